What follows belongs to an exercise in optimizing a design on an open flow for small area, a short achievable clock period and few clock cycles per item; a production flow would make more cautious choices.
At most, simulation tests tie the RTL to the original design; equivalence was not proved.
Order is by start time. A run may have started before the one above it ended, and the first run may already hold edits.
The series may have gaps, and a smaller design here may also do less where the tests do not look.
Function not checked in runs 1 and 3: the RTL went through the layout flow alone.

==> flow/design.v <==
module sorrel_cu (
    input  wire        clk,
    input  wire        rst,         
    input  wire        in_valid,
    output wire        in_ready,
    input  wire [15:0] in_instr,
    input  wire [31:0] in_data,
    output reg         out_valid,
    output reg  [31:0] out_data,
    output reg  [2:0]  out_flags    
);
    localparam [79:0] ACC_MAX = {1'b0, {79{1'b1}}};
    localparam [79:0] ACC_MIN = {1'b1, {79{1'b0}}};
    localparam [31:0] D_MAX   = 32'h7FFF_FFFF;
    localparam [31:0] D_MIN   = 32'h8000_0000;
    reg [31:0] d  [0:15];
    reg [15:0] ax [0:3];       
    reg [31:0] ah [0:3];       
    reg [31:0] al [0:3];       
    reg        t_flag;
    reg        aov;
    reg        sov;
    reg        cfg_sat;
    reg [1:0]  cfg_mode;
    reg [4:0]  cfg_scale;      
    reg        rdy;
    reg        ir_v;
    reg [15:0] ir;
    reg [31:0] ir_d;
    reg [3:0]  ir_xi;          
    reg [3:0]  ir_yi;          
    assign in_ready = rdy;
    wire [1:0] i_cls = in_instr[15:14];
    wire [4:0] i_op  = in_instr[13:9];
    wire i_c0   = (i_cls == 2'b00);
    wire i_mac  = i_c0 & (i_op >= 5'h01) & (i_op <= 5'h04);
    wire i_lda  = i_c0 & (i_op == 5'h05);
    wire i_std  = (i_cls == 2'b10) & ~in_instr[13] & ~in_instr[4];
    wire i_ux   = i_c0 & (((i_op >= 5'h0C) & (i_op <= 5'h10)) |
                          ((i_op >= 5'h14) & (i_op <= 5'h1A)));
    wire i_uy   = i_c0 & (((i_op >= 5'h0C) & (i_op <= 5'h15)) |
                          ((i_op >= 5'h19) & (i_op <= 5'h1B)));
    wire [3:0] i_xi = i_mac ? {1'b0, in_instr[6:4]} :
                      i_lda ? in_instr[6:3] :
                      i_std ? in_instr[3:0] : in_instr[8:5];
    wire [3:0] i_yi = i_mac ? {1'b1, in_instr[3:1]} : in_instr[4:1];
    wire e1_go  = ir_v & rdy;
    wire [1:0] c1 = ir[15:14];
    wire [4:0] o1 = ir[13:9];
    wire e1_c0  = (c1 == 2'b00);
    wire e1_rnd = e1_c0 & (o1 == 5'h0B);
    wire hazard = e1_go & e1_rnd & in_valid &
                  (((i_mac | i_lda | i_std | i_ux) & (i_xi == ir[8:5])) |
                   ((i_mac | i_uy) & (i_yi == ir[8:5])));
    always @(posedge clk) begin
        if (rst) begin
            rdy  <= 1'b1;
            ir_v <= 1'b0;
        end else begin
            rdy <= ~hazard;
            if (rdy) ir_v <= in_valid;
        end
        if (rdy) begin
            ir    <= in_instr;
            ir_d  <= in_data;
            ir_xi <= i_xi;
            ir_yi <= i_yi;
        end
    end
    reg        e2_v;
    reg [15:0] e2_ir;
    reg [79:0] e2_s;           
    reg [79:0] e2_c;           
    reg        e2_sp;          
    reg        e2_ovf;         
    reg        e2_sg;          
    reg        e2_satop;       
    reg        e2_t;           
    reg        e2_dwe;         
    reg        e2_rnd;         
    reg [3:0]  e2_dst;         
    reg [1:0]  e2_pi;          
    wire [31:0] e2_dval = (e2_satop & e2_ovf & cfg_sat) ? (e2_sg ? D_MIN : D_MAX)
                                                        : e2_s[31:0];
    wire [31:0] xr = d[ir_xi];
    wire [31:0] yr = d[ir_yi];
    wire fwd_x = e2_v & e2_dwe & (e2_dst == ir_xi);
    wire fwd_y = e2_v & e2_dwe & (e2_dst == ir_yi);
    wire [31:0] xv = fwd_x ? e2_dval : xr;
    wire [31:0] yv = fwd_y ? e2_dval : yr;
    wire        e1_mul = e1_c0 & (o1 >= 5'h01) & (o1 <= 5'h04);
    wire        neg1   = (o1 == 5'h03) | (o1 == 5'h04);         
    wire [79:0] ms, mc;
    sorrel_mul u_mul (.a(xv), .b(yv), .neg(neg1), .s(ms), .c(mc));
    wire        sp1    = (xv[31] ^ yv[31] ^ neg1) & (|xv) & (|yv);
    wire o_add  = (o1 == 5'h0C);
    wire o_sub  = (o1 == 5'h0D);
    wire o_and  = (o1 == 5'h0E);
    wire o_or   = (o1 == 5'h0F);
    wire o_xor  = (o1 == 5'h10);
    wire o_mov  = (o1 == 5'h11);
    wire o_neg  = (o1 == 5'h12);
    wire o_abs  = (o1 == 5'h13);
    wire o_min  = (o1 == 5'h14);
    wire o_max  = (o1 == 5'h15);
    wire o_asr  = (o1 == 5'h16);
    wire o_lsl  = (o1 == 5'h17);
    wire o_lsr  = (o1 == 5'h18);
    wire o_eq   = (o1 == 5'h19);
    wire o_lt   = (o1 == 5'h1A);
    wire o_norm = (o1 == 5'h1B);
    wire        zero_a = o_neg | o_abs;
    wire        inv_b  = o_sub | o_neg | o_min | o_max | o_lt | (o_abs & yv[31]);
    wire [32:0] add_a  = zero_a ? 33'd0 : {xv[31], xv};
    wire [32:0] add_b  = {yv[31], yv} ^ {33{inv_b}};
    wire [32:0] sum33  = add_a + add_b + {32'd0, inv_b};
    wire        ovf1   = sum33[32] ^ sum33[31];
    wire        lt1    = sum33[32];
    wire [4:0]  dsh    = ir[4:0];
    reg  [31:0] sh_in, sh_rev;
    integer k1, k2;
    always @* begin
        for (k1 = 0; k1 < 32; k1 = k1 + 1) sh_in[k1] = o_lsl ? xv[31 - k1] : xv[k1];
    end
    wire        sh_fill = o_asr & xv[31];
    wire [63:0] sh_ext  = {{32{sh_fill}}, sh_in} >> dsh;
    always @* begin
        for (k2 = 0; k2 < 32; k2 = k2 + 1) sh_rev[k2] = o_lsl ? sh_ext[31 - k2] : sh_ext[k2];
    end
    wire [31:0] nz0 = {yv[30:0] ^ {31{yv[31]}}, 1'b1};
    wire        nb4 = ~|nz0[31:16];
    wire [15:0] nz1 = nb4 ? nz0[15:0] : nz0[31:16];
    wire        nb3 = ~|nz1[15:8];
    wire [7:0]  nz2 = nb3 ? nz1[7:0] : nz1[15:8];
    wire        nb2 = ~|nz2[7:4];
    wire [3:0]  nz3 = nb2 ? nz2[3:0] : nz2[7:4];
    wire        nb1 = ~|nz3[3:2];
    wire [1:0]  nz4 = nb1 ? nz3[1:0] : nz3[3:2];
    wire        nb0 = ~nz4[1];
    wire [4:0]  norm1 = {nb4, nb3, nb2, nb1, nb0};
    reg [31:0] alu1;
    always @* begin
        alu1 = sum33[31:0];
        if (o_and)  alu1 = xv & yv;
        if (o_or)   alu1 = xv | yv;
        if (o_xor)  alu1 = xv ^ yv;
        if (o_mov)  alu1 = yv;
        if (o_min)  alu1 = lt1 ? xv : yv;
        if (o_max)  alu1 = lt1 ? yv : xv;
        if (o_asr | o_lsl | o_lsr) alu1 = sh_rev;
        if (o_norm) alu1 = {27'd0, norm1};
    end
    wire e1_ldi  = (c1 == 2'b01);
    wire e1_alu  = e1_c0 & (o1 >= 5'h0C);
    wire [31:0] v1 = e1_ldi ? ir_d : e1_alu ? alu1 : xv;    
    wire e1_dwe = (e1_c0 & (((o1 >= 5'h0C) & (o1 <= 5'h18)) | o_norm)) |
                  (e1_ldi & ~ir[4]);
    always @(posedge clk) begin
        if (rst) e2_v <= 1'b0;
        else     e2_v <= e1_go;
        e2_ir    <= ir;
        e2_s     <= e1_mul ? ms : {ms[79:32], v1};
        e2_c     <= mc;
        e2_sp    <= sp1;
        e2_ovf   <= ovf1;
        e2_sg    <= sum33[32];
        e2_satop <= o_add | o_sub | o_neg | o_abs;
        e2_t     <= o_eq ? (xv == yv) : lt1;
        e2_dwe   <= e1_dwe;
        e2_rnd   <= e1_rnd;
        e2_dst   <= e1_ldi ? ir[3:0] : ir[8:5];
        e2_pi    <= (c1 == 2'b10) ? ir[1:0] :
                    e1_rnd        ? ir[4:3] : ir[8:7];
    end
    wire [1:0] c2 = e2_ir[15:14];
    wire [4:0] o2 = e2_ir[13:9];
    wire       e2_c0 = e2_v & (c2 == 2'b00);
    wire [79:0] an = {ax[e2_pi], ah[e2_pi], al[e2_pi]};
    wire [1:0]  mi = e2_ir[6:5];
    wire [79:0] am = {ax[mi], ah[mi], al[mi]};
    wire m_mul  = (o2 >= 5'h01) & (o2 <= 5'h04);
    wire m_acc  = (o2 == 5'h02) | (o2 == 5'h03);
    wire m_adda = (o2 == 5'h06);
    wire m_suba = (o2 == 5'h07);
    wire use_an = m_acc | m_adda | m_suba;
    wire [79:0] x1 = use_an ? an : 80'd0;
    wire [79:0] y1 = m_mul ? e2_s : (am ^ {80{m_suba}});
    wire [79:0] z1 = m_mul ? e2_c : {79'd0, m_suba};
    wire [79:0] cs_s = x1 ^ y1 ^ z1;
    wire [79:0] cs_c = (x1 & y1) | (x1 & z1) | (y1 & z1);
    wire [79:0] r2   = cs_s + {cs_c[78:0], 1'b0};
    wire        s2   = m_mul ? e2_sp : (am[79] ^ m_suba);
    wire        aovf = use_an & (an[79] == s2) & (r2[79] != an[79]);
    wire [79:0] rsat = (aovf & cfg_sat) ? (an[79] ? ACC_MIN : ACC_MAX) : r2;
    wire        m_asla = (o2 == 5'h09);
    wire        m_asra = (o2 == 5'h0A);
    wire [4:0]  ash    = e2_ir[6:2];
    reg  [79:0] ash_in, ash_out;
    integer q1, q2, q3, q4;
    always @* begin
        for (q1 = 0; q1 < 80; q1 = q1 + 1) ash_in[q1] = m_asla ? an[79 - q1] : an[q1];
    end
    wire         ash_fill = m_asra & an[79];
    wire [159:0] ash_ext  = {{80{ash_fill}}, ash_in} >> ash;
    always @* begin
        for (q2 = 0; q2 < 80; q2 = q2 + 1) ash_out[q2] = m_asla ? ash_ext[79 - q2] : ash_ext[q2];
    end
    reg  [30:0] ash_msk;
    always @* begin
        for (q3 = 0; q3 < 31; q3 = q3 + 1) ash_msk[q3] = (q3 < ash);
    end
    wire        asla_ovf = m_asla & (|((an[78:48] ^ {31{an[79]}}) & {ash_msk[0], ash_msk[1], ash_msk[2], ash_msk[3], ash_msk[4], ash_msk[5], ash_msk[6], ash_msk[7], ash_msk[8], ash_msk[9], ash_msk[10], ash_msk[11], ash_msk[12], ash_msk[13], ash_msk[14], ash_msk[15], ash_msk[16], ash_msk[17], ash_msk[18], ash_msk[19], ash_msk[20], ash_msk[21], ash_msk[22], ash_msk[23], ash_msk[24], ash_msk[25], ash_msk[26], ash_msk[27], ash_msk[28], ash_msk[29], ash_msk[30]}));
    wire [79:0] ash_res  = (asla_ovf & cfg_sat) ? (an[79] ? ACC_MIN : ACC_MAX) : ash_out;
    wire [4:0]  ext_k = (cfg_mode == 2'b00) ? 5'd0 : cfg_scale;
    wire [4:0]  ext_j = ext_k + 5'd8;                   
    wire [48:0] ext_win_all = an[70:22] >> ext_j;
    wire [32:0] ext_win = ext_win_all[32:0];          
    wire        ext_g   = ext_win[0];
    wire [31:0] ext_q   = ext_win[32:1];
    reg  [15:0] ext_smsk;
    reg  [24:0] ext_hmsk;
    reg  [23:0] ext_hmsk2;
    always @* begin
        for (q4 = 0; q4 < 16; q4 = q4 + 1) ext_smsk[q4] = (q4 < ext_j);
        for (q4 = 0; q4 < 25; q4 = q4 + 1) ext_hmsk[q4] = (q4 >= ext_j);
        for (q4 = 0; q4 < 24; q4 = q4 + 1) ext_hmsk2[q4] = (q4 >= ext_j);
    end
    wire        ext_st  = (|an[21:0]) | (|(an[37:22] & ext_smsk));
    wire        ext_hib  = |((an[78:54] ^ {25{an[79]}}) & ext_hmsk);
    wire        ext_hib2 = |((an[78:55] ^ {24{an[79]}}) & ext_hmsk2);
    wire        ext_up  = ext_g & (ext_st | ext_q[0]);
    wire [31:0] ext_r   = ext_q + {31'd0, ext_up};
    wire        ext_qmx = (ext_q == D_MAX);
    wire        ext_ovf = ~ext_qmx ? ext_hib :
                          an[79]   ? (ext_hib2 | ~ext_up) : (ext_hib | ext_up);
    wire [31:0] ext_w   = (ext_ovf & cfg_sat) ? (an[79] ? D_MIN : D_MAX) : ext_r;
    wire e2_ldi  = e2_v & (c2 == 2'b01);
    wire e2_st   = e2_v & (c2 == 2'b10);
    wire e2_ctl  = e2_v & (c2 == 2'b11);
    wire [3:0] ctl = e2_ir[10:7];
    wire w_clrf  = e2_ctl & (ctl == 4'hC);
    wire w_sta   = e2_st & e2_ir[13];
    wire w_rnd   = e2_c0 & e2_rnd;
    wire [1:0] acc_wi   = e2_ldi ? e2_ir[1:0] : e2_ir[8:7];
    wire       acc_all  = e2_c0 & (o2 >= 5'h01) & (o2 <= 5'h0A);
    wire       acc_wx   = acc_all | (e2_ldi & (e2_ir[4:2] == 3'b110));
    wire       acc_wh   = acc_all | (e2_ldi & (e2_ir[4:2] == 3'b100));
    wire       acc_wl   = acc_all | (e2_ldi & (e2_ir[4:2] == 3'b101));
    reg [79:0] acc_val;
    always @* begin
        case (o2)
            5'h05:        acc_val = {{17{e2_s[31]}}, e2_s[31:0], 31'd0};    
            5'h08:        acc_val = 80'd0;                                  
            5'h09, 5'h0A: acc_val = ash_res;                                
            default:      acc_val = rsat;
        endcase
        if (c2 == 2'b01) acc_val = {e2_s[15:0], e2_s[31:0], e2_s[31:0]};   
    end
    wire        sov_set = (e2_c0 & e2_satop & e2_ovf) | ((w_rnd | w_sta) & ext_ovf);
    wire        aov_set = e2_c0 & (aovf | asla_ovf);
    reg [31:0] st_view;
    always @* begin
        case (e2_ir[4:2])
            3'b100:  st_view = an[63:32];
            3'b101:  st_view = an[31:0];
            3'b110:  st_view = {{16{an[79]}}, an[79:64]};
            default: st_view = e2_s[31:0];
        endcase
    end
    wire signed [4:0] scl_k   = $signed(e2_ir[4:0]);
    wire        [4:0] scl_val = (scl_k > 5'sd8)  ? 5'd8 :
                                (scl_k < -5'sd8) ? 5'b11000 : e2_ir[4:0];
    reg rst_q;
    always @(posedge clk) rst_q <= rst;
    integer i;
    always @(posedge clk) begin
        if (rst_q) begin
            for (i = 0; i < 16; i = i + 1) d[i] <= 32'd0;
            for (i = 0; i < 4; i = i + 1) begin
                ax[i] <= 16'd0;
                ah[i] <= 32'd0;
                al[i] <= 32'd0;
            end
            t_flag    <= 1'b0;
            aov       <= 1'b0;
            sov       <= 1'b0;
            cfg_sat   <= 1'b1;
            cfg_mode  <= 2'b00;
            cfg_scale <= 5'd0;
        end else begin
            if (e2_v & e2_dwe) d[e2_dst] <= e2_dval;
            if (w_rnd)         d[e2_dst] <= ext_w;
            if (acc_wx) ax[acc_wi] <= acc_val[79:64];
            if (acc_wh) ah[acc_wi] <= acc_val[63:32];
            if (acc_wl) al[acc_wi] <= acc_val[31:0];
            if (e2_c0 & ((o2 == 5'h19) | (o2 == 5'h1A))) t_flag <= e2_t;
            if (e2_c0 & (o2 == 5'h1E))                   t_flag <= an[79];
            aov <= w_clrf ? 1'b0 : (aov | aov_set);
            sov <= w_clrf ? 1'b0 : (sov | sov_set);
            if (e2_ctl & (ctl == 4'h7)) cfg_scale <= scl_val;
            if (e2_ctl & (ctl == 4'hA)) cfg_sat   <= e2_ir[0];
            if (e2_ctl & (ctl == 4'hB) & (e2_ir[1:0] != 2'b11)) cfg_mode <= e2_ir[1:0];
        end
        out_valid <= e2_st & ~rst;
        out_data  <= w_sta ? ext_w : st_view;
        out_flags <= {t_flag, aov, sov | (w_sta & ext_ovf)};
    end
endmodule
module sorrel_mul (
    input  wire [31:0] a,
    input  wire [31:0] b,
    input  wire        neg,
    output wire [79:0] s,
    output wire [79:0] c
);
    wire one0 = b[0] ^ 1'b0;
    wire two0 = (b[1] ^ b[0]) & ~(b[0] ^ 1'b0);
    wire ng0  = b[1] ^ neg;
    wire one1 = b[2] ^ b[1];
    wire two1 = (b[3] ^ b[2]) & ~(b[2] ^ b[1]);
    wire ng1  = b[3] ^ neg;
    wire one2 = b[4] ^ b[3];
    wire two2 = (b[5] ^ b[4]) & ~(b[4] ^ b[3]);
    wire ng2  = b[5] ^ neg;
    wire one3 = b[6] ^ b[5];
    wire two3 = (b[7] ^ b[6]) & ~(b[6] ^ b[5]);
    wire ng3  = b[7] ^ neg;
    wire one4 = b[8] ^ b[7];
    wire two4 = (b[9] ^ b[8]) & ~(b[8] ^ b[7]);
    wire ng4  = b[9] ^ neg;
    wire one5 = b[10] ^ b[9];
    wire two5 = (b[11] ^ b[10]) & ~(b[10] ^ b[9]);
    wire ng5  = b[11] ^ neg;
    wire one6 = b[12] ^ b[11];
    wire two6 = (b[13] ^ b[12]) & ~(b[12] ^ b[11]);
    wire ng6  = b[13] ^ neg;
    wire one7 = b[14] ^ b[13];
    wire two7 = (b[15] ^ b[14]) & ~(b[14] ^ b[13]);
    wire ng7  = b[15] ^ neg;
    wire one8 = b[16] ^ b[15];
    wire two8 = (b[17] ^ b[16]) & ~(b[16] ^ b[15]);
    wire ng8  = b[17] ^ neg;
    wire one9 = b[18] ^ b[17];
    wire two9 = (b[19] ^ b[18]) & ~(b[18] ^ b[17]);
    wire ng9  = b[19] ^ neg;
    wire one10 = b[20] ^ b[19];
    wire two10 = (b[21] ^ b[20]) & ~(b[20] ^ b[19]);
    wire ng10  = b[21] ^ neg;
    wire one11 = b[22] ^ b[21];
    wire two11 = (b[23] ^ b[22]) & ~(b[22] ^ b[21]);
    wire ng11  = b[23] ^ neg;
    wire one12 = b[24] ^ b[23];
    wire two12 = (b[25] ^ b[24]) & ~(b[24] ^ b[23]);
    wire ng12  = b[25] ^ neg;
    wire one13 = b[26] ^ b[25];
    wire two13 = (b[27] ^ b[26]) & ~(b[26] ^ b[25]);
    wire ng13  = b[27] ^ neg;
    wire one14 = b[28] ^ b[27];
    wire two14 = (b[29] ^ b[28]) & ~(b[28] ^ b[27]);
    wire ng14  = b[29] ^ neg;
    wire one15 = b[30] ^ b[29];
    wire two15 = (b[31] ^ b[30]) & ~(b[30] ^ b[29]);
    wire ng15  = b[31] ^ neg;
    wire pp0_0 = ((one0 & a[0]) | (two0 & 1'b0)) ^ ng0;
    wire pp0_1 = ((one0 & a[1]) | (two0 & a[0])) ^ ng0;
    wire pp0_2 = ((one0 & a[2]) | (two0 & a[1])) ^ ng0;
    wire pp0_3 = ((one0 & a[3]) | (two0 & a[2])) ^ ng0;
    wire pp0_4 = ((one0 & a[4]) | (two0 & a[3])) ^ ng0;
    wire pp0_5 = ((one0 & a[5]) | (two0 & a[4])) ^ ng0;
    wire pp0_6 = ((one0 & a[6]) | (two0 & a[5])) ^ ng0;
    wire pp0_7 = ((one0 & a[7]) | (two0 & a[6])) ^ ng0;
    wire pp0_8 = ((one0 & a[8]) | (two0 & a[7])) ^ ng0;
    wire pp0_9 = ((one0 & a[9]) | (two0 & a[8])) ^ ng0;
    wire pp0_10 = ((one0 & a[10]) | (two0 & a[9])) ^ ng0;
    wire pp0_11 = ((one0 & a[11]) | (two0 & a[10])) ^ ng0;
    wire pp0_12 = ((one0 & a[12]) | (two0 & a[11])) ^ ng0;
    wire pp0_13 = ((one0 & a[13]) | (two0 & a[12])) ^ ng0;
    wire pp0_14 = ((one0 & a[14]) | (two0 & a[13])) ^ ng0;
    wire pp0_15 = ((one0 & a[15]) | (two0 & a[14])) ^ ng0;
    wire pp0_16 = ((one0 & a[16]) | (two0 & a[15])) ^ ng0;
    wire pp0_17 = ((one0 & a[17]) | (two0 & a[16])) ^ ng0;
    wire pp0_18 = ((one0 & a[18]) | (two0 & a[17])) ^ ng0;
    wire pp0_19 = ((one0 & a[19]) | (two0 & a[18])) ^ ng0;
    wire pp0_20 = ((one0 & a[20]) | (two0 & a[19])) ^ ng0;
    wire pp0_21 = ((one0 & a[21]) | (two0 & a[20])) ^ ng0;
    wire pp0_22 = ((one0 & a[22]) | (two0 & a[21])) ^ ng0;
    wire pp0_23 = ((one0 & a[23]) | (two0 & a[22])) ^ ng0;
    wire pp0_24 = ((one0 & a[24]) | (two0 & a[23])) ^ ng0;
    wire pp0_25 = ((one0 & a[25]) | (two0 & a[24])) ^ ng0;
    wire pp0_26 = ((one0 & a[26]) | (two0 & a[25])) ^ ng0;
    wire pp0_27 = ((one0 & a[27]) | (two0 & a[26])) ^ ng0;
    wire pp0_28 = ((one0 & a[28]) | (two0 & a[27])) ^ ng0;
    wire pp0_29 = ((one0 & a[29]) | (two0 & a[28])) ^ ng0;
    wire pp0_30 = ((one0 & a[30]) | (two0 & a[29])) ^ ng0;
    wire pp0_31 = ((one0 & a[31]) | (two0 & a[30])) ^ ng0;
    wire pp0_32 = ((one0 & a[31]) | (two0 & a[31])) ^ ng0;
    wire pp1_0 = ((one1 & a[0]) | (two1 & 1'b0)) ^ ng1;
    wire pp1_1 = ((one1 & a[1]) | (two1 & a[0])) ^ ng1;
    wire pp1_2 = ((one1 & a[2]) | (two1 & a[1])) ^ ng1;
    wire pp1_3 = ((one1 & a[3]) | (two1 & a[2])) ^ ng1;
    wire pp1_4 = ((one1 & a[4]) | (two1 & a[3])) ^ ng1;
    wire pp1_5 = ((one1 & a[5]) | (two1 & a[4])) ^ ng1;
    wire pp1_6 = ((one1 & a[6]) | (two1 & a[5])) ^ ng1;
    wire pp1_7 = ((one1 & a[7]) | (two1 & a[6])) ^ ng1;
    wire pp1_8 = ((one1 & a[8]) | (two1 & a[7])) ^ ng1;
    wire pp1_9 = ((one1 & a[9]) | (two1 & a[8])) ^ ng1;
    wire pp1_10 = ((one1 & a[10]) | (two1 & a[9])) ^ ng1;
    wire pp1_11 = ((one1 & a[11]) | (two1 & a[10])) ^ ng1;
    wire pp1_12 = ((one1 & a[12]) | (two1 & a[11])) ^ ng1;
    wire pp1_13 = ((one1 & a[13]) | (two1 & a[12])) ^ ng1;
    wire pp1_14 = ((one1 & a[14]) | (two1 & a[13])) ^ ng1;
    wire pp1_15 = ((one1 & a[15]) | (two1 & a[14])) ^ ng1;
    wire pp1_16 = ((one1 & a[16]) | (two1 & a[15])) ^ ng1;
    wire pp1_17 = ((one1 & a[17]) | (two1 & a[16])) ^ ng1;
    wire pp1_18 = ((one1 & a[18]) | (two1 & a[17])) ^ ng1;
    wire pp1_19 = ((one1 & a[19]) | (two1 & a[18])) ^ ng1;
    wire pp1_20 = ((one1 & a[20]) | (two1 & a[19])) ^ ng1;
    wire pp1_21 = ((one1 & a[21]) | (two1 & a[20])) ^ ng1;
    wire pp1_22 = ((one1 & a[22]) | (two1 & a[21])) ^ ng1;
    wire pp1_23 = ((one1 & a[23]) | (two1 & a[22])) ^ ng1;
    wire pp1_24 = ((one1 & a[24]) | (two1 & a[23])) ^ ng1;
    wire pp1_25 = ((one1 & a[25]) | (two1 & a[24])) ^ ng1;
    wire pp1_26 = ((one1 & a[26]) | (two1 & a[25])) ^ ng1;
    wire pp1_27 = ((one1 & a[27]) | (two1 & a[26])) ^ ng1;
    wire pp1_28 = ((one1 & a[28]) | (two1 & a[27])) ^ ng1;
    wire pp1_29 = ((one1 & a[29]) | (two1 & a[28])) ^ ng1;
    wire pp1_30 = ((one1 & a[30]) | (two1 & a[29])) ^ ng1;
    wire pp1_31 = ((one1 & a[31]) | (two1 & a[30])) ^ ng1;
    wire pp1_32 = ((one1 & a[31]) | (two1 & a[31])) ^ ng1;
    wire pp2_0 = ((one2 & a[0]) | (two2 & 1'b0)) ^ ng2;
    wire pp2_1 = ((one2 & a[1]) | (two2 & a[0])) ^ ng2;
    wire pp2_2 = ((one2 & a[2]) | (two2 & a[1])) ^ ng2;
    wire pp2_3 = ((one2 & a[3]) | (two2 & a[2])) ^ ng2;
    wire pp2_4 = ((one2 & a[4]) | (two2 & a[3])) ^ ng2;
    wire pp2_5 = ((one2 & a[5]) | (two2 & a[4])) ^ ng2;
    wire pp2_6 = ((one2 & a[6]) | (two2 & a[5])) ^ ng2;
    wire pp2_7 = ((one2 & a[7]) | (two2 & a[6])) ^ ng2;
    wire pp2_8 = ((one2 & a[8]) | (two2 & a[7])) ^ ng2;
    wire pp2_9 = ((one2 & a[9]) | (two2 & a[8])) ^ ng2;
    wire pp2_10 = ((one2 & a[10]) | (two2 & a[9])) ^ ng2;
    wire pp2_11 = ((one2 & a[11]) | (two2 & a[10])) ^ ng2;
    wire pp2_12 = ((one2 & a[12]) | (two2 & a[11])) ^ ng2;
    wire pp2_13 = ((one2 & a[13]) | (two2 & a[12])) ^ ng2;
    wire pp2_14 = ((one2 & a[14]) | (two2 & a[13])) ^ ng2;
    wire pp2_15 = ((one2 & a[15]) | (two2 & a[14])) ^ ng2;
    wire pp2_16 = ((one2 & a[16]) | (two2 & a[15])) ^ ng2;
    wire pp2_17 = ((one2 & a[17]) | (two2 & a[16])) ^ ng2;
    wire pp2_18 = ((one2 & a[18]) | (two2 & a[17])) ^ ng2;
    wire pp2_19 = ((one2 & a[19]) | (two2 & a[18])) ^ ng2;
    wire pp2_20 = ((one2 & a[20]) | (two2 & a[19])) ^ ng2;
    wire pp2_21 = ((one2 & a[21]) | (two2 & a[20])) ^ ng2;
    wire pp2_22 = ((one2 & a[22]) | (two2 & a[21])) ^ ng2;
    wire pp2_23 = ((one2 & a[23]) | (two2 & a[22])) ^ ng2;
    wire pp2_24 = ((one2 & a[24]) | (two2 & a[23])) ^ ng2;
    wire pp2_25 = ((one2 & a[25]) | (two2 & a[24])) ^ ng2;
    wire pp2_26 = ((one2 & a[26]) | (two2 & a[25])) ^ ng2;
    wire pp2_27 = ((one2 & a[27]) | (two2 & a[26])) ^ ng2;
    wire pp2_28 = ((one2 & a[28]) | (two2 & a[27])) ^ ng2;
    wire pp2_29 = ((one2 & a[29]) | (two2 & a[28])) ^ ng2;
    wire pp2_30 = ((one2 & a[30]) | (two2 & a[29])) ^ ng2;
    wire pp2_31 = ((one2 & a[31]) | (two2 & a[30])) ^ ng2;
    wire pp2_32 = ((one2 & a[31]) | (two2 & a[31])) ^ ng2;
    wire pp3_0 = ((one3 & a[0]) | (two3 & 1'b0)) ^ ng3;
    wire pp3_1 = ((one3 & a[1]) | (two3 & a[0])) ^ ng3;
    wire pp3_2 = ((one3 & a[2]) | (two3 & a[1])) ^ ng3;
    wire pp3_3 = ((one3 & a[3]) | (two3 & a[2])) ^ ng3;
    wire pp3_4 = ((one3 & a[4]) | (two3 & a[3])) ^ ng3;
    wire pp3_5 = ((one3 & a[5]) | (two3 & a[4])) ^ ng3;
    wire pp3_6 = ((one3 & a[6]) | (two3 & a[5])) ^ ng3;
    wire pp3_7 = ((one3 & a[7]) | (two3 & a[6])) ^ ng3;
    wire pp3_8 = ((one3 & a[8]) | (two3 & a[7])) ^ ng3;
    wire pp3_9 = ((one3 & a[9]) | (two3 & a[8])) ^ ng3;
    wire pp3_10 = ((one3 & a[10]) | (two3 & a[9])) ^ ng3;
    wire pp3_11 = ((one3 & a[11]) | (two3 & a[10])) ^ ng3;
    wire pp3_12 = ((one3 & a[12]) | (two3 & a[11])) ^ ng3;
    wire pp3_13 = ((one3 & a[13]) | (two3 & a[12])) ^ ng3;
    wire pp3_14 = ((one3 & a[14]) | (two3 & a[13])) ^ ng3;
    wire pp3_15 = ((one3 & a[15]) | (two3 & a[14])) ^ ng3;
    wire pp3_16 = ((one3 & a[16]) | (two3 & a[15])) ^ ng3;
    wire pp3_17 = ((one3 & a[17]) | (two3 & a[16])) ^ ng3;
    wire pp3_18 = ((one3 & a[18]) | (two3 & a[17])) ^ ng3;
    wire pp3_19 = ((one3 & a[19]) | (two3 & a[18])) ^ ng3;
    wire pp3_20 = ((one3 & a[20]) | (two3 & a[19])) ^ ng3;
    wire pp3_21 = ((one3 & a[21]) | (two3 & a[20])) ^ ng3;
    wire pp3_22 = ((one3 & a[22]) | (two3 & a[21])) ^ ng3;
    wire pp3_23 = ((one3 & a[23]) | (two3 & a[22])) ^ ng3;
    wire pp3_24 = ((one3 & a[24]) | (two3 & a[23])) ^ ng3;
    wire pp3_25 = ((one3 & a[25]) | (two3 & a[24])) ^ ng3;
    wire pp3_26 = ((one3 & a[26]) | (two3 & a[25])) ^ ng3;
    wire pp3_27 = ((one3 & a[27]) | (two3 & a[26])) ^ ng3;
    wire pp3_28 = ((one3 & a[28]) | (two3 & a[27])) ^ ng3;
    wire pp3_29 = ((one3 & a[29]) | (two3 & a[28])) ^ ng3;
    wire pp3_30 = ((one3 & a[30]) | (two3 & a[29])) ^ ng3;
    wire pp3_31 = ((one3 & a[31]) | (two3 & a[30])) ^ ng3;
    wire pp3_32 = ((one3 & a[31]) | (two3 & a[31])) ^ ng3;
    wire pp4_0 = ((one4 & a[0]) | (two4 & 1'b0)) ^ ng4;
    wire pp4_1 = ((one4 & a[1]) | (two4 & a[0])) ^ ng4;
    wire pp4_2 = ((one4 & a[2]) | (two4 & a[1])) ^ ng4;
    wire pp4_3 = ((one4 & a[3]) | (two4 & a[2])) ^ ng4;
    wire pp4_4 = ((one4 & a[4]) | (two4 & a[3])) ^ ng4;
    wire pp4_5 = ((one4 & a[5]) | (two4 & a[4])) ^ ng4;
    wire pp4_6 = ((one4 & a[6]) | (two4 & a[5])) ^ ng4;
    wire pp4_7 = ((one4 & a[7]) | (two4 & a[6])) ^ ng4;
    wire pp4_8 = ((one4 & a[8]) | (two4 & a[7])) ^ ng4;
    wire pp4_9 = ((one4 & a[9]) | (two4 & a[8])) ^ ng4;
    wire pp4_10 = ((one4 & a[10]) | (two4 & a[9])) ^ ng4;
    wire pp4_11 = ((one4 & a[11]) | (two4 & a[10])) ^ ng4;
    wire pp4_12 = ((one4 & a[12]) | (two4 & a[11])) ^ ng4;
    wire pp4_13 = ((one4 & a[13]) | (two4 & a[12])) ^ ng4;
    wire pp4_14 = ((one4 & a[14]) | (two4 & a[13])) ^ ng4;
    wire pp4_15 = ((one4 & a[15]) | (two4 & a[14])) ^ ng4;
    wire pp4_16 = ((one4 & a[16]) | (two4 & a[15])) ^ ng4;
    wire pp4_17 = ((one4 & a[17]) | (two4 & a[16])) ^ ng4;
    wire pp4_18 = ((one4 & a[18]) | (two4 & a[17])) ^ ng4;
    wire pp4_19 = ((one4 & a[19]) | (two4 & a[18])) ^ ng4;
    wire pp4_20 = ((one4 & a[20]) | (two4 & a[19])) ^ ng4;
    wire pp4_21 = ((one4 & a[21]) | (two4 & a[20])) ^ ng4;
    wire pp4_22 = ((one4 & a[22]) | (two4 & a[21])) ^ ng4;
    wire pp4_23 = ((one4 & a[23]) | (two4 & a[22])) ^ ng4;
    wire pp4_24 = ((one4 & a[24]) | (two4 & a[23])) ^ ng4;
    wire pp4_25 = ((one4 & a[25]) | (two4 & a[24])) ^ ng4;
    wire pp4_26 = ((one4 & a[26]) | (two4 & a[25])) ^ ng4;
    wire pp4_27 = ((one4 & a[27]) | (two4 & a[26])) ^ ng4;
    wire pp4_28 = ((one4 & a[28]) | (two4 & a[27])) ^ ng4;
    wire pp4_29 = ((one4 & a[29]) | (two4 & a[28])) ^ ng4;
    wire pp4_30 = ((one4 & a[30]) | (two4 & a[29])) ^ ng4;
    wire pp4_31 = ((one4 & a[31]) | (two4 & a[30])) ^ ng4;
    wire pp4_32 = ((one4 & a[31]) | (two4 & a[31])) ^ ng4;
    wire pp5_0 = ((one5 & a[0]) | (two5 & 1'b0)) ^ ng5;
    wire pp5_1 = ((one5 & a[1]) | (two5 & a[0])) ^ ng5;
    wire pp5_2 = ((one5 & a[2]) | (two5 & a[1])) ^ ng5;
    wire pp5_3 = ((one5 & a[3]) | (two5 & a[2])) ^ ng5;
    wire pp5_4 = ((one5 & a[4]) | (two5 & a[3])) ^ ng5;
    wire pp5_5 = ((one5 & a[5]) | (two5 & a[4])) ^ ng5;
    wire pp5_6 = ((one5 & a[6]) | (two5 & a[5])) ^ ng5;
    wire pp5_7 = ((one5 & a[7]) | (two5 & a[6])) ^ ng5;
    wire pp5_8 = ((one5 & a[8]) | (two5 & a[7])) ^ ng5;
    wire pp5_9 = ((one5 & a[9]) | (two5 & a[8])) ^ ng5;
    wire pp5_10 = ((one5 & a[10]) | (two5 & a[9])) ^ ng5;
    wire pp5_11 = ((one5 & a[11]) | (two5 & a[10])) ^ ng5;
    wire pp5_12 = ((one5 & a[12]) | (two5 & a[11])) ^ ng5;
    wire pp5_13 = ((one5 & a[13]) | (two5 & a[12])) ^ ng5;
    wire pp5_14 = ((one5 & a[14]) | (two5 & a[13])) ^ ng5;
    wire pp5_15 = ((one5 & a[15]) | (two5 & a[14])) ^ ng5;
    wire pp5_16 = ((one5 & a[16]) | (two5 & a[15])) ^ ng5;
    wire pp5_17 = ((one5 & a[17]) | (two5 & a[16])) ^ ng5;
    wire pp5_18 = ((one5 & a[18]) | (two5 & a[17])) ^ ng5;
    wire pp5_19 = ((one5 & a[19]) | (two5 & a[18])) ^ ng5;
    wire pp5_20 = ((one5 & a[20]) | (two5 & a[19])) ^ ng5;
    wire pp5_21 = ((one5 & a[21]) | (two5 & a[20])) ^ ng5;
    wire pp5_22 = ((one5 & a[22]) | (two5 & a[21])) ^ ng5;
    wire pp5_23 = ((one5 & a[23]) | (two5 & a[22])) ^ ng5;
    wire pp5_24 = ((one5 & a[24]) | (two5 & a[23])) ^ ng5;
    wire pp5_25 = ((one5 & a[25]) | (two5 & a[24])) ^ ng5;
    wire pp5_26 = ((one5 & a[26]) | (two5 & a[25])) ^ ng5;
    wire pp5_27 = ((one5 & a[27]) | (two5 & a[26])) ^ ng5;
    wire pp5_28 = ((one5 & a[28]) | (two5 & a[27])) ^ ng5;
    wire pp5_29 = ((one5 & a[29]) | (two5 & a[28])) ^ ng5;
    wire pp5_30 = ((one5 & a[30]) | (two5 & a[29])) ^ ng5;
    wire pp5_31 = ((one5 & a[31]) | (two5 & a[30])) ^ ng5;
    wire pp5_32 = ((one5 & a[31]) | (two5 & a[31])) ^ ng5;
    wire pp6_0 = ((one6 & a[0]) | (two6 & 1'b0)) ^ ng6;
    wire pp6_1 = ((one6 & a[1]) | (two6 & a[0])) ^ ng6;
    wire pp6_2 = ((one6 & a[2]) | (two6 & a[1])) ^ ng6;
    wire pp6_3 = ((one6 & a[3]) | (two6 & a[2])) ^ ng6;
    wire pp6_4 = ((one6 & a[4]) | (two6 & a[3])) ^ ng6;
    wire pp6_5 = ((one6 & a[5]) | (two6 & a[4])) ^ ng6;
    wire pp6_6 = ((one6 & a[6]) | (two6 & a[5])) ^ ng6;
    wire pp6_7 = ((one6 & a[7]) | (two6 & a[6])) ^ ng6;
    wire pp6_8 = ((one6 & a[8]) | (two6 & a[7])) ^ ng6;
    wire pp6_9 = ((one6 & a[9]) | (two6 & a[8])) ^ ng6;
    wire pp6_10 = ((one6 & a[10]) | (two6 & a[9])) ^ ng6;
    wire pp6_11 = ((one6 & a[11]) | (two6 & a[10])) ^ ng6;
    wire pp6_12 = ((one6 & a[12]) | (two6 & a[11])) ^ ng6;
    wire pp6_13 = ((one6 & a[13]) | (two6 & a[12])) ^ ng6;
    wire pp6_14 = ((one6 & a[14]) | (two6 & a[13])) ^ ng6;
    wire pp6_15 = ((one6 & a[15]) | (two6 & a[14])) ^ ng6;
    wire pp6_16 = ((one6 & a[16]) | (two6 & a[15])) ^ ng6;
    wire pp6_17 = ((one6 & a[17]) | (two6 & a[16])) ^ ng6;
    wire pp6_18 = ((one6 & a[18]) | (two6 & a[17])) ^ ng6;
    wire pp6_19 = ((one6 & a[19]) | (two6 & a[18])) ^ ng6;
    wire pp6_20 = ((one6 & a[20]) | (two6 & a[19])) ^ ng6;
    wire pp6_21 = ((one6 & a[21]) | (two6 & a[20])) ^ ng6;
    wire pp6_22 = ((one6 & a[22]) | (two6 & a[21])) ^ ng6;
    wire pp6_23 = ((one6 & a[23]) | (two6 & a[22])) ^ ng6;
    wire pp6_24 = ((one6 & a[24]) | (two6 & a[23])) ^ ng6;
    wire pp6_25 = ((one6 & a[25]) | (two6 & a[24])) ^ ng6;
    wire pp6_26 = ((one6 & a[26]) | (two6 & a[25])) ^ ng6;
    wire pp6_27 = ((one6 & a[27]) | (two6 & a[26])) ^ ng6;
    wire pp6_28 = ((one6 & a[28]) | (two6 & a[27])) ^ ng6;
    wire pp6_29 = ((one6 & a[29]) | (two6 & a[28])) ^ ng6;
    wire pp6_30 = ((one6 & a[30]) | (two6 & a[29])) ^ ng6;
    wire pp6_31 = ((one6 & a[31]) | (two6 & a[30])) ^ ng6;
    wire pp6_32 = ((one6 & a[31]) | (two6 & a[31])) ^ ng6;
    wire pp7_0 = ((one7 & a[0]) | (two7 & 1'b0)) ^ ng7;
    wire pp7_1 = ((one7 & a[1]) | (two7 & a[0])) ^ ng7;
    wire pp7_2 = ((one7 & a[2]) | (two7 & a[1])) ^ ng7;
    wire pp7_3 = ((one7 & a[3]) | (two7 & a[2])) ^ ng7;
    wire pp7_4 = ((one7 & a[4]) | (two7 & a[3])) ^ ng7;
    wire pp7_5 = ((one7 & a[5]) | (two7 & a[4])) ^ ng7;
    wire pp7_6 = ((one7 & a[6]) | (two7 & a[5])) ^ ng7;
    wire pp7_7 = ((one7 & a[7]) | (two7 & a[6])) ^ ng7;
    wire pp7_8 = ((one7 & a[8]) | (two7 & a[7])) ^ ng7;
    wire pp7_9 = ((one7 & a[9]) | (two7 & a[8])) ^ ng7;
    wire pp7_10 = ((one7 & a[10]) | (two7 & a[9])) ^ ng7;
    wire pp7_11 = ((one7 & a[11]) | (two7 & a[10])) ^ ng7;
    wire pp7_12 = ((one7 & a[12]) | (two7 & a[11])) ^ ng7;
    wire pp7_13 = ((one7 & a[13]) | (two7 & a[12])) ^ ng7;
    wire pp7_14 = ((one7 & a[14]) | (two7 & a[13])) ^ ng7;
    wire pp7_15 = ((one7 & a[15]) | (two7 & a[14])) ^ ng7;
    wire pp7_16 = ((one7 & a[16]) | (two7 & a[15])) ^ ng7;
    wire pp7_17 = ((one7 & a[17]) | (two7 & a[16])) ^ ng7;
    wire pp7_18 = ((one7 & a[18]) | (two7 & a[17])) ^ ng7;
    wire pp7_19 = ((one7 & a[19]) | (two7 & a[18])) ^ ng7;
    wire pp7_20 = ((one7 & a[20]) | (two7 & a[19])) ^ ng7;
    wire pp7_21 = ((one7 & a[21]) | (two7 & a[20])) ^ ng7;
    wire pp7_22 = ((one7 & a[22]) | (two7 & a[21])) ^ ng7;
    wire pp7_23 = ((one7 & a[23]) | (two7 & a[22])) ^ ng7;
    wire pp7_24 = ((one7 & a[24]) | (two7 & a[23])) ^ ng7;
    wire pp7_25 = ((one7 & a[25]) | (two7 & a[24])) ^ ng7;
    wire pp7_26 = ((one7 & a[26]) | (two7 & a[25])) ^ ng7;
    wire pp7_27 = ((one7 & a[27]) | (two7 & a[26])) ^ ng7;
    wire pp7_28 = ((one7 & a[28]) | (two7 & a[27])) ^ ng7;
    wire pp7_29 = ((one7 & a[29]) | (two7 & a[28])) ^ ng7;
    wire pp7_30 = ((one7 & a[30]) | (two7 & a[29])) ^ ng7;
    wire pp7_31 = ((one7 & a[31]) | (two7 & a[30])) ^ ng7;
    wire pp7_32 = ((one7 & a[31]) | (two7 & a[31])) ^ ng7;
    wire pp8_0 = ((one8 & a[0]) | (two8 & 1'b0)) ^ ng8;
    wire pp8_1 = ((one8 & a[1]) | (two8 & a[0])) ^ ng8;
    wire pp8_2 = ((one8 & a[2]) | (two8 & a[1])) ^ ng8;
    wire pp8_3 = ((one8 & a[3]) | (two8 & a[2])) ^ ng8;
    wire pp8_4 = ((one8 & a[4]) | (two8 & a[3])) ^ ng8;
    wire pp8_5 = ((one8 & a[5]) | (two8 & a[4])) ^ ng8;
    wire pp8_6 = ((one8 & a[6]) | (two8 & a[5])) ^ ng8;
    wire pp8_7 = ((one8 & a[7]) | (two8 & a[6])) ^ ng8;
    wire pp8_8 = ((one8 & a[8]) | (two8 & a[7])) ^ ng8;
    wire pp8_9 = ((one8 & a[9]) | (two8 & a[8])) ^ ng8;
    wire pp8_10 = ((one8 & a[10]) | (two8 & a[9])) ^ ng8;
    wire pp8_11 = ((one8 & a[11]) | (two8 & a[10])) ^ ng8;
    wire pp8_12 = ((one8 & a[12]) | (two8 & a[11])) ^ ng8;
    wire pp8_13 = ((one8 & a[13]) | (two8 & a[12])) ^ ng8;
    wire pp8_14 = ((one8 & a[14]) | (two8 & a[13])) ^ ng8;
    wire pp8_15 = ((one8 & a[15]) | (two8 & a[14])) ^ ng8;
    wire pp8_16 = ((one8 & a[16]) | (two8 & a[15])) ^ ng8;
    wire pp8_17 = ((one8 & a[17]) | (two8 & a[16])) ^ ng8;
    wire pp8_18 = ((one8 & a[18]) | (two8 & a[17])) ^ ng8;
    wire pp8_19 = ((one8 & a[19]) | (two8 & a[18])) ^ ng8;
    wire pp8_20 = ((one8 & a[20]) | (two8 & a[19])) ^ ng8;
    wire pp8_21 = ((one8 & a[21]) | (two8 & a[20])) ^ ng8;
    wire pp8_22 = ((one8 & a[22]) | (two8 & a[21])) ^ ng8;
    wire pp8_23 = ((one8 & a[23]) | (two8 & a[22])) ^ ng8;
    wire pp8_24 = ((one8 & a[24]) | (two8 & a[23])) ^ ng8;
    wire pp8_25 = ((one8 & a[25]) | (two8 & a[24])) ^ ng8;
    wire pp8_26 = ((one8 & a[26]) | (two8 & a[25])) ^ ng8;
    wire pp8_27 = ((one8 & a[27]) | (two8 & a[26])) ^ ng8;
    wire pp8_28 = ((one8 & a[28]) | (two8 & a[27])) ^ ng8;
    wire pp8_29 = ((one8 & a[29]) | (two8 & a[28])) ^ ng8;
    wire pp8_30 = ((one8 & a[30]) | (two8 & a[29])) ^ ng8;
    wire pp8_31 = ((one8 & a[31]) | (two8 & a[30])) ^ ng8;
    wire pp8_32 = ((one8 & a[31]) | (two8 & a[31])) ^ ng8;
    wire pp9_0 = ((one9 & a[0]) | (two9 & 1'b0)) ^ ng9;
    wire pp9_1 = ((one9 & a[1]) | (two9 & a[0])) ^ ng9;
    wire pp9_2 = ((one9 & a[2]) | (two9 & a[1])) ^ ng9;
    wire pp9_3 = ((one9 & a[3]) | (two9 & a[2])) ^ ng9;
    wire pp9_4 = ((one9 & a[4]) | (two9 & a[3])) ^ ng9;
    wire pp9_5 = ((one9 & a[5]) | (two9 & a[4])) ^ ng9;
    wire pp9_6 = ((one9 & a[6]) | (two9 & a[5])) ^ ng9;
    wire pp9_7 = ((one9 & a[7]) | (two9 & a[6])) ^ ng9;
    wire pp9_8 = ((one9 & a[8]) | (two9 & a[7])) ^ ng9;
    wire pp9_9 = ((one9 & a[9]) | (two9 & a[8])) ^ ng9;
    wire pp9_10 = ((one9 & a[10]) | (two9 & a[9])) ^ ng9;
    wire pp9_11 = ((one9 & a[11]) | (two9 & a[10])) ^ ng9;
    wire pp9_12 = ((one9 & a[12]) | (two9 & a[11])) ^ ng9;
    wire pp9_13 = ((one9 & a[13]) | (two9 & a[12])) ^ ng9;
    wire pp9_14 = ((one9 & a[14]) | (two9 & a[13])) ^ ng9;
    wire pp9_15 = ((one9 & a[15]) | (two9 & a[14])) ^ ng9;
    wire pp9_16 = ((one9 & a[16]) | (two9 & a[15])) ^ ng9;
    wire pp9_17 = ((one9 & a[17]) | (two9 & a[16])) ^ ng9;
    wire pp9_18 = ((one9 & a[18]) | (two9 & a[17])) ^ ng9;
    wire pp9_19 = ((one9 & a[19]) | (two9 & a[18])) ^ ng9;
    wire pp9_20 = ((one9 & a[20]) | (two9 & a[19])) ^ ng9;
    wire pp9_21 = ((one9 & a[21]) | (two9 & a[20])) ^ ng9;
    wire pp9_22 = ((one9 & a[22]) | (two9 & a[21])) ^ ng9;
    wire pp9_23 = ((one9 & a[23]) | (two9 & a[22])) ^ ng9;
    wire pp9_24 = ((one9 & a[24]) | (two9 & a[23])) ^ ng9;
    wire pp9_25 = ((one9 & a[25]) | (two9 & a[24])) ^ ng9;
    wire pp9_26 = ((one9 & a[26]) | (two9 & a[25])) ^ ng9;
    wire pp9_27 = ((one9 & a[27]) | (two9 & a[26])) ^ ng9;
    wire pp9_28 = ((one9 & a[28]) | (two9 & a[27])) ^ ng9;
    wire pp9_29 = ((one9 & a[29]) | (two9 & a[28])) ^ ng9;
    wire pp9_30 = ((one9 & a[30]) | (two9 & a[29])) ^ ng9;
    wire pp9_31 = ((one9 & a[31]) | (two9 & a[30])) ^ ng9;
    wire pp9_32 = ((one9 & a[31]) | (two9 & a[31])) ^ ng9;
    wire pp10_0 = ((one10 & a[0]) | (two10 & 1'b0)) ^ ng10;
    wire pp10_1 = ((one10 & a[1]) | (two10 & a[0])) ^ ng10;
    wire pp10_2 = ((one10 & a[2]) | (two10 & a[1])) ^ ng10;
    wire pp10_3 = ((one10 & a[3]) | (two10 & a[2])) ^ ng10;
    wire pp10_4 = ((one10 & a[4]) | (two10 & a[3])) ^ ng10;
    wire pp10_5 = ((one10 & a[5]) | (two10 & a[4])) ^ ng10;
    wire pp10_6 = ((one10 & a[6]) | (two10 & a[5])) ^ ng10;
    wire pp10_7 = ((one10 & a[7]) | (two10 & a[6])) ^ ng10;
    wire pp10_8 = ((one10 & a[8]) | (two10 & a[7])) ^ ng10;
    wire pp10_9 = ((one10 & a[9]) | (two10 & a[8])) ^ ng10;
    wire pp10_10 = ((one10 & a[10]) | (two10 & a[9])) ^ ng10;
    wire pp10_11 = ((one10 & a[11]) | (two10 & a[10])) ^ ng10;
    wire pp10_12 = ((one10 & a[12]) | (two10 & a[11])) ^ ng10;
    wire pp10_13 = ((one10 & a[13]) | (two10 & a[12])) ^ ng10;
    wire pp10_14 = ((one10 & a[14]) | (two10 & a[13])) ^ ng10;
    wire pp10_15 = ((one10 & a[15]) | (two10 & a[14])) ^ ng10;
    wire pp10_16 = ((one10 & a[16]) | (two10 & a[15])) ^ ng10;
    wire pp10_17 = ((one10 & a[17]) | (two10 & a[16])) ^ ng10;
    wire pp10_18 = ((one10 & a[18]) | (two10 & a[17])) ^ ng10;
    wire pp10_19 = ((one10 & a[19]) | (two10 & a[18])) ^ ng10;
    wire pp10_20 = ((one10 & a[20]) | (two10 & a[19])) ^ ng10;
    wire pp10_21 = ((one10 & a[21]) | (two10 & a[20])) ^ ng10;
    wire pp10_22 = ((one10 & a[22]) | (two10 & a[21])) ^ ng10;
    wire pp10_23 = ((one10 & a[23]) | (two10 & a[22])) ^ ng10;
    wire pp10_24 = ((one10 & a[24]) | (two10 & a[23])) ^ ng10;
    wire pp10_25 = ((one10 & a[25]) | (two10 & a[24])) ^ ng10;
    wire pp10_26 = ((one10 & a[26]) | (two10 & a[25])) ^ ng10;
    wire pp10_27 = ((one10 & a[27]) | (two10 & a[26])) ^ ng10;
    wire pp10_28 = ((one10 & a[28]) | (two10 & a[27])) ^ ng10;
    wire pp10_29 = ((one10 & a[29]) | (two10 & a[28])) ^ ng10;
    wire pp10_30 = ((one10 & a[30]) | (two10 & a[29])) ^ ng10;
    wire pp10_31 = ((one10 & a[31]) | (two10 & a[30])) ^ ng10;
    wire pp10_32 = ((one10 & a[31]) | (two10 & a[31])) ^ ng10;
    wire pp11_0 = ((one11 & a[0]) | (two11 & 1'b0)) ^ ng11;
    wire pp11_1 = ((one11 & a[1]) | (two11 & a[0])) ^ ng11;
    wire pp11_2 = ((one11 & a[2]) | (two11 & a[1])) ^ ng11;
    wire pp11_3 = ((one11 & a[3]) | (two11 & a[2])) ^ ng11;
    wire pp11_4 = ((one11 & a[4]) | (two11 & a[3])) ^ ng11;
    wire pp11_5 = ((one11 & a[5]) | (two11 & a[4])) ^ ng11;
    wire pp11_6 = ((one11 & a[6]) | (two11 & a[5])) ^ ng11;
    wire pp11_7 = ((one11 & a[7]) | (two11 & a[6])) ^ ng11;
    wire pp11_8 = ((one11 & a[8]) | (two11 & a[7])) ^ ng11;
    wire pp11_9 = ((one11 & a[9]) | (two11 & a[8])) ^ ng11;
    wire pp11_10 = ((one11 & a[10]) | (two11 & a[9])) ^ ng11;
    wire pp11_11 = ((one11 & a[11]) | (two11 & a[10])) ^ ng11;
    wire pp11_12 = ((one11 & a[12]) | (two11 & a[11])) ^ ng11;
    wire pp11_13 = ((one11 & a[13]) | (two11 & a[12])) ^ ng11;
    wire pp11_14 = ((one11 & a[14]) | (two11 & a[13])) ^ ng11;
    wire pp11_15 = ((one11 & a[15]) | (two11 & a[14])) ^ ng11;
    wire pp11_16 = ((one11 & a[16]) | (two11 & a[15])) ^ ng11;
    wire pp11_17 = ((one11 & a[17]) | (two11 & a[16])) ^ ng11;
    wire pp11_18 = ((one11 & a[18]) | (two11 & a[17])) ^ ng11;
    wire pp11_19 = ((one11 & a[19]) | (two11 & a[18])) ^ ng11;
    wire pp11_20 = ((one11 & a[20]) | (two11 & a[19])) ^ ng11;
    wire pp11_21 = ((one11 & a[21]) | (two11 & a[20])) ^ ng11;
    wire pp11_22 = ((one11 & a[22]) | (two11 & a[21])) ^ ng11;
    wire pp11_23 = ((one11 & a[23]) | (two11 & a[22])) ^ ng11;
    wire pp11_24 = ((one11 & a[24]) | (two11 & a[23])) ^ ng11;
    wire pp11_25 = ((one11 & a[25]) | (two11 & a[24])) ^ ng11;
    wire pp11_26 = ((one11 & a[26]) | (two11 & a[25])) ^ ng11;
    wire pp11_27 = ((one11 & a[27]) | (two11 & a[26])) ^ ng11;
    wire pp11_28 = ((one11 & a[28]) | (two11 & a[27])) ^ ng11;
    wire pp11_29 = ((one11 & a[29]) | (two11 & a[28])) ^ ng11;
    wire pp11_30 = ((one11 & a[30]) | (two11 & a[29])) ^ ng11;
    wire pp11_31 = ((one11 & a[31]) | (two11 & a[30])) ^ ng11;
    wire pp11_32 = ((one11 & a[31]) | (two11 & a[31])) ^ ng11;
    wire pp12_0 = ((one12 & a[0]) | (two12 & 1'b0)) ^ ng12;
    wire pp12_1 = ((one12 & a[1]) | (two12 & a[0])) ^ ng12;
    wire pp12_2 = ((one12 & a[2]) | (two12 & a[1])) ^ ng12;
    wire pp12_3 = ((one12 & a[3]) | (two12 & a[2])) ^ ng12;
    wire pp12_4 = ((one12 & a[4]) | (two12 & a[3])) ^ ng12;
    wire pp12_5 = ((one12 & a[5]) | (two12 & a[4])) ^ ng12;
    wire pp12_6 = ((one12 & a[6]) | (two12 & a[5])) ^ ng12;
    wire pp12_7 = ((one12 & a[7]) | (two12 & a[6])) ^ ng12;
    wire pp12_8 = ((one12 & a[8]) | (two12 & a[7])) ^ ng12;
    wire pp12_9 = ((one12 & a[9]) | (two12 & a[8])) ^ ng12;
    wire pp12_10 = ((one12 & a[10]) | (two12 & a[9])) ^ ng12;
    wire pp12_11 = ((one12 & a[11]) | (two12 & a[10])) ^ ng12;
    wire pp12_12 = ((one12 & a[12]) | (two12 & a[11])) ^ ng12;
    wire pp12_13 = ((one12 & a[13]) | (two12 & a[12])) ^ ng12;
    wire pp12_14 = ((one12 & a[14]) | (two12 & a[13])) ^ ng12;
    wire pp12_15 = ((one12 & a[15]) | (two12 & a[14])) ^ ng12;
    wire pp12_16 = ((one12 & a[16]) | (two12 & a[15])) ^ ng12;
    wire pp12_17 = ((one12 & a[17]) | (two12 & a[16])) ^ ng12;
    wire pp12_18 = ((one12 & a[18]) | (two12 & a[17])) ^ ng12;
    wire pp12_19 = ((one12 & a[19]) | (two12 & a[18])) ^ ng12;
    wire pp12_20 = ((one12 & a[20]) | (two12 & a[19])) ^ ng12;
    wire pp12_21 = ((one12 & a[21]) | (two12 & a[20])) ^ ng12;
    wire pp12_22 = ((one12 & a[22]) | (two12 & a[21])) ^ ng12;
    wire pp12_23 = ((one12 & a[23]) | (two12 & a[22])) ^ ng12;
    wire pp12_24 = ((one12 & a[24]) | (two12 & a[23])) ^ ng12;
    wire pp12_25 = ((one12 & a[25]) | (two12 & a[24])) ^ ng12;
    wire pp12_26 = ((one12 & a[26]) | (two12 & a[25])) ^ ng12;
    wire pp12_27 = ((one12 & a[27]) | (two12 & a[26])) ^ ng12;
    wire pp12_28 = ((one12 & a[28]) | (two12 & a[27])) ^ ng12;
    wire pp12_29 = ((one12 & a[29]) | (two12 & a[28])) ^ ng12;
    wire pp12_30 = ((one12 & a[30]) | (two12 & a[29])) ^ ng12;
    wire pp12_31 = ((one12 & a[31]) | (two12 & a[30])) ^ ng12;
    wire pp12_32 = ((one12 & a[31]) | (two12 & a[31])) ^ ng12;
    wire pp13_0 = ((one13 & a[0]) | (two13 & 1'b0)) ^ ng13;
    wire pp13_1 = ((one13 & a[1]) | (two13 & a[0])) ^ ng13;
    wire pp13_2 = ((one13 & a[2]) | (two13 & a[1])) ^ ng13;
    wire pp13_3 = ((one13 & a[3]) | (two13 & a[2])) ^ ng13;
    wire pp13_4 = ((one13 & a[4]) | (two13 & a[3])) ^ ng13;
    wire pp13_5 = ((one13 & a[5]) | (two13 & a[4])) ^ ng13;
    wire pp13_6 = ((one13 & a[6]) | (two13 & a[5])) ^ ng13;
    wire pp13_7 = ((one13 & a[7]) | (two13 & a[6])) ^ ng13;
    wire pp13_8 = ((one13 & a[8]) | (two13 & a[7])) ^ ng13;
    wire pp13_9 = ((one13 & a[9]) | (two13 & a[8])) ^ ng13;
    wire pp13_10 = ((one13 & a[10]) | (two13 & a[9])) ^ ng13;
    wire pp13_11 = ((one13 & a[11]) | (two13 & a[10])) ^ ng13;
    wire pp13_12 = ((one13 & a[12]) | (two13 & a[11])) ^ ng13;
    wire pp13_13 = ((one13 & a[13]) | (two13 & a[12])) ^ ng13;
    wire pp13_14 = ((one13 & a[14]) | (two13 & a[13])) ^ ng13;
    wire pp13_15 = ((one13 & a[15]) | (two13 & a[14])) ^ ng13;
    wire pp13_16 = ((one13 & a[16]) | (two13 & a[15])) ^ ng13;
    wire pp13_17 = ((one13 & a[17]) | (two13 & a[16])) ^ ng13;
    wire pp13_18 = ((one13 & a[18]) | (two13 & a[17])) ^ ng13;
    wire pp13_19 = ((one13 & a[19]) | (two13 & a[18])) ^ ng13;
    wire pp13_20 = ((one13 & a[20]) | (two13 & a[19])) ^ ng13;
    wire pp13_21 = ((one13 & a[21]) | (two13 & a[20])) ^ ng13;
    wire pp13_22 = ((one13 & a[22]) | (two13 & a[21])) ^ ng13;
    wire pp13_23 = ((one13 & a[23]) | (two13 & a[22])) ^ ng13;
    wire pp13_24 = ((one13 & a[24]) | (two13 & a[23])) ^ ng13;
    wire pp13_25 = ((one13 & a[25]) | (two13 & a[24])) ^ ng13;
    wire pp13_26 = ((one13 & a[26]) | (two13 & a[25])) ^ ng13;
    wire pp13_27 = ((one13 & a[27]) | (two13 & a[26])) ^ ng13;
    wire pp13_28 = ((one13 & a[28]) | (two13 & a[27])) ^ ng13;
    wire pp13_29 = ((one13 & a[29]) | (two13 & a[28])) ^ ng13;
    wire pp13_30 = ((one13 & a[30]) | (two13 & a[29])) ^ ng13;
    wire pp13_31 = ((one13 & a[31]) | (two13 & a[30])) ^ ng13;
    wire pp13_32 = ((one13 & a[31]) | (two13 & a[31])) ^ ng13;
    wire pp14_0 = ((one14 & a[0]) | (two14 & 1'b0)) ^ ng14;
    wire pp14_1 = ((one14 & a[1]) | (two14 & a[0])) ^ ng14;
    wire pp14_2 = ((one14 & a[2]) | (two14 & a[1])) ^ ng14;
    wire pp14_3 = ((one14 & a[3]) | (two14 & a[2])) ^ ng14;
    wire pp14_4 = ((one14 & a[4]) | (two14 & a[3])) ^ ng14;
    wire pp14_5 = ((one14 & a[5]) | (two14 & a[4])) ^ ng14;
    wire pp14_6 = ((one14 & a[6]) | (two14 & a[5])) ^ ng14;
    wire pp14_7 = ((one14 & a[7]) | (two14 & a[6])) ^ ng14;
    wire pp14_8 = ((one14 & a[8]) | (two14 & a[7])) ^ ng14;
    wire pp14_9 = ((one14 & a[9]) | (two14 & a[8])) ^ ng14;
    wire pp14_10 = ((one14 & a[10]) | (two14 & a[9])) ^ ng14;
    wire pp14_11 = ((one14 & a[11]) | (two14 & a[10])) ^ ng14;
    wire pp14_12 = ((one14 & a[12]) | (two14 & a[11])) ^ ng14;
    wire pp14_13 = ((one14 & a[13]) | (two14 & a[12])) ^ ng14;
    wire pp14_14 = ((one14 & a[14]) | (two14 & a[13])) ^ ng14;
    wire pp14_15 = ((one14 & a[15]) | (two14 & a[14])) ^ ng14;
    wire pp14_16 = ((one14 & a[16]) | (two14 & a[15])) ^ ng14;
    wire pp14_17 = ((one14 & a[17]) | (two14 & a[16])) ^ ng14;
    wire pp14_18 = ((one14 & a[18]) | (two14 & a[17])) ^ ng14;
    wire pp14_19 = ((one14 & a[19]) | (two14 & a[18])) ^ ng14;
    wire pp14_20 = ((one14 & a[20]) | (two14 & a[19])) ^ ng14;
    wire pp14_21 = ((one14 & a[21]) | (two14 & a[20])) ^ ng14;
    wire pp14_22 = ((one14 & a[22]) | (two14 & a[21])) ^ ng14;
    wire pp14_23 = ((one14 & a[23]) | (two14 & a[22])) ^ ng14;
    wire pp14_24 = ((one14 & a[24]) | (two14 & a[23])) ^ ng14;
    wire pp14_25 = ((one14 & a[25]) | (two14 & a[24])) ^ ng14;
    wire pp14_26 = ((one14 & a[26]) | (two14 & a[25])) ^ ng14;
    wire pp14_27 = ((one14 & a[27]) | (two14 & a[26])) ^ ng14;
    wire pp14_28 = ((one14 & a[28]) | (two14 & a[27])) ^ ng14;
    wire pp14_29 = ((one14 & a[29]) | (two14 & a[28])) ^ ng14;
    wire pp14_30 = ((one14 & a[30]) | (two14 & a[29])) ^ ng14;
    wire pp14_31 = ((one14 & a[31]) | (two14 & a[30])) ^ ng14;
    wire pp14_32 = ((one14 & a[31]) | (two14 & a[31])) ^ ng14;
    wire pp15_0 = ((one15 & a[0]) | (two15 & 1'b0)) ^ ng15;
    wire pp15_1 = ((one15 & a[1]) | (two15 & a[0])) ^ ng15;
    wire pp15_2 = ((one15 & a[2]) | (two15 & a[1])) ^ ng15;
    wire pp15_3 = ((one15 & a[3]) | (two15 & a[2])) ^ ng15;
    wire pp15_4 = ((one15 & a[4]) | (two15 & a[3])) ^ ng15;
    wire pp15_5 = ((one15 & a[5]) | (two15 & a[4])) ^ ng15;
    wire pp15_6 = ((one15 & a[6]) | (two15 & a[5])) ^ ng15;
    wire pp15_7 = ((one15 & a[7]) | (two15 & a[6])) ^ ng15;
    wire pp15_8 = ((one15 & a[8]) | (two15 & a[7])) ^ ng15;
    wire pp15_9 = ((one15 & a[9]) | (two15 & a[8])) ^ ng15;
    wire pp15_10 = ((one15 & a[10]) | (two15 & a[9])) ^ ng15;
    wire pp15_11 = ((one15 & a[11]) | (two15 & a[10])) ^ ng15;
    wire pp15_12 = ((one15 & a[12]) | (two15 & a[11])) ^ ng15;
    wire pp15_13 = ((one15 & a[13]) | (two15 & a[12])) ^ ng15;
    wire pp15_14 = ((one15 & a[14]) | (two15 & a[13])) ^ ng15;
    wire pp15_15 = ((one15 & a[15]) | (two15 & a[14])) ^ ng15;
    wire pp15_16 = ((one15 & a[16]) | (two15 & a[15])) ^ ng15;
    wire pp15_17 = ((one15 & a[17]) | (two15 & a[16])) ^ ng15;
    wire pp15_18 = ((one15 & a[18]) | (two15 & a[17])) ^ ng15;
    wire pp15_19 = ((one15 & a[19]) | (two15 & a[18])) ^ ng15;
    wire pp15_20 = ((one15 & a[20]) | (two15 & a[19])) ^ ng15;
    wire pp15_21 = ((one15 & a[21]) | (two15 & a[20])) ^ ng15;
    wire pp15_22 = ((one15 & a[22]) | (two15 & a[21])) ^ ng15;
    wire pp15_23 = ((one15 & a[23]) | (two15 & a[22])) ^ ng15;
    wire pp15_24 = ((one15 & a[24]) | (two15 & a[23])) ^ ng15;
    wire pp15_25 = ((one15 & a[25]) | (two15 & a[24])) ^ ng15;
    wire pp15_26 = ((one15 & a[26]) | (two15 & a[25])) ^ ng15;
    wire pp15_27 = ((one15 & a[27]) | (two15 & a[26])) ^ ng15;
    wire pp15_28 = ((one15 & a[28]) | (two15 & a[27])) ^ ng15;
    wire pp15_29 = ((one15 & a[29]) | (two15 & a[28])) ^ ng15;
    wire pp15_30 = ((one15 & a[30]) | (two15 & a[29])) ^ ng15;
    wire pp15_31 = ((one15 & a[31]) | (two15 & a[30])) ^ ng15;
    wire pp15_32 = ((one15 & a[31]) | (two15 & a[31])) ^ ng15;
    wire hs1 = ng1 ^ pp0_2;
    wire hc2 = ng1 & pp0_2;
    wire hs3 = pp0_3 ^ pp1_1;
    wire hc4 = pp0_3 & pp1_1;
    wire fs5 = ng2 ^ pp0_4 ^ pp1_2;
    wire fc6 = (ng2 & pp0_4) | (ng2 & pp1_2) | (pp0_4 & pp1_2);
    wire hs7 = pp2_0 ^ hc4;
    wire hc8 = pp2_0 & hc4;
    wire fs9 = pp0_5 ^ pp1_3 ^ pp2_1;
    wire fc10 = (pp0_5 & pp1_3) | (pp0_5 & pp2_1) | (pp1_3 & pp2_1);
    wire hs11 = fc6 ^ hc8;
    wire hc12 = fc6 & hc8;
    wire fs13 = ng3 ^ pp0_6 ^ pp1_4;
    wire fc14 = (ng3 & pp0_6) | (ng3 & pp1_4) | (pp0_6 & pp1_4);
    wire fs15 = pp2_2 ^ pp3_0 ^ fc10;
    wire fc16 = (pp2_2 & pp3_0) | (pp2_2 & fc10) | (pp3_0 & fc10);
    wire hs17 = fs13 ^ hc12;
    wire hc18 = fs13 & hc12;
    wire fs19 = pp0_7 ^ pp1_5 ^ pp2_3;
    wire fc20 = (pp0_7 & pp1_5) | (pp0_7 & pp2_3) | (pp1_5 & pp2_3);
    wire fs21 = pp3_1 ^ fc14 ^ fs19;
    wire fc22 = (pp3_1 & fc14) | (pp3_1 & fs19) | (fc14 & fs19);
    wire hs23 = fc16 ^ hc18;
    wire hc24 = fc16 & hc18;
    wire fs25 = ng4 ^ pp0_8 ^ pp1_6;
    wire fc26 = (ng4 & pp0_8) | (ng4 & pp1_6) | (pp0_8 & pp1_6);
    wire fs27 = pp2_4 ^ pp3_2 ^ pp4_0;
    wire fc28 = (pp2_4 & pp3_2) | (pp2_4 & pp4_0) | (pp3_2 & pp4_0);
    wire fs29 = fc20 ^ fs25 ^ fs27;
    wire fc30 = (fc20 & fs25) | (fc20 & fs27) | (fs25 & fs27);
    wire hs31 = fc22 ^ fs29;
    wire hc32 = fc22 & fs29;
    wire fs33 = pp0_9 ^ pp1_7 ^ pp2_5;
    wire fc34 = (pp0_9 & pp1_7) | (pp0_9 & pp2_5) | (pp1_7 & pp2_5);
    wire fs35 = pp3_3 ^ pp4_1 ^ fc26;
    wire fc36 = (pp3_3 & pp4_1) | (pp3_3 & fc26) | (pp4_1 & fc26);
    wire fs37 = fc28 ^ fs33 ^ fc30;
    wire fc38 = (fc28 & fs33) | (fc28 & fc30) | (fs33 & fc30);
    wire hs39 = fs35 ^ hc32;
    wire hc40 = fs35 & hc32;
    wire fs41 = ng5 ^ pp0_10 ^ pp1_8;
    wire fc42 = (ng5 & pp0_10) | (ng5 & pp1_8) | (pp0_10 & pp1_8);
    wire fs43 = pp2_6 ^ pp3_4 ^ pp4_2;
    wire fc44 = (pp2_6 & pp3_4) | (pp2_6 & pp4_2) | (pp3_4 & pp4_2);
    wire fs45 = pp5_0 ^ fc34 ^ fs41;
    wire fc46 = (pp5_0 & fc34) | (pp5_0 & fs41) | (fc34 & fs41);
    wire fs47 = fs43 ^ fc36 ^ fs45;
    wire fc48 = (fs43 & fc36) | (fs43 & fs45) | (fc36 & fs45);
    wire hs49 = fc38 ^ hc40;
    wire hc50 = fc38 & hc40;
    wire fs51 = pp0_11 ^ pp1_9 ^ pp2_7;
    wire fc52 = (pp0_11 & pp1_9) | (pp0_11 & pp2_7) | (pp1_9 & pp2_7);
    wire fs53 = pp3_5 ^ pp4_3 ^ pp5_1;
    wire fc54 = (pp3_5 & pp4_3) | (pp3_5 & pp5_1) | (pp4_3 & pp5_1);
    wire fs55 = fc42 ^ fc44 ^ fs51;
    wire fc56 = (fc42 & fc44) | (fc42 & fs51) | (fc44 & fs51);
    wire fs57 = fs53 ^ fc46 ^ fs55;
    wire fc58 = (fs53 & fc46) | (fs53 & fs55) | (fc46 & fs55);
    wire hs59 = fc48 ^ fs57;
    wire hc60 = fc48 & fs57;
    wire fs61 = ng6 ^ pp0_12 ^ pp1_10;
    wire fc62 = (ng6 & pp0_12) | (ng6 & pp1_10) | (pp0_12 & pp1_10);
    wire fs63 = pp2_8 ^ pp3_6 ^ pp4_4;
    wire fc64 = (pp2_8 & pp3_6) | (pp2_8 & pp4_4) | (pp3_6 & pp4_4);
    wire fs65 = pp5_2 ^ pp6_0 ^ fc52;
    wire fc66 = (pp5_2 & pp6_0) | (pp5_2 & fc52) | (pp6_0 & fc52);
    wire fs67 = fc54 ^ fs61 ^ fs63;
    wire fc68 = (fc54 & fs61) | (fc54 & fs63) | (fs61 & fs63);
    wire fs69 = fc56 ^ fs65 ^ fs67;
    wire fc70 = (fc56 & fs65) | (fc56 & fs67) | (fs65 & fs67);
    wire hs71 = fc58 ^ fs69;
    wire hc72 = fc58 & fs69;
    wire fs73 = pp0_13 ^ pp1_11 ^ pp2_9;
    wire fc74 = (pp0_13 & pp1_11) | (pp0_13 & pp2_9) | (pp1_11 & pp2_9);
    wire fs75 = pp3_7 ^ pp4_5 ^ pp5_3;
    wire fc76 = (pp3_7 & pp4_5) | (pp3_7 & pp5_3) | (pp4_5 & pp5_3);
    wire fs77 = pp6_1 ^ fc62 ^ fc64;
    wire fc78 = (pp6_1 & fc62) | (pp6_1 & fc64) | (fc62 & fc64);
    wire fs79 = fs73 ^ fs75 ^ fc66;
    wire fc80 = (fs73 & fs75) | (fs73 & fc66) | (fs75 & fc66);
    wire fs81 = fc68 ^ fs77 ^ fs79;
    wire fc82 = (fc68 & fs77) | (fc68 & fs79) | (fs77 & fs79);
    wire hs83 = fc70 ^ hc72;
    wire hc84 = fc70 & hc72;
    wire fs85 = ng7 ^ pp0_14 ^ pp1_12;
    wire fc86 = (ng7 & pp0_14) | (ng7 & pp1_12) | (pp0_14 & pp1_12);
    wire fs87 = pp2_10 ^ pp3_8 ^ pp4_6;
    wire fc88 = (pp2_10 & pp3_8) | (pp2_10 & pp4_6) | (pp3_8 & pp4_6);
    wire fs89 = pp5_4 ^ pp6_2 ^ pp7_0;
    wire fc90 = (pp5_4 & pp6_2) | (pp5_4 & pp7_0) | (pp6_2 & pp7_0);
    wire fs91 = fc74 ^ fc76 ^ fs85;
    wire fc92 = (fc74 & fc76) | (fc74 & fs85) | (fc76 & fs85);
    wire fs93 = fs87 ^ fs89 ^ fc78;
    wire fc94 = (fs87 & fs89) | (fs87 & fc78) | (fs89 & fc78);
    wire fs95 = fs91 ^ fc80 ^ fs93;
    wire fc96 = (fs91 & fc80) | (fs91 & fs93) | (fc80 & fs93);
    wire hs97 = fc82 ^ fs95;
    wire hc98 = fc82 & fs95;
    wire fs99 = pp0_15 ^ pp1_13 ^ pp2_11;
    wire fc100 = (pp0_15 & pp1_13) | (pp0_15 & pp2_11) | (pp1_13 & pp2_11);
    wire fs101 = pp3_9 ^ pp4_7 ^ pp5_5;
    wire fc102 = (pp3_9 & pp4_7) | (pp3_9 & pp5_5) | (pp4_7 & pp5_5);
    wire fs103 = pp6_3 ^ pp7_1 ^ fc86;
    wire fc104 = (pp6_3 & pp7_1) | (pp6_3 & fc86) | (pp7_1 & fc86);
    wire fs105 = fc88 ^ fc90 ^ fs99;
    wire fc106 = (fc88 & fc90) | (fc88 & fs99) | (fc90 & fs99);
    wire fs107 = fs101 ^ fc92 ^ fs103;
    wire fc108 = (fs101 & fc92) | (fs101 & fs103) | (fc92 & fs103);
    wire fs109 = fs105 ^ fc94 ^ fs107;
    wire fc110 = (fs105 & fc94) | (fs105 & fs107) | (fc94 & fs107);
    wire hs111 = fc96 ^ fs109;
    wire hc112 = fc96 & fs109;
    wire fs113 = ng8 ^ pp0_16 ^ pp1_14;
    wire fc114 = (ng8 & pp0_16) | (ng8 & pp1_14) | (pp0_16 & pp1_14);
    wire fs115 = pp2_12 ^ pp3_10 ^ pp4_8;
    wire fc116 = (pp2_12 & pp3_10) | (pp2_12 & pp4_8) | (pp3_10 & pp4_8);
    wire fs117 = pp5_6 ^ pp6_4 ^ pp7_2;
    wire fc118 = (pp5_6 & pp6_4) | (pp5_6 & pp7_2) | (pp6_4 & pp7_2);
    wire fs119 = pp8_0 ^ fc100 ^ fc102;
    wire fc120 = (pp8_0 & fc100) | (pp8_0 & fc102) | (fc100 & fc102);
    wire fs121 = fs113 ^ fs115 ^ fs117;
    wire fc122 = (fs113 & fs115) | (fs113 & fs117) | (fs115 & fs117);
    wire fs123 = fc104 ^ fc106 ^ fs119;
    wire fc124 = (fc104 & fc106) | (fc104 & fs119) | (fc106 & fs119);
    wire fs125 = fs121 ^ fc108 ^ fs123;
    wire fc126 = (fs121 & fc108) | (fs121 & fs123) | (fc108 & fs123);
    wire hs127 = fc110 ^ fs125;
    wire hc128 = fc110 & fs125;
    wire fs129 = pp0_17 ^ pp1_15 ^ pp2_13;
    wire fc130 = (pp0_17 & pp1_15) | (pp0_17 & pp2_13) | (pp1_15 & pp2_13);
    wire fs131 = pp3_11 ^ pp4_9 ^ pp5_7;
    wire fc132 = (pp3_11 & pp4_9) | (pp3_11 & pp5_7) | (pp4_9 & pp5_7);
    wire fs133 = pp6_5 ^ pp7_3 ^ pp8_1;
    wire fc134 = (pp6_5 & pp7_3) | (pp6_5 & pp8_1) | (pp7_3 & pp8_1);
    wire fs135 = fc114 ^ fc116 ^ fc118;
    wire fc136 = (fc114 & fc116) | (fc114 & fc118) | (fc116 & fc118);
    wire fs137 = fs129 ^ fs131 ^ fs133;
    wire fc138 = (fs129 & fs131) | (fs129 & fs133) | (fs131 & fs133);
    wire fs139 = fc120 ^ fc122 ^ fs135;
    wire fc140 = (fc120 & fc122) | (fc120 & fs135) | (fc122 & fs135);
    wire fs141 = fs137 ^ fc124 ^ fs139;
    wire fc142 = (fs137 & fc124) | (fs137 & fs139) | (fc124 & fs139);
    wire hs143 = fc126 ^ fs141;
    wire hc144 = fc126 & fs141;
    wire fs145 = ng9 ^ pp0_18 ^ pp1_16;
    wire fc146 = (ng9 & pp0_18) | (ng9 & pp1_16) | (pp0_18 & pp1_16);
    wire fs147 = pp2_14 ^ pp3_12 ^ pp4_10;
    wire fc148 = (pp2_14 & pp3_12) | (pp2_14 & pp4_10) | (pp3_12 & pp4_10);
    wire fs149 = pp5_8 ^ pp6_6 ^ pp7_4;
    wire fc150 = (pp5_8 & pp6_6) | (pp5_8 & pp7_4) | (pp6_6 & pp7_4);
    wire fs151 = pp8_2 ^ pp9_0 ^ fc130;
    wire fc152 = (pp8_2 & pp9_0) | (pp8_2 & fc130) | (pp9_0 & fc130);
    wire fs153 = fc132 ^ fc134 ^ fs145;
    wire fc154 = (fc132 & fc134) | (fc132 & fs145) | (fc134 & fs145);
    wire fs155 = fs147 ^ fs149 ^ fc136;
    wire fc156 = (fs147 & fs149) | (fs147 & fc136) | (fs149 & fc136);
    wire fs157 = fc138 ^ fs151 ^ fs153;
    wire fc158 = (fc138 & fs151) | (fc138 & fs153) | (fs151 & fs153);
    wire fs159 = fc140 ^ fs155 ^ fs157;
    wire fc160 = (fc140 & fs155) | (fc140 & fs157) | (fs155 & fs157);
    wire hs161 = fc142 ^ fs159;
    wire hc162 = fc142 & fs159;
    wire fs163 = pp0_19 ^ pp1_17 ^ pp2_15;
    wire fc164 = (pp0_19 & pp1_17) | (pp0_19 & pp2_15) | (pp1_17 & pp2_15);
    wire fs165 = pp3_13 ^ pp4_11 ^ pp5_9;
    wire fc166 = (pp3_13 & pp4_11) | (pp3_13 & pp5_9) | (pp4_11 & pp5_9);
    wire fs167 = pp6_7 ^ pp7_5 ^ pp8_3;
    wire fc168 = (pp6_7 & pp7_5) | (pp6_7 & pp8_3) | (pp7_5 & pp8_3);
    wire fs169 = pp9_1 ^ fc146 ^ fc148;
    wire fc170 = (pp9_1 & fc146) | (pp9_1 & fc148) | (fc146 & fc148);
    wire fs171 = fc150 ^ fs163 ^ fs165;
    wire fc172 = (fc150 & fs163) | (fc150 & fs165) | (fs163 & fs165);
    wire fs173 = fs167 ^ fc152 ^ fc154;
    wire fc174 = (fs167 & fc152) | (fs167 & fc154) | (fc152 & fc154);
    wire fs175 = fs169 ^ fs171 ^ fc156;
    wire fc176 = (fs169 & fs171) | (fs169 & fc156) | (fs171 & fc156);
    wire fs177 = fc158 ^ fs173 ^ fs175;
    wire fc178 = (fc158 & fs173) | (fc158 & fs175) | (fs173 & fs175);
    wire hs179 = fc160 ^ hc162;
    wire hc180 = fc160 & hc162;
    wire fs181 = ng10 ^ pp0_20 ^ pp1_18;
    wire fc182 = (ng10 & pp0_20) | (ng10 & pp1_18) | (pp0_20 & pp1_18);
    wire fs183 = pp2_16 ^ pp3_14 ^ pp4_12;
    wire fc184 = (pp2_16 & pp3_14) | (pp2_16 & pp4_12) | (pp3_14 & pp4_12);
    wire fs185 = pp5_10 ^ pp6_8 ^ pp7_6;
    wire fc186 = (pp5_10 & pp6_8) | (pp5_10 & pp7_6) | (pp6_8 & pp7_6);
    wire fs187 = pp8_4 ^ pp9_2 ^ pp10_0;
    wire fc188 = (pp8_4 & pp9_2) | (pp8_4 & pp10_0) | (pp9_2 & pp10_0);
    wire fs189 = fc164 ^ fc166 ^ fc168;
    wire fc190 = (fc164 & fc166) | (fc164 & fc168) | (fc166 & fc168);
    wire fs191 = fs181 ^ fs183 ^ fs185;
    wire fc192 = (fs181 & fs183) | (fs181 & fs185) | (fs183 & fs185);
    wire fs193 = fs187 ^ fc170 ^ fc172;
    wire fc194 = (fs187 & fc170) | (fs187 & fc172) | (fc170 & fc172);
    wire fs195 = fs189 ^ fs191 ^ fc174;
    wire fc196 = (fs189 & fs191) | (fs189 & fc174) | (fs191 & fc174);
    wire fs197 = fs193 ^ fc176 ^ fs195;
    wire fc198 = (fs193 & fc176) | (fs193 & fs195) | (fc176 & fs195);
    wire hs199 = fc178 ^ fs197;
    wire hc200 = fc178 & fs197;
    wire fs201 = pp0_21 ^ pp1_19 ^ pp2_17;
    wire fc202 = (pp0_21 & pp1_19) | (pp0_21 & pp2_17) | (pp1_19 & pp2_17);
    wire fs203 = pp3_15 ^ pp4_13 ^ pp5_11;
    wire fc204 = (pp3_15 & pp4_13) | (pp3_15 & pp5_11) | (pp4_13 & pp5_11);
    wire fs205 = pp6_9 ^ pp7_7 ^ pp8_5;
    wire fc206 = (pp6_9 & pp7_7) | (pp6_9 & pp8_5) | (pp7_7 & pp8_5);
    wire fs207 = pp9_3 ^ pp10_1 ^ fc182;
    wire fc208 = (pp9_3 & pp10_1) | (pp9_3 & fc182) | (pp10_1 & fc182);
    wire fs209 = fc184 ^ fc186 ^ fc188;
    wire fc210 = (fc184 & fc186) | (fc184 & fc188) | (fc186 & fc188);
    wire fs211 = fs201 ^ fs203 ^ fs205;
    wire fc212 = (fs201 & fs203) | (fs201 & fs205) | (fs203 & fs205);
    wire fs213 = fc190 ^ fc192 ^ fs207;
    wire fc214 = (fc190 & fc192) | (fc190 & fs207) | (fc192 & fs207);
    wire fs215 = fs209 ^ fs211 ^ fc194;
    wire fc216 = (fs209 & fs211) | (fs209 & fc194) | (fs211 & fc194);
    wire fs217 = fs213 ^ fc196 ^ fs215;
    wire fc218 = (fs213 & fc196) | (fs213 & fs215) | (fc196 & fs215);
    wire hs219 = fc198 ^ fs217;
    wire hc220 = fc198 & fs217;
    wire fs221 = ng11 ^ pp0_22 ^ pp1_20;
    wire fc222 = (ng11 & pp0_22) | (ng11 & pp1_20) | (pp0_22 & pp1_20);
    wire fs223 = pp2_18 ^ pp3_16 ^ pp4_14;
    wire fc224 = (pp2_18 & pp3_16) | (pp2_18 & pp4_14) | (pp3_16 & pp4_14);
    wire fs225 = pp5_12 ^ pp6_10 ^ pp7_8;
    wire fc226 = (pp5_12 & pp6_10) | (pp5_12 & pp7_8) | (pp6_10 & pp7_8);
    wire fs227 = pp8_6 ^ pp9_4 ^ pp10_2;
    wire fc228 = (pp8_6 & pp9_4) | (pp8_6 & pp10_2) | (pp9_4 & pp10_2);
    wire fs229 = pp11_0 ^ fc202 ^ fc204;
    wire fc230 = (pp11_0 & fc202) | (pp11_0 & fc204) | (fc202 & fc204);
    wire fs231 = fc206 ^ fs221 ^ fs223;
    wire fc232 = (fc206 & fs221) | (fc206 & fs223) | (fs221 & fs223);
    wire fs233 = fs225 ^ fs227 ^ fc208;
    wire fc234 = (fs225 & fs227) | (fs225 & fc208) | (fs227 & fc208);
    wire fs235 = fc210 ^ fc212 ^ fs229;
    wire fc236 = (fc210 & fc212) | (fc210 & fs229) | (fc212 & fs229);
    wire fs237 = fs231 ^ fc214 ^ fs233;
    wire fc238 = (fs231 & fc214) | (fs231 & fs233) | (fc214 & fs233);
    wire fs239 = fs235 ^ fc216 ^ fs237;
    wire fc240 = (fs235 & fc216) | (fs235 & fs237) | (fc216 & fs237);
    wire hs241 = fc218 ^ fs239;
    wire hc242 = fc218 & fs239;
    wire fs243 = pp0_23 ^ pp1_21 ^ pp2_19;
    wire fc244 = (pp0_23 & pp1_21) | (pp0_23 & pp2_19) | (pp1_21 & pp2_19);
    wire fs245 = pp3_17 ^ pp4_15 ^ pp5_13;
    wire fc246 = (pp3_17 & pp4_15) | (pp3_17 & pp5_13) | (pp4_15 & pp5_13);
    wire fs247 = pp6_11 ^ pp7_9 ^ pp8_7;
    wire fc248 = (pp6_11 & pp7_9) | (pp6_11 & pp8_7) | (pp7_9 & pp8_7);
    wire fs249 = pp9_5 ^ pp10_3 ^ pp11_1;
    wire fc250 = (pp9_5 & pp10_3) | (pp9_5 & pp11_1) | (pp10_3 & pp11_1);
    wire fs251 = fc222 ^ fc224 ^ fc226;
    wire fc252 = (fc222 & fc224) | (fc222 & fc226) | (fc224 & fc226);
    wire fs253 = fc228 ^ fs243 ^ fs245;
    wire fc254 = (fc228 & fs243) | (fc228 & fs245) | (fs243 & fs245);
    wire fs255 = fs247 ^ fs249 ^ fc230;
    wire fc256 = (fs247 & fs249) | (fs247 & fc230) | (fs249 & fc230);
    wire fs257 = fc232 ^ fs251 ^ fs253;
    wire fc258 = (fc232 & fs251) | (fc232 & fs253) | (fs251 & fs253);
    wire fs259 = fc234 ^ fc236 ^ fs255;
    wire fc260 = (fc234 & fc236) | (fc234 & fs255) | (fc236 & fs255);
    wire fs261 = fs257 ^ fc238 ^ fs259;
    wire fc262 = (fs257 & fc238) | (fs257 & fs259) | (fc238 & fs259);
    wire hs263 = fc240 ^ fs261;
    wire hc264 = fc240 & fs261;
    wire fs265 = ng12 ^ pp0_24 ^ pp1_22;
    wire fc266 = (ng12 & pp0_24) | (ng12 & pp1_22) | (pp0_24 & pp1_22);
    wire fs267 = pp2_20 ^ pp3_18 ^ pp4_16;
    wire fc268 = (pp2_20 & pp3_18) | (pp2_20 & pp4_16) | (pp3_18 & pp4_16);
    wire fs269 = pp5_14 ^ pp6_12 ^ pp7_10;
    wire fc270 = (pp5_14 & pp6_12) | (pp5_14 & pp7_10) | (pp6_12 & pp7_10);
    wire fs271 = pp8_8 ^ pp9_6 ^ pp10_4;
    wire fc272 = (pp8_8 & pp9_6) | (pp8_8 & pp10_4) | (pp9_6 & pp10_4);
    wire fs273 = pp11_2 ^ pp12_0 ^ fc244;
    wire fc274 = (pp11_2 & pp12_0) | (pp11_2 & fc244) | (pp12_0 & fc244);
    wire fs275 = fc246 ^ fc248 ^ fc250;
    wire fc276 = (fc246 & fc248) | (fc246 & fc250) | (fc248 & fc250);
    wire fs277 = fs265 ^ fs267 ^ fs269;
    wire fc278 = (fs265 & fs267) | (fs265 & fs269) | (fs267 & fs269);
    wire fs279 = fs271 ^ fc252 ^ fc254;
    wire fc280 = (fs271 & fc252) | (fs271 & fc254) | (fc252 & fc254);
    wire fs281 = fs273 ^ fs275 ^ fs277;
    wire fc282 = (fs273 & fs275) | (fs273 & fs277) | (fs275 & fs277);
    wire fs283 = fc256 ^ fc258 ^ fs279;
    wire fc284 = (fc256 & fc258) | (fc256 & fs279) | (fc258 & fs279);
    wire fs285 = fs281 ^ fc260 ^ fs283;
    wire fc286 = (fs281 & fc260) | (fs281 & fs283) | (fc260 & fs283);
    wire hs287 = fc262 ^ fs285;
    wire hc288 = fc262 & fs285;
    wire fs289 = pp0_25 ^ pp1_23 ^ pp2_21;
    wire fc290 = (pp0_25 & pp1_23) | (pp0_25 & pp2_21) | (pp1_23 & pp2_21);
    wire fs291 = pp3_19 ^ pp4_17 ^ pp5_15;
    wire fc292 = (pp3_19 & pp4_17) | (pp3_19 & pp5_15) | (pp4_17 & pp5_15);
    wire fs293 = pp6_13 ^ pp7_11 ^ pp8_9;
    wire fc294 = (pp6_13 & pp7_11) | (pp6_13 & pp8_9) | (pp7_11 & pp8_9);
    wire fs295 = pp9_7 ^ pp10_5 ^ pp11_3;
    wire fc296 = (pp9_7 & pp10_5) | (pp9_7 & pp11_3) | (pp10_5 & pp11_3);
    wire fs297 = pp12_1 ^ fc266 ^ fc268;
    wire fc298 = (pp12_1 & fc266) | (pp12_1 & fc268) | (fc266 & fc268);
    wire fs299 = fc270 ^ fc272 ^ fs289;
    wire fc300 = (fc270 & fc272) | (fc270 & fs289) | (fc272 & fs289);
    wire fs301 = fs291 ^ fs293 ^ fs295;
    wire fc302 = (fs291 & fs293) | (fs291 & fs295) | (fs293 & fs295);
    wire fs303 = fc274 ^ fc276 ^ fc278;
    wire fc304 = (fc274 & fc276) | (fc274 & fc278) | (fc276 & fc278);
    wire fs305 = fs297 ^ fs299 ^ fs301;
    wire fc306 = (fs297 & fs299) | (fs297 & fs301) | (fs299 & fs301);
    wire fs307 = fc280 ^ fc282 ^ fs303;
    wire fc308 = (fc280 & fc282) | (fc280 & fs303) | (fc282 & fs303);
    wire fs309 = fs305 ^ fc284 ^ fs307;
    wire fc310 = (fs305 & fc284) | (fs305 & fs307) | (fc284 & fs307);
    wire hs311 = fc286 ^ fs309;
    wire hc312 = fc286 & fs309;
    wire fs313 = ng13 ^ pp0_26 ^ pp1_24;
    wire fc314 = (ng13 & pp0_26) | (ng13 & pp1_24) | (pp0_26 & pp1_24);
    wire fs315 = pp2_22 ^ pp3_20 ^ pp4_18;
    wire fc316 = (pp2_22 & pp3_20) | (pp2_22 & pp4_18) | (pp3_20 & pp4_18);
    wire fs317 = pp5_16 ^ pp6_14 ^ pp7_12;
    wire fc318 = (pp5_16 & pp6_14) | (pp5_16 & pp7_12) | (pp6_14 & pp7_12);
    wire fs319 = pp8_10 ^ pp9_8 ^ pp10_6;
    wire fc320 = (pp8_10 & pp9_8) | (pp8_10 & pp10_6) | (pp9_8 & pp10_6);
    wire fs321 = pp11_4 ^ pp12_2 ^ pp13_0;
    wire fc322 = (pp11_4 & pp12_2) | (pp11_4 & pp13_0) | (pp12_2 & pp13_0);
    wire fs323 = fc290 ^ fc292 ^ fc294;
    wire fc324 = (fc290 & fc292) | (fc290 & fc294) | (fc292 & fc294);
    wire fs325 = fc296 ^ fs313 ^ fs315;
    wire fc326 = (fc296 & fs313) | (fc296 & fs315) | (fs313 & fs315);
    wire fs327 = fs317 ^ fs319 ^ fs321;
    wire fc328 = (fs317 & fs319) | (fs317 & fs321) | (fs319 & fs321);
    wire fs329 = fc298 ^ fc300 ^ fc302;
    wire fc330 = (fc298 & fc300) | (fc298 & fc302) | (fc300 & fc302);
    wire fs331 = fs323 ^ fs325 ^ fs327;
    wire fc332 = (fs323 & fs325) | (fs323 & fs327) | (fs325 & fs327);
    wire fs333 = fc304 ^ fc306 ^ fs329;
    wire fc334 = (fc304 & fc306) | (fc304 & fs329) | (fc306 & fs329);
    wire fs335 = fs331 ^ fc308 ^ fs333;
    wire fc336 = (fs331 & fc308) | (fs331 & fs333) | (fc308 & fs333);
    wire hs337 = fc310 ^ fs335;
    wire hc338 = fc310 & fs335;
    wire fs339 = pp0_27 ^ pp1_25 ^ pp2_23;
    wire fc340 = (pp0_27 & pp1_25) | (pp0_27 & pp2_23) | (pp1_25 & pp2_23);
    wire fs341 = pp3_21 ^ pp4_19 ^ pp5_17;
    wire fc342 = (pp3_21 & pp4_19) | (pp3_21 & pp5_17) | (pp4_19 & pp5_17);
    wire fs343 = pp6_15 ^ pp7_13 ^ pp8_11;
    wire fc344 = (pp6_15 & pp7_13) | (pp6_15 & pp8_11) | (pp7_13 & pp8_11);
    wire fs345 = pp9_9 ^ pp10_7 ^ pp11_5;
    wire fc346 = (pp9_9 & pp10_7) | (pp9_9 & pp11_5) | (pp10_7 & pp11_5);
    wire fs347 = pp12_3 ^ pp13_1 ^ fc314;
    wire fc348 = (pp12_3 & pp13_1) | (pp12_3 & fc314) | (pp13_1 & fc314);
    wire fs349 = fc316 ^ fc318 ^ fc320;
    wire fc350 = (fc316 & fc318) | (fc316 & fc320) | (fc318 & fc320);
    wire fs351 = fc322 ^ fs339 ^ fs341;
    wire fc352 = (fc322 & fs339) | (fc322 & fs341) | (fs339 & fs341);
    wire fs353 = fs343 ^ fs345 ^ fc324;
    wire fc354 = (fs343 & fs345) | (fs343 & fc324) | (fs345 & fc324);
    wire fs355 = fc326 ^ fc328 ^ fs347;
    wire fc356 = (fc326 & fc328) | (fc326 & fs347) | (fc328 & fs347);
    wire fs357 = fs349 ^ fs351 ^ fc330;
    wire fc358 = (fs349 & fs351) | (fs349 & fc330) | (fs351 & fc330);
    wire fs359 = fs353 ^ fc332 ^ fs355;
    wire fc360 = (fs353 & fc332) | (fs353 & fs355) | (fc332 & fs355);
    wire fs361 = fc334 ^ fs357 ^ fs359;
    wire fc362 = (fc334 & fs357) | (fc334 & fs359) | (fs357 & fs359);
    wire hs363 = fc336 ^ fs361;
    wire hc364 = fc336 & fs361;
    wire fs365 = ng14 ^ pp0_28 ^ pp1_26;
    wire fc366 = (ng14 & pp0_28) | (ng14 & pp1_26) | (pp0_28 & pp1_26);
    wire fs367 = pp2_24 ^ pp3_22 ^ pp4_20;
    wire fc368 = (pp2_24 & pp3_22) | (pp2_24 & pp4_20) | (pp3_22 & pp4_20);
    wire fs369 = pp5_18 ^ pp6_16 ^ pp7_14;
    wire fc370 = (pp5_18 & pp6_16) | (pp5_18 & pp7_14) | (pp6_16 & pp7_14);
    wire fs371 = pp8_12 ^ pp9_10 ^ pp10_8;
    wire fc372 = (pp8_12 & pp9_10) | (pp8_12 & pp10_8) | (pp9_10 & pp10_8);
    wire fs373 = pp11_6 ^ pp12_4 ^ pp13_2;
    wire fc374 = (pp11_6 & pp12_4) | (pp11_6 & pp13_2) | (pp12_4 & pp13_2);
    wire fs375 = pp14_0 ^ fc340 ^ fc342;
    wire fc376 = (pp14_0 & fc340) | (pp14_0 & fc342) | (fc340 & fc342);
    wire fs377 = fc344 ^ fc346 ^ fs365;
    wire fc378 = (fc344 & fc346) | (fc344 & fs365) | (fc346 & fs365);
    wire fs379 = fs367 ^ fs369 ^ fs371;
    wire fc380 = (fs367 & fs369) | (fs367 & fs371) | (fs369 & fs371);
    wire fs381 = fs373 ^ fc348 ^ fc350;
    wire fc382 = (fs373 & fc348) | (fs373 & fc350) | (fc348 & fc350);
    wire fs383 = fc352 ^ fs375 ^ fs377;
    wire fc384 = (fc352 & fs375) | (fc352 & fs377) | (fs375 & fs377);
    wire fs385 = fs379 ^ fc354 ^ fc356;
    wire fc386 = (fs379 & fc354) | (fs379 & fc356) | (fc354 & fc356);
    wire fs387 = fs381 ^ fs383 ^ fc358;
    wire fc388 = (fs381 & fs383) | (fs381 & fc358) | (fs383 & fc358);
    wire fs389 = fc360 ^ fs385 ^ fs387;
    wire fc390 = (fc360 & fs385) | (fc360 & fs387) | (fs385 & fs387);
    wire hs391 = fc362 ^ hc364;
    wire hc392 = fc362 & hc364;
    wire fs393 = pp0_29 ^ pp1_27 ^ pp2_25;
    wire fc394 = (pp0_29 & pp1_27) | (pp0_29 & pp2_25) | (pp1_27 & pp2_25);
    wire fs395 = pp3_23 ^ pp4_21 ^ pp5_19;
    wire fc396 = (pp3_23 & pp4_21) | (pp3_23 & pp5_19) | (pp4_21 & pp5_19);
    wire fs397 = pp6_17 ^ pp7_15 ^ pp8_13;
    wire fc398 = (pp6_17 & pp7_15) | (pp6_17 & pp8_13) | (pp7_15 & pp8_13);
    wire fs399 = pp9_11 ^ pp10_9 ^ pp11_7;
    wire fc400 = (pp9_11 & pp10_9) | (pp9_11 & pp11_7) | (pp10_9 & pp11_7);
    wire fs401 = pp12_5 ^ pp13_3 ^ pp14_1;
    wire fc402 = (pp12_5 & pp13_3) | (pp12_5 & pp14_1) | (pp13_3 & pp14_1);
    wire fs403 = fc366 ^ fc368 ^ fc370;
    wire fc404 = (fc366 & fc368) | (fc366 & fc370) | (fc368 & fc370);
    wire fs405 = fc372 ^ fc374 ^ fs393;
    wire fc406 = (fc372 & fc374) | (fc372 & fs393) | (fc374 & fs393);
    wire fs407 = fs395 ^ fs397 ^ fs399;
    wire fc408 = (fs395 & fs397) | (fs395 & fs399) | (fs397 & fs399);
    wire fs409 = fs401 ^ fc376 ^ fc378;
    wire fc410 = (fs401 & fc376) | (fs401 & fc378) | (fc376 & fc378);
    wire fs411 = fc380 ^ fs403 ^ fs405;
    wire fc412 = (fc380 & fs403) | (fc380 & fs405) | (fs403 & fs405);
    wire fs413 = fs407 ^ fc382 ^ fc384;
    wire fc414 = (fs407 & fc382) | (fs407 & fc384) | (fc382 & fc384);
    wire fs415 = fs409 ^ fs411 ^ fc386;
    wire fc416 = (fs409 & fs411) | (fs409 & fc386) | (fs411 & fc386);
    wire fs417 = fs413 ^ fc388 ^ fs415;
    wire fc418 = (fs413 & fc388) | (fs413 & fs415) | (fc388 & fs415);
    wire hs419 = fc390 ^ fs417;
    wire hc420 = fc390 & fs417;
    wire fs421 = ng15 ^ pp0_30 ^ pp1_28;
    wire fc422 = (ng15 & pp0_30) | (ng15 & pp1_28) | (pp0_30 & pp1_28);
    wire fs423 = pp2_26 ^ pp3_24 ^ pp4_22;
    wire fc424 = (pp2_26 & pp3_24) | (pp2_26 & pp4_22) | (pp3_24 & pp4_22);
    wire fs425 = pp5_20 ^ pp6_18 ^ pp7_16;
    wire fc426 = (pp5_20 & pp6_18) | (pp5_20 & pp7_16) | (pp6_18 & pp7_16);
    wire fs427 = pp8_14 ^ pp9_12 ^ pp10_10;
    wire fc428 = (pp8_14 & pp9_12) | (pp8_14 & pp10_10) | (pp9_12 & pp10_10);
    wire fs429 = pp11_8 ^ pp12_6 ^ pp13_4;
    wire fc430 = (pp11_8 & pp12_6) | (pp11_8 & pp13_4) | (pp12_6 & pp13_4);
    wire fs431 = pp14_2 ^ pp15_0 ^ fc394;
    wire fc432 = (pp14_2 & pp15_0) | (pp14_2 & fc394) | (pp15_0 & fc394);
    wire fs433 = fc396 ^ fc398 ^ fc400;
    wire fc434 = (fc396 & fc398) | (fc396 & fc400) | (fc398 & fc400);
    wire fs435 = fc402 ^ fs421 ^ fs423;
    wire fc436 = (fc402 & fs421) | (fc402 & fs423) | (fs421 & fs423);
    wire fs437 = fs425 ^ fs427 ^ fs429;
    wire fc438 = (fs425 & fs427) | (fs425 & fs429) | (fs427 & fs429);
    wire fs439 = fc404 ^ fc406 ^ fc408;
    wire fc440 = (fc404 & fc406) | (fc404 & fc408) | (fc406 & fc408);
    wire fs441 = fs431 ^ fs433 ^ fs435;
    wire fc442 = (fs431 & fs433) | (fs431 & fs435) | (fs433 & fs435);
    wire fs443 = fs437 ^ fc410 ^ fc412;
    wire fc444 = (fs437 & fc410) | (fs437 & fc412) | (fc410 & fc412);
    wire fs445 = fs439 ^ fs441 ^ fc414;
    wire fc446 = (fs439 & fs441) | (fs439 & fc414) | (fs441 & fc414);
    wire fs447 = fs443 ^ fc416 ^ fs445;
    wire fc448 = (fs443 & fc416) | (fs443 & fs445) | (fc416 & fs445);
    wire hs449 = fc418 ^ fs447;
    wire hc450 = fc418 & fs447;
    wire fs451 = pp0_31 ^ pp1_29 ^ pp2_27;
    wire fc452 = (pp0_31 & pp1_29) | (pp0_31 & pp2_27) | (pp1_29 & pp2_27);
    wire fs453 = pp3_25 ^ pp4_23 ^ pp5_21;
    wire fc454 = (pp3_25 & pp4_23) | (pp3_25 & pp5_21) | (pp4_23 & pp5_21);
    wire fs455 = pp6_19 ^ pp7_17 ^ pp8_15;
    wire fc456 = (pp6_19 & pp7_17) | (pp6_19 & pp8_15) | (pp7_17 & pp8_15);
    wire fs457 = pp9_13 ^ pp10_11 ^ pp11_9;
    wire fc458 = (pp9_13 & pp10_11) | (pp9_13 & pp11_9) | (pp10_11 & pp11_9);
    wire fs459 = pp12_7 ^ pp13_5 ^ pp14_3;
    wire fc460 = (pp12_7 & pp13_5) | (pp12_7 & pp14_3) | (pp13_5 & pp14_3);
    wire fs461 = pp15_1 ^ fc422 ^ fc424;
    wire fc462 = (pp15_1 & fc422) | (pp15_1 & fc424) | (fc422 & fc424);
    wire fs463 = fc426 ^ fc428 ^ fc430;
    wire fc464 = (fc426 & fc428) | (fc426 & fc430) | (fc428 & fc430);
    wire fs465 = fs451 ^ fs453 ^ fs455;
    wire fc466 = (fs451 & fs453) | (fs451 & fs455) | (fs453 & fs455);
    wire fs467 = fs457 ^ fs459 ^ fc432;
    wire fc468 = (fs457 & fs459) | (fs457 & fc432) | (fs459 & fc432);
    wire fs469 = fc434 ^ fc436 ^ fc438;
    wire fc470 = (fc434 & fc436) | (fc434 & fc438) | (fc436 & fc438);
    wire fs471 = fs461 ^ fs463 ^ fs465;
    wire fc472 = (fs461 & fs463) | (fs461 & fs465) | (fs463 & fs465);
    wire fs473 = fc440 ^ fs467 ^ fc442;
    wire fc474 = (fc440 & fs467) | (fc440 & fc442) | (fs467 & fc442);
    wire fs475 = fs469 ^ fs471 ^ fc444;
    wire fc476 = (fs469 & fs471) | (fs469 & fc444) | (fs471 & fc444);
    wire fs477 = fs473 ^ fc446 ^ fs475;
    wire fc478 = (fs473 & fc446) | (fs473 & fs475) | (fc446 & fs475);
    wire hs479 = fc448 ^ fs477;
    wire hc480 = fc448 & fs477;
    wire fs481 = ~(~pp0_32 ^ pp1_30);
    wire fc482 = ~pp0_32 | pp1_30;
    wire fs483 = pp2_28 ^ pp3_26 ^ pp4_24;
    wire fc484 = (pp2_28 & pp3_26) | (pp2_28 & pp4_24) | (pp3_26 & pp4_24);
    wire fs485 = pp5_22 ^ pp6_20 ^ pp7_18;
    wire fc486 = (pp5_22 & pp6_20) | (pp5_22 & pp7_18) | (pp6_20 & pp7_18);
    wire fs487 = pp8_16 ^ pp9_14 ^ pp10_12;
    wire fc488 = (pp8_16 & pp9_14) | (pp8_16 & pp10_12) | (pp9_14 & pp10_12);
    wire fs489 = pp11_10 ^ pp12_8 ^ pp13_6;
    wire fc490 = (pp11_10 & pp12_8) | (pp11_10 & pp13_6) | (pp12_8 & pp13_6);
    wire fs491 = pp14_4 ^ pp15_2 ^ fc452;
    wire fc492 = (pp14_4 & pp15_2) | (pp14_4 & fc452) | (pp15_2 & fc452);
    wire fs493 = fc454 ^ fc456 ^ fc458;
    wire fc494 = (fc454 & fc456) | (fc454 & fc458) | (fc456 & fc458);
    wire fs495 = fc460 ^ fs481 ^ fs483;
    wire fc496 = (fc460 & fs481) | (fc460 & fs483) | (fs481 & fs483);
    wire fs497 = fs485 ^ fs487 ^ fs489;
    wire fc498 = (fs485 & fs487) | (fs485 & fs489) | (fs487 & fs489);
    wire fs499 = fc462 ^ fc464 ^ fc466;
    wire fc500 = (fc462 & fc464) | (fc462 & fc466) | (fc464 & fc466);
    wire fs501 = fs491 ^ fs493 ^ fs495;
    wire fc502 = (fs491 & fs493) | (fs491 & fs495) | (fs493 & fs495);
    wire fs503 = fs497 ^ fc468 ^ fc470;
    wire fc504 = (fs497 & fc468) | (fs497 & fc470) | (fc468 & fc470);
    wire fs505 = fc472 ^ fs499 ^ fs501;
    wire fc506 = (fc472 & fs499) | (fc472 & fs501) | (fs499 & fs501);
    wire fs507 = fc474 ^ fs503 ^ fs505;
    wire fc508 = (fc474 & fs503) | (fc474 & fs505) | (fs503 & fs505);
    wire fs509 = fc476 ^ fs507 ^ fc478;
    wire fc510 = (fc476 & fs507) | (fc476 & fc478) | (fs507 & fc478);
    wire fs511 = ~(pp1_31 ^ pp2_29);
    wire fc512 = pp1_31 | pp2_29;
    wire fs513 = pp3_27 ^ pp4_25 ^ pp5_23;
    wire fc514 = (pp3_27 & pp4_25) | (pp3_27 & pp5_23) | (pp4_25 & pp5_23);
    wire fs515 = pp6_21 ^ pp7_19 ^ pp8_17;
    wire fc516 = (pp6_21 & pp7_19) | (pp6_21 & pp8_17) | (pp7_19 & pp8_17);
    wire fs517 = pp9_15 ^ pp10_13 ^ pp11_11;
    wire fc518 = (pp9_15 & pp10_13) | (pp9_15 & pp11_11) | (pp10_13 & pp11_11);
    wire fs519 = pp12_9 ^ pp13_7 ^ pp14_5;
    wire fc520 = (pp12_9 & pp13_7) | (pp12_9 & pp14_5) | (pp13_7 & pp14_5);
    wire fs521 = pp15_3 ^ fc482 ^ fc484;
    wire fc522 = (pp15_3 & fc482) | (pp15_3 & fc484) | (fc482 & fc484);
    wire fs523 = fc486 ^ fc488 ^ fc490;
    wire fc524 = (fc486 & fc488) | (fc486 & fc490) | (fc488 & fc490);
    wire fs525 = fs511 ^ fs513 ^ fs515;
    wire fc526 = (fs511 & fs513) | (fs511 & fs515) | (fs513 & fs515);
    wire fs527 = fs517 ^ fs519 ^ fc492;
    wire fc528 = (fs517 & fs519) | (fs517 & fc492) | (fs519 & fc492);
    wire fs529 = fc494 ^ fc496 ^ fc498;
    wire fc530 = (fc494 & fc496) | (fc494 & fc498) | (fc496 & fc498);
    wire fs531 = fs521 ^ fs523 ^ fs525;
    wire fc532 = (fs521 & fs523) | (fs521 & fs525) | (fs523 & fs525);
    wire fs533 = fc500 ^ fs527 ^ fc502;
    wire fc534 = (fc500 & fs527) | (fc500 & fc502) | (fs527 & fc502);
    wire fs535 = fs529 ^ fs531 ^ fc504;
    wire fc536 = (fs529 & fs531) | (fs529 & fc504) | (fs531 & fc504);
    wire fs537 = fc506 ^ fs533 ^ fs535;
    wire fc538 = (fc506 & fs533) | (fc506 & fs535) | (fs533 & fs535);
    wire hs539 = fc508 ^ fs537;
    wire hc540 = fc508 & fs537;
    wire fs541 = ~pp1_32 ^ pp2_30 ^ pp3_28;
    wire fc542 = (~pp1_32 & pp2_30) | (~pp1_32 & pp3_28) | (pp2_30 & pp3_28);
    wire fs543 = pp4_26 ^ pp5_24 ^ pp6_22;
    wire fc544 = (pp4_26 & pp5_24) | (pp4_26 & pp6_22) | (pp5_24 & pp6_22);
    wire fs545 = pp7_20 ^ pp8_18 ^ pp9_16;
    wire fc546 = (pp7_20 & pp8_18) | (pp7_20 & pp9_16) | (pp8_18 & pp9_16);
    wire fs547 = pp10_14 ^ pp11_12 ^ pp12_10;
    wire fc548 = (pp10_14 & pp11_12) | (pp10_14 & pp12_10) | (pp11_12 & pp12_10);
    wire fs549 = pp13_8 ^ pp14_6 ^ pp15_4;
    wire fc550 = (pp13_8 & pp14_6) | (pp13_8 & pp15_4) | (pp14_6 & pp15_4);
    wire fs551 = fc512 ^ fc514 ^ fc516;
    wire fc552 = (fc512 & fc514) | (fc512 & fc516) | (fc514 & fc516);
    wire fs553 = fc518 ^ fc520 ^ fs541;
    wire fc554 = (fc518 & fc520) | (fc518 & fs541) | (fc520 & fs541);
    wire fs555 = fs543 ^ fs545 ^ fs547;
    wire fc556 = (fs543 & fs545) | (fs543 & fs547) | (fs545 & fs547);
    wire fs557 = fs549 ^ fc522 ^ fc524;
    wire fc558 = (fs549 & fc522) | (fs549 & fc524) | (fc522 & fc524);
    wire fs559 = fc526 ^ fs551 ^ fs553;
    wire fc560 = (fc526 & fs551) | (fc526 & fs553) | (fs551 & fs553);
    wire fs561 = fs555 ^ fc528 ^ fc530;
    wire fc562 = (fs555 & fc528) | (fs555 & fc530) | (fc528 & fc530);
    wire fs563 = fs557 ^ fc532 ^ fs559;
    wire fc564 = (fs557 & fc532) | (fs557 & fs559) | (fc532 & fs559);
    wire fs565 = fc534 ^ fs561 ^ fs563;
    wire fc566 = (fc534 & fs561) | (fc534 & fs563) | (fs561 & fs563);
    wire fs567 = fc536 ^ fs565 ^ fc538;
    wire fc568 = (fc536 & fs565) | (fc536 & fc538) | (fs565 & fc538);
    wire fs569 = ~(pp2_31 ^ pp3_29);
    wire fc570 = pp2_31 | pp3_29;
    wire fs571 = pp4_27 ^ pp5_25 ^ pp6_23;
    wire fc572 = (pp4_27 & pp5_25) | (pp4_27 & pp6_23) | (pp5_25 & pp6_23);
    wire fs573 = pp7_21 ^ pp8_19 ^ pp9_17;
    wire fc574 = (pp7_21 & pp8_19) | (pp7_21 & pp9_17) | (pp8_19 & pp9_17);
    wire fs575 = pp10_15 ^ pp11_13 ^ pp12_11;
    wire fc576 = (pp10_15 & pp11_13) | (pp10_15 & pp12_11) | (pp11_13 & pp12_11);
    wire fs577 = pp13_9 ^ pp14_7 ^ pp15_5;
    wire fc578 = (pp13_9 & pp14_7) | (pp13_9 & pp15_5) | (pp14_7 & pp15_5);
    wire fs579 = fc542 ^ fc544 ^ fc546;
    wire fc580 = (fc542 & fc544) | (fc542 & fc546) | (fc544 & fc546);
    wire fs581 = fc548 ^ fc550 ^ fs569;
    wire fc582 = (fc548 & fc550) | (fc548 & fs569) | (fc550 & fs569);
    wire fs583 = fs571 ^ fs573 ^ fs575;
    wire fc584 = (fs571 & fs573) | (fs571 & fs575) | (fs573 & fs575);
    wire fs585 = fs577 ^ fc552 ^ fc554;
    wire fc586 = (fs577 & fc552) | (fs577 & fc554) | (fc552 & fc554);
    wire fs587 = fc556 ^ fs579 ^ fs581;
    wire fc588 = (fc556 & fs579) | (fc556 & fs581) | (fs579 & fs581);
    wire fs589 = fs583 ^ fc558 ^ fc560;
    wire fc590 = (fs583 & fc558) | (fs583 & fc560) | (fc558 & fc560);
    wire fs591 = fs585 ^ fs587 ^ fc562;
    wire fc592 = (fs585 & fs587) | (fs585 & fc562) | (fs587 & fc562);
    wire fs593 = fc564 ^ fs589 ^ fs591;
    wire fc594 = (fc564 & fs589) | (fc564 & fs591) | (fs589 & fs591);
    wire hs595 = fc566 ^ fs593;
    wire hc596 = fc566 & fs593;
    wire fs597 = ~pp2_32 ^ pp3_30 ^ pp4_28;
    wire fc598 = (~pp2_32 & pp3_30) | (~pp2_32 & pp4_28) | (pp3_30 & pp4_28);
    wire fs599 = pp5_26 ^ pp6_24 ^ pp7_22;
    wire fc600 = (pp5_26 & pp6_24) | (pp5_26 & pp7_22) | (pp6_24 & pp7_22);
    wire fs601 = pp8_20 ^ pp9_18 ^ pp10_16;
    wire fc602 = (pp8_20 & pp9_18) | (pp8_20 & pp10_16) | (pp9_18 & pp10_16);
    wire fs603 = pp11_14 ^ pp12_12 ^ pp13_10;
    wire fc604 = (pp11_14 & pp12_12) | (pp11_14 & pp13_10) | (pp12_12 & pp13_10);
    wire fs605 = pp14_8 ^ pp15_6 ^ fc570;
    wire fc606 = (pp14_8 & pp15_6) | (pp14_8 & fc570) | (pp15_6 & fc570);
    wire fs607 = fc572 ^ fc574 ^ fc576;
    wire fc608 = (fc572 & fc574) | (fc572 & fc576) | (fc574 & fc576);
    wire fs609 = fc578 ^ fs597 ^ fs599;
    wire fc610 = (fc578 & fs597) | (fc578 & fs599) | (fs597 & fs599);
    wire fs611 = fs601 ^ fs603 ^ fc580;
    wire fc612 = (fs601 & fs603) | (fs601 & fc580) | (fs603 & fc580);
    wire fs613 = fc582 ^ fc584 ^ fs605;
    wire fc614 = (fc582 & fc584) | (fc582 & fs605) | (fc584 & fs605);
    wire fs615 = fs607 ^ fs609 ^ fc586;
    wire fc616 = (fs607 & fs609) | (fs607 & fc586) | (fs609 & fc586);
    wire fs617 = fs611 ^ fc588 ^ fs613;
    wire fc618 = (fs611 & fc588) | (fs611 & fs613) | (fc588 & fs613);
    wire fs619 = fc590 ^ fs615 ^ fs617;
    wire fc620 = (fc590 & fs615) | (fc590 & fs617) | (fs615 & fs617);
    wire fs621 = fc592 ^ fs619 ^ fc594;
    wire fc622 = (fc592 & fs619) | (fc592 & fc594) | (fs619 & fc594);
    wire fs623 = ~(pp3_31 ^ pp4_29);
    wire fc624 = pp3_31 | pp4_29;
    wire fs625 = pp5_27 ^ pp6_25 ^ pp7_23;
    wire fc626 = (pp5_27 & pp6_25) | (pp5_27 & pp7_23) | (pp6_25 & pp7_23);
    wire fs627 = pp8_21 ^ pp9_19 ^ pp10_17;
    wire fc628 = (pp8_21 & pp9_19) | (pp8_21 & pp10_17) | (pp9_19 & pp10_17);
    wire fs629 = pp11_15 ^ pp12_13 ^ pp13_11;
    wire fc630 = (pp11_15 & pp12_13) | (pp11_15 & pp13_11) | (pp12_13 & pp13_11);
    wire fs631 = pp14_9 ^ pp15_7 ^ fc598;
    wire fc632 = (pp14_9 & pp15_7) | (pp14_9 & fc598) | (pp15_7 & fc598);
    wire fs633 = fc600 ^ fc602 ^ fc604;
    wire fc634 = (fc600 & fc602) | (fc600 & fc604) | (fc602 & fc604);
    wire fs635 = fs623 ^ fs625 ^ fs627;
    wire fc636 = (fs623 & fs625) | (fs623 & fs627) | (fs625 & fs627);
    wire fs637 = fs629 ^ fc606 ^ fc608;
    wire fc638 = (fs629 & fc606) | (fs629 & fc608) | (fc606 & fc608);
    wire fs639 = fc610 ^ fs631 ^ fs633;
    wire fc640 = (fc610 & fs631) | (fc610 & fs633) | (fs631 & fs633);
    wire fs641 = fs635 ^ fc612 ^ fc614;
    wire fc642 = (fs635 & fc612) | (fs635 & fc614) | (fc612 & fc614);
    wire fs643 = fs637 ^ fs639 ^ fc616;
    wire fc644 = (fs637 & fs639) | (fs637 & fc616) | (fs639 & fc616);
    wire fs645 = fc618 ^ fs641 ^ fs643;
    wire fc646 = (fc618 & fs641) | (fc618 & fs643) | (fs641 & fs643);
    wire hs647 = fc620 ^ fs645;
    wire hc648 = fc620 & fs645;
    wire fs649 = ~pp3_32 ^ pp4_30 ^ pp5_28;
    wire fc650 = (~pp3_32 & pp4_30) | (~pp3_32 & pp5_28) | (pp4_30 & pp5_28);
    wire fs651 = pp6_26 ^ pp7_24 ^ pp8_22;
    wire fc652 = (pp6_26 & pp7_24) | (pp6_26 & pp8_22) | (pp7_24 & pp8_22);
    wire fs653 = pp9_20 ^ pp10_18 ^ pp11_16;
    wire fc654 = (pp9_20 & pp10_18) | (pp9_20 & pp11_16) | (pp10_18 & pp11_16);
    wire fs655 = pp12_14 ^ pp13_12 ^ pp14_10;
    wire fc656 = (pp12_14 & pp13_12) | (pp12_14 & pp14_10) | (pp13_12 & pp14_10);
    wire fs657 = pp15_8 ^ fc624 ^ fc626;
    wire fc658 = (pp15_8 & fc624) | (pp15_8 & fc626) | (fc624 & fc626);
    wire fs659 = fc628 ^ fc630 ^ fs649;
    wire fc660 = (fc628 & fc630) | (fc628 & fs649) | (fc630 & fs649);
    wire fs661 = fs651 ^ fs653 ^ fs655;
    wire fc662 = (fs651 & fs653) | (fs651 & fs655) | (fs653 & fs655);
    wire fs663 = fc632 ^ fc634 ^ fc636;
    wire fc664 = (fc632 & fc634) | (fc632 & fc636) | (fc634 & fc636);
    wire fs665 = fs657 ^ fs659 ^ fs661;
    wire fc666 = (fs657 & fs659) | (fs657 & fs661) | (fs659 & fs661);
    wire fs667 = fc638 ^ fc640 ^ fs663;
    wire fc668 = (fc638 & fc640) | (fc638 & fs663) | (fc640 & fs663);
    wire fs669 = fs665 ^ fc642 ^ fs667;
    wire fc670 = (fs665 & fc642) | (fs665 & fs667) | (fc642 & fs667);
    wire fs671 = fc644 ^ fs669 ^ fc646;
    wire fc672 = (fc644 & fs669) | (fc644 & fc646) | (fs669 & fc646);
    wire fs673 = ~(pp4_31 ^ pp5_29);
    wire fc674 = pp4_31 | pp5_29;
    wire fs675 = pp6_27 ^ pp7_25 ^ pp8_23;
    wire fc676 = (pp6_27 & pp7_25) | (pp6_27 & pp8_23) | (pp7_25 & pp8_23);
    wire fs677 = pp9_21 ^ pp10_19 ^ pp11_17;
    wire fc678 = (pp9_21 & pp10_19) | (pp9_21 & pp11_17) | (pp10_19 & pp11_17);
    wire fs679 = pp12_15 ^ pp13_13 ^ pp14_11;
    wire fc680 = (pp12_15 & pp13_13) | (pp12_15 & pp14_11) | (pp13_13 & pp14_11);
    wire fs681 = pp15_9 ^ fc650 ^ fc652;
    wire fc682 = (pp15_9 & fc650) | (pp15_9 & fc652) | (fc650 & fc652);
    wire fs683 = fc654 ^ fc656 ^ fs673;
    wire fc684 = (fc654 & fc656) | (fc654 & fs673) | (fc656 & fs673);
    wire fs685 = fs675 ^ fs677 ^ fs679;
    wire fc686 = (fs675 & fs677) | (fs675 & fs679) | (fs677 & fs679);
    wire fs687 = fc658 ^ fc660 ^ fc662;
    wire fc688 = (fc658 & fc660) | (fc658 & fc662) | (fc660 & fc662);
    wire fs689 = fs681 ^ fs683 ^ fs685;
    wire fc690 = (fs681 & fs683) | (fs681 & fs685) | (fs683 & fs685);
    wire fs691 = fc664 ^ fc666 ^ fs687;
    wire fc692 = (fc664 & fc666) | (fc664 & fs687) | (fc666 & fs687);
    wire fs693 = fs689 ^ fc668 ^ fs691;
    wire fc694 = (fs689 & fc668) | (fs689 & fs691) | (fc668 & fs691);
    wire hs695 = fc670 ^ fs693;
    wire hc696 = fc670 & fs693;
    wire fs697 = ~pp4_32 ^ pp5_30 ^ pp6_28;
    wire fc698 = (~pp4_32 & pp5_30) | (~pp4_32 & pp6_28) | (pp5_30 & pp6_28);
    wire fs699 = pp7_26 ^ pp8_24 ^ pp9_22;
    wire fc700 = (pp7_26 & pp8_24) | (pp7_26 & pp9_22) | (pp8_24 & pp9_22);
    wire fs701 = pp10_20 ^ pp11_18 ^ pp12_16;
    wire fc702 = (pp10_20 & pp11_18) | (pp10_20 & pp12_16) | (pp11_18 & pp12_16);
    wire fs703 = pp13_14 ^ pp14_12 ^ pp15_10;
    wire fc704 = (pp13_14 & pp14_12) | (pp13_14 & pp15_10) | (pp14_12 & pp15_10);
    wire fs705 = fc674 ^ fc676 ^ fc678;
    wire fc706 = (fc674 & fc676) | (fc674 & fc678) | (fc676 & fc678);
    wire fs707 = fc680 ^ fs697 ^ fs699;
    wire fc708 = (fc680 & fs697) | (fc680 & fs699) | (fs697 & fs699);
    wire fs709 = fs701 ^ fs703 ^ fc682;
    wire fc710 = (fs701 & fs703) | (fs701 & fc682) | (fs703 & fc682);
    wire fs711 = fc684 ^ fc686 ^ fs705;
    wire fc712 = (fc684 & fc686) | (fc684 & fs705) | (fc686 & fs705);
    wire fs713 = fs707 ^ fc688 ^ fs709;
    wire fc714 = (fs707 & fc688) | (fs707 & fs709) | (fc688 & fs709);
    wire fs715 = fc690 ^ fs711 ^ fc692;
    wire fc716 = (fc690 & fs711) | (fc690 & fc692) | (fs711 & fc692);
    wire fs717 = fs713 ^ fs715 ^ fc694;
    wire fc718 = (fs713 & fs715) | (fs713 & fc694) | (fs715 & fc694);
    wire fs719 = ~(pp5_31 ^ pp6_29);
    wire fc720 = pp5_31 | pp6_29;
    wire fs721 = pp7_27 ^ pp8_25 ^ pp9_23;
    wire fc722 = (pp7_27 & pp8_25) | (pp7_27 & pp9_23) | (pp8_25 & pp9_23);
    wire fs723 = pp10_21 ^ pp11_19 ^ pp12_17;
    wire fc724 = (pp10_21 & pp11_19) | (pp10_21 & pp12_17) | (pp11_19 & pp12_17);
    wire fs725 = pp13_15 ^ pp14_13 ^ pp15_11;
    wire fc726 = (pp13_15 & pp14_13) | (pp13_15 & pp15_11) | (pp14_13 & pp15_11);
    wire fs727 = fc698 ^ fc700 ^ fc702;
    wire fc728 = (fc698 & fc700) | (fc698 & fc702) | (fc700 & fc702);
    wire fs729 = fc704 ^ fs719 ^ fs721;
    wire fc730 = (fc704 & fs719) | (fc704 & fs721) | (fs719 & fs721);
    wire fs731 = fs723 ^ fs725 ^ fc706;
    wire fc732 = (fs723 & fs725) | (fs723 & fc706) | (fs725 & fc706);
    wire fs733 = fc708 ^ fs727 ^ fs729;
    wire fc734 = (fc708 & fs727) | (fc708 & fs729) | (fs727 & fs729);
    wire fs735 = fc710 ^ fc712 ^ fs731;
    wire fc736 = (fc710 & fc712) | (fc710 & fs731) | (fc712 & fs731);
    wire fs737 = fs733 ^ fc714 ^ fs735;
    wire fc738 = (fs733 & fc714) | (fs733 & fs735) | (fc714 & fs735);
    wire hs739 = fc716 ^ fs737;
    wire hc740 = fc716 & fs737;
    wire fs741 = ~pp5_32 ^ pp6_30 ^ pp7_28;
    wire fc742 = (~pp5_32 & pp6_30) | (~pp5_32 & pp7_28) | (pp6_30 & pp7_28);
    wire fs743 = pp8_26 ^ pp9_24 ^ pp10_22;
    wire fc744 = (pp8_26 & pp9_24) | (pp8_26 & pp10_22) | (pp9_24 & pp10_22);
    wire fs745 = pp11_20 ^ pp12_18 ^ pp13_16;
    wire fc746 = (pp11_20 & pp12_18) | (pp11_20 & pp13_16) | (pp12_18 & pp13_16);
    wire fs747 = pp14_14 ^ pp15_12 ^ fc720;
    wire fc748 = (pp14_14 & pp15_12) | (pp14_14 & fc720) | (pp15_12 & fc720);
    wire fs749 = fc722 ^ fc724 ^ fc726;
    wire fc750 = (fc722 & fc724) | (fc722 & fc726) | (fc724 & fc726);
    wire fs751 = fs741 ^ fs743 ^ fs745;
    wire fc752 = (fs741 & fs743) | (fs741 & fs745) | (fs743 & fs745);
    wire fs753 = fc728 ^ fc730 ^ fs747;
    wire fc754 = (fc728 & fc730) | (fc728 & fs747) | (fc730 & fs747);
    wire fs755 = fs749 ^ fs751 ^ fc732;
    wire fc756 = (fs749 & fs751) | (fs749 & fc732) | (fs751 & fc732);
    wire fs757 = fc734 ^ fs753 ^ fs755;
    wire fc758 = (fc734 & fs753) | (fc734 & fs755) | (fs753 & fs755);
    wire fs759 = fc736 ^ fs757 ^ fc738;
    wire fc760 = (fc736 & fs757) | (fc736 & fc738) | (fs757 & fc738);
    wire fs761 = ~(pp6_31 ^ pp7_29);
    wire fc762 = pp6_31 | pp7_29;
    wire fs763 = pp8_27 ^ pp9_25 ^ pp10_23;
    wire fc764 = (pp8_27 & pp9_25) | (pp8_27 & pp10_23) | (pp9_25 & pp10_23);
    wire fs765 = pp11_21 ^ pp12_19 ^ pp13_17;
    wire fc766 = (pp11_21 & pp12_19) | (pp11_21 & pp13_17) | (pp12_19 & pp13_17);
    wire fs767 = pp14_15 ^ pp15_13 ^ fc742;
    wire fc768 = (pp14_15 & pp15_13) | (pp14_15 & fc742) | (pp15_13 & fc742);
    wire fs769 = fc744 ^ fc746 ^ fs761;
    wire fc770 = (fc744 & fc746) | (fc744 & fs761) | (fc746 & fs761);
    wire fs771 = fs763 ^ fs765 ^ fc748;
    wire fc772 = (fs763 & fs765) | (fs763 & fc748) | (fs765 & fc748);
    wire fs773 = fc750 ^ fc752 ^ fs767;
    wire fc774 = (fc750 & fc752) | (fc750 & fs767) | (fc752 & fs767);
    wire fs775 = fs769 ^ fc754 ^ fs771;
    wire fc776 = (fs769 & fc754) | (fs769 & fs771) | (fc754 & fs771);
    wire fs777 = fs773 ^ fc756 ^ fs775;
    wire fc778 = (fs773 & fc756) | (fs773 & fs775) | (fc756 & fs775);
    wire hs779 = fc758 ^ fs777;
    wire hc780 = fc758 & fs777;
    wire fs781 = ~pp6_32 ^ pp7_30 ^ pp8_28;
    wire fc782 = (~pp6_32 & pp7_30) | (~pp6_32 & pp8_28) | (pp7_30 & pp8_28);
    wire fs783 = pp9_26 ^ pp10_24 ^ pp11_22;
    wire fc784 = (pp9_26 & pp10_24) | (pp9_26 & pp11_22) | (pp10_24 & pp11_22);
    wire fs785 = pp12_20 ^ pp13_18 ^ pp14_16;
    wire fc786 = (pp12_20 & pp13_18) | (pp12_20 & pp14_16) | (pp13_18 & pp14_16);
    wire fs787 = pp15_14 ^ fc762 ^ fc764;
    wire fc788 = (pp15_14 & fc762) | (pp15_14 & fc764) | (fc762 & fc764);
    wire fs789 = fc766 ^ fs781 ^ fs783;
    wire fc790 = (fc766 & fs781) | (fc766 & fs783) | (fs781 & fs783);
    wire fs791 = fs785 ^ fc768 ^ fc770;
    wire fc792 = (fs785 & fc768) | (fs785 & fc770) | (fc768 & fc770);
    wire fs793 = fs787 ^ fs789 ^ fc772;
    wire fc794 = (fs787 & fs789) | (fs787 & fc772) | (fs789 & fc772);
    wire fs795 = fc774 ^ fs791 ^ fs793;
    wire fc796 = (fc774 & fs791) | (fc774 & fs793) | (fs791 & fs793);
    wire fs797 = fc776 ^ fs795 ^ fc778;
    wire fc798 = (fc776 & fs795) | (fc776 & fc778) | (fs795 & fc778);
    wire fs799 = ~(pp7_31 ^ pp8_29);
    wire fc800 = pp7_31 | pp8_29;
    wire fs801 = pp9_27 ^ pp10_25 ^ pp11_23;
    wire fc802 = (pp9_27 & pp10_25) | (pp9_27 & pp11_23) | (pp10_25 & pp11_23);
    wire fs803 = pp12_21 ^ pp13_19 ^ pp14_17;
    wire fc804 = (pp12_21 & pp13_19) | (pp12_21 & pp14_17) | (pp13_19 & pp14_17);
    wire fs805 = pp15_15 ^ fc782 ^ fc784;
    wire fc806 = (pp15_15 & fc782) | (pp15_15 & fc784) | (fc782 & fc784);
    wire fs807 = fc786 ^ fs799 ^ fs801;
    wire fc808 = (fc786 & fs799) | (fc786 & fs801) | (fs799 & fs801);
    wire fs809 = fs803 ^ fc788 ^ fc790;
    wire fc810 = (fs803 & fc788) | (fs803 & fc790) | (fc788 & fc790);
    wire fs811 = fs805 ^ fs807 ^ fc792;
    wire fc812 = (fs805 & fs807) | (fs805 & fc792) | (fs807 & fc792);
    wire fs813 = fs809 ^ fc794 ^ fs811;
    wire fc814 = (fs809 & fc794) | (fs809 & fs811) | (fc794 & fs811);
    wire hs815 = fc796 ^ fs813;
    wire hc816 = fc796 & fs813;
    wire fs817 = ~pp7_32 ^ pp8_30 ^ pp9_28;
    wire fc818 = (~pp7_32 & pp8_30) | (~pp7_32 & pp9_28) | (pp8_30 & pp9_28);
    wire fs819 = pp10_26 ^ pp11_24 ^ pp12_22;
    wire fc820 = (pp10_26 & pp11_24) | (pp10_26 & pp12_22) | (pp11_24 & pp12_22);
    wire fs821 = pp13_20 ^ pp14_18 ^ pp15_16;
    wire fc822 = (pp13_20 & pp14_18) | (pp13_20 & pp15_16) | (pp14_18 & pp15_16);
    wire fs823 = fc800 ^ fc802 ^ fc804;
    wire fc824 = (fc800 & fc802) | (fc800 & fc804) | (fc802 & fc804);
    wire fs825 = fs817 ^ fs819 ^ fs821;
    wire fc826 = (fs817 & fs819) | (fs817 & fs821) | (fs819 & fs821);
    wire fs827 = fc806 ^ fc808 ^ fs823;
    wire fc828 = (fc806 & fc808) | (fc806 & fs823) | (fc808 & fs823);
    wire fs829 = fs825 ^ fc810 ^ fs827;
    wire fc830 = (fs825 & fc810) | (fs825 & fs827) | (fc810 & fs827);
    wire fs831 = fc812 ^ fs829 ^ fc814;
    wire fc832 = (fc812 & fs829) | (fc812 & fc814) | (fs829 & fc814);
    wire fs833 = ~(pp8_31 ^ pp9_29);
    wire fc834 = pp8_31 | pp9_29;
    wire fs835 = pp10_27 ^ pp11_25 ^ pp12_23;
    wire fc836 = (pp10_27 & pp11_25) | (pp10_27 & pp12_23) | (pp11_25 & pp12_23);
    wire fs837 = pp13_21 ^ pp14_19 ^ pp15_17;
    wire fc838 = (pp13_21 & pp14_19) | (pp13_21 & pp15_17) | (pp14_19 & pp15_17);
    wire fs839 = fc818 ^ fc820 ^ fc822;
    wire fc840 = (fc818 & fc820) | (fc818 & fc822) | (fc820 & fc822);
    wire fs841 = fs833 ^ fs835 ^ fs837;
    wire fc842 = (fs833 & fs835) | (fs833 & fs837) | (fs835 & fs837);
    wire fs843 = fc824 ^ fc826 ^ fs839;
    wire fc844 = (fc824 & fc826) | (fc824 & fs839) | (fc826 & fs839);
    wire fs845 = fs841 ^ fc828 ^ fs843;
    wire fc846 = (fs841 & fc828) | (fs841 & fs843) | (fc828 & fs843);
    wire hs847 = fc830 ^ fs845;
    wire hc848 = fc830 & fs845;
    wire fs849 = ~pp8_32 ^ pp9_30 ^ pp10_28;
    wire fc850 = (~pp8_32 & pp9_30) | (~pp8_32 & pp10_28) | (pp9_30 & pp10_28);
    wire fs851 = pp11_26 ^ pp12_24 ^ pp13_22;
    wire fc852 = (pp11_26 & pp12_24) | (pp11_26 & pp13_22) | (pp12_24 & pp13_22);
    wire fs853 = pp14_20 ^ pp15_18 ^ fc834;
    wire fc854 = (pp14_20 & pp15_18) | (pp14_20 & fc834) | (pp15_18 & fc834);
    wire fs855 = fc836 ^ fc838 ^ fs849;
    wire fc856 = (fc836 & fc838) | (fc836 & fs849) | (fc838 & fs849);
    wire fs857 = fs851 ^ fc840 ^ fc842;
    wire fc858 = (fs851 & fc840) | (fs851 & fc842) | (fc840 & fc842);
    wire fs859 = fs853 ^ fs855 ^ fc844;
    wire fc860 = (fs853 & fs855) | (fs853 & fc844) | (fs855 & fc844);
    wire fs861 = fs857 ^ fc846 ^ fs859;
    wire fc862 = (fs857 & fc846) | (fs857 & fs859) | (fc846 & fs859);
    wire fs863 = ~(pp9_31 ^ pp10_29);
    wire fc864 = pp9_31 | pp10_29;
    wire fs865 = pp11_27 ^ pp12_25 ^ pp13_23;
    wire fc866 = (pp11_27 & pp12_25) | (pp11_27 & pp13_23) | (pp12_25 & pp13_23);
    wire fs867 = pp14_21 ^ pp15_19 ^ fc850;
    wire fc868 = (pp14_21 & pp15_19) | (pp14_21 & fc850) | (pp15_19 & fc850);
    wire fs869 = fc852 ^ fs863 ^ fs865;
    wire fc870 = (fc852 & fs863) | (fc852 & fs865) | (fs863 & fs865);
    wire fs871 = fc854 ^ fc856 ^ fs867;
    wire fc872 = (fc854 & fc856) | (fc854 & fs867) | (fc856 & fs867);
    wire fs873 = fs869 ^ fc858 ^ fs871;
    wire fc874 = (fs869 & fc858) | (fs869 & fs871) | (fc858 & fs871);
    wire hs875 = fc860 ^ fs873;
    wire hc876 = fc860 & fs873;
    wire fs877 = ~pp9_32 ^ pp10_30 ^ pp11_28;
    wire fc878 = (~pp9_32 & pp10_30) | (~pp9_32 & pp11_28) | (pp10_30 & pp11_28);
    wire fs879 = pp12_26 ^ pp13_24 ^ pp14_22;
    wire fc880 = (pp12_26 & pp13_24) | (pp12_26 & pp14_22) | (pp13_24 & pp14_22);
    wire fs881 = pp15_20 ^ fc864 ^ fc866;
    wire fc882 = (pp15_20 & fc864) | (pp15_20 & fc866) | (fc864 & fc866);
    wire fs883 = fs877 ^ fs879 ^ fc868;
    wire fc884 = (fs877 & fs879) | (fs877 & fc868) | (fs879 & fc868);
    wire fs885 = fc870 ^ fs881 ^ fc872;
    wire fc886 = (fc870 & fs881) | (fc870 & fc872) | (fs881 & fc872);
    wire fs887 = fs883 ^ fc874 ^ fs885;
    wire fc888 = (fs883 & fc874) | (fs883 & fs885) | (fc874 & fs885);
    wire fs889 = ~(pp10_31 ^ pp11_29);
    wire fc890 = pp10_31 | pp11_29;
    wire fs891 = pp12_27 ^ pp13_25 ^ pp14_23;
    wire fc892 = (pp12_27 & pp13_25) | (pp12_27 & pp14_23) | (pp13_25 & pp14_23);
    wire fs893 = pp15_21 ^ fc878 ^ fc880;
    wire fc894 = (pp15_21 & fc878) | (pp15_21 & fc880) | (fc878 & fc880);
    wire fs895 = fs889 ^ fs891 ^ fc882;
    wire fc896 = (fs889 & fs891) | (fs889 & fc882) | (fs891 & fc882);
    wire fs897 = fs893 ^ fc884 ^ fs895;
    wire fc898 = (fs893 & fc884) | (fs893 & fs895) | (fc884 & fs895);
    wire hs899 = fc886 ^ fs897;
    wire hc900 = fc886 & fs897;
    wire fs901 = ~pp10_32 ^ pp11_30 ^ pp12_28;
    wire fc902 = (~pp10_32 & pp11_30) | (~pp10_32 & pp12_28) | (pp11_30 & pp12_28);
    wire fs903 = pp13_26 ^ pp14_24 ^ pp15_22;
    wire fc904 = (pp13_26 & pp14_24) | (pp13_26 & pp15_22) | (pp14_24 & pp15_22);
    wire fs905 = fc890 ^ fc892 ^ fs901;
    wire fc906 = (fc890 & fc892) | (fc890 & fs901) | (fc892 & fs901);
    wire fs907 = fs903 ^ fc894 ^ fs905;
    wire fc908 = (fs903 & fc894) | (fs903 & fs905) | (fc894 & fs905);
    wire fs909 = fc896 ^ fs907 ^ fc898;
    wire fc910 = (fc896 & fs907) | (fc896 & fc898) | (fs907 & fc898);
    wire fs911 = ~(pp11_31 ^ pp12_29);
    wire fc912 = pp11_31 | pp12_29;
    wire fs913 = pp13_27 ^ pp14_25 ^ pp15_23;
    wire fc914 = (pp13_27 & pp14_25) | (pp13_27 & pp15_23) | (pp14_25 & pp15_23);
    wire fs915 = fc902 ^ fc904 ^ fs911;
    wire fc916 = (fc902 & fc904) | (fc902 & fs911) | (fc904 & fs911);
    wire fs917 = fs913 ^ fc906 ^ fs915;
    wire fc918 = (fs913 & fc906) | (fs913 & fs915) | (fc906 & fs915);
    wire hs919 = fc908 ^ fs917;
    wire hc920 = fc908 & fs917;
    wire fs921 = ~pp11_32 ^ pp12_30 ^ pp13_28;
    wire fc922 = (~pp11_32 & pp12_30) | (~pp11_32 & pp13_28) | (pp12_30 & pp13_28);
    wire fs923 = pp14_26 ^ pp15_24 ^ fc912;
    wire fc924 = (pp14_26 & pp15_24) | (pp14_26 & fc912) | (pp15_24 & fc912);
    wire fs925 = fc914 ^ fs921 ^ fc916;
    wire fc926 = (fc914 & fs921) | (fc914 & fc916) | (fs921 & fc916);
    wire fs927 = fs923 ^ fc918 ^ fs925;
    wire fc928 = (fs923 & fc918) | (fs923 & fs925) | (fc918 & fs925);
    wire fs929 = ~(pp12_31 ^ pp13_29);
    wire fc930 = pp12_31 | pp13_29;
    wire fs931 = pp14_27 ^ pp15_25 ^ fc922;
    wire fc932 = (pp14_27 & pp15_25) | (pp14_27 & fc922) | (pp15_25 & fc922);
    wire fs933 = fs929 ^ fc924 ^ fs931;
    wire fc934 = (fs929 & fc924) | (fs929 & fs931) | (fc924 & fs931);
    wire hs935 = fc926 ^ fs933;
    wire hc936 = fc926 & fs933;
    wire fs937 = ~pp12_32 ^ pp13_30 ^ pp14_28;
    wire fc938 = (~pp12_32 & pp13_30) | (~pp12_32 & pp14_28) | (pp13_30 & pp14_28);
    wire fs939 = pp15_26 ^ fc930 ^ fs937;
    wire fc940 = (pp15_26 & fc930) | (pp15_26 & fs937) | (fc930 & fs937);
    wire fs941 = fc932 ^ fs939 ^ fc934;
    wire fc942 = (fc932 & fs939) | (fc932 & fc934) | (fs939 & fc934);
    wire fs943 = ~(pp13_31 ^ pp14_29);
    wire fc944 = pp13_31 | pp14_29;
    wire fs945 = pp15_27 ^ fc938 ^ fs943;
    wire fc946 = (pp15_27 & fc938) | (pp15_27 & fs943) | (fc938 & fs943);
    wire hs947 = fc940 ^ fs945;
    wire hc948 = fc940 & fs945;
    wire fs949 = ~pp13_32 ^ pp14_30 ^ pp15_28;
    wire fc950 = (~pp13_32 & pp14_30) | (~pp13_32 & pp15_28) | (pp14_30 & pp15_28);
    wire fs951 = fc944 ^ fs949 ^ fc946;
    wire fc952 = (fc944 & fs949) | (fc944 & fc946) | (fs949 & fc946);
    wire fs953 = ~(pp14_31 ^ pp15_29);
    wire fc954 = pp14_31 | pp15_29;
    wire hs955 = fc950 ^ fs953;
    wire hc956 = fc950 & fs953;
    wire fs957 = ~pp14_32 ^ pp15_30 ^ fc954;
    wire fc958 = (~pp14_32 & pp15_30) | (~pp14_32 & fc954) | (pp15_30 & fc954);
    wire fs959 = ~(pp15_31 ^ fc958);
    wire fc960 = pp15_31 | fc958;
    assign s = {1'b1, 1'b1, 1'b1, 1'b1, 1'b1, 1'b1, 1'b1, 1'b1, 1'b1, 1'b1, 1'b1, 1'b1, 1'b1, 1'b1, 1'b1, 1'b1, 1'b1, ~pp15_32, fs959, hc956, fc952, hc948, fc942, hc936, fc928, hc920, fc910, hc900, fc888, hc876, fc862, hc848, fc832, hc816, fc798, hc780, fc760, hc740, fc718, hc696, fc672, hc648, fc622, hc596, fc568, hc540, fc510, hc480, hc450, hc420, hc392, fs389, hc338, hc312, hc288, hc264, hc242, hc220, hc200, hc180, fs177, hc144, hc128, hc112, hc98, hc84, fs81, hc60, hc50, fs47, fs37, hc24, fs21, fs15, fs9, fs5, hc2, pp1_0, pp0_1, pp0_0};
    assign c = {1'b0, 1'b0, 1'b0, 1'b0, 1'b0, 1'b0, 1'b0, 1'b0, 1'b0, 1'b0, 1'b0, 1'b0, 1'b0, 1'b0, 1'b0, 1'b0, 1'b0, fc960, 1'b0, fs957, hs955, fs951, hs947, fs941, hs935, fs927, hs919, fs909, hs899, fs887, hs875, fs861, hs847, fs831, hs815, fs797, hs779, fs759, hs739, fs717, hs695, fs671, hs647, fs621, hs595, fs567, hs539, fs509, hs479, hs449, hs419, hs391, hs363, hs337, hs311, hs287, hs263, hs241, hs219, hs199, hs179, hs161, hs143, hs127, hs111, hs97, hs83, hs71, hs59, hs49, hs39, hs31, hs23, hs17, hs11, hs7, hs3, hs1, 1'b0, ng0};
endmodule
==> flow/run.sh <==
#!/bin/bash
# synth_recipe.tcl (not shown) runs the flow's synth.tcl, then flattens the netlist and writes it again
# the make line also repeats each setting of config.mk as NAME=value (left out here)
make -C /OpenROAD-flow-scripts/flow DESIGN_CONFIG=/design/flow/config.mk WORK_HOME=/design/flow/orfs CLKGATE_MAP_FILE= SYNTH_SCRIPT=/design/flow/synth_recipe.tcl finish
==> flow/config.mk <==
export PLATFORM = sky130hd
export DESIGN_NAME = sorrel_cu
export DESIGN_NICKNAME = sorrel_cu
export VERILOG_FILES = /design/flow/design.v
export SDC_FILE = /design/flow/constraint.sdc
export NUM_CORES = 8
export LEC_CHECK = 0
export CAP_MARGIN = 20
export CORE_MARGIN = 2
export CORE_UTILIZATION = 40
export PLACE_DENSITY = 0.6
export SLEW_MARGIN = 20
==> flow/constraint.sdc <==
create_clock -name core_clock -period 27.0 [get_ports {clk}]
set_input_delay 5.4000 -clock core_clock [delete_from_list [all_inputs] [get_ports {clk}]]
set_output_delay 5.4000 -clock core_clock [all_outputs]
set_load 0.01 [all_outputs]
==> impl_metrics.toml, run 1 <==
[min_path]
min_to = "out_flags[1]"
min_from = "aov"
min_path_type = "reg2reg"
hold_depth = 0

[synthesis]
yosysTopAreaCell = "edfxtp_1"
synth_top_cell_area_share_pct = 25.3
synth_comb_area_leader = "multiplexers"
synth_xor_area_share_pct = 6.47
synth_mux_area_share_pct = 18.2
yosysSeqAreaShare_pct = 29.3
synth-edff-count = 885
synth.distinct_cells = 100
synth.area.top_cells = "edfxtp_1 25%, mux4_2 11%, fa_1 9.2%"
synth_cells = 11000
syn-cell-area_um2 = 105000
synthFlopType = "edfxtp_1"
yosysWarnings = 1
synth_area_per_cell_um2 = 9.51
ys_ff_latch = 1097
synthSimpleGateAreaFrac_pct = 11.5
synth_compound_area_share_pct = 15.4
syn_nets = 11900
yosys.area_share.adder_pct = 12.4
ys_async_sr_fraction_pct = 0

[worst_setup_path]
reg2regPathDepth = 27
slowest_stage = "a2111oi_1"
endpoint_kind = "flip-flop"
critical_path_class = "reg2reg"
r2r-start = "e2_ir[13]"
reg2reg_to = "ah[2][3]"
cp.arrival_ns = 10.63
r2r_slack_ns = 17.07
cp-start-kind = "flip-flop"
crit_top_cell = "buf_4"
required_ns = 27.70
crit_start = "e2_ir[13]"
cpPeakStageDelay_ns = 0.85
crit_fanout = 54

[floorplanning]
core-area_um2 = 262000
dieArea_um2 = 267000
die_w_um = 516
rows = 188
die_h_um = 516
io_pins = 88
initial_core_util_pct = 40.1

[drt]
dr.first_iter.drc_count = 15700
route.detailed.drc = 0
routedWlPerCell_um = 37.3
routed_wl_mm = 531
met2_length_mm = 226
met3WireLength_mm = 69.9
firstDrtPassIters = 15
wl_met1_mm = 188
vias = 95600
drt.antenna.violating_nets = 0
maxUsedRoutingLayer = "met5"
vias_per_cell = 6.71

[clocking]
insertion_delay_ns = 0.86
clock-root-buffer = "clkbuf_16"
cts.sinks = 1097
cts.path.max_buffers = 4
post_cts_resized = 0
clk_pin_slew_ns = 0.07
post-cts-setup-buffers = 0
cts.htree.levels = 4
numCtsBuffers = 141
hold_buffers = 0
cts_tree = "built"

[final_layout]
final_core_util_pct = 43.6
finalNonFillerCells = 14200
syn2layout_area_growth_pct = 8.55
fill_cells = 25100
layout-drive-gt1-share_pct = 13.6
layout.nets = 11400

[sta]
drv_slew = 0
finalHoldViolCount = 0
setup_viol = 0
setup_tns_ns = 0
worstMarginPinSlew_ns = 1.26
layout_setup_ws_ns = 17.07
period_needed_ns = 9.93
rsz0062_at_grt = "no"
fmax_mhz = 101
fin_crit_sh_pct = 36.8
slew-limit-headroom_pct = 14.8
skew_ns = 0.0923

[placement]
portBuffers = 87
dpl.hpwl_mm = 367
place.gp.congestion = 1.07
place_ws_ns = 17.36
place_inst = 14000

[grt]
grt_antenna_before_repair = 50
grt_max_degree = 86
gr-total-overflow = 0
grt_pass1_vias = 92100
grt_use_total_pct = 39.0
grt_pass1_wl_mm = 732

[status]
status = "timing/DRC/antenna clean"

[run]
max_cap_viol_count = 0
kinds of logic after synthesis:
kind of cell | count (synthesis)
multiplexers | 1268
flip-flops | 1097
buffers and inverters | 1718
AO/OA/AOI/OAI | 2746
AND/OR/NAND/NOR | 2687
adder cells (fa/ha/maj) | 755
XOR/XNOR | 776
worst max-delay path: cells and delay by family (launching register included):
family,cells,cell delay (ns)
AO/OA/AOI/OAI,12,4.50
AND/OR/NAND/NOR,6,1.92
buffers and inverters,6,1.61
adder cells (fa/ha/maj),2,0.94
flip-flops,1,0.40
multiplexers,1,0.34
metal layers:
metal / vias up / track usage, %
met2: 7707 / 57.1
met4: 32 / 28.5
met1: 47200 / 48.2
met3: 1928 / 12.2
met5: - / 0.252
li1: 38800 / -
layout by cell type, fill, tap and decap left out, types with 266 or more instances in the layout:
cell / netlist / final
buf_4: 15 / 346
a21oi_1: 1185 / 1184
edfxtp_1: 885 / 885
fa_1: 483 / 483
nand2_1: 727 / 711
nor2_1: 1053 / 1049
o21ai_0: 643 / 620
mux2i_1: 656 / 654
ha_1: 271 / 266
inv_1: 676 / 669
xnor2_1: 617 / 609
mux4_2: 507 / 507
registers in the layout, indices dropped and copies added (netlist names), 2 cells and up, named ones only:
signal	count
ir	16
e2_s	63
ir_xi	4
cfg_scale	5
ax	64
e2_dst	4
al	128
ah	128
cfg_mode	2
e2_ir	16
e2_c	61
ir_d	32
out_data	32
out_flags	3
d	512
final cells by class:
cell class | instances | area, um^2 | share of cell area (%)
Antenna cell | 28 | 70.1 | 0.0614
Clock buffer | 161 | 3630 | 3.19
Clock inverter | 76 | 691 | 0.606
Inverter | 704 | 2650 | 2.32
Multi-Input combinational cell | 8232 | 68200 | 59.8
Sequential cell | 1097 | 30900 | 27.1
Tap cell | 3515 | 4400 | 3.86
Timing Repair Buffer | 434 | 3490 | 3.06
worst max path at each step:
stage                    end  cells after the start
finish              ah[2][3]                     27
global route        ah[1][3]                     22
CTS                 ah[2][3]                     22
detailed placement  ah[2][3]                     22
global placement    al[2][9]                     23
floorplan           e2_c[32]                     26
Yosys cell counts (31+ instances only):
master / instances
buf_2: 67
edfxtp_1: 885
clkbuf_1: 754
and3_1: 56
o21ai_0: 643
nand4_1: 55
a21o_1: 120
mux2_2: 104
buf_1: 142
nor4_1: 73
o221ai_1: 54
nand2_1: 727
a211oi_1: 119
nor2b_1: 38
a31oi_1: 117
nor2_1: 1053
nand3_1: 238
dfxtp_1: 212
and2_1: 131
buf_6: 33
inv_1: 676
or3_1: 31
xnor2_1: 617
nor2_2: 55
mux4_2: 507
a21oi_1: 1185
o21a_1: 32
nand2b_1: 56
nor3_1: 91
xor2_1: 159
ha_1: 271
mux2i_1: 656
o22ai_1: 61
o21ai_1: 31
o211ai_1: 69
o21bai_1: 43
fa_1: 483
a221oi_1: 46
through the flow:
stage	hold slack [ns]	cell area, um^2
2_1_floorplan	0.331	105000
3_3_place_gp	0.427	110000
3_5_place_dp	0.442	110000
4_1_cts	0.424	114000
5_1_grt	0.409	114000
6_report	0.412	114000
Power of run 1 is not shown: the default activity estimate is doubtful for this run.
==> run 2: changes to the inputs <==
--- a/flow/design.v
+++ b/flow/design.v
@@ -272,15 +272,19 @@
                                 (scl_k < -5'sd8) ? 5'b11000 : e2_ir[4:0];
     reg rst_q;
     always @(posedge clk) rst_q <= rst;
+    wire        d_we  = (e2_v & e2_dwe) | w_rnd;
+    wire [31:0] d_wv  = rst_q ? 32'd0 : w_rnd ? ext_w : e2_dval;
+    wire [79:0] a_wv  = rst_q ? 80'd0 : acc_val;
     integer i;
     always @(posedge clk) begin
+        for (i = 0; i < 16; i = i + 1)
+            if (rst_q | (d_we & (e2_dst == i))) d[i] <= d_wv;
+        for (i = 0; i < 4; i = i + 1) begin
+            if (rst_q | (acc_wx & (acc_wi == i))) ax[i] <= a_wv[79:64];
+            if (rst_q | (acc_wh & (acc_wi == i))) ah[i] <= a_wv[63:32];
+            if (rst_q | (acc_wl & (acc_wi == i))) al[i] <= a_wv[31:0];
+        end
         if (rst_q) begin
-            for (i = 0; i < 16; i = i + 1) d[i] <= 32'd0;
-            for (i = 0; i < 4; i = i + 1) begin
-                ax[i] <= 16'd0;
-                ah[i] <= 32'd0;
-                al[i] <= 32'd0;
-            end
             t_flag    <= 1'b0;
             aov       <= 1'b0;
             sov       <= 1'b0;
@@ -288,11 +292,6 @@
             cfg_mode  <= 2'b00;
             cfg_scale <= 5'd0;
         end else begin
-            if (e2_v & e2_dwe) d[e2_dst] <= e2_dval;
-            if (w_rnd)         d[e2_dst] <= ext_w;
-            if (acc_wx) ax[acc_wi] <= acc_val[79:64];
-            if (acc_wh) ah[acc_wi] <= acc_val[63:32];
-            if (acc_wl) al[acc_wi] <= acc_val[31:0];
             if (e2_c0 & ((o2 == 5'h19) | (o2 == 5'h1A))) t_flag <= e2_t;
             if (e2_c0 & (o2 == 5'h1E))                   t_flag <= an[79];
             aov <= w_clrf ? 1'b0 : (aov | aov_set);
==> run 2 against run 1 <==
  * Via count grew 4.5%
  * Fmax shrank 0.14%
  * Final area shrank 1.4%
  * Register-to-register slack is essentially flat
  * Hold slack gained 0.036 ns
  * Core utilization grew 0.69 points
  * Wire length grew 8.2%
  * Non-clock buffer count grew 86
  * Global-route usage grew 4.0 points
  * Worst setup slack lost 0.014 ns
  * Critical path type unchanged
  * Highest routed layer unchanged
==> impl_metrics.toml, run 2 <==
[status]
status = "timing/DRC/antenna clean"

[synthesis]
synth_cells = 10900
synth.distinct_cells = 112
yosysSeqAreaShare_pct = 30.0
synth_top_cell_area_share_pct = 26.0
synth-edff-count = 885
yosysWarnings = 5
ys_ff_latch = 1089
synth_area_per_cell_um2 = 9.35
synthFlopType = "edfxtp_1"
synth_common_cells = "942 x a21oi_1, 885 x edfxtp_1, 829 x o21ai_0, 787 x nand2_1, 724 x clkbuf_1"
syn-cell-area_um2 = 102000
ys_async_sr_fraction_pct = 0
synth_most_common_cell = "a21oi_1"
syn_nets = 11700
synth.area.top_cells = "edfxtp_1 26%, fa_1 9.5%, xnor2_1 5.8%"
yosysTopAreaCell = "edfxtp_1"

[worst_setup_path]
cpPeakStageDelay_ns = 1.05
cp.arrival_ns = 10.62
crit_fanout = 125
r2r-start = "ir[3]"
r2r_slack_ns = 17.05
path_cells = "buf_12 -> clkinv_1 -> buf_4 -> a22o_1 -> a222oi_1 -> nor4b_1 -> a2bb2oi_2 -> ha_2 -> a31oi_1 -> xnor2_1 -> fa_1 -> inv_1 -> fa_1 -> inv_1 -> fa_1 -> inv_1 -> fa_1 -> fa_1 -> inv_1 -> fa_1 -> ha_1 -> o22ai_1 -> a211oi_1"
endpoint_kind = "flip-flop"
required_ns = 27.67
crit_start = "ir[3]"
slowest_stage = "ha_2"
critical_path_class = "reg2reg"
cp-start-kind = "flip-flop"
crit_top_cell = "fa_1"

[final_layout]
layout-drive-gt1-share_pct = 11.9
layout_commonest_cell = "a21oi_1"
final_core_util_pct = 44.2
reg_top3 = "d x512, ah x128, al x128"
largest_reg_flops = 512
mostFrequentLayoutCells = "938 x a21oi_1, 885 x edfxtp_1, 796 x o21ai_0, 775 x nand2_1, 666 x xnor2_1"
top_register = "d"
layout.nets = 11400
syn2layout_area_growth_pct = 9.94
fill_cells = 24200

[floorplanning]
dieArea_um2 = 260000
die_w_um = 510
rows = 185
io_pins = 88
core-area_um2 = 254000
die_h_um = 510
initial_core_util_pct = 40.2

[min_path]
min_from = "ir_v"
min_path_type = "reg2reg"

[clocking]
cts.path.max_buffers = 3
post-cts-setup-buffers = 0
cts.htree.levels = 4
cts_tree = "built"
clk_pin_slew_ns = 0.06
numCtsBuffers = 130
hold_buffers = 0
insertion_delay_ns = 0.86
post_cts_resized = 0
cts.sinks = 1089
clock-root-buffer = "clkbuf_16"

[grt]
grt_pass1_vias = 94300
grt_antenna_before_repair = 80
grt_use_total_pct = 42.9
gr-total-overflow = 0
grt_max_degree = 126
grt_pass1_wl_mm = 779

[run]
max_cap_viol_count = 0

[drt]
dr.first_iter.drc_count = 17600
drt.antenna.violating_nets = 0
routed_wl_mm = 574
firstDrtPassIters = 9
routedWlPerCell_um = 40.8
vias = 100000
vias_per_cell = 7.10
route.detailed.drc = 0

[sta]
drv_slew = 0
skew_ns = 0.0675
period_needed_ns = 9.95
setup_tns_ns = 0
finalHoldViolCount = 0
setup_viol = 0
slew-limit-headroom_pct = 12.5
fmax_mhz = 101
rsz0062_at_grt = "no"
fin_crit_sh_pct = 36.8
worstMarginPinSlew_ns = 1.31

[placement]
dpl.hpwl_mm = 397
portBuffers = 87
place.gp.congestion = 1.08
==> run 2: cell types whose count changed in the layout (fill, tap and decap cells not counted), moves of 47 or more <==
cell	change
a21oi_1	-246
a221oi_1	+75
a22o_1	+74
a22oi_1	+128
and2_1	-83
buf_4	+73
mux2i_1	-61
mux4_2	-272
nand2_1	+64
nand3_1	+203
nor2_1	-556
nor2_2	-47
o21ai_0	+176
xnor2_1	+57
==> run 2: final timing paths <==
check             depth (start not counted)        to
setup reg to reg                         23  e2_s[30]
setup / recovery                         23  e2_s[30]
hold reg to reg                           2      e2_v
hold / removal                            2      e2_v
==> run 2: per-stage QoR <==
step	area (um^2)	instances	hold slack, ns	setup slack (ns)
floorplan	102000	10900	0.331	19.51
global placement	108000	13800	0.435	17.15
detailed placement	108000	13800	0.443	17.46
CTS	112000	14000	0.453	17.39
global route	112000	14000	0.467	16.95
finish	112000	14100	0.448	17.05
==> run 2: kinds of logic after synthesis <==
group           Yosys count  synth area share [%]
compound gates         3196                  19.9
flops                  1089                  30.0
fa+ha+maj               754                  12.8
buf+inv                1718                  6.64
simple gates           2374                  11.0
xor+xnor                836                  7.16
mux                     968                  12.5
==> run 2: final cells by class <==
type | instances | area, um^2 | area share, %
inverter | 689 | 2590 | 2.30
timing repair buffer | 520 | 4270 | 3.80
sequential | 1089 | 30700 | 27.3
clock buffer | 163 | 3470 | 3.09
multi-input combinational | 8128 | 66000 | 58.7
tap | 3366 | 4210 | 3.75
clock inverter | 75 | 1060 | 0.947
antenna | 53 | 133 | 0.118
==> run 2: layer usage <==
metal | wire [um] | vias to the layer above | GRT usage [%]
met1 | 209000 | 49400 | 53.8
met4 | 51600 | 48 | 31.7
met2 | 231000 | 9077 | 59.8
li1 | - | 39100 | -
met5 | 325 | - | 0
met3 | 82200 | 2338 | 16.3
==> run 2: worst max-delay path, delay by kind of cell, from the launching register on <==
kind / cells / cell delay, ns
fa+ha+maj: 8 / 3.91
simple gates: 1 / 0.49
buf+inv: 7 / 2.09
flops: 1 / 0.38
xor+xnor: 1 / 0.22
compound gates: 6 / 2.22
Testbench counts for the RTL of run 2, summed over its fixed seeds: cycles 24,368, instrs 24,256.
Power of run 2 is not shown: default switching activity piles up to over one toggle a cycle in this logic, so the estimate is an artifact.
==> run 3: changes to the inputs <==
--- a/flow/design.v
+++ b/flow/design.v
@@ -138,18 +138,15 @@
     wire [1:0]  nz4 = nb1 ? nz3[1:0] : nz3[3:2];
     wire        nb0 = ~nz4[1];
     wire [4:0]  norm1 = {nb4, nb3, nb2, nb1, nb0};
-    reg [31:0] alu1;
-    always @* begin
-        alu1 = sum33[31:0];
-        if (o_and)  alu1 = xv & yv;
-        if (o_or)   alu1 = xv | yv;
-        if (o_xor)  alu1 = xv ^ yv;
-        if (o_mov)  alu1 = yv;
-        if (o_min)  alu1 = lt1 ? xv : yv;
-        if (o_max)  alu1 = lt1 ? yv : xv;
-        if (o_asr | o_lsl | o_lsr) alu1 = sh_rev;
-        if (o_norm) alu1 = {27'd0, norm1};
-    end
+    wire        pick_x = (o_min & lt1) | (o_max & ~lt1);
+    wire [3:0]  tt = o_and ? 4'b1000 : o_or ? 4'b1110 : o_xor ? 4'b0110 :
+                     pick_x ? 4'b1100 : 4'b1010;
+    wire [31:0] logic1 = (xv & yv & {32{tt[3]}}) | (xv & ~yv & {32{tt[2]}}) |
+                         (~xv & yv & {32{tt[1]}}) | (~xv & ~yv & {32{tt[0]}});
+    wire        use_sum = o_add | o_sub | o_neg | o_abs;
+    wire        use_sh  = o_asr | o_lsl | o_lsr;
+    wire [31:0] alu1 = use_sum ? sum33[31:0] : use_sh ? sh_rev :
+                       o_norm  ? {27'd0, norm1} : logic1;
     wire e1_ldi  = (c1 == 2'b01);
     wire e1_alu  = e1_c0 & (o1 >= 5'h0C);
     wire [31:0] v1 = e1_ldi ? ir_d : e1_alu ? alu1 : xv;    
==> flow/flow/run.sh (new file) <==
#!/bin/bash
# The standard layout, with ORFS's timing repair aimed at a setup slack
# of SETUP_SLACK_MARGIN ns instead of 0, so that the repair sizes the logic
# for a short achieved period. The clock, its period and the I/O constraints
# are the design's, unchanged. The make output goes to standard.log.
set -euo pipefail
bash standard.sh SETUP_SLACK_MARGIN=20 finish > standard.log 2>&1
==> flow/standard.sh (new file) <==
#!/bin/bash
# synth_recipe.tcl (not shown) runs the flow's synth.tcl, then flattens the netlist and writes it again
# the make line also repeats each setting of config.mk as NAME=value (left out here)
make -C /OpenROAD-flow-scripts/flow DESIGN_CONFIG=/design/flow/config.mk WORK_HOME=/design/flow/orfs CLKGATE_MAP_FILE= SYNTH_SCRIPT=/design/flow/synth_recipe.tcl "${@:-finish}"
removed: flow/run.sh
==> run 3 against run 2 <==
  * Clock skew is 0.043 ns higher
  * Core utilization is 3.7 points higher
  * Cell count is 0.89% higher
  * Wire length is 5.2% higher
  * Critical path depth is 3 higher
  * First-iteration DRC count is 14% higher
  * Die area is 1.7% lower
  * Via count is 2.6% higher
  * Area after synthesis is 1.7% lower
  * Highest routed layer unchanged
  * Worst setup slack better by 2.7 ns
  * Register-to-register slack better by 2.7 ns
  * Global-route usage is 1.7 points higher
==> impl_metrics.toml, run 3 <==
[status]
status = "timing/DRC/antenna clean"

[clocking]
cts.htree.levels = 4
cts.sinks = 1089
clock-root-buffer = "clkbuf_16"
insertion_delay_ns = 0.90
clk_pin_slew_ns = 0.06
hold_buffers = 0
cts_tree = "built"
cts.path.max_buffers = 3
numCtsBuffers = 136

[drt]
vias_per_cell = 7.22
drt.antenna.violating_nets = 0
dr.first_iter.drc_count = 20200
met2_length_mm = 234
met3WireLength_mm = 100
vias = 103000
firstDrtPassIters = 13
routedWlPerCell_um = 42.5
maxUsedRoutingLayer = "met5"
routed_wl_mm = 604
wl_met1_mm = 206
route.detailed.drc = 0

[sta]
worstMarginPinSlew_ns = 1.29
skew_ns = 0.110
slew-limit-headroom_pct = 13.7
setup_tns_ns = 0
setup_viol = 0
fin_crit_sh_pct = 26.9
finalHoldViolCount = 0
period_needed_ns = 7.26
fmax_mhz = 138
rsz0062_at_grt = "yes"
drv_slew = 0

[synthesis]
synth_top_cell_area_share_pct = 26.4
yosysTopAreaCell = "edfxtp_1"
syn-cell-area_um2 = 101000
synth_most_common_cell = "edfxtp_1"
synthFlopType = "edfxtp_1"
ys_async_sr_fraction_pct = 0
synth-edff-count = 885
synth_area_per_cell_um2 = 9.47
synth_common_cells = "885 x edfxtp_1, 819 x o21ai_0, 760 x nand2_1, 687 x a21oi_1, 669 x mux2i_1"
synth.distinct_cells = 109
ys_ff_latch = 1089
yosysSeqAreaShare_pct = 30.5
synth_cells = 10600
yosysWarnings = 5
synth.area.top_cells = "edfxtp_1 26%, fa_1 9.6%, mux2i_1 6.7%"
syn_nets = 11500

[final_layout]
mostFrequentLayoutCells = "885 x edfxtp_1, 763 x o21ai_0, 746 x nand2_1, 663 x mux2i_1, 643 x a21oi_1"
fill_cells = 23100
layout.nets = 11500
top_register = "d"
largest_reg_flops = 512
reg_top3 = "d x512, ah x128, al x128"
layout-drive-gt1-share_pct = 17.7
syn2layout_area_growth_pct = 19.5
layout_commonest_cell = "edfxtp_1"

[worst_setup_path]
critical_path_class = "reg2reg"
required_ns = 27.67
cp.arrival_ns = 7.93
endpoint_kind = "flip-flop"
cp-start-kind = "flip-flop"
crit_fanout = 14

[grt]
grt_pass1_wl_mm = 794
grt_pass1_vias = 94000
grt_antenna_before_repair = 68
gr-total-overflow = 0
grt_use_total_pct = 44.6
grt_max_degree = 81

[floorplanning]
die_h_um = 505
initial_core_util_pct = 40.1
dieArea_um2 = 255000
rows = 184
die_w_um = 505
io_pins = 88
core-area_um2 = 251000

[placement]
place.gp.congestion = 1.07
dpl.hpwl_mm = 384
portBuffers = 87

[run]
max_cap_viol_count = 0

[min_path]
min_path_type = "reg2reg"
## run 3: cell types whose count changed after synthesis, sizes merged, moves of 27 or more
cell    delta
a21oi    -256
nand3    +110
mux2i     +75
xnor2     -66
clkbuf    -65
xor2      +61
nor3      +55
nor2      -51
mux2      -38
ha        +32
nand2     -27
## run 3: path summary, 6_finish.rpt
check | start | end | slack, ns | depth (start not counted)
setup / recovery | ir_xi[3] | e2_s[20] | 19.74 | 26
hold / removal | ir_v | e2_v | 0.45 | 2
setup reg to reg | ir_xi[3] | e2_s[20] | 19.74 | 26
hold reg to reg | ir_v | e2_v | 0.45 | 2
## run 3: area by class of cell
cell class / instances / area (um^2) / area share, %
inverter: 670 / 2630 / 2.19
antenna: 68 / 170 / 0.142
timing repair buffer: 889 / 11100 / 9.25
multi-input combinational: 7892 / 66700 / 55.5
clock inverter: 81 / 1050 / 0.870
timing repair inverter: 1 / 5.00 / 0.00416
sequential: 1089 / 30700 / 25.5
clock buffer: 171 / 3670 / 3.05
tap: 3348 / 4190 / 3.49
## run 3: metrics by stage
stage	instances	utilization, %	setup WS [ns]	area, um^2	hold slack (ns)
2_1_floorplan	10600	-	19.93	101000	0.331
3_3_place_gp	13500	42.2	17.23	106000	0.435
3_5_place_dp	13500	42.2	17.05	106000	0.439
4_1_cts	14000	46.4	19.96	116000	0.438
5_1_grt	14200	47.9	19.95	120000	0.436
6_report	14200	47.9	19.74	120000	0.446
## run 3: logic make-up (layout without fill, tap and decap cells)
group	Yosys count	count (layout)	synth area share, %
buffers and inverters	1638	1812	6.45
AND/OR/NAND/NOR	2417	2418	11.4
flip-flops	1089	1089	30.5
XOR/XNOR	831	831	7.24
other	0	68	0
multiplexers	981	981	12.5
adder cells (fa/ha/maj)	786	786	13.4
AO/OA/AOI/OAI	2874	2876	18.5
## run 3: repair_timing
item                                    in CTS  in global routing
resized for setup                          636                405
pin swaps                                   65                143
setup buffers                              157                155
endpoints found under the setup margin    1024                870
gates cloned                                54                 34
## run 3: critical path: stages (launching register included)
cell and delay (ns):
edfxtp_1 0.47, buf_4 0.24, clkinv_2 0.41, buf_4 0.41, o21ai_0 0.11, nand4_1 0.13, o311ai_2 0.60, nand2_2 0.25
clkinvlp_4 0.21, buf_6 0.32, nor2_1 0.10, ha_1 0.39, o21a_1 0.14, nor2_1 0.05, or3_4 0.39, a21oi_4 0.17
o211ai_1 0.11, buf_4 0.19, a21o_4 0.28, a21oi_4 0.16, inv_2 0.08, buf_4 0.18, a211o_4 0.42, a222oi_1 0.49
nor2_1 0.13, o31ai_2 0.36, a31oi_2 0.21
## run 3: per-layer routing
metal	up-vias	GRT usage, %
met5	-	0.601
met4	48	34.6
met3	3152	21.2
met2	10500	60.7
met1	49900	53.8
li1	39000	-
Power of run 3 is not shown: the default activity estimate is doubtful for this run.
==> run 4: changes to the inputs <==
--- a/flow/design.v
+++ b/flow/design.v
@@ -9,10 +9,8 @@
     output reg  [31:0] out_data,
     output reg  [2:0]  out_flags    
 );
-    localparam [79:0] ACC_MAX = {1'b0, {79{1'b1}}};
-    localparam [79:0] ACC_MIN = {1'b1, {79{1'b0}}};
-    localparam [31:0] D_MAX   = 32'h7FFF_FFFF;
-    localparam [31:0] D_MIN   = 32'h8000_0000;
+    localparam [31:0] D_MAX = 32'h7FFF_FFFF;
+    localparam [31:0] D_MIN = 32'h8000_0000;
     reg [31:0] d  [0:15];
     reg [15:0] ax [0:3];       
     reg [31:0] ah [0:3];       
@@ -23,13 +21,26 @@
     reg        cfg_sat;
     reg [1:0]  cfg_mode;
     reg [4:0]  cfg_scale;      
+    reg [4:0]  ext_j;          
+    integer i0, i1, i2, i3, i4;
     reg        rdy;
     reg        ir_v;
     reg [15:0] ir;
     reg [31:0] ir_d;
-    reg [3:0]  ir_xi;          
-    reg [3:0]  ir_yi;          
+    reg [15:0] ir_xs;          
+    reg [15:0] ir_ys;          
+    reg        ir_fx;          
+    reg        ir_fy;          
     assign in_ready = rdy;
+    wire e1_go  = ir_v & rdy;
+    wire [1:0] c1 = ir[15:14];
+    wire [4:0] o1 = ir[13:9];
+    wire e1_c0  = (c1 == 2'b00);
+    wire e1_ldi = (c1 == 2'b01);
+    wire e1_rnd = e1_c0 & (o1 == 5'h0B);
+    wire e1_dwe = (e1_c0 & (((o1 >= 5'h0C) & (o1 <= 5'h18)) | (o1 == 5'h1B))) |
+                  (e1_ldi & ~ir[4]);
+    wire [3:0] e1_dst = e1_ldi ? ir[3:0] : ir[8:5];
     wire [1:0] i_cls = in_instr[15:14];
     wire [4:0] i_op  = in_instr[13:9];
     wire i_c0   = (i_cls == 2'b00);
@@ -40,18 +51,42 @@
                           ((i_op >= 5'h14) & (i_op <= 5'h1A)));
     wire i_uy   = i_c0 & (((i_op >= 5'h0C) & (i_op <= 5'h15)) |
                           ((i_op >= 5'h19) & (i_op <= 5'h1B)));
-    wire [3:0] i_xi = i_mac ? {1'b0, in_instr[6:4]} :
-                      i_lda ? in_instr[6:3] :
-                      i_std ? in_instr[3:0] : in_instr[8:5];
-    wire [3:0] i_yi = i_mac ? {1'b1, in_instr[3:1]} : in_instr[4:1];
-    wire e1_go  = ir_v & rdy;
-    wire [1:0] c1 = ir[15:14];
-    wire [4:0] o1 = ir[13:9];
-    wire e1_c0  = (c1 == 2'b00);
-    wire e1_rnd = e1_c0 & (o1 == 5'h0B);
-    wire hazard = e1_go & e1_rnd & in_valid &
-                  (((i_mac | i_lda | i_std | i_ux) & (i_xi == ir[8:5])) |
-                   ((i_mac | i_uy) & (i_yi == ir[8:5])));
+    wire i_xd   = ~(i_mac | i_lda | i_std);      
+    reg [15:0] f_a, f_b, f_63, f_30, f_85, f_41;
+    always @* begin
+        for (i0 = 0; i0 < 16; i0 = i0 + 1) begin
+            f_a[i0]  = (i0 < 8) & (in_instr[6:4] == i0 % 8);
+            f_b[i0]  = (i0 >= 8) & (in_instr[3:1] == i0 % 8);
+            f_63[i0] = (in_instr[6:3] == i0);
+            f_30[i0] = (in_instr[3:0] == i0);
+            f_85[i0] = (in_instr[8:5] == i0);
+            f_41[i0] = (in_instr[4:1] == i0);
+        end
+    end
+    wire [15:0] i_xo = ({16{i_mac}} & f_a) | ({16{i_lda}} & f_63) |
+                       ({16{i_std}} & f_30) | ({16{i_xd}} & f_85);
+    wire [15:0] i_yo = ({16{i_mac}} & f_b) | ({16{~i_mac}} & f_41);
+    wire       wg = e1_go & e1_dwe;
+    wire [3:0] wd = e1_dst;
+    wire       rg = e1_go & e1_rnd;
+    wire [3:0] rd = ir[8:5];
+    reg [15:0] e1_wr;
+    always @* begin
+        for (i0 = 0; i0 < 16; i0 = i0 + 1) e1_wr[i0] = wg & (wd == i0);
+    end
+    wire i_fx = wg & ((i_mac & ~wd[3] & (in_instr[6:4] == wd[2:0])) |
+                      (i_lda & (in_instr[6:3] == wd)) |
+                      (i_std & (in_instr[3:0] == wd)) |
+                      (i_xd  & (in_instr[8:5] == wd)));
+    wire i_fy = wg & ((i_mac & wd[3] & (in_instr[3:1] == wd[2:0])) |
+                      (~i_mac & (in_instr[4:1] == wd)));
+    wire hazard = in_valid & rg &
+                  ((i_mac & ((~rd[3] & (in_instr[6:4] == rd[2:0])) |
+                             ( rd[3] & (in_instr[3:1] == rd[2:0])))) |
+                   (i_lda & (in_instr[6:3] == rd)) |
+                   (i_std & (in_instr[3:0] == rd)) |
+                   (i_ux  & (in_instr[8:5] == rd)) |
+                   (i_uy  & (in_instr[4:1] == rd)));
     always @(posedge clk) begin
         if (rst) begin
             rdy  <= 1'b1;
@@ -63,8 +98,10 @@
         if (rdy) begin
             ir    <= in_instr;
             ir_d  <= in_data;
-            ir_xi <= i_xi;
-            ir_yi <= i_yi;
+            ir_fx <= i_fx;
+            ir_fy <= i_fy;
+            ir_xs <= i_xo & ~e1_wr;
+            ir_ys <= i_yo & ~e1_wr;
         end
     end
     reg        e2_v;
@@ -78,27 +115,199 @@
     reg        e2_t;           
     reg        e2_dwe;         
     reg        e2_rnd;         
-    reg [3:0]  e2_dst;         
-    reg [1:0]  e2_pi;          
+    reg [15:0] e2_dw;          
+    reg [3:0]  e2_ps;          
+    reg [3:0]  e2_qs;          
+    reg [3:0]  e2_aw;          
+    reg        e2_mul;         
+    reg        e2_usean;       
+    reg        e2_adda;
+    reg        e2_suba;
+    reg        e2_asla;
+    reg        e2_asra;
+    reg        e2_lda;
+    reg        e2_clra;
+    reg        e2_accw;        
+    reg        e2_wx;          
+    reg        e2_wh;          
+    reg        e2_wl;          
+    reg        e2_tcmp;        
+    reg        e2_sgna;
+    reg        e2_st;          
+    reg        e2_sta;
+    reg        e2_clrf;
+    reg        e2_scl;
+    reg        e2_setsat;
+    reg        e2_setmode;
     wire [31:0] e2_dval = (e2_satop & e2_ovf & cfg_sat) ? (e2_sg ? D_MIN : D_MAX)
                                                         : e2_s[31:0];
-    wire [31:0] xr = d[ir_xi];
-    wire [31:0] yr = d[ir_yi];
-    wire fwd_x = e2_v & e2_dwe & (e2_dst == ir_xi);
-    wire fwd_y = e2_v & e2_dwe & (e2_dst == ir_yi);
-    wire [31:0] xv = fwd_x ? e2_dval : xr;
-    wire [31:0] yv = fwd_y ? e2_dval : yr;
+    reg [31:0] xv, yv;
+    always @* begin
+        xv = e2_dval & {32{ir_fx}};
+        yv = e2_dval & {32{ir_fy}};
+        for (i1 = 0; i1 < 16; i1 = i1 + 1) begin
+            xv = xv | (d[i1] & {32{ir_xs[i1]}});
+            yv = yv | (d[i1] & {32{ir_ys[i1]}});
+        end
+    end
     wire        e1_mul = e1_c0 & (o1 >= 5'h01) & (o1 <= 5'h04);
     wire        neg1   = (o1 == 5'h03) | (o1 == 5'h04);         
     wire [79:0] ms, mc;
     sorrel_mul u_mul (.a(xv), .b(yv), .neg(neg1), .s(ms), .c(mc));
     wire        sp1    = (xv[31] ^ yv[31] ^ neg1) & (|xv) & (|yv);
+    wire [31:0] alu1;
+    wire        ovf1, sg1, t1;
+    sorrel_alu u_alu (.xv(xv), .yv(yv), .o1(o1), .dsh(ir[4:0]),
+                      .alu1(alu1), .ovf1(ovf1), .sg1(sg1), .t1(t1));
+    wire e1_alu = e1_c0 & (o1 >= 5'h0C);
+    wire [31:0] v1 = e1_ldi ? ir_d : e1_alu ? alu1 : xv;    
+    wire e1_st  = (c1 == 2'b10);
+    wire e1_ctl = (c1 == 2'b11);
+    wire [1:0] e1_pi = e1_st ? ir[1:0] : e1_rnd ? ir[4:3] : ir[8:7];
+    wire [1:0] e1_ai = e1_ldi ? ir[1:0] : ir[8:7];
+    always @(posedge clk) begin
+        if (rst) e2_v <= 1'b0;
+        else     e2_v <= e1_go;
+        e2_ir    <= ir;
+        e2_s     <= e1_mul ? ms : {ms[79:32], v1};
+        e2_c     <= mc;
+        e2_sp    <= sp1;
+        e2_ovf   <= ovf1;
+        e2_sg    <= sg1;
+        e2_t     <= t1;
+        e2_satop <= e1_go & e1_c0 & ((o1 == 5'h0C) | (o1 == 5'h0D) |
+                                     (o1 == 5'h12) | (o1 == 5'h13));
+        e2_dwe   <= e1_go & e1_dwe;
+        e2_rnd   <= e1_go & e1_rnd;
+        for (i2 = 0; i2 < 16; i2 = i2 + 1) e2_dw[i2] <= (e1_dst == i2);
+        for (i2 = 0; i2 < 4; i2 = i2 + 1) begin
+            e2_ps[i2] <= (e1_pi == i2);
+            e2_qs[i2] <= (ir[6:5] == i2);
+            e2_aw[i2] <= (e1_ai == i2);
+        end
+        e2_mul     <= e1_mul;
+        e2_usean   <= e1_c0 & ((o1 == 5'h02) | (o1 == 5'h03) | (o1 == 5'h06) | (o1 == 5'h07));
+        e2_adda    <= e1_c0 & (o1 == 5'h06);
+        e2_suba    <= e1_c0 & (o1 == 5'h07);
+        e2_asla    <= e1_c0 & (o1 == 5'h09);
+        e2_asra    <= e1_c0 & (o1 == 5'h0A);
+        e2_lda     <= e1_c0 & (o1 == 5'h05);
+        e2_clra    <= e1_c0 & (o1 == 5'h08);
+        e2_accw    <= e1_go & e1_c0 & (o1 >= 5'h01) & (o1 <= 5'h0A);
+        e2_wx      <= e1_go & e1_ldi & (ir[4:2] == 3'b110);
+        e2_wh      <= e1_go & e1_ldi & (ir[4:2] == 3'b100);
+        e2_wl      <= e1_go & e1_ldi & (ir[4:2] == 3'b101);
+        e2_tcmp    <= e1_go & e1_c0 & ((o1 == 5'h19) | (o1 == 5'h1A));
+        e2_sgna    <= e1_go & e1_c0 & (o1 == 5'h1E);
+        e2_st      <= e1_go & e1_st;
+        e2_sta     <= e1_go & e1_st & ir[13];
+        e2_clrf    <= e1_go & e1_ctl & (ir[10:7] == 4'hC);
+        e2_scl     <= e1_go & e1_ctl & (ir[10:7] == 4'h7);
+        e2_setsat  <= e1_go & e1_ctl & (ir[10:7] == 4'hA);
+        e2_setmode <= e1_go & e1_ctl & (ir[10:7] == 4'hB) & (ir[1:0] != 2'b11);
+    end
+    reg [79:0] an, am;
+    always @* begin
+        an = 80'd0;
+        am = 80'd0;
+        for (i3 = 0; i3 < 4; i3 = i3 + 1) begin
+            an = an | ({ax[i3], ah[i3], al[i3]} & {80{e2_ps[i3]}});
+            am = am | ({ax[i3], ah[i3], al[i3]} & {80{e2_qs[i3]}});
+        end
+    end
+    wire [79:0] rsat;
+    wire        aovf;
+    sorrel_accadd u_acc (.an(an), .am(am), .e2_s(e2_s), .e2_c(e2_c), .e2_sp(e2_sp),
+                         .m_mul(e2_mul), .use_an(e2_usean), .m_adda(e2_adda),
+                         .m_suba(e2_suba), .cfg_sat(cfg_sat), .rsat(rsat), .aovf(aovf));
+    wire [79:0] ash_res;
+    wire        asla_ovf;
+    sorrel_ash u_ash (.an(an), .m_asla(e2_asla), .m_asra(e2_asra), .ash(e2_ir[6:2]),
+                      .cfg_sat(cfg_sat), .ash_res(ash_res), .asla_ovf(asla_ovf));
+    wire [31:0] ext_w;
+    wire        ext_ovf;
+    sorrel_ext u_ext (.an(an), .ext_j(ext_j), .cfg_sat(cfg_sat),
+                      .ext_w(ext_w), .ext_ovf(ext_ovf));
+    wire sel_r   = ~rst_q & e2_accw & ~(e2_lda | e2_clra | e2_asla | e2_asra);
+    wire sel_sh  = ~rst_q & (e2_asla | e2_asra);
+    wire sel_lda = ~rst_q & e2_lda;
+    wire sel_ldi = ~rst_q & ~e2_accw;
+    wire [79:0] a_wv = ({80{sel_r}}   & rsat) |
+                       ({80{sel_sh}}  & ash_res) |
+                       ({80{sel_lda}} & {{17{e2_s[31]}}, e2_s[31:0], 31'd0}) |
+                       ({80{sel_ldi}} & {e2_s[15:0], e2_s[31:0], e2_s[31:0]});
+    wire sov_set = (e2_satop & e2_ovf) | ((e2_rnd | e2_sta) & ext_ovf);
+    wire aov_set = e2_accw & (aovf | asla_ovf);
+    reg [31:0] st_view;
+    always @* begin
+        case (e2_ir[4:2])
+            3'b100:  st_view = an[63:32];
+            3'b101:  st_view = an[31:0];
+            3'b110:  st_view = {{16{an[79]}}, an[79:64]};
+            default: st_view = e2_s[31:0];
+        endcase
+    end
+    wire signed [4:0] scl_k   = $signed(e2_ir[4:0]);
+    wire        [4:0] scl_val = (scl_k > 5'sd8)  ? 5'd8 :
+                                (scl_k < -5'sd8) ? 5'b11000 : e2_ir[4:0];
+    reg rst_q;
+    always @(posedge clk) rst_q <= rst;
+    wire        d_we = e2_dwe | e2_rnd;
+    wire [31:0] d_wv = ({32{~rst_q & e2_rnd}} & ext_w) | ({32{~rst_q & ~e2_rnd}} & e2_dval);
+    wire        a_wx = e2_accw | e2_wx;
+    wire        a_wh = e2_accw | e2_wh;
+    wire        a_wl = e2_accw | e2_wl;
+    always @(posedge clk) begin
+        for (i4 = 0; i4 < 16; i4 = i4 + 1)
+            if (rst_q | (d_we & e2_dw[i4])) d[i4] <= d_wv;
+        for (i4 = 0; i4 < 4; i4 = i4 + 1) begin
+            if (rst_q | (a_wx & e2_aw[i4])) ax[i4] <= a_wv[79:64];
+            if (rst_q | (a_wh & e2_aw[i4])) ah[i4] <= a_wv[63:32];
+            if (rst_q | (a_wl & e2_aw[i4])) al[i4] <= a_wv[31:0];
+        end
+        if (rst_q) begin
+            t_flag    <= 1'b0;
+            aov       <= 1'b0;
+            sov       <= 1'b0;
+            cfg_sat   <= 1'b1;
+            cfg_mode  <= 2'b00;
+            cfg_scale <= 5'd0;
+            ext_j     <= 5'd8;
+        end else begin
+            if (e2_tcmp) t_flag <= e2_t;
+            if (e2_sgna) t_flag <= an[79];
+            aov <= e2_clrf ? 1'b0 : (aov | aov_set);
+            sov <= e2_clrf ? 1'b0 : (sov | sov_set);
+            if (e2_scl) begin
+                cfg_scale <= scl_val;
+                if (cfg_mode != 2'b00) ext_j <= scl_val + 5'd8;
+            end
+            if (e2_setsat) cfg_sat <= e2_ir[0];
+            if (e2_setmode) begin
+                cfg_mode <= e2_ir[1:0];
+                ext_j    <= (e2_ir[1:0] == 2'b00) ? 5'd8 : cfg_scale + 5'd8;
+            end
+        end
+        out_valid <= e2_st & ~rst;
+        out_data  <= e2_sta ? ext_w : st_view;
+        out_flags <= {t_flag, aov, sov | (e2_sta & ext_ovf)};
+    end
+endmodule
+module sorrel_alu (
+    input  wire [31:0] xv,
+    input  wire [31:0] yv,
+    input  wire [4:0]  o1,
+    input  wire [4:0]  dsh,
+    output wire [31:0] alu1,
+    output wire        ovf1,
+    output wire        sg1,
+    output wire        t1
+);
     wire o_add  = (o1 == 5'h0C);
     wire o_sub  = (o1 == 5'h0D);
     wire o_and  = (o1 == 5'h0E);
     wire o_or   = (o1 == 5'h0F);
     wire o_xor  = (o1 == 5'h10);
-    wire o_mov  = (o1 == 5'h11);
     wire o_neg  = (o1 == 5'h12);
     wire o_abs  = (o1 == 5'h13);
     wire o_min  = (o1 == 5'h14);
@@ -114,16 +323,19 @@
     wire [32:0] add_a  = zero_a ? 33'd0 : {xv[31], xv};
     wire [32:0] add_b  = {yv[31], yv} ^ {33{inv_b}};
     wire [32:0] sum33  = add_a + add_b + {32'd0, inv_b};
-    wire        ovf1   = sum33[32] ^ sum33[31];
+    assign      ovf1   = sum33[32] ^ sum33[31];
     wire        lt1    = sum33[32];
-    wire [4:0]  dsh    = ir[4:0];
     reg  [31:0] sh_in, sh_rev;
     integer k1, k2;
     always @* begin
         for (k1 = 0; k1 < 32; k1 = k1 + 1) sh_in[k1] = o_lsl ? xv[31 - k1] : xv[k1];
     end
     wire        sh_fill = o_asr & xv[31];
-    wire [63:0] sh_ext  = {{32{sh_fill}}, sh_in} >> dsh;
+    wire [31:0] sh_l0 = dsh[0] ? {{1{sh_fill}},  sh_in[31:1]}  : sh_in;
+    wire [31:0] sh_l1 = dsh[1] ? {{2{sh_fill}},  sh_l0[31:2]}  : sh_l0;
+    wire [31:0] sh_l2 = dsh[2] ? {{4{sh_fill}},  sh_l1[31:4]}  : sh_l1;
+    wire [31:0] sh_l3 = dsh[3] ? {{8{sh_fill}},  sh_l2[31:8]}  : sh_l2;
+    wire [31:0] sh_ext = dsh[4] ? {{16{sh_fill}}, sh_l3[31:16]} : sh_l3;
     always @* begin
         for (k2 = 0; k2 < 32; k2 = k2 + 1) sh_rev[k2] = o_lsl ? sh_ext[31 - k2] : sh_ext[k2];
     end
@@ -145,41 +357,27 @@
                          (~xv & yv & {32{tt[1]}}) | (~xv & ~yv & {32{tt[0]}});
     wire        use_sum = o_add | o_sub | o_neg | o_abs;
     wire        use_sh  = o_asr | o_lsl | o_lsr;
-    wire [31:0] alu1 = use_sum ? sum33[31:0] : use_sh ? sh_rev :
+    assign      alu1 = use_sum ? sum33[31:0] : use_sh ? sh_rev :
                        o_norm  ? {27'd0, norm1} : logic1;
-    wire e1_ldi  = (c1 == 2'b01);
-    wire e1_alu  = e1_c0 & (o1 >= 5'h0C);
-    wire [31:0] v1 = e1_ldi ? ir_d : e1_alu ? alu1 : xv;    
-    wire e1_dwe = (e1_c0 & (((o1 >= 5'h0C) & (o1 <= 5'h18)) | o_norm)) |
-                  (e1_ldi & ~ir[4]);
-    always @(posedge clk) begin
-        if (rst) e2_v <= 1'b0;
-        else     e2_v <= e1_go;
-        e2_ir    <= ir;
-        e2_s     <= e1_mul ? ms : {ms[79:32], v1};
-        e2_c     <= mc;
-        e2_sp    <= sp1;
-        e2_ovf   <= ovf1;
-        e2_sg    <= sum33[32];
-        e2_satop <= o_add | o_sub | o_neg | o_abs;
-        e2_t     <= o_eq ? (xv == yv) : lt1;
-        e2_dwe   <= e1_dwe;
-        e2_rnd   <= e1_rnd;
-        e2_dst   <= e1_ldi ? ir[3:0] : ir[8:5];
-        e2_pi    <= (c1 == 2'b10) ? ir[1:0] :
-                    e1_rnd        ? ir[4:3] : ir[8:7];
-    end
-    wire [1:0] c2 = e2_ir[15:14];
-    wire [4:0] o2 = e2_ir[13:9];
-    wire       e2_c0 = e2_v & (c2 == 2'b00);
-    wire [79:0] an = {ax[e2_pi], ah[e2_pi], al[e2_pi]};
-    wire [1:0]  mi = e2_ir[6:5];
-    wire [79:0] am = {ax[mi], ah[mi], al[mi]};
-    wire m_mul  = (o2 >= 5'h01) & (o2 <= 5'h04);
-    wire m_acc  = (o2 == 5'h02) | (o2 == 5'h03);
-    wire m_adda = (o2 == 5'h06);
-    wire m_suba = (o2 == 5'h07);
-    wire use_an = m_acc | m_adda | m_suba;
+    assign sg1 = sum33[32];
+    assign t1  = o_eq ? (xv == yv) : lt1;
+endmodule
+module sorrel_accadd (
+    input  wire [79:0] an,
+    input  wire [79:0] am,
+    input  wire [79:0] e2_s,
+    input  wire [79:0] e2_c,
+    input  wire        e2_sp,
+    input  wire        m_mul,
+    input  wire        use_an,
+    input  wire        m_adda,
+    input  wire        m_suba,
+    input  wire        cfg_sat,
+    output wire [79:0] rsat,
+    output wire        aovf
+);
+    localparam [79:0] ACC_MAX = {1'b0, {79{1'b1}}};
+    localparam [79:0] ACC_MIN = {1'b1, {79{1'b0}}};
     wire [79:0] x1 = use_an ? an : 80'd0;
     wire [79:0] y1 = m_mul ? e2_s : (am ^ {80{m_suba}});
     wire [79:0] z1 = m_mul ? e2_c : {79'd0, m_suba};
@@ -187,31 +385,59 @@
     wire [79:0] cs_c = (x1 & y1) | (x1 & z1) | (y1 & z1);
     wire [79:0] r2   = cs_s + {cs_c[78:0], 1'b0};
     wire        s2   = m_mul ? e2_sp : (am[79] ^ m_suba);
-    wire        aovf = use_an & (an[79] == s2) & (r2[79] != an[79]);
-    wire [79:0] rsat = (aovf & cfg_sat) ? (an[79] ? ACC_MIN : ACC_MAX) : r2;
-    wire        m_asla = (o2 == 5'h09);
-    wire        m_asra = (o2 == 5'h0A);
-    wire [4:0]  ash    = e2_ir[6:2];
+    assign      aovf = use_an & (an[79] == s2) & (r2[79] != an[79]);
+    assign      rsat = (aovf & cfg_sat) ? (an[79] ? ACC_MIN : ACC_MAX) : r2;
+endmodule
+module sorrel_ash (
+    input  wire [79:0] an,
+    input  wire        m_asla,
+    input  wire        m_asra,
+    input  wire [4:0]  ash,
+    input  wire        cfg_sat,
+    output wire [79:0] ash_res,
+    output wire        asla_ovf
+);
+    localparam [79:0] ACC_MAX = {1'b0, {79{1'b1}}};
+    localparam [79:0] ACC_MIN = {1'b1, {79{1'b0}}};
     reg  [79:0] ash_in, ash_out;
-    integer q1, q2, q3, q4;
+    reg  [30:0] ash_msk;       
+    integer q1, q2, q3;
     always @* begin
         for (q1 = 0; q1 < 80; q1 = q1 + 1) ash_in[q1] = m_asla ? an[79 - q1] : an[q1];
     end
-    wire         ash_fill = m_asra & an[79];
-    wire [159:0] ash_ext  = {{80{ash_fill}}, ash_in} >> ash;
+    wire        ash_fill = m_asra & an[79];
+    wire [79:0] ash_l0 = ash[0] ? {{1{ash_fill}},  ash_in[79:1]}  : ash_in;
+    wire [79:0] ash_l1 = ash[1] ? {{2{ash_fill}},  ash_l0[79:2]}  : ash_l0;
+    wire [79:0] ash_l2 = ash[2] ? {{4{ash_fill}},  ash_l1[79:4]}  : ash_l1;
+    wire [79:0] ash_l3 = ash[3] ? {{8{ash_fill}},  ash_l2[79:8]}  : ash_l2;
+    wire [79:0] ash_ext = ash[4] ? {{16{ash_fill}}, ash_l3[79:16]} : ash_l3;
     always @* begin
         for (q2 = 0; q2 < 80; q2 = q2 + 1) ash_out[q2] = m_asla ? ash_ext[79 - q2] : ash_ext[q2];
     end
-    reg  [30:0] ash_msk;
+    reg         ash_bad;
     always @* begin
-        for (q3 = 0; q3 < 31; q3 = q3 + 1) ash_msk[q3] = (q3 < ash);
+        ash_bad = 1'b0;
+        for (q3 = 0; q3 < 31; q3 = q3 + 1)
+            ash_bad = ash_bad | ((q3 < ash) & (an[78 - q3] ^ an[79]));
     end
-    wire        asla_ovf = m_asla & (|((an[78:48] ^ {31{an[79]}}) & {ash_msk[0], ash_msk[1], ash_msk[2], ash_msk[3], ash_msk[4], ash_msk[5], ash_msk[6], ash_msk[7], ash_msk[8], ash_msk[9], ash_msk[10], ash_msk[11], ash_msk[12], ash_msk[13], ash_msk[14], ash_msk[15], ash_msk[16], ash_msk[17], ash_msk[18], ash_msk[19], ash_msk[20], ash_msk[21], ash_msk[22], ash_msk[23], ash_msk[24], ash_msk[25], ash_msk[26], ash_msk[27], ash_msk[28], ash_msk[29], ash_msk[30]}));
-    wire [79:0] ash_res  = (asla_ovf & cfg_sat) ? (an[79] ? ACC_MIN : ACC_MAX) : ash_out;
-    wire [4:0]  ext_k = (cfg_mode == 2'b00) ? 5'd0 : cfg_scale;
-    wire [4:0]  ext_j = ext_k + 5'd8;                   
-    wire [48:0] ext_win_all = an[70:22] >> ext_j;
-    wire [32:0] ext_win = ext_win_all[32:0];          
+    assign      asla_ovf = m_asla & ash_bad;
+    assign      ash_res  = (asla_ovf & cfg_sat) ? (an[79] ? ACC_MIN : ACC_MAX) : ash_out;
+endmodule
+module sorrel_ext (
+    input  wire [79:0] an,
+    input  wire [4:0]  ext_j,
+    input  wire        cfg_sat,
+    output wire [31:0] ext_w,
+    output wire        ext_ovf
+);
+    localparam [31:0] D_MAX = 32'h7FFF_FFFF;
+    localparam [31:0] D_MIN = 32'h8000_0000;
+    integer q4;
+    wire [47:0] ext_s16 = ext_j[4] ? {6'd0, an[79:38]} : an[69:22];
+    wire [39:0] ext_s8  = ext_j[3] ? ext_s16[47:8] : ext_s16[39:0];
+    wire [35:0] ext_s4  = ext_j[2] ? ext_s8[39:4]  : ext_s8[35:0];
+    wire [33:0] ext_s2  = ext_j[1] ? ext_s4[35:2]  : ext_s4[33:0];
+    wire [32:0] ext_win = ext_j[0] ? ext_s2[33:1]  : ext_s2[32:0];
     wire        ext_g   = ext_win[0];
     wire [31:0] ext_q   = ext_win[32:1];
     reg  [15:0] ext_smsk;
@@ -228,79 +454,9 @@
     wire        ext_up  = ext_g & (ext_st | ext_q[0]);
     wire [31:0] ext_r   = ext_q + {31'd0, ext_up};
     wire        ext_qmx = (ext_q == D_MAX);
-    wire        ext_ovf = ~ext_qmx ? ext_hib :
+    assign      ext_ovf = ~ext_qmx ? ext_hib :
                           an[79]   ? (ext_hib2 | ~ext_up) : (ext_hib | ext_up);
-    wire [31:0] ext_w   = (ext_ovf & cfg_sat) ? (an[79] ? D_MIN : D_MAX) : ext_r;
-    wire e2_ldi  = e2_v & (c2 == 2'b01);
-    wire e2_st   = e2_v & (c2 == 2'b10);
-    wire e2_ctl  = e2_v & (c2 == 2'b11);
-    wire [3:0] ctl = e2_ir[10:7];
-    wire w_clrf  = e2_ctl & (ctl == 4'hC);
-    wire w_sta   = e2_st & e2_ir[13];
-    wire w_rnd   = e2_c0 & e2_rnd;
-    wire [1:0] acc_wi   = e2_ldi ? e2_ir[1:0] : e2_ir[8:7];
-    wire       acc_all  = e2_c0 & (o2 >= 5'h01) & (o2 <= 5'h0A);
-    wire       acc_wx   = acc_all | (e2_ldi & (e2_ir[4:2] == 3'b110));
-    wire       acc_wh   = acc_all | (e2_ldi & (e2_ir[4:2] == 3'b100));
-    wire       acc_wl   = acc_all | (e2_ldi & (e2_ir[4:2] == 3'b101));
-    reg [79:0] acc_val;
-    always @* begin
-        case (o2)
-            5'h05:        acc_val = {{17{e2_s[31]}}, e2_s[31:0], 31'd0};    
-            5'h08:        acc_val = 80'd0;                                  
-            5'h09, 5'h0A: acc_val = ash_res;                                
-            default:      acc_val = rsat;
-        endcase
-        if (c2 == 2'b01) acc_val = {e2_s[15:0], e2_s[31:0], e2_s[31:0]};   
-    end
-    wire        sov_set = (e2_c0 & e2_satop & e2_ovf) | ((w_rnd | w_sta) & ext_ovf);
-    wire        aov_set = e2_c0 & (aovf | asla_ovf);
-    reg [31:0] st_view;
-    always @* begin
-        case (e2_ir[4:2])
-            3'b100:  st_view = an[63:32];
-            3'b101:  st_view = an[31:0];
-            3'b110:  st_view = {{16{an[79]}}, an[79:64]};
-            default: st_view = e2_s[31:0];
-        endcase
-    end
-    wire signed [4:0] scl_k   = $signed(e2_ir[4:0]);
-    wire        [4:0] scl_val = (scl_k > 5'sd8)  ? 5'd8 :
-                                (scl_k < -5'sd8) ? 5'b11000 : e2_ir[4:0];
-    reg rst_q;
-    always @(posedge clk) rst_q <= rst;
-    wire        d_we  = (e2_v & e2_dwe) | w_rnd;
-    wire [31:0] d_wv  = rst_q ? 32'd0 : w_rnd ? ext_w : e2_dval;
-    wire [79:0] a_wv  = rst_q ? 80'd0 : acc_val;
-    integer i;
-    always @(posedge clk) begin
-        for (i = 0; i < 16; i = i + 1)
-            if (rst_q | (d_we & (e2_dst == i))) d[i] <= d_wv;
-        for (i = 0; i < 4; i = i + 1) begin
-            if (rst_q | (acc_wx & (acc_wi == i))) ax[i] <= a_wv[79:64];
-            if (rst_q | (acc_wh & (acc_wi == i))) ah[i] <= a_wv[63:32];
-            if (rst_q | (acc_wl & (acc_wi == i))) al[i] <= a_wv[31:0];
-        end
-        if (rst_q) begin
-            t_flag    <= 1'b0;
-            aov       <= 1'b0;
-            sov       <= 1'b0;
-            cfg_sat   <= 1'b1;
-            cfg_mode  <= 2'b00;
-            cfg_scale <= 5'd0;
-        end else begin
-            if (e2_c0 & ((o2 == 5'h19) | (o2 == 5'h1A))) t_flag <= e2_t;
-            if (e2_c0 & (o2 == 5'h1E))                   t_flag <= an[79];
-            aov <= w_clrf ? 1'b0 : (aov | aov_set);
-            sov <= w_clrf ? 1'b0 : (sov | sov_set);
-            if (e2_ctl & (ctl == 4'h7)) cfg_scale <= scl_val;
-            if (e2_ctl & (ctl == 4'hA)) cfg_sat   <= e2_ir[0];
-            if (e2_ctl & (ctl == 4'hB) & (e2_ir[1:0] != 2'b11)) cfg_mode <= e2_ir[1:0];
-        end
-        out_valid <= e2_st & ~rst;
-        out_data  <= w_sta ? ext_w : st_view;
-        out_flags <= {t_flag, aov, sov | (w_sta & ext_ovf)};
-    end
+    assign      ext_w   = (ext_ovf & cfg_sat) ? (an[79] ? D_MIN : D_MAX) : ext_r;
 endmodule
 module sorrel_mul (
     input  wire [31:0] a,
==> flow/flow/run.sh (replaced) <==
#!/bin/bash
# The standard layout with two changes:
# - synthesis maps the logic with an area-oriented ABC script (flow/synth.tcl,
#   flow/abc_area.script); everything else of the standard synthesis stays;
# - ORFS's timing repair aims at a setup slack of SETUP_SLACK_MARGIN ns
#   instead of 0, so that it sizes the logic for a short achieved period.
# The clock, its period and the I/O constraints are the design's, unchanged.
# The make output goes to standard.log; ORFS's own logs are under orfs/logs.
set -euo pipefail
export FLOW_FLOW_WORK="$PWD"
export FLOW_FLOW_ABC_SCRIPT="$PWD/flow/abc_area.script"
bash standard.sh SYNTH_SCRIPT="$PWD/flow/synth.tcl" SETUP_SLACK_MARGIN=20.5 finish > standard.log 2>&1
==> flow/flow/abc_area.script (new file) <==
&get -n
&st
&dch
&nf -a
&st
&dch
&nf -a
&put
topo
stime -c
buffer -c
upsize -c
dnsize -c
==> flow/flow/synth.tcl (new file) <==
# The standard synthesis (synth_recipe.tcl in the work folder), with one
# change: Yosys's abc command maps the logic with flow/abc_area.script
# instead of ORFS's script. Flip-flops are mapped before abc and abc does not
# touch them, so the registers, their names and cell types are those of the
# standard synthesis.
proc abc {args} {
  set i [lsearch -exact $args -script]
  if {$i >= 0} { lset args [expr {$i + 1}] $::env(FLOW_FLOW_ABC_SCRIPT) }
  yosys abc {*}$args
}
source $::env(FLOW_FLOW_WORK)/synth_recipe.tcl
--- a/flow/config.mk
+++ b/flow/config.mk
@@ -5,8 +5,9 @@
 export SDC_FILE = /design/flow/constraint.sdc
 export NUM_CORES = 8
 export LEC_CHECK = 0
+export ABC_AREA = 1
 export CAP_MARGIN = 20
 export CORE_MARGIN = 2
-export CORE_UTILIZATION = 40
+export CORE_UTILIZATION = 45
 export PLACE_DENSITY = 0.6
 export SLEW_MARGIN = 20
==> run 4 against run 3 <==
  * Count of clock-buffer cells in the layout fell by 3
  * Worst setup slack improved by 0.29 ns
  * Wire length fell by 13%
  * Via count fell by 7.4%
  * Critical path depth fell by 9
  * Fmax rose by 4.2%
  * Hold slack got worse by 0.041 ns
  * Final area fell by 8.2%
  * Global-route usage rose by 3.6 points
  * Synthesized cell count fell by 5.6%
  * Die area fell by 18%
  * Critical endpoint is now ah[3][30]
==> impl_metrics.toml, run 4 <==
[sta]
skew_ns = 0.0749
fmax_mhz = 144
setup_viol = 0
setup_tns_ns = 0
worstMarginPinSlew_ns = 1.32
slew-limit-headroom_pct = 10.9
finalHoldViolCount = 0
drv_slew = 0
fin_crit_sh_pct = 25.8
rsz0062_at_grt = "yes"
period_needed_ns = 6.97

[drt]
dr.first_iter.drc_count = 20200
vias_per_cell = 7.35
routed_wl_mm = 527
drt.antenna.violating_nets = 0
route.detailed.drc = 0
vias = 95000
firstDrtPassIters = 13
routedWlPerCell_um = 40.8

[clocking]
numCtsBuffers = 136
hold_buffers = 0
cts.htree.levels = 4
cts.sinks = 1154
insertion_delay_ns = 0.90
clock-root-buffer = "clkbuf_16"
cts_tree = "built"
cts.path.max_buffers = 3
clk_pin_slew_ns = 0.06

[grt]
gr-total-overflow = 0
grt_pass1_vias = 87900
grt_use_total_pct = 48.3
grt_max_degree = 145
grt_pass1_wl_mm = 711
grt_antenna_before_repair = 55

[worst_setup_path]
crit_top_cell = "nor2_1"
cp-start-kind = "flip-flop"
critical_path.top_delay_family = "simple AND/OR/NAND/NOR gates"
critical_path_class = "reg2reg"
path_buf_inv = 3
crit_fanout = 74
cp.arrival_ns = 7.66
cpPeakStageDelay_ns = 0.74
slowest_stage = "o21ai_0"
required_ns = 27.69
path_cells = "buf_16 -> a222oi_1 -> nand2_1 -> xnor2_1 -> nor2_1 -> o221a_2 -> a31oi_1 -> nand4_1 -> a211oi_1 -> nor2_1 -> nand2_2 -> buf_4 -> nor2_1 -> nor3_2 -> buf_4 -> o21ai_0 -> nand4_1"
endpoint_kind = "flip-flop"

[floorplanning]
io_pins = 88
die_w_um = 458
initial_core_util_pct = 45.3
die_h_um = 458
core-area_um2 = 205000
rows = 166
dieArea_um2 = 210000

[run]
max_cap_viol_count = 0

[synthesis]
synth_common_cells = "1041 x nand2_1, 914 x edfxtp_1, 716 x o21ai_0, 683 x clkbuf_1, 644 x a21oi_1"
ys_async_sr_fraction_pct = 0
syn-cell-area_um2 = 92700
synth.area.top_cells = "edfxtp_1 30%, fa_1 10%, xnor2_1 6.1%"
synth_most_common_cell = "nand2_1"
yosysWarnings = 8
syn_nets = 10900
synth_area_per_cell_um2 = 9.25
synth-edff-count = 914
yosysSeqAreaShare_pct = 34.8
synthFlopType = "edfxtp_1"
synth_top_cell_area_share_pct = 29.6
ys_ff_latch = 1154
synth.distinct_cells = 96
yosysTopAreaCell = "edfxtp_1"
synth_cells = 10000

[final_layout]
layout.nets = 10900
syn2layout_area_growth_pct = 19.0
layout-drive-gt1-share_pct = 16.4
largest_reg_flops = 512
layout_commonest_cell = "nand2_1"
top_register = "d"
mostFrequentLayoutCells = "1013 x nand2_1, 914 x edfxtp_1, 623 x inv_1, 610 x xnor2_1, 606 x o21ai_0"
fill_cells = 18200
reg_top3 = "d x512, ah x128, al x128"

[placement]
place.gp.congestion = 1.13
portBuffers = 87
dpl.hpwl_mm = 337

[status]
status = "timing/DRC/antenna clean"

[min_path]
min_path_type = "reg2reg"
## run 4: cell count changes after synthesis, sizes merged, moves of 52 or more
cell / change
a21o: -78
mux4: -183
a222oi: +327
mux2i: -519
mux2: -52
nor3: -52
o21ai: -96
nor2: +122
a22oi: +79
nand3: -388
buf: -103
nand2: +281
o22ai: +477
## run 4: cells by family (layout without fill, tap and decap cells)
| kind of cell | count (synthesis) | count (layout) | synth area share (%) |
|---|---|---|---|
| adder cells (fa/ha/maj) | 782 | 782 | 14.5 |
| AO/OA/AOI/OAI | 3243 | 3250 | 23.1 |
| buffers and inverters | 1534 | 1690 | 6.32 |
| flip-flops | 1154 | 1154 | 34.8 |
| multiplexers | 227 | 227 | 2.90 |
| AND/OR/NAND/NOR | 2266 | 2267 | 10.8 |
| other | 0 | 63 | 0 |
| XOR/XNOR | 812 | 812 | 7.67 |
## run 4: cell type report
cell class / instances / area [um^2] / share of cell area (%)
tap: 2688 / 3360 / 3.05
clock buffer: 168 / 3560 / 3.23
antenna: 63 / 158 / 0.143
sequential: 1154 / 32400 / 29.3
timing repair buffer: 791 / 9170 / 8.31
clock inverter: 85 / 1080 / 0.976
multi-input combinational: 7338 / 58200 / 52.7
inverter: 646 / 2480 / 2.24
## run 4: path summary, 6_finish.rpt
path	from	to	slack, ns	depth (start not counted)
hold reg to reg	ir[1]	e2_ir[1]	0.41	0
hold / removal	ir[1]	e2_ir[1]	0.41	0
setup / recovery	e2_ps[2]	ah[3][30]	20.03	17
setup reg to reg	e2_ps[2]	ah[3][30]	20.03	17
## run 4: repair_timing
action | CTS | global route
setup endpoints to repair | 1029 | 970
pin swaps | 137 | 212
gates resized for setup | 887 | 378
setup buffers | 170 | 129
gates cloned | 45 | 16
hold endpoints to repair | 0 | 0
## run 4: layer usage
layer	track usage [%]	part of all wire, %	wire, um
met3	19.8	16	84700
met5	0	0.023	120
met4	39.8	11	58000
met1	58.3	34	177000
met2	67.0	39	208000
## run 4: stage by stage
stage	std cells	setup slack (ns)	hold WS, ns	util [%]	cell area, um^2
2_1_floorplan	10000	20.22	0.331	-	93100
3_3_place_gp	12200	16.84	0.371	47.4	97100
3_5_place_dp	12300	17.77	0.391	47.4	97100
4_1_cts	12700	20.25	0.405	52.4	107000
5_1_grt	12900	20.05	0.415	53.8	110000
6_report	12900	20.03	0.406	53.9	110000
## run 4: worst register-to-register path: cells and delay by family, from the launching register on
family / cells / cell delay [ns]
and+or+nand+nor: 8 / 2.26
buffers and inverters: 3 / 1.51
DFF: 1 / 0.41
xor gates and xnor gates: 1 / 0.56
AOI/OAI and AO/OA: 5 / 2.02
Testbench counts for the RTL of run 4, summed over its fixed seeds: cycles 24,368, instrs 24,256.
Power of run 4 is left out: the tool's default activity adds up to more than one toggle a clock period on the data nets, which glitch-free logic cannot reach.
==> run 5: changes to the inputs <==
--- a/flow/design.v
+++ b/flow/design.v
@@ -97,12 +97,12 @@
         end
         if (rdy) begin
             ir    <= in_instr;
-            ir_d  <= in_data;
-            ir_fx <= i_fx;
-            ir_fy <= i_fy;
             ir_xs <= i_xo & ~e1_wr;
             ir_ys <= i_yo & ~e1_wr;
         end
+        ir_d  <= in_data;
+        ir_fx <= i_fx;
+        ir_fy <= i_fy;
     end
     reg        e2_v;
     reg [15:0] e2_ir;
==> flow/flow/run.sh (replaced) <==
#!/bin/bash
# The standard layout, with ORFS's timing repair aimed at a setup slack
# of SETUP_SLACK_MARGIN ns instead of 0, so that the repair sizes the logic
# for a short achieved period. The synthesis, the clock, its period and the
# I/O constraints are the design's, unchanged. The make output goes to
# standard.log; ORFS's own logs are under orfs/logs.
set -euo pipefail
bash standard.sh SETUP_SLACK_MARGIN=20.5 finish > standard.log 2>&1
removed: flow/flow/abc_area.script
removed: flow/flow/synth.tcl
==> run 5 against run 4 <==
  * Area after synthesis increased by 5.8%
  * Core utilization shrank 2.5 points
  * Final area grew 0.96%
  * Non-clock buffer count down 233
  * Flip-flop and latch count is the same
  * Die area rose by 5.8%
  * Synthesized cell count grew 28%
  * Wire length rose by 4.9%
  * Sequential share of layout area decreased by 0.58 points
==> impl_metrics.toml, run 5 <==
[status]
status = "timing/DRC/antenna clean"

[synthesis]
synth_area_per_cell_um2 = 7.65
synth_top_cell_area_share_pct = 26.9
syn-cell-area_um2 = 98100
synth-edff-count = 880
synthFlopType = "edfxtp_1"
synth.area.top_cells = "edfxtp_1 27%, nand2_1 14%, fa_1 9.9%"
synth.distinct_cells = 71
yosysTopAreaCell = "edfxtp_1"
synth_most_common_cell = "nand2_1"
synth_cells = 12800
ys_async_sr_fraction_pct = 0
yosysSeqAreaShare_pct = 32.5
synth_common_cells = "3529 x nand2_1, 1420 x inv_1, 880 x edfxtp_1, 813 x o21ai_0, 796 x nor2_1"
yosysWarnings = 8
syn_nets = 13700
ys_ff_latch = 1154

[floorplanning]
dieArea_um2 = 222000
io_pins = 88
initial_core_util_pct = 45.2
core-area_um2 = 217000
die_h_um = 471
die_w_um = 471
rows = 171

[min_path]
min_from = "t_flag"
min_path_type = "reg2reg"

[drt]
drt.antenna.violating_nets = 0
firstDrtPassIters = 11
routedWlPerCell_um = 35.1
dr.first_iter.drc_count = 16900
route.detailed.drc = 0
routed_wl_mm = 553
vias_per_cell = 6.61
vias = 104000

[clocking]
clock-root-buffer = "clkbuf_16"
cts_tree = "built"
cts.htree.levels = 4
numCtsBuffers = 139
hold_buffers = 0
cts.path.max_buffers = 3
clk_pin_slew_ns = 0.05
insertion_delay_ns = 0.88
cts.sinks = 1154

[sta]
fmax_mhz = 147
drv_slew = 0
fin_crit_sh_pct = 25.2
rsz0062_at_grt = "yes"
period_needed_ns = 6.79
setup_tns_ns = 0
skew_ns = 0.121
worstMarginPinSlew_ns = 1.28
setup_viol = 0
slew-limit-headroom_pct = 14.2
layout_setup_ws_ns = 20.21
finalHoldViolCount = 0

[grt]
gr-total-overflow = 0
use_met2_pct = 68.8
grt_pass1_wl_mm = 752
grtUsageMet1_pct = 56.4
grt-busiest-layer = "met2"
grt_max_degree = 95
grt_antenna_before_repair = 53
grt_pass1_vias = 96400
met3_usage_pct = 18.5
grt_use_total_pct = 48.1

[placement]
portBuffers = 87
dpl.hpwl_mm = 378
place.gp.congestion = 1.22
place_ws_ns = 18.03

[worst_setup_path]
endpoint_kind = "output pin"
path_cells = "buf_6"
critical_path.top_delay_family = "flip-flops"
r2r-start = "e2_ps[3]"
crit_fanout = 1
path_buf_inv = 1
slowest_stage = "dfxtp_4"
r2r_slack_ns = 20.41
cpPeakStageDelay_ns = 0.42
cp.arrival_ns = 1.39
cp-start-kind = "flip-flop"
crit_start = "out_flags[2]"
required_ns = 21.60
critical_path_class = "reg2out"

[final_layout]
layout_commonest_cell = "nand2_1"
syn2layout_area_growth_pct = 13.6
mostFrequentLayoutCells = "3429 x nand2_1, 1373 x inv_1, 880 x edfxtp_1, 750 x o21ai_0, 731 x nor2_1"
fill_cells = 21000
layout-drive-gt1-share_pct = 9.99
layout.nets = 13600
largest_reg_flops = 512
reg_top3 = "d x512, ah x128, al x128"
top_register = "d"

[run]
max_cap_viol_count = 0
run 5: stage by stage:
stage	utilization [%]	instances	hold WS [ns]	area (um^2)
3_5_place_dp	47.2	15300	0.338	102000
2_1_floorplan	-	12800	0.331	98200
3_3_place_gp	47.2	15300	0.340	102000
4_1_cts	50.4	15600	0.342	109000
5_1_grt	51.3	15700	0.346	111000
6_report	51.4	15700	0.343	111000
run 5: metal layers:
layer / routed length [um] / vias to the layer above / share of wire, %
met5: 583 / - / 0.11
met3: 78100 / 2676 / 14
met4: 60900 / 44 / 11
li1: - / 42700 / -
met2: 224000 / 8845 / 41
met1: 189000 / 49700 / 34
run 5: final timing paths:
path	end	cells past startpoint
worst min register to register	out_flags[2]	0
worst min-delay path	out_flags[2]	0
worst max register to register	ax[3][5]	25
worst max-delay path	out_flags[2]	1
run 5: area by class of cell:
class	count	area (um^2)	area share [%]
Sequential cell	1154	32000	28.7
Tap cell	2854	3570	3.21
Inverter	1486	5750	5.16
Antenna cell	35	87.6	0.0786
Timing Repair Buffer	558	5740	5.15
Timing Repair inverter	4	23.8	0.0213
Clock inverter	84	1010	0.905
Clock buffer	172	3740	3.35
Multi-Input combinational cell	9384	59500	53.4
run 5: cells by family (layout without fill, tap and decap cells):
family | after synthesis | count (layout) | share of synthesized area (%)
other cells | 0 | 35 | 0
mux | 63 | 63 | 0.643
xor+xnor | 730 | 730 | 6.53
flops | 1154 | 1154 | 32.5
simple gates | 5290 | 5297 | 22.1
fa+ha+maj | 782 | 782 | 13.7
compound gates | 2512 | 2512 | 15.6
buf+inv | 2297 | 2304 | 8.99
run 5: what timing repair did:
item / in CTS / in global routing
cloned: 12 / 18
resized for setup: 610 / 334
setup buffers: 43 / 65
pin swaps: 24 / 46
endpoints found under the setup margin: 1028 / 944
Testbench counts for the RTL of run 5, summed over its fixed seeds: cycles 24,368, instrs 24,256.
Power of run 5 is not shown: the default activity estimate is doubtful for this run.
==> run 6: changes to the inputs <==
--- a/flow/config.mk
+++ b/flow/config.mk
@@ -6,8 +6,11 @@
 export NUM_CORES = 8
 export LEC_CHECK = 0
 export ABC_AREA = 1
-export CAP_MARGIN = 20
+export CAP_MARGIN = 30
 export CORE_MARGIN = 2
-export CORE_UTILIZATION = 45
-export PLACE_DENSITY = 0.6
-export SLEW_MARGIN = 20
+export CORE_UTILIZATION = 50
+export CTS_BUF_LIST = sky130_fd_sc_hd__clkbuf_16
+export CTS_CLUSTER_DIAMETER = 80
+export CTS_CLUSTER_SIZE = 20
+export PLACE_DENSITY = 0.62
+export SLEW_MARGIN = 30
==> run 6 against run 5 <==
  * Still clean
  * Non-clock buffer count is 30 higher
  * Area after synthesis did not move
  * Final area down 1.4%
  * Cell count shrank 1.8%
  * Global-route usage rose by 5.9 points
  * Count of clock-buffer cells in the layout fell by 86
  * Worst setup slack better by 0.053 ns
  * Wire length rose by 1.1%
  * Flip-flop and latch count did not move
  * Critical path depth unchanged
  * Clock skew fell by 0.045 ns
  * Core utilization is 5.0 points higher
  * Critical endpoint is now out_data[17]
==> impl_metrics.toml, run 6 <==
[clocking]
cts.path.max_buffers = 3
cts_tree = "built"
cts.htree.levels = 3
clk_pin_slew_ns = 0.09
cts.sinks = 1154
hold_buffers = 0
insertion_delay_ns = 0.87
clock-root-buffer = "clkbuf_16"
numCtsBuffers = 86

[synthesis]
synth_most_common_cell = "nand2_1"
syn_nets = 13700
synthFlopType = "edfxtp_1"
syn-cell-area_um2 = 98100
yosysTopAreaCell = "edfxtp_1"
synth.area.top_cells = "edfxtp_1 27%, nand2_1 14%, fa_1 9.9%"
synth.distinct_cells = 71
synth_common_cells = "3529 x nand2_1, 1420 x inv_1, 880 x edfxtp_1, 813 x o21ai_0, 796 x nor2_1"
yosysSeqAreaShare_pct = 32.5
synth-edff-count = 880
ys_ff_latch = 1154
synth_top_cell_area_share_pct = 26.9
ys_async_sr_fraction_pct = 0
synth_cells = 12800
synth_area_per_cell_um2 = 7.65
yosysWarnings = 8

[drt]
routedWlPerCell_um = 36.2
met2_length_mm = 213
routed_wl_mm = 559
dr.first_iter.drc_count = 20500
firstDrtPassIters = 13
route.detailed.drc = 0
wl_met1_mm = 185
vias = 107000
met3WireLength_mm = 98.1
drt.antenna.violating_nets = 0
vias_per_cell = 6.90
maxUsedRoutingLayer = "met5"

[grt]
grt_use_total_pct = 54.0
grt_pass1_vias = 96900
grt_pass1_wl_mm = 755
gr-total-overflow = 0
grt_max_degree = 80
grt_antenna_before_repair = 80

[worst_setup_path]
crit_start = "out_data[17]"
slowest_stage = "dfxtp_4"
critical_path.top_delay_family = "flip-flops"
path_buf_inv = 1
required_ns = 21.60
r2r_slack_ns = 20.30
cp-start-kind = "flip-flop"
r2r-start = "ir_xs[7]"
crit_fanout = 1
crit_cells = 1
reg2reg_to = "e2_s[19]"
endpoint_kind = "output pin"
cp.arrival_ns = 1.34
critical_path_class = "reg2out"
path_cells = "buf_6"
reg2regPathDepth = 30
crit_path_end = "out_data[17]"
cpPeakStageDelay_ns = 0.42

[run]
max_cap_viol_count = 0

[floorplanning]
initial_core_util_pct = 50.3
core-area_um2 = 195000
io_pins = 88
die_w_um = 447
dieArea_um2 = 200000
die_h_um = 447
rows = 162

[sta]
fin_crit_sh_pct = 25.0
setup_viol = 0
fmax_mhz = 148
setup_tns_ns = 0
rsz0062_at_grt = "yes"
period_needed_ns = 6.74
slew-limit-headroom_pct = 17.6
worstMarginPinSlew_ns = 1.23
skew_ns = 0.0766
drv_slew = 0
finalHoldViolCount = 0

[min_path]
min_path_type = "reg2reg"

[final_layout]
syn2layout_area_growth_pct = 12.0
largest_reg_flops = 512
layout_commonest_cell = "nand2_1"
layout.nets = 13500
mostFrequentLayoutCells = "3434 x nand2_1, 1396 x inv_1, 880 x edfxtp_1, 750 x o21ai_0, 727 x nor2_1"
reg_top3 = "d x512, ah x128, al x128"
top_register = "d"
layout-drive-gt1-share_pct = 9.75

[status]
status = "timing/DRC/antenna clean"

[placement]
dpl.hpwl_mm = 379
portBuffers = 87
place.gp.congestion = 1.20
==> run 6: how the worst min path moves through the flow <==
stage	start	endpoint	slack (ns)	cells after the start
2_1_floorplan	t_flag	out_flags[2]	0.33	0
3_3_place_gp	aov	out_flags[1]	0.34	0
3_5_place_dp	t_flag	out_flags[2]	0.35	0
4_1_cts	t_flag	out_flags[2]	0.35	0
5_1_grt	aov	out_flags[1]	0.37	0
6_report	t_flag	out_flags[2]	0.36	0
==> run 6: cell type report <==
type	instances	area, um^2
repair inverters	1	5.00
well taps	2624	3280
multi-input cells	9379	59600
inverters	1486	5720
diodes	70	175
clock inverters	61	743
clock buffers	86	2150
repair buffers	588	6230
fillers	18300	85100
flip-flops and latches	1154	32000
==> run 6: logic make-up (layout without fill, tap and decap cells) <==
kind of cell	after synthesis	in the layout	synth area share, %
muxes	63	63	0.643
buffers and inverters	2297	2222	8.99
other	0	70	0
DFF	1154	1154	32.5
AOI/OAI and AO/OA	2512	2512	15.6
adders and majority gates	782	782	13.7
xor gates and xnor gates	730	730	6.53
and+or+nand+nor	5290	5292	22.1
==> run 6: timing repair <==
action | in CTS | in global routing
pin swaps | 17 | 41
setup buffers | 43 | 96
gates cloned | 7 | 21
endpoints found under the setup margin | 1035 | 963
resized for setup | 584 | 357
==> run 6: stage by stage <==
step | hold slack [ns] | cells | instance area (um^2) | worst slack, ns | utilization [%]
2_1_floorplan | 0.331 | 12800 | 98200 | 20.28 | -
3_3_place_gp | 0.340 | 15100 | 102000 | 18.37 | 52.3
3_5_place_dp | 0.348 | 15100 | 102000 | 18.63 | 52.4
4_1_cts | 0.353 | 15300 | 107000 | 20.28 | 54.9
5_1_grt | 0.365 | 15400 | 110000 | 20.27 | 56.3
6_report | 0.356 | 15400 | 110000 | 20.26 | 56.4
==> run 6: per-layer routing <==
metal  global-route usage, %  up-vias
li1                        -    42700
met1                    63.2    49900
met2                    72.7    10600
met3                    28.1     3286
met4                    44.2       52
met5                    1.90        -
Power of run 6 is not shown: the default activity estimate is doubtful for this run.
==> run 7: changes to the inputs <==
--- a/flow/config.mk
+++ b/flow/config.mk
@@ -8,9 +8,9 @@
 export ABC_AREA = 1
 export CAP_MARGIN = 30
 export CORE_MARGIN = 2
-export CORE_UTILIZATION = 50
+export CORE_UTILIZATION = 45
 export CTS_BUF_LIST = sky130_fd_sc_hd__clkbuf_16
 export CTS_CLUSTER_DIAMETER = 80
 export CTS_CLUSTER_SIZE = 20
-export PLACE_DENSITY = 0.62
+export PLACE_DENSITY = 0.6
 export SLEW_MARGIN = 30
==> run 7 against run 6 <==
  * Still clean on timing, DRC and antenna
  * Register-to-register slack hardly changed
  * Die area is 11% higher
  * Area after synthesis stayed put
  * Flip-flop and latch count stayed put
  * Global-route usage is 6.1 points lower
  * Sequential share of layout area is 0.066 points lower
  * First-iteration DRC count is 16% lower
  * Count of clock-buffer cells in the layout is 10 higher
  * Final area is 0.24% higher
  * Critical endpoint is now out_flags[2]
  * Largest cell class unchanged
  * Highest routed layer unchanged
==> impl_metrics.toml, run 7 <==
[status]
status = "timing/DRC/antenna clean"

[sta]
fin_crit_sh_pct = 25.2
finalHoldViolCount = 0
slew-limit-headroom_pct = 23.0
setup_viol = 0
layout_setup_ws_ns = 20.20
fmax_mhz = 147
worstMarginPinSlew_ns = 1.14
skew_ns = 0.0941
rsz0062_at_grt = "yes"
setup_tns_ns = 0
drv_slew = 0
period_needed_ns = 6.80

[worst_setup_path]
path_cells = "buf_6"
reg2regPathDepth = 21
cpPeakStageDelay_ns = 0.43
endpoint_kind = "output pin"
r2r_slack_ns = 20.30
crit_path_end = "out_flags[2]"
critical_path_class = "reg2out"
path_buf_inv = 1
slowest_stage = "dfxtp_4"
critical_path.top_delay_family = "flip-flops"
crit_start = "out_flags[2]"
crit_fanout = 1
required_ns = 21.60
r2r-start = "e2_ir[4]"
reg2reg_to = "ah[3][2]"
crit_cells = 1
cp.arrival_ns = 1.40
cp-start-kind = "flip-flop"

[clocking]
clk_pin_slew_ns = 0.08
clock-root-buffer = "clkbuf_16"
cts.htree.levels = 3
insertion_delay_ns = 0.88
cts_tree = "built"
cts.path.max_buffers = 3
numCtsBuffers = 96
cts.sinks = 1154

[synthesis]
synth_top_cell_area_share_pct = 26.9
synth_most_common_cell = "nand2_1"
yosysSeqAreaShare_pct = 32.5
synth.area.top_cells = "edfxtp_1 27%, nand2_1 14%, fa_1 9.9%"
synth_common_cells = "3529 x nand2_1, 1420 x inv_1, 880 x edfxtp_1, 813 x o21ai_0, 796 x nor2_1"
synth_area_per_cell_um2 = 7.65
ys_ff_latch = 1154
syn-cell-area_um2 = 98100
synth-edff-count = 880
yosysWarnings = 8
synth.distinct_cells = 71
yosysTopAreaCell = "edfxtp_1"
syn_nets = 13700
synth_cells = 12800
synthFlopType = "edfxtp_1"
ys_async_sr_fraction_pct = 0

[placement]
portBuffers = 87
dpl.hpwl_mm = 378
place_inst = 15300
place_ws_ns = 18.32
place.gp.congestion = 1.22

[grt]
gr-total-overflow = 0
grt_pass1_vias = 95700
grt_antenna_before_repair = 52
grt_max_degree = 95
grt_use_total_pct = 47.9
grt_pass1_wl_mm = 750

[floorplanning]
io_pins = 88
rows = 171
initial_core_util_pct = 45.2
die_w_um = 471
dieArea_um2 = 222000
die_h_um = 471
core-area_um2 = 217000

[final_layout]
reg_top3 = "d x512, ah x128, al x128"
layout_commonest_cell = "nand2_1"
largest_reg_flops = 512
syn2layout_area_growth_pct = 12.3
finalNonFillerCells = 15700
mostFrequentLayoutCells = "3432 x nand2_1, 1394 x inv_1, 880 x edfxtp_1, 748 x o21ai_0, 734 x nor2_1"
top_register = "d"
layout.nets = 13500
layout-drive-gt1-share_pct = 9.55

[drt]
vias = 103000
vias_per_cell = 6.61
dr.first_iter.drc_count = 17100
firstDrtPassIters = 14
route.detailed.drc = 0
routed_wl_mm = 552
drt.antenna.violating_nets = 0
routedWlPerCell_um = 35.3

[min_path]
min_from = "t_flag"
min_path_type = "reg2reg"

[run]
max_cap_viol_count = 0
==> run 7: cell counts after synthesis <==
No cell type changed its count.
==> run 7: per-stage QoR <==
stage          hold WS, ns  area (um^2)  utilization [%]
3_3_place_gp         0.340       102000             47.2
4_1_cts              0.349       108000             49.7
3_5_place_dp         0.343       102000             47.2
6_report             0.349       110000             50.8
2_1_floorplan        0.331        98200                -
5_1_grt              0.357       110000             50.7
==> run 7: cells by family after synthesis <==
logic type | after synthesis | share of synthesized area [%]
AOI/OAI and AO/OA | 2512 | 15.6
buffers and inverters | 2297 | 8.99
DFF | 1154 | 32.5
and+or+nand+nor | 5290 | 22.1
xor gates and xnor gates | 730 | 6.53
muxes | 63 | 0.643
adders and majority gates | 782 | 13.7
==> run 7: routing by layer <==
layer  up-vias  global-route usage (%)  part of all wire, %
li1      42700                       -                    -
met1     49400                    57.0                   34
met2      8808                    68.5                   41
met3      2522                    17.9                   14
met4        43                    39.5                   11
met5         -                    1.30                 0.15
==> run 7: worst min path at each step <==
stage | end | slack [ns] | cells past startpoint
6_report | out_flags[2] | 0.35 | 0
5_1_grt | out_flags[2] | 0.36 | 0
4_1_cts | out_flags[2] | 0.35 | 0
3_5_place_dp | out_flags[2] | 0.34 | 0
3_3_place_gp | out_flags[2] | 0.34 | 0
2_1_floorplan | out_flags[2] | 0.33 | 0
==> run 7: worst register-to-register path, stage by stage (launching register included) <==
cell and delay, ns:
dfxtp_2 0.31, buf_4 0.27, inv_2 0.13, buf_4 0.60, nor2_1 0.16, inv_1 0.32, nor2_1 0.12, inv_1 0.81
nand4_1 0.40, o211ai_1 0.20, nor4_1 0.07, nand2_1 0.08, nor3_1 0.05, nand2_1 0.19, nand3_2 0.16, inv_1 0.14
nand2_1 0.10, nand2_2 0.57, inv_2 0.32, buf_6 0.35, a22oi_1 0.75, nand3b_1 0.25
==> run 7: repair_timing <==
action	CTS	global route
setup endpoints to repair	1022	928
cloned	9	20
resized for setup	616	320
pin swaps	22	50
hold buffers	0	0
setup buffers	46	71
==> run 7: final cells by class <==
type	count	area, um^2
fillers	21100	107000
multi-input cells	9384	59500
flip-flops and latches	1154	32000
repair buffers	566	5930
inverters	1486	5740
well taps	2854	3570
clock buffers	96	2400
clock inverters	80	966
diodes	30	75.1
repair inverters	3	18.8
Power of run 7 is not shown: the default activity estimate is doubtful for this run.

==> port drivers added, routing unchanged <==
The flow's constraints put no driver on any port. The routed layouts listed below were extracted and timed again, unchanged, in two steps. Step 1 sets driving cells, clkbuf_16 on the clock port and buf_2 on the other inputs (assumed; they add their load-dependent delay and slew). Step 2 times the ports against the registers' clock, not the clock port: input delays grow and output delays shrink by t, the midpoint of the rising clock arrivals with the driver on. Three values: ideal, step 1, step 2; two values: the first two.
| run | t, ns | setup slack, ns | worst setup path after step 2 | clock arrival spread, ns | worst data-port slew with drivers (ns) |
|---|---|---|---|---|---|
| run 1 | 0.913 | 17.065 / 17.065 / 17.065 | register to register | 0.093 / 0.092 | 0.07 |
| run 2 | 0.933 | 17.052 / 17.052 / 17.052 | register to register | 0.068 / 0.067 | 0.09 |
| run 3 | 0.951 | 19.742 / 19.742 / 19.195 | input to register | 0.110 / 0.110 | 0.12 |
| run 4 | 0.952 | 20.034 / 20.034 / 19.645 | input to register | 0.075 / 0.075 | 0.14 |
| run 5 | 0.915 | 20.206 / 20.111 / 19.683 | input to register | 0.121 / 0.121 | 0.11 |
| run 6 | 0.932 | 20.259 / 20.158 / 19.567 | input to register | 0.077 / 0.076 | 0.21 |
| run 7 | 0.925 | 20.202 / 20.108 / 19.689 | input to register | 0.096 / 0.096 | 0.11 |
After both steps setup and hold are still met in every run listed. For run 6, which loses most, drivers alone change the setup slack by -0.101 ns; drivers and shift together by -0.692 ns.
